This is an optimization exercise on Yosys and OpenROAD, whose aim is small area, a short achievable clock period and few clock cycles per item, not a production implementation. Where RTL was checked, it was by simulation tests only, not by an equivalence proof against the original. The runs stand in the order in which they began. Some may have run side by side, so a run need not build on the results above it, and the first need not be the original design. The series may have gaps, and a smaller design here may also do less where the tests do not look. No functional check of the RTL was part of runs 1 and 2. No activity file was given, so power comes from the tool's default toggle rates.

File: flow/design.v
module gf_inv (
    input  wire [7:0] a,
    output reg  [7:0] y
);
    always @(*) begin
        case (a)
            8'h00: y = 8'h00;
            8'h01: y = 8'h01;
            8'h02: y = 8'h8e;
            8'h03: y = 8'hf4;
            8'h04: y = 8'h47;
            8'h05: y = 8'ha7;
            8'h06: y = 8'h7a;
            8'h07: y = 8'hba;
            8'h08: y = 8'had;
            8'h09: y = 8'h9d;
            8'h0a: y = 8'hdd;
            8'h0b: y = 8'h98;
            8'h0c: y = 8'h3d;
            8'h0d: y = 8'haa;
            8'h0e: y = 8'h5d;
            8'h0f: y = 8'h96;
            8'h10: y = 8'hd8;
            8'h11: y = 8'h72;
            8'h12: y = 8'hc0;
            8'h13: y = 8'h58;
            8'h14: y = 8'he0;
            8'h15: y = 8'h3e;
            8'h16: y = 8'h4c;
            8'h17: y = 8'h66;
            8'h18: y = 8'h90;
            8'h19: y = 8'hde;
            8'h1a: y = 8'h55;
            8'h1b: y = 8'h80;
            8'h1c: y = 8'ha0;
            8'h1d: y = 8'h83;
            8'h1e: y = 8'h4b;
            8'h1f: y = 8'h2a;
            8'h20: y = 8'h6c;
            8'h21: y = 8'hed;
            8'h22: y = 8'h39;
            8'h23: y = 8'h51;
            8'h24: y = 8'h60;
            8'h25: y = 8'h56;
            8'h26: y = 8'h2c;
            8'h27: y = 8'h8a;
            8'h28: y = 8'h70;
            8'h29: y = 8'hd0;
            8'h2a: y = 8'h1f;
            8'h2b: y = 8'h4a;
            8'h2c: y = 8'h26;
            8'h2d: y = 8'h8b;
            8'h2e: y = 8'h33;
            8'h2f: y = 8'h6e;
            8'h30: y = 8'h48;
            8'h31: y = 8'h89;
            8'h32: y = 8'h6f;
            8'h33: y = 8'h2e;
            8'h34: y = 8'ha4;
            8'h35: y = 8'hc3;
            8'h36: y = 8'h40;
            8'h37: y = 8'h5e;
            8'h38: y = 8'h50;
            8'h39: y = 8'h22;
            8'h3a: y = 8'hcf;
            8'h3b: y = 8'ha9;
            8'h3c: y = 8'hab;
            8'h3d: y = 8'h0c;
            8'h3e: y = 8'h15;
            8'h3f: y = 8'he1;
            8'h40: y = 8'h36;
            8'h41: y = 8'h5f;
            8'h42: y = 8'hf8;
            8'h43: y = 8'hd5;
            8'h44: y = 8'h92;
            8'h45: y = 8'h4e;
            8'h46: y = 8'ha6;
            8'h47: y = 8'h04;
            8'h48: y = 8'h30;
            8'h49: y = 8'h88;
            8'h4a: y = 8'h2b;
            8'h4b: y = 8'h1e;
            8'h4c: y = 8'h16;
            8'h4d: y = 8'h67;
            8'h4e: y = 8'h45;
            8'h4f: y = 8'h93;
            8'h50: y = 8'h38;
            8'h51: y = 8'h23;
            8'h52: y = 8'h68;
            8'h53: y = 8'h8c;
            8'h54: y = 8'h81;
            8'h55: y = 8'h1a;
            8'h56: y = 8'h25;
            8'h57: y = 8'h61;
            8'h58: y = 8'h13;
            8'h59: y = 8'hc1;
            8'h5a: y = 8'hcb;
            8'h5b: y = 8'h63;
            8'h5c: y = 8'h97;
            8'h5d: y = 8'h0e;
            8'h5e: y = 8'h37;
            8'h5f: y = 8'h41;
            8'h60: y = 8'h24;
            8'h61: y = 8'h57;
            8'h62: y = 8'hca;
            8'h63: y = 8'h5b;
            8'h64: y = 8'hb9;
            8'h65: y = 8'hc4;
            8'h66: y = 8'h17;
            8'h67: y = 8'h4d;
            8'h68: y = 8'h52;
            8'h69: y = 8'h8d;
            8'h6a: y = 8'hef;
            8'h6b: y = 8'hb3;
            8'h6c: y = 8'h20;
            8'h6d: y = 8'hec;
            8'h6e: y = 8'h2f;
            8'h6f: y = 8'h32;
            8'h70: y = 8'h28;
            8'h71: y = 8'hd1;
            8'h72: y = 8'h11;
            8'h73: y = 8'hd9;
            8'h74: y = 8'he9;
            8'h75: y = 8'hfb;
            8'h76: y = 8'hda;
            8'h77: y = 8'h79;
            8'h78: y = 8'hdb;
            8'h79: y = 8'h77;
            8'h7a: y = 8'h06;
            8'h7b: y = 8'hbb;
            8'h7c: y = 8'h84;
            8'h7d: y = 8'hcd;
            8'h7e: y = 8'hfe;
            8'h7f: y = 8'hfc;
            8'h80: y = 8'h1b;
            8'h81: y = 8'h54;
            8'h82: y = 8'ha1;
            8'h83: y = 8'h1d;
            8'h84: y = 8'h7c;
            8'h85: y = 8'hcc;
            8'h86: y = 8'he4;
            8'h87: y = 8'hb0;
            8'h88: y = 8'h49;
            8'h89: y = 8'h31;
            8'h8a: y = 8'h27;
            8'h8b: y = 8'h2d;
            8'h8c: y = 8'h53;
            8'h8d: y = 8'h69;
            8'h8e: y = 8'h02;
            8'h8f: y = 8'hf5;
            8'h90: y = 8'h18;
            8'h91: y = 8'hdf;
            8'h92: y = 8'h44;
            8'h93: y = 8'h4f;
            8'h94: y = 8'h9b;
            8'h95: y = 8'hbc;
            8'h96: y = 8'h0f;
            8'h97: y = 8'h5c;
            8'h98: y = 8'h0b;
            8'h99: y = 8'hdc;
            8'h9a: y = 8'hbd;
            8'h9b: y = 8'h94;
            8'h9c: y = 8'hac;
            8'h9d: y = 8'h09;
            8'h9e: y = 8'hc7;
            8'h9f: y = 8'ha2;
            8'ha0: y = 8'h1c;
            8'ha1: y = 8'h82;
            8'ha2: y = 8'h9f;
            8'ha3: y = 8'hc6;
            8'ha4: y = 8'h34;
            8'ha5: y = 8'hc2;
            8'ha6: y = 8'h46;
            8'ha7: y = 8'h05;
            8'ha8: y = 8'hce;
            8'ha9: y = 8'h3b;
            8'haa: y = 8'h0d;
            8'hab: y = 8'h3c;
            8'hac: y = 8'h9c;
            8'had: y = 8'h08;
            8'hae: y = 8'hbe;
            8'haf: y = 8'hb7;
            8'hb0: y = 8'h87;
            8'hb1: y = 8'he5;
            8'hb2: y = 8'hee;
            8'hb3: y = 8'h6b;
            8'hb4: y = 8'heb;
            8'hb5: y = 8'hf2;
            8'hb6: y = 8'hbf;
            8'hb7: y = 8'haf;
            8'hb8: y = 8'hc5;
            8'hb9: y = 8'h64;
            8'hba: y = 8'h07;
            8'hbb: y = 8'h7b;
            8'hbc: y = 8'h95;
            8'hbd: y = 8'h9a;
            8'hbe: y = 8'hae;
            8'hbf: y = 8'hb6;
            8'hc0: y = 8'h12;
            8'hc1: y = 8'h59;
            8'hc2: y = 8'ha5;
            8'hc3: y = 8'h35;
            8'hc4: y = 8'h65;
            8'hc5: y = 8'hb8;
            8'hc6: y = 8'ha3;
            8'hc7: y = 8'h9e;
            8'hc8: y = 8'hd2;
            8'hc9: y = 8'hf7;
            8'hca: y = 8'h62;
            8'hcb: y = 8'h5a;
            8'hcc: y = 8'h85;
            8'hcd: y = 8'h7d;
            8'hce: y = 8'ha8;
            8'hcf: y = 8'h3a;
            8'hd0: y = 8'h29;
            8'hd1: y = 8'h71;
            8'hd2: y = 8'hc8;
            8'hd3: y = 8'hf6;
            8'hd4: y = 8'hf9;
            8'hd5: y = 8'h43;
            8'hd6: y = 8'hd7;
            8'hd7: y = 8'hd6;
            8'hd8: y = 8'h10;
            8'hd9: y = 8'h73;
            8'hda: y = 8'h76;
            8'hdb: y = 8'h78;
            8'hdc: y = 8'h99;
            8'hdd: y = 8'h0a;
            8'hde: y = 8'h19;
            8'hdf: y = 8'h91;
            8'he0: y = 8'h14;
            8'he1: y = 8'h3f;
            8'he2: y = 8'he6;
            8'he3: y = 8'hf0;
            8'he4: y = 8'h86;
            8'he5: y = 8'hb1;
            8'he6: y = 8'he2;
            8'he7: y = 8'hf1;
            8'he8: y = 8'hfa;
            8'he9: y = 8'h74;
            8'hea: y = 8'hf3;
            8'heb: y = 8'hb4;
            8'hec: y = 8'h6d;
            8'hed: y = 8'h21;
            8'hee: y = 8'hb2;
            8'hef: y = 8'h6a;
            8'hf0: y = 8'he3;
            8'hf1: y = 8'he7;
            8'hf2: y = 8'hb5;
            8'hf3: y = 8'hea;
            8'hf4: y = 8'h03;
            8'hf5: y = 8'h8f;
            8'hf6: y = 8'hd3;
            8'hf7: y = 8'hc9;
            8'hf8: y = 8'h42;
            8'hf9: y = 8'hd4;
            8'hfa: y = 8'he8;
            8'hfb: y = 8'h75;
            8'hfc: y = 8'h7f;
            8'hfd: y = 8'hff;
            8'hfe: y = 8'h7e;
            8'hff: y = 8'hfd;
            default: y = 8'h00;
        endcase
    end
endmodule
module gf_mul (
    input  wire [7:0] a,
    input  wire [7:0] b,
    output wire [7:0] y
);
    wire [7:0] ax [0:7];
    assign ax[0] = a;
    genvar k;
    generate
        for (k = 1; k < 8; k = k + 1) begin : g_shift
            assign ax[k] = {ax[k-1][6:0], 1'b0} ^ (ax[k-1][7] ? 8'h1d : 8'h00);
        end
    endgenerate
    assign y = (b[0] ? ax[0] : 8'h00) ^ (b[1] ? ax[1] : 8'h00)
             ^ (b[2] ? ax[2] : 8'h00) ^ (b[3] ? ax[3] : 8'h00)
             ^ (b[4] ? ax[4] : 8'h00) ^ (b[5] ? ax[5] : 8'h00)
             ^ (b[6] ? ax[6] : 8'h00) ^ (b[7] ? ax[7] : 8'h00);
endmodule
module gf_pow2 (
    input  wire [2:0] e,
    output reg  [7:0] y
);
    always @(*) begin
        case (e)
            3'd0: y = 8'h01;
            3'd1: y = 8'h02;
            3'd2: y = 8'h04;
            3'd3: y = 8'h08;
            3'd4: y = 8'h10;
            3'd5: y = 8'h20;
            3'd6: y = 8'h40;
            default: y = 8'h80;
        endcase
    end
endmodule
module gf_mul_pow2 #(
    parameter integer E = 0
) (
    input  wire [7:0] a,
    output wire [7:0] y
);
    wire [7:0] ax [0:E];
    assign ax[0] = a;
    genvar k;
    generate
        for (k = 1; k <= E; k = k + 1) begin : g_shift
            assign ax[k] = {ax[k-1][6:0], 1'b0} ^ (ax[k-1][7] ? 8'h1d : 8'h00);
        end
    endgenerate
    assign y = ax[E];
endmodule
module stripe_rebuild (
    input  wire         clk,
    input  wire         rst,
    input  wire         in_valid,
    output wire         in_ready,
    input  wire [2:0]   in_rot,
    input  wire [3:0]   in_era,
    input  wire [3:0]   in_erb,
    input  wire [639:0] in_lanes,
    output reg          out_valid,
    input  wire         out_ready,
    output reg  [63:0]  out_a,
    output reg  [63:0]  out_b
);
    genvar i, k;
    wire [3:0] p_ch = {in_rot, 1'b0};
    wire [3:0] q_ch = {in_rot, 1'b1};
    wire       p_er = (p_ch == in_era) | (p_ch == in_erb);
    wire       q_er = (q_ch == in_era) | (q_ch == in_erb);
    wire [63:0] p_lane = in_lanes[64*p_ch +: 64];
    wire [63:0] q_lane = in_lanes[64*q_ch +: 64];
    wire [3:0]  d_ch  [0:7];    
    wire [63:0] d_all [0:7];    
    wire [63:0] d_pr  [0:7];    
    wire [7:0]  d_er;           
    generate
        for (i = 0; i < 8; i = i + 1) begin : g_data
            assign d_ch[i]  = (i < p_ch) ? i[3:0] : (i[3:0] + 4'd2);
            assign d_er[i]  = (d_ch[i] == in_era) | (d_ch[i] == in_erb);
            assign d_all[i] = in_lanes[64*d_ch[i] +: 64];
            assign d_pr[i]  = d_er[i] ? 64'h0 : d_all[i];
        end
    endgenerate
    reg [2:0] x_idx;
    reg [2:0] y_idx;
    reg [1:0] n_der;
    integer j;
    always @(*) begin
        x_idx = 3'd0;
        y_idx = 3'd0;
        n_der = 2'd0;
        for (j = 7; j >= 0; j = j - 1) begin
            if (d_er[j]) begin
                x_idx = j[2:0];
                n_der = n_der + 2'd1;
            end
        end
        for (j = 0; j < 8; j = j + 1) begin
            if (d_er[j]) y_idx = j[2:0];
        end
    end
    wire [7:0] gx;         
    wire [7:0] gd;         
    wire [7:0] gx_inv;     
    wire [7:0] den_inv;    
    wire [7:0] ca2;        
    wire [7:0] cb2;        
    gf_pow2 u_gx   (.e(x_idx), .y(gx));
    gf_pow2 u_gd   (.e(y_idx - x_idx), .y(gd));
    gf_inv  u_gxi  (.a(gx), .y(gx_inv));
    gf_inv  u_den  (.a(gd ^ 8'h01), .y(den_inv));
    gf_mul  u_ca2  (.a(gd), .b(den_inv), .y(ca2));
    gf_mul  u_cb2  (.a(gx_inv), .b(den_inv), .y(cb2));
    reg [7:0] ca;
    reg [7:0] cb;
    always @(*) begin
        if (n_der == 2'd2) begin
            ca = ca2;
            cb = cb2;
        end else if (n_der == 2'd1 && p_er) begin
            ca = 8'h00;
            cb = gx_inv;
        end else if (n_der == 2'd1) begin
            ca = 8'h01;
            cb = 8'h00;
        end else begin
            ca = 8'h00;
            cb = 8'h00;
        end
    end
    wire [63:0] val_x;     
    wire [63:0] val_y;     
    wire [63:0] val_p;     
    wire [63:0] val_q;     
    generate
        for (k = 0; k < 8; k = k + 1) begin : g_byte
            wire [7:0] gq [0:7];
            for (i = 0; i < 8; i = i + 1) begin : g_q
                gf_mul_pow2 #(.E(i)) u_gi (.a(d_pr[i][8*k +: 8]), .y(gq[i]));
            end
            wire [7:0] p_part = d_pr[0][8*k +: 8] ^ d_pr[1][8*k +: 8] ^ d_pr[2][8*k +: 8]
                              ^ d_pr[3][8*k +: 8] ^ d_pr[4][8*k +: 8] ^ d_pr[5][8*k +: 8]
                              ^ d_pr[6][8*k +: 8] ^ d_pr[7][8*k +: 8];
            wire [7:0] q_part = gq[0] ^ gq[1] ^ gq[2] ^ gq[3] ^ gq[4] ^ gq[5] ^ gq[6] ^ gq[7];
            wire [7:0] pxy = (p_er ? 8'h00 : p_lane[8*k +: 8]) ^ p_part;
            wire [7:0] qxy = (q_er ? 8'h00 : q_lane[8*k +: 8]) ^ q_part;
            wire [7:0] ta, tb, tq;
            gf_mul u_ta (.a(pxy), .b(ca), .y(ta));
            gf_mul u_tb (.a(qxy), .b(cb), .y(tb));
            wire [7:0] dx = ta ^ tb;
            gf_mul u_tq (.a(dx), .b(gx), .y(tq));
            assign val_x[8*k +: 8] = dx;
            assign val_y[8*k +: 8] = pxy ^ dx;
            assign val_p[8*k +: 8] = p_part ^ dx;
            assign val_q[8*k +: 8] = q_part ^ tq;
        end
    endgenerate
    wire [3:0] x_ch = d_ch[x_idx];
    wire [3:0] y_ch = d_ch[y_idx];
    reg [63:0] res_a;
    reg [63:0] res_b;
    always @(*) begin
        if (in_era == p_ch)       res_a = val_p;
        else if (in_era == q_ch)  res_a = val_q;
        else if (in_era == x_ch)  res_a = val_x;
        else                      res_a = val_y;
        if (in_erb == p_ch)       res_b = val_p;
        else if (in_erb == q_ch)  res_b = val_q;
        else if (in_erb == x_ch)  res_b = val_x;
        else                      res_b = val_y;
    end
    assign in_ready = ~out_valid | out_ready;
    always @(posedge clk) begin
        if (rst) begin
            out_valid <= 1'b0;
        end else begin
            if (in_ready) out_valid <= in_valid;
            if (in_valid && in_ready) begin
                out_a <= res_a;
                out_b <= res_b;
            end
        end
    end
endmodule
File: flow/run.sh
#!/bin/bash
# synth_recipe.tcl (not shown) runs the flow's synth.tcl, then flattens the netlist and writes it again
# the make line also repeats each setting of config.mk as NAME=value (left out here)
make -C /OpenROAD-flow-scripts/flow DESIGN_CONFIG=/design/flow/config.mk WORK_HOME=/design/flow/orfs CLKGATE_MAP_FILE= SYNTH_SCRIPT=/design/flow/synth_recipe.tcl finish
File: flow/config.mk
export PLATFORM = sky130hd
export DESIGN_NAME = stripe_rebuild
export DESIGN_NICKNAME = stripe_rebuild
export VERILOG_FILES = /design/flow/design.v
export SDC_FILE = /design/flow/constraint.sdc
export NUM_CORES = 4
export LEC_CHECK = 0
export CAP_MARGIN = 20
export CORE_MARGIN = 2
export CORE_UTILIZATION = 25
export PLACE_DENSITY = 0.35
export SLEW_MARGIN = 20
File: flow/constraint.sdc
create_clock -name core_clock -period 15.0 [get_ports {clk}]
set_input_delay 3.0000 -clock core_clock [delete_from_list [all_inputs] [get_ports {clk}]]
set_output_delay 3.0000 -clock core_clock [all_outputs]
set_load 0.01 [all_outputs]
==> results by group, run 1 <==
Worst setup path
  • Setup Crit Path Kind: in -> reg
  • WP buf/inv: 10
  • CP max stage delay: 900 ps
  • CP Data Required Time: 15,280 ps
  • Crit path max-delay family: XOR/XNOR gates
  • R2R Setup Slk: 12,340 ps
  • Slowest stage cell, crit path: a211oi_1
  • Critical Path AT: 14,160 ps
  • Setup crit start kind: primary input
  • Crit Path Max Fanout: 26
  • Crit path capture type: flip-flop

Clock network
  • CTS root buf: clkbuf_16
  • Setup bufs post-CTS: 0
  • Clock net sink count: 129
  • Number of buffers created by CTS: 25
  • Clk Latency, worst-skew pair: 560 ps
  • Max clock buf depth: 3
  • Post-CTS sizing: 0
  • TritonCTS clock tree: built
  • Reg clk slew, reported paths: 70 ps
  • Htree depth: 4
  • Cts hold-fix bufs: 0

Outcome
  • Outcome: finished clean

Floorplanning
  • Die X: 559 microns
  • Core area: 306,000 sq um
  • Full die area: 312,000 sq um
  • Starting Density: 0.252
  • Die Ht: 559 microns
  • Rows: 203
  • I/O Pins: 785

Route
  • Total wire length: 608,000 microns
  • Final ANT Viol Nets: 0
  • Initial DRC Count: 13,400
  • Initial DRT Pass Iterations: 7
  • DR WL/cell: 41.1 microns
  • Vias per Instance: 5.91
  • # DRC: 0
  • Overall via count from detail_route: 87,600

Layout
  • Nets: 11,400
  • Area growth syn-to-layout: 18.7%
  • Non-filler cells, final: 14,800
  • Layout cell share with drive strength beyond 1: 0.0913
  • Design area: 91,300 sq um

Yosys
  • Mux contribution to synthesized area: 0.0957
  • Compound-Gate Fraction of Synth Area: 0.201
  • Simple-gate portion of the synthesized area: 0.162
  • Cell variety after synth: 123
  • Post-synthesis async set-or-reset flop share: 0
  • Mapped Avg Cell Area: 7.52 sq um
  • Mapped cell area: 77,000 sq um
  • Area share of fa/ha/maj cells after synthesis: 0.00351
  • Xor/xnor cell area share of the yosys netlist: 0.424
  • Post-synth EDFFs: 128
  • Mapped Cells: 10,200
  • Yosys synthesis warning count: 12
  • Prevailing post-synth register cell: edfxtp_1
  • Register area share after synthesis: 0.0502
  • Syn Nets: 10,900
  • #FFs+latches synth: 129
  • Largest family of logic cells by synthesized area: XOR/XNOR gates

STA
  • Final-report setup violation count: 0
  • Setup TNS: 0 ps
  • Pins Over Slew Limit: 0
  • Final WS setup: 1120 ps
  • Fmax: 72.0 MHz
  • Slew headroom: 0.0914
  • Worst clock skew: 22.8 ps
  • Final Cycle Share: 0.925
  • Fin crit period: 13,880 ps
  • Worst Tran Pin Value: 1350 ps
  • Unrepaired setup endpoints after global routing: false
  • Final hold violations: 0

Worst hold path
  • Min-Delay Path Class: reg -> reg

Global route
  • Grt total ovfl: 0
  • First-pass GRT wire length: 795,000 microns
  • Vias in the first global route: 80,900
  • Largest net degree at the start of global routing: 128
  • Initial antenna violation count: 75
  • GR Util All Layers: 0.371

Place
  • I/O Buffers: 784
  • Post-DP HPWL: 480,000 microns
  • Worst slack, placed: 895 ps
  • Placer Congestion: 0.991
  • Placed Instance Area: 90,500 sq um
  • Placed Cells: 14,800

Job
  • Max-Cap Viols: 0
[worst min-delay path: cells and delay by family (launching register included)]
kind / cells / cell delay [ps]
flip-flops: 1 / 310
AND/OR/NAND/NOR: 3 / 290
[synth_stat cells, drive strengths merged (20+ instances only)]
cell / number / share of area
o22ai: 267 / 0.022
clkbuf: 408 / 0.020
a221oi: 137 / 0.016
a21oi: 748 / 0.049
xnor2: 1905 / 0.22
xor2: 889 / 0.11
o21ai: 381 / 0.025
and2: 35 / 0.0028
o221ai: 47 / 0.0053
or3: 22 / 0.0019
o21a: 21 / 0.0020
ha: 20 / 0.0033
buf: 531 / 0.041
o32ai: 27 / 0.0032
mux2i: 692 / 0.090
xor3: 35 / 0.011
o211ai: 70 / 0.0068
mux2: 36 / 0.0054
a221o: 20 / 0.0026
a31oi: 27 / 0.0022
o311ai: 27 / 0.0031
a222oi: 21 / 0.0027
nor2: 1154 / 0.057
and3: 84 / 0.0068
a22oi: 193 / 0.019
nor3: 217 / 0.015
nor4: 56 / 0.0049
a211oi: 161 / 0.016
a211o: 36 / 0.0041
edfxtp: 128 / 0.050
inv: 54 / 0.0026
nor2b: 25 / 0.0020
nand3: 164 / 0.011
xnor3: 280 / 0.082
nand2: 993 / 0.048
or2: 20 / 0.0016
[area by class of cell]
class | instances | area [sq um]
inverter | 59 | 236
sequential | 129 | 3860
clock inverter | 5 | 47.5
fill | 33200 | 215000
timing repair buffer | 1357 | 12400
multi-input combinational | 9107 | 68900
antenna | 29 | 72.6
clock buffer | 27 | 643
tap | 4100 | 5130
[per-layer routing]
layer | track usage | part of all wire | up-vias
met5 | 0 | 0.00022 | -
met4 | 0.131 | 0.042 | 20
met3 | 0.0834 | 0.10 | 709
met2 | 0.537 | 0.41 | 5860
met1 | 0.530 | 0.45 | 44300
li1 | - | - | 36700
[flip-flops by register name, indices dropped and copies added (netlist names)]
register	flops
out_a	64
out_valid	1
out_b	64
[metrics by stage]
stage	util	hold slack, ps
floorplan	-	625
global placement	0.296	613
detailed placement	0.296	636
CTS	0.298	647
global route	0.298	697
finish	0.298	637
[kinds of logic after synthesis]
group	after synthesis
AO/OA/AOI/OAI	2369
AND/OR/NAND/NOR	2880
multiplexers	728
adder cells (fa/ha/maj)	21
buffers and inverters	998
flip-flops	129
XOR/XNOR	3109
[worst paths after layout]
check                  from         to  depth (start not counted)
setup / recovery  in_era[3]  out_a[11]                         42
hold / removal    out_valid  out_valid                          3
setup reg to reg  out_valid  out_b[63]                          4
hold reg to reg   out_valid  out_valid                          3
[cell usage in the layout, fill, tap and decap left out, drive strengths merged, types with 47 or more instances in the layout]
cell,netlist,layout
nand2,993,993
nor4,56,56
buf,531,578
nor3,217,217
edfxtp,128,128
and3,84,84
nor2,1154,1154
clkdlybuf4s50,0,779
inv,54,54
mux2i,692,692
o21ai,381,381
xnor2,1905,1905
a22oi,193,193
nand3,164,164
a211oi,161,161
xor2,889,889
o211ai,70,70
xnor3,280,280
o22ai,267,267
a221oi,137,137
o221ai,47,47
a21oi,748,748
Power of run 1 is left out: the tool's default activity adds up to more than one toggle a clock period on the data nets, which glitch-free logic cannot reach.
==> run 2: changes to the inputs <==
==> flow/design.v (replaced) <==
module gf_coef (
    input  wire       two_d,
    input  wire [2:0] x,
    input  wire [2:0] y,
    output reg  [7:0] k
);
    always @(*) begin
        case ({two_d, x, y})
            7'h00: k = 8'h01;
            7'h01: k = 8'h01;
            7'h02: k = 8'h01;
            7'h03: k = 8'h01;
            7'h04: k = 8'h01;
            7'h05: k = 8'h01;
            7'h06: k = 8'h01;
            7'h07: k = 8'h01;
            7'h08: k = 8'h8e;
            7'h09: k = 8'h8e;
            7'h0a: k = 8'h8e;
            7'h0b: k = 8'h8e;
            7'h0c: k = 8'h8e;
            7'h0d: k = 8'h8e;
            7'h0e: k = 8'h8e;
            7'h0f: k = 8'h8e;
            7'h10: k = 8'h47;
            7'h11: k = 8'h47;
            7'h12: k = 8'h47;
            7'h13: k = 8'h47;
            7'h14: k = 8'h47;
            7'h15: k = 8'h47;
            7'h16: k = 8'h47;
            7'h17: k = 8'h47;
            7'h18: k = 8'had;
            7'h19: k = 8'had;
            7'h1a: k = 8'had;
            7'h1b: k = 8'had;
            7'h1c: k = 8'had;
            7'h1d: k = 8'had;
            7'h1e: k = 8'had;
            7'h1f: k = 8'had;
            7'h20: k = 8'hd8;
            7'h21: k = 8'hd8;
            7'h22: k = 8'hd8;
            7'h23: k = 8'hd8;
            7'h24: k = 8'hd8;
            7'h25: k = 8'hd8;
            7'h26: k = 8'hd8;
            7'h27: k = 8'hd8;
            7'h28: k = 8'h6c;
            7'h29: k = 8'h6c;
            7'h2a: k = 8'h6c;
            7'h2b: k = 8'h6c;
            7'h2c: k = 8'h6c;
            7'h2d: k = 8'h6c;
            7'h2e: k = 8'h6c;
            7'h2f: k = 8'h6c;
            7'h30: k = 8'h36;
            7'h31: k = 8'h36;
            7'h32: k = 8'h36;
            7'h33: k = 8'h36;
            7'h34: k = 8'h36;
            7'h35: k = 8'h36;
            7'h36: k = 8'h36;
            7'h37: k = 8'h36;
            7'h38: k = 8'h1b;
            7'h39: k = 8'h1b;
            7'h3a: k = 8'h1b;
            7'h3b: k = 8'h1b;
            7'h3c: k = 8'h1b;
            7'h3d: k = 8'h1b;
            7'h3e: k = 8'h1b;
            7'h3f: k = 8'h1b;
            7'h41: k = 8'hf4;
            7'h42: k = 8'ha7;
            7'h43: k = 8'h9d;
            7'h44: k = 8'h72;
            7'h45: k = 8'hed;
            7'h46: k = 8'h5f;
            7'h47: k = 8'h54;
            7'h48: k = 8'hf4;
            7'h4a: k = 8'h7a;
            7'h4b: k = 8'hdd;
            7'h4c: k = 8'hc0;
            7'h4d: k = 8'h39;
            7'h4e: k = 8'hf8;
            7'h4f: k = 8'ha1;
            7'h50: k = 8'ha7;
            7'h51: k = 8'h7a;
            7'h53: k = 8'h3d;
            7'h54: k = 8'he0;
            7'h55: k = 8'h60;
            7'h56: k = 8'h92;
            7'h57: k = 8'h7c;
            7'h58: k = 8'h9d;
            7'h59: k = 8'hdd;
            7'h5a: k = 8'h3d;
            7'h5c: k = 8'h90;
            7'h5d: k = 8'h70;
            7'h5e: k = 8'h30;
            7'h5f: k = 8'h49;
            7'h60: k = 8'h72;
            7'h61: k = 8'hc0;
            7'h62: k = 8'he0;
            7'h63: k = 8'h90;
            7'h65: k = 8'h48;
            7'h66: k = 8'h38;
            7'h67: k = 8'h18;
            7'h68: k = 8'hed;
            7'h69: k = 8'h39;
            7'h6a: k = 8'h60;
            7'h6b: k = 8'h70;
            7'h6c: k = 8'h48;
            7'h6e: k = 8'h24;
            7'h6f: k = 8'h1c;
            7'h70: k = 8'h5f;
            7'h71: k = 8'hf8;
            7'h72: k = 8'h92;
            7'h73: k = 8'h30;
            7'h74: k = 8'h38;
            7'h75: k = 8'h24;
            7'h77: k = 8'h12;
            7'h78: k = 8'h54;
            7'h79: k = 8'ha1;
            7'h7a: k = 8'h7c;
            7'h7b: k = 8'h49;
            7'h7c: k = 8'h18;
            7'h7d: k = 8'h1c;
            7'h7e: k = 8'h12;
            default: k = 8'h00;
        endcase
    end
endmodule
module gf_mul_pow2 #(
    parameter integer E = 0
) (
    input  wire [7:0] a,
    output wire [7:0] y
);
    wire [7:0] ax [0:E];
    assign ax[0] = a;
    genvar k;
    generate
        for (k = 1; k <= E; k = k + 1) begin : g_shift
            assign ax[k] = {ax[k-1][6:0], 1'b0} ^ (ax[k-1][7] ? 8'h1d : 8'h00);
        end
    endgenerate
    assign y = ax[E];
endmodule
module gf_mul_powv (
    input  wire [7:0] a,
    input  wire [2:0] e,
    output wire [7:0] y
);
    wire [7:0] a1, a2, a4;
    wire [7:0] s0, s1;
    gf_mul_pow2 #(.E(1)) u1 (.a(a),  .y(a1));
    assign s0 = e[0] ? a1 : a;
    gf_mul_pow2 #(.E(2)) u2 (.a(s0), .y(a2));
    assign s1 = e[1] ? a2 : s0;
    gf_mul_pow2 #(.E(4)) u4 (.a(s1), .y(a4));
    assign y  = e[2] ? a4 : s1;
endmodule
module gf_mul_sh (
    input  wire [7:0]  a,
    input  wire [63:0] bx,
    output wire [7:0]  y
);
    assign y = (a[0] ? bx[ 7: 0] : 8'h00) ^ (a[1] ? bx[15: 8] : 8'h00)
             ^ (a[2] ? bx[23:16] : 8'h00) ^ (a[3] ? bx[31:24] : 8'h00)
             ^ (a[4] ? bx[39:32] : 8'h00) ^ (a[5] ? bx[47:40] : 8'h00)
             ^ (a[6] ? bx[55:48] : 8'h00) ^ (a[7] ? bx[63:56] : 8'h00);
endmodule
module gf_shifts (
    input  wire [7:0]  b,
    output wire [63:0] bx
);
    assign bx[7:0] = b;
    genvar j;
    generate
        for (j = 1; j < 8; j = j + 1) begin : g_s
            assign bx[8*j +: 8] = {bx[8*j-2 -: 7], 1'b0} ^ (bx[8*j-1] ? 8'h1d : 8'h00);
        end
    endgenerate
endmodule
module stripe_rebuild (
    input  wire         clk,
    input  wire         rst,
    input  wire         in_valid,
    output wire         in_ready,
    input  wire [2:0]   in_rot,
    input  wire [3:0]   in_era,
    input  wire [3:0]   in_erb,
    input  wire [639:0] in_lanes,
    output reg          out_valid,
    input  wire         out_ready,
    output wire [63:0]  out_a,
    output wire [63:0]  out_b
);
    genvar c, k;
    wire [3:0] p_ch = {in_rot, 1'b0};
    wire [3:0] q_ch = {in_rot, 1'b1};
    wire era_p = (in_era == p_ch);
    wire era_q = (in_era == q_ch);
    wire erb_p = (in_erb == p_ch);
    wire erb_q = (in_erb == q_ch);
    wire p_er  = era_p | erb_p;
    wire q_er  = era_q | erb_q;
    wire dd    = ~p_er & ~q_er;
    wire [3:0] ia = (in_era < p_ch) ? in_era : (in_era - 4'd2);
    wire [3:0] ib = (in_erb < p_ch) ? in_erb : (in_erb - 4'd2);
    wire [2:0] xa = ia[2:0];
    wire [2:0] xb = ib[2:0];
    wire [9:0] m_p;      
    wire [9:0] m_lo;     
    wire [9:0] m_hi;     
    wire [9:0] m_q;      
    generate
        for (c = 0; c < 10; c = c + 1) begin : g_mask
            wire er = (in_era == c) | (in_erb == c);
            assign m_p[c]  = ~er & (q_ch != c);
            assign m_lo[c] = ~er & (c < p_ch);
            assign m_hi[c] = ~er & (c > q_ch);
            assign m_q[c]  = ~er & (q_ch == c);
        end
    endgenerate
    wire [63:0] sp_n;
    wire [63:0] sq_n;
    generate
        for (k = 0; k < 8; k = k + 1) begin : g_byte
            wire [7:0] v  [0:9];
            wire [7:0] sq [0:9];
            for (c = 0; c < 10; c = c + 1) begin : g_ch
                assign v[c] = in_lanes[64*c + 8*k +: 8];
                wire [7:0] wlo, whi;
                if (c < 8) begin : g_lo
                    gf_mul_pow2 #(.E(c)) u_lo (.a(v[c]), .y(wlo));
                end else begin : g_nlo
                    assign wlo = 8'h00;
                end
                if (c >= 2) begin : g_hi
                    gf_mul_pow2 #(.E(c - 2)) u_hi (.a(v[c]), .y(whi));
                end else begin : g_nhi
                    assign whi = 8'h00;
                end
                assign sq[c] = ({8{m_lo[c]}} & wlo) | ({8{m_hi[c]}} & whi)
                             | ({8{m_q[c]}} & v[c]);
            end
            assign sp_n[8*k +: 8] = ({8{m_p[0]}} & v[0]) ^ ({8{m_p[1]}} & v[1])
                          ^ ({8{m_p[2]}} & v[2]) ^ ({8{m_p[3]}} & v[3])
                          ^ ({8{m_p[4]}} & v[4]) ^ ({8{m_p[5]}} & v[5])
                          ^ ({8{m_p[6]}} & v[6]) ^ ({8{m_p[7]}} & v[7])
                          ^ ({8{m_p[8]}} & v[8]) ^ ({8{m_p[9]}} & v[9]);
            assign sq_n[8*k +: 8] = sq[0] ^ sq[1] ^ sq[2] ^ sq[3] ^ sq[4]
                           ^ sq[5] ^ sq[6] ^ sq[7] ^ sq[8] ^ sq[9];
        end
    endgenerate
    wire [7:0]  kc_n;
    wire [2:0]  e_n = (era_p | era_q | dd) ? xb : xa;
    gf_coef u_coef (.two_d(dd), .x(era_p ? xb : xa), .y(xb), .k(kc_n));
    reg [63:0] sp_r, sq_r;
    reg [7:0]  kc_r;
    reg [2:0]  e_r;
    reg        en_r, q_er_r, era_q_r, era_p_r;
    assign in_ready = ~out_valid | out_ready;
    always @(posedge clk) begin
        if (rst) begin
            out_valid <= 1'b0;
        end else begin
            if (in_ready) out_valid <= in_valid;
            if (in_valid && in_ready) begin
                sp_r    <= sp_n;
                sq_r    <= sq_n;
                kc_r    <= kc_n;
                e_r     <= e_n;
                en_r    <= ~p_er;
                q_er_r  <= q_er;
                era_q_r <= era_q;
                era_p_r <= era_p;
            end
        end
    end
    wire [63:0] kx;
    gf_shifts u_ksh (.b(kc_r), .bx(kx));
    generate
        for (k = 0; k < 8; k = k + 1) begin : g_solve
            wire [7:0] sp = sp_r[8*k +: 8];
            wire [7:0] spe, t;
            gf_mul_powv u_pe (.a(sp), .e(e_r), .y(spe));
            wire [7:0] w = sq_r[8*k +: 8] ^ ({8{en_r}} & spe);
            gf_mul_sh   u_t  (.a(w), .bx(kx), .y(t));
            assign out_a[8*k +: 8] = q_er_r ? (era_q_r ? w : sp) : (era_p_r ? (sp ^ t) : t);
            assign out_b[8*k +: 8] = q_er_r ? (era_q_r ? sp : w) : (era_p_r ? t : (sp ^ t));
        end
    endgenerate
endmodule
==> run 2 against run 1 <==
Area after synthesis is 30% lower; worst setup slack better by 4100 ps; utilization is 0.25 points higher; highest routed layer unchanged; count of clock-buffer cells in the layout is 8 lower; first-iteration DRC count is 47% lower; die area is 30% lower; worst hold slack worse by 9.9 ps; critical path depth is 26 lower; largest cell class unchanged; routed wire length is 45% lower.
==> results by group, run 2 <==
Global route
  • First-pass GRT wire length: 450,000 microns (-43%)
  • Initial antenna violation count: 115 (+53%)
  • GR Util All Layers: 0.291 (-0.0792)
  • Grt total ovfl: 0 (unchanged)
  • Largest net degree at the start of global routing: 154 (+20%)
  • Vias in the first global route: 51,700 (-36%)

Place
  • Post-DP HPWL: 274,000 microns (-43%)
  • Worst slack, placed: 5800 ps (+4900 ps)
  • Placed Instance Area: 63,800 sq um (-30%)
  • I/O Buffers: 784 (unchanged)
  • Placer Congestion: 0.970 (-2.1%)
  • Placed Cells: 10,500 (-29%)

STA
  • Final hold slack: 628 ps (-9.87 ps)
  • Worst clock skew: 12.4 ps (-10.4 ps)
  • Final Cycle Share: 0.649 (-0.276)
  • Setup TNS: 0 ps (unchanged)
  • Fmax: 103 MHz (+43%)
  • Unrepaired setup endpoints after global routing: false
  • Worst Tran Pin Value: 1190 ps (-169 ps)
  • Pins Over Slew Limit: 0 (unchanged)
  • Fin crit period: 9740 ps (-4140 ps)
  • Slew headroom: 0.209 (+0.118)
  • Final hold violations: 0 (unchanged)
  • Final-report setup violation count: 0 (unchanged)
  • Final WS setup: 5260 ps (+4140 ps)

Floorplanning
  • Rows: 170 (-16%)
  • Core area: 215,000 sq um (-30%)
  • Die X: 469 microns (-16%)
  • Starting Density: 0.251 (about the same)
  • I/O Pins: 785 (unchanged)
  • Full die area: 220,000 sq um (-30%)
  • Die Ht: 469 microns (-16%)

Clock network
  • Htree depth: 4 (unchanged)
  • CTS root buf: clkbuf_16
  • Reg clk slew, reported paths: 60 ps (about the same)
  • TritonCTS clock tree: built
  • Post-CTS sizing: 0 (unchanged)
  • Cts hold-fix bufs: 0 (unchanged)
  • Clk Latency, worst-skew pair: 450 ps (-110 ps)
  • Setup bufs post-CTS: 0 (unchanged)
  • Clock net sink count: 144 (+12%)
  • Max clock buf depth: 2 (-1)
  • Number of buffers created by CTS: 17 (-32%)

Worst setup path
  • Slowest stage cell, crit path: xor2_1
  • Critical Path AT: 6740 ps (-7420 ps)
  • CP max stage delay: 870 ps (-30 ps)
  • Setup Crit Path Kind: reg -> out
  • Crit path max-delay family: XOR/XNOR gates
  • Crit Path Max Fanout: 65 (+150%)
  • CP Data Required Time: 12,000 ps (-3280 ps)
  • Setup crit start kind: flip-flop
  • Crit path capture type: primary output
  • Crit path cell chain: buf_4, buf_4, buf_4, nor2_1, o21bai_1, xnor2_1, a211o_1, xor2_1, nand2_1, xnor2_1, xnor2_1, xnor2_1, xnor2_1, xor3_1, o21ai_1, clkdlybuf4s50_1
  • CP most frequent cell: xnor2_1
  • WP buf/inv: 4 (-6)

Power
  • P_leak: 23.3 nW
  • Maximum VDD drop: 0.0000866 V
  • Overall power: 11.3 mW
  • P per Cell Area: 175 nW/um^2

Yosys
  • Post-synth EDFFs: 143 (+12%)
  • Cell variety after synth: 95 (-23%)
  • Post-synthesis async set-or-reset flop share: 0 (unchanged)
  • Most common cell in the synthesized netlist: xnor2_1
  • #FFs+latches synth: 144 (+12%)
  • Synth top area share: 0.317 (+0.108)
  • Prevailing post-synth register cell: edfxtp_1
  • Mapped Cells: 7,511 (-27%)
  • Mapped Avg Cell Area: 7.18 sq um (-4.5%)
  • Register area share after synthesis: 0.0800 (+0.0298)
  • Area contributors post-synth: xnor2_1 32%, xor2_1 9.8%, nand2_1 9.4%
  • Top cells by count, synth: 1,953 x xnor2_1, 1,358 x nand2_1, 609 x clkbuf_1
  • Yosys synthesis warning count: 10 (-2)
  • Mapped cell area: 53,900 sq um (-30%)
  • Yosys top cell by area: xnor2_1
  • Syn Nets: 8,187 (-25%)

Layout
  • Register area: 4310 sq um (+12%)
  • Nets: 8,387 (-26%)
  • Layout cell share with drive strength beyond 1: 0.0461 (-0.0452)
  • Commonest non-fill, non-tap cell in the layout: xnor2_1
  • Non-filler cells, final: 10,600 (-28%)
  • Fillers: 23,200 (-30%)
  • Utilization after layout: 0.301 (+0.00251)
  • Most frequent cells in the layout: 1,935 x xnor2_1, 1,355 x nand2_1, 781 x clkdlybuf4s50_1, 604 x xor2_1, 460 x nor2_1
  • Multi-input logic area: 46,700 sq um (-32%)
  • Area growth syn-to-layout: 19.7%
  • Design area: 64,600 sq um (-29%)
  • Top Registers: sp_r x64, sq_r x64, kc_r x8

Route
  • Vias per Instance: 5.30 (-10%)
  • DR WL/cell: 31.4 microns (-24%)
  • Met1 WL: 159,000 microns (-41%)
  • Total wire length: 334,000 microns (-45%)
  • # DRC: 0 (unchanged)
  • Top sig layer: met5
  • Final ANT Viol Nets: 0 (unchanged)
  • DR WL met2: 140,000 microns (-44%)
  • Initial DRC Count: 7,161 (-47%)
  • Met3 Wirelength: 21,500 microns (-65%)
  • Overall via count from detail_route: 56,200 (-36%)
  • Initial DRT Pass Iterations: 9 (+2)

Job
  • Max-Cap Viols: 0 (unchanged)

Worst hold path
  • Min-Delay Path Class: reg -> reg

Outcome
  • Outcome: finished clean
==> run 2: kinds of logic (layout without fill, tap and decap cells) <==
group           count (synthesis)  in the layout  share of synthesized area
buf+inv                       826           1039                     0.0613
other cells                     0             57                          0
compound gates               1359           1359                      0.178
fa+ha+maj                      21             21                    0.00487
flops                         144            144                     0.0800
xor+xnor                     2631           2631                      0.446
mux                           193            193                     0.0460
simple gates                 2337           2337                      0.184
==> run 2: power breakdown <==
part | switching [mW] | total, mW | internal [mW]
Sequential | 0.250 | 0.908 | 0.658
Combinational | 5.46 | 9.93 | 4.47
Clock | 0.173 | 0.438 | 0.265
Total | 5.88 | 11.3 | 5.39
==> run 2: layer usage <==
metal  up-vias  track usage
li1      25700            -
met1     27500        0.435
met2      2694        0.425
met3       327       0.0257
met4        16        0.113
met5         -            0
==> run 2: worst register-to-register path, cell delays in order (launching register included) <==
cell and delay, ps:
dfxtp_1 310, nor2b_1 150, nor3b_2 640, buf_4 720, buf_4 850
==> run 2: final cells by class <==
class                   count  share of cell area
repair buffers            949               0.141
inverters                  58             0.00339
flip-flops and latches    144              0.0668
diodes                     57             0.00221
clock inverters            13             0.00269
well taps                2838              0.0550
clock buffers              19             0.00670
multi-input cells        6541               0.722
==> run 2: worst paths after layout <==
path / startpoint / to / slack, ps / depth (start not counted)
setup / recovery: e_r[0] / out_a[2] / 5260 / 16
hold / removal: out_valid / out_valid / 630 / 3
setup reg to reg: out_valid / sp_r[29] / 11880 / 4
hold reg to reg: out_valid / out_valid / 630 / 3
==> run 3: changes to the inputs <==
==> flow/design.v (replaced) <==
module gf_coef (
    input  wire [1:0] mode,
    input  wire [2:0] x,
    input  wire [2:0] y,
    output reg  [7:0] k1,
    output reg  [7:0] k2
);
    always @(*) begin
        case ({mode, x, y})
            8'h01: begin k1 = 8'hf4; k2 = 8'hf5; end
            8'h02: begin k1 = 8'ha7; k2 = 8'ha6; end
            8'h03: begin k1 = 8'h9d; k2 = 8'h9c; end
            8'h04: begin k1 = 8'h72; k2 = 8'h73; end
            8'h05: begin k1 = 8'hed; k2 = 8'hec; end
            8'h06: begin k1 = 8'h5f; k2 = 8'h5e; end
            8'h07: begin k1 = 8'h54; k2 = 8'h55; end
            8'h08: begin k1 = 8'hf4; k2 = 8'hf4; end
            8'h0a: begin k1 = 8'h7a; k2 = 8'hf5; end
            8'h0b: begin k1 = 8'hdd; k2 = 8'ha6; end
            8'h0c: begin k1 = 8'hc0; k2 = 8'h9c; end
            8'h0d: begin k1 = 8'h39; k2 = 8'h73; end
            8'h0e: begin k1 = 8'hf8; k2 = 8'hec; end
            8'h0f: begin k1 = 8'ha1; k2 = 8'h5e; end
            8'h10: begin k1 = 8'ha7; k2 = 8'ha7; end
            8'h11: begin k1 = 8'h7a; k2 = 8'hf4; end
            8'h13: begin k1 = 8'h3d; k2 = 8'hf5; end
            8'h14: begin k1 = 8'he0; k2 = 8'ha6; end
            8'h15: begin k1 = 8'h60; k2 = 8'h9c; end
            8'h16: begin k1 = 8'h92; k2 = 8'h73; end
            8'h17: begin k1 = 8'h7c; k2 = 8'hec; end
            8'h18: begin k1 = 8'h9d; k2 = 8'h9d; end
            8'h19: begin k1 = 8'hdd; k2 = 8'ha7; end
            8'h1a: begin k1 = 8'h3d; k2 = 8'hf4; end
            8'h1c: begin k1 = 8'h90; k2 = 8'hf5; end
            8'h1d: begin k1 = 8'h70; k2 = 8'ha6; end
            8'h1e: begin k1 = 8'h30; k2 = 8'h9c; end
            8'h1f: begin k1 = 8'h49; k2 = 8'h73; end
            8'h20: begin k1 = 8'h72; k2 = 8'h72; end
            8'h21: begin k1 = 8'hc0; k2 = 8'h9d; end
            8'h22: begin k1 = 8'he0; k2 = 8'ha7; end
            8'h23: begin k1 = 8'h90; k2 = 8'hf4; end
            8'h25: begin k1 = 8'h48; k2 = 8'hf5; end
            8'h26: begin k1 = 8'h38; k2 = 8'ha6; end
            8'h27: begin k1 = 8'h18; k2 = 8'h9c; end
            8'h28: begin k1 = 8'hed; k2 = 8'hed; end
            8'h29: begin k1 = 8'h39; k2 = 8'h72; end
            8'h2a: begin k1 = 8'h60; k2 = 8'h9d; end
            8'h2b: begin k1 = 8'h70; k2 = 8'ha7; end
            8'h2c: begin k1 = 8'h48; k2 = 8'hf4; end
            8'h2e: begin k1 = 8'h24; k2 = 8'hf5; end
            8'h2f: begin k1 = 8'h1c; k2 = 8'ha6; end
            8'h30: begin k1 = 8'h5f; k2 = 8'h5f; end
            8'h31: begin k1 = 8'hf8; k2 = 8'hed; end
            8'h32: begin k1 = 8'h92; k2 = 8'h72; end
            8'h33: begin k1 = 8'h30; k2 = 8'h9d; end
            8'h34: begin k1 = 8'h38; k2 = 8'ha7; end
            8'h35: begin k1 = 8'h24; k2 = 8'hf4; end
            8'h37: begin k1 = 8'h12; k2 = 8'hf5; end
            8'h38: begin k1 = 8'h54; k2 = 8'h54; end
            8'h39: begin k1 = 8'ha1; k2 = 8'h5f; end
            8'h3a: begin k1 = 8'h7c; k2 = 8'hed; end
            8'h3b: begin k1 = 8'h49; k2 = 8'h72; end
            8'h3c: begin k1 = 8'h18; k2 = 8'h9d; end
            8'h3d: begin k1 = 8'h1c; k2 = 8'ha7; end
            8'h3e: begin k1 = 8'h12; k2 = 8'hf4; end
            8'h40: begin k1 = 8'h01; k2 = 8'h00; end
            8'h41: begin k1 = 8'h01; k2 = 8'h00; end
            8'h42: begin k1 = 8'h01; k2 = 8'h00; end
            8'h43: begin k1 = 8'h01; k2 = 8'h00; end
            8'h44: begin k1 = 8'h01; k2 = 8'h00; end
            8'h45: begin k1 = 8'h01; k2 = 8'h00; end
            8'h46: begin k1 = 8'h01; k2 = 8'h00; end
            8'h47: begin k1 = 8'h01; k2 = 8'h00; end
            8'h48: begin k1 = 8'h8e; k2 = 8'h00; end
            8'h49: begin k1 = 8'h8e; k2 = 8'h00; end
            8'h4a: begin k1 = 8'h8e; k2 = 8'h00; end
            8'h4b: begin k1 = 8'h8e; k2 = 8'h00; end
            8'h4c: begin k1 = 8'h8e; k2 = 8'h00; end
            8'h4d: begin k1 = 8'h8e; k2 = 8'h00; end
            8'h4e: begin k1 = 8'h8e; k2 = 8'h00; end
            8'h4f: begin k1 = 8'h8e; k2 = 8'h00; end
            8'h50: begin k1 = 8'h47; k2 = 8'h00; end
            8'h51: begin k1 = 8'h47; k2 = 8'h00; end
            8'h52: begin k1 = 8'h47; k2 = 8'h00; end
            8'h53: begin k1 = 8'h47; k2 = 8'h00; end
            8'h54: begin k1 = 8'h47; k2 = 8'h00; end
            8'h55: begin k1 = 8'h47; k2 = 8'h00; end
            8'h56: begin k1 = 8'h47; k2 = 8'h00; end
            8'h57: begin k1 = 8'h47; k2 = 8'h00; end
            8'h58: begin k1 = 8'had; k2 = 8'h00; end
            8'h59: begin k1 = 8'had; k2 = 8'h00; end
            8'h5a: begin k1 = 8'had; k2 = 8'h00; end
            8'h5b: begin k1 = 8'had; k2 = 8'h00; end
            8'h5c: begin k1 = 8'had; k2 = 8'h00; end
            8'h5d: begin k1 = 8'had; k2 = 8'h00; end
            8'h5e: begin k1 = 8'had; k2 = 8'h00; end
            8'h5f: begin k1 = 8'had; k2 = 8'h00; end
            8'h60: begin k1 = 8'hd8; k2 = 8'h00; end
            8'h61: begin k1 = 8'hd8; k2 = 8'h00; end
            8'h62: begin k1 = 8'hd8; k2 = 8'h00; end
            8'h63: begin k1 = 8'hd8; k2 = 8'h00; end
            8'h64: begin k1 = 8'hd8; k2 = 8'h00; end
            8'h65: begin k1 = 8'hd8; k2 = 8'h00; end
            8'h66: begin k1 = 8'hd8; k2 = 8'h00; end
            8'h67: begin k1 = 8'hd8; k2 = 8'h00; end
            8'h68: begin k1 = 8'h6c; k2 = 8'h00; end
            8'h69: begin k1 = 8'h6c; k2 = 8'h00; end
            8'h6a: begin k1 = 8'h6c; k2 = 8'h00; end
            8'h6b: begin k1 = 8'h6c; k2 = 8'h00; end
            8'h6c: begin k1 = 8'h6c; k2 = 8'h00; end
            8'h6d: begin k1 = 8'h6c; k2 = 8'h00; end
            8'h6e: begin k1 = 8'h6c; k2 = 8'h00; end
            8'h6f: begin k1 = 8'h6c; k2 = 8'h00; end
            8'h70: begin k1 = 8'h36; k2 = 8'h00; end
            8'h71: begin k1 = 8'h36; k2 = 8'h00; end
            8'h72: begin k1 = 8'h36; k2 = 8'h00; end
            8'h73: begin k1 = 8'h36; k2 = 8'h00; end
            8'h74: begin k1 = 8'h36; k2 = 8'h00; end
            8'h75: begin k1 = 8'h36; k2 = 8'h00; end
            8'h76: begin k1 = 8'h36; k2 = 8'h00; end
            8'h77: begin k1 = 8'h36; k2 = 8'h00; end
            8'h78: begin k1 = 8'h1b; k2 = 8'h00; end
            8'h79: begin k1 = 8'h1b; k2 = 8'h00; end
            8'h7a: begin k1 = 8'h1b; k2 = 8'h00; end
            8'h7b: begin k1 = 8'h1b; k2 = 8'h00; end
            8'h7c: begin k1 = 8'h1b; k2 = 8'h00; end
            8'h7d: begin k1 = 8'h1b; k2 = 8'h00; end
            8'h7e: begin k1 = 8'h1b; k2 = 8'h00; end
            8'h7f: begin k1 = 8'h1b; k2 = 8'h00; end
            8'h80: begin k1 = 8'h01; k2 = 8'h01; end
            8'h81: begin k1 = 8'h01; k2 = 8'h01; end
            8'h82: begin k1 = 8'h01; k2 = 8'h01; end
            8'h83: begin k1 = 8'h01; k2 = 8'h01; end
            8'h84: begin k1 = 8'h01; k2 = 8'h01; end
            8'h85: begin k1 = 8'h01; k2 = 8'h01; end
            8'h86: begin k1 = 8'h01; k2 = 8'h01; end
            8'h87: begin k1 = 8'h01; k2 = 8'h01; end
            8'h88: begin k1 = 8'h01; k2 = 8'h02; end
            8'h89: begin k1 = 8'h01; k2 = 8'h02; end
            8'h8a: begin k1 = 8'h01; k2 = 8'h02; end
            8'h8b: begin k1 = 8'h01; k2 = 8'h02; end
            8'h8c: begin k1 = 8'h01; k2 = 8'h02; end
            8'h8d: begin k1 = 8'h01; k2 = 8'h02; end
            8'h8e: begin k1 = 8'h01; k2 = 8'h02; end
            8'h8f: begin k1 = 8'h01; k2 = 8'h02; end
            8'h90: begin k1 = 8'h01; k2 = 8'h04; end
            8'h91: begin k1 = 8'h01; k2 = 8'h04; end
            8'h92: begin k1 = 8'h01; k2 = 8'h04; end
            8'h93: begin k1 = 8'h01; k2 = 8'h04; end
            8'h94: begin k1 = 8'h01; k2 = 8'h04; end
            8'h95: begin k1 = 8'h01; k2 = 8'h04; end
            8'h96: begin k1 = 8'h01; k2 = 8'h04; end
            8'h97: begin k1 = 8'h01; k2 = 8'h04; end
            8'h98: begin k1 = 8'h01; k2 = 8'h08; end
            8'h99: begin k1 = 8'h01; k2 = 8'h08; end
            8'h9a: begin k1 = 8'h01; k2 = 8'h08; end
            8'h9b: begin k1 = 8'h01; k2 = 8'h08; end
            8'h9c: begin k1 = 8'h01; k2 = 8'h08; end
            8'h9d: begin k1 = 8'h01; k2 = 8'h08; end
            8'h9e: begin k1 = 8'h01; k2 = 8'h08; end
            8'h9f: begin k1 = 8'h01; k2 = 8'h08; end
            8'ha0: begin k1 = 8'h01; k2 = 8'h10; end
            8'ha1: begin k1 = 8'h01; k2 = 8'h10; end
            8'ha2: begin k1 = 8'h01; k2 = 8'h10; end
            8'ha3: begin k1 = 8'h01; k2 = 8'h10; end
            8'ha4: begin k1 = 8'h01; k2 = 8'h10; end
            8'ha5: begin k1 = 8'h01; k2 = 8'h10; end
            8'ha6: begin k1 = 8'h01; k2 = 8'h10; end
            8'ha7: begin k1 = 8'h01; k2 = 8'h10; end
            8'ha8: begin k1 = 8'h01; k2 = 8'h20; end
            8'ha9: begin k1 = 8'h01; k2 = 8'h20; end
            8'haa: begin k1 = 8'h01; k2 = 8'h20; end
            8'hab: begin k1 = 8'h01; k2 = 8'h20; end
            8'hac: begin k1 = 8'h01; k2 = 8'h20; end
            8'had: begin k1 = 8'h01; k2 = 8'h20; end
            8'hae: begin k1 = 8'h01; k2 = 8'h20; end
            8'haf: begin k1 = 8'h01; k2 = 8'h20; end
            8'hb0: begin k1 = 8'h01; k2 = 8'h40; end
            8'hb1: begin k1 = 8'h01; k2 = 8'h40; end
            8'hb2: begin k1 = 8'h01; k2 = 8'h40; end
            8'hb3: begin k1 = 8'h01; k2 = 8'h40; end
            8'hb4: begin k1 = 8'h01; k2 = 8'h40; end
            8'hb5: begin k1 = 8'h01; k2 = 8'h40; end
            8'hb6: begin k1 = 8'h01; k2 = 8'h40; end
            8'hb7: begin k1 = 8'h01; k2 = 8'h40; end
            8'hb8: begin k1 = 8'h01; k2 = 8'h80; end
            8'hb9: begin k1 = 8'h01; k2 = 8'h80; end
            8'hba: begin k1 = 8'h01; k2 = 8'h80; end
            8'hbb: begin k1 = 8'h01; k2 = 8'h80; end
            8'hbc: begin k1 = 8'h01; k2 = 8'h80; end
            8'hbd: begin k1 = 8'h01; k2 = 8'h80; end
            8'hbe: begin k1 = 8'h01; k2 = 8'h80; end
            8'hbf: begin k1 = 8'h01; k2 = 8'h80; end
            8'hc0: begin k1 = 8'h01; k2 = 8'h00; end
            8'hc1: begin k1 = 8'h01; k2 = 8'h00; end
            8'hc2: begin k1 = 8'h01; k2 = 8'h00; end
            8'hc3: begin k1 = 8'h01; k2 = 8'h00; end
            8'hc4: begin k1 = 8'h01; k2 = 8'h00; end
            8'hc5: begin k1 = 8'h01; k2 = 8'h00; end
            8'hc6: begin k1 = 8'h01; k2 = 8'h00; end
            8'hc7: begin k1 = 8'h01; k2 = 8'h00; end
            8'hc8: begin k1 = 8'h01; k2 = 8'h00; end
            8'hc9: begin k1 = 8'h01; k2 = 8'h00; end
            8'hca: begin k1 = 8'h01; k2 = 8'h00; end
            8'hcb: begin k1 = 8'h01; k2 = 8'h00; end
            8'hcc: begin k1 = 8'h01; k2 = 8'h00; end
            8'hcd: begin k1 = 8'h01; k2 = 8'h00; end
            8'hce: begin k1 = 8'h01; k2 = 8'h00; end
            8'hcf: begin k1 = 8'h01; k2 = 8'h00; end
            8'hd0: begin k1 = 8'h01; k2 = 8'h00; end
            8'hd1: begin k1 = 8'h01; k2 = 8'h00; end
            8'hd2: begin k1 = 8'h01; k2 = 8'h00; end
            8'hd3: begin k1 = 8'h01; k2 = 8'h00; end
            8'hd4: begin k1 = 8'h01; k2 = 8'h00; end
            8'hd5: begin k1 = 8'h01; k2 = 8'h00; end
            8'hd6: begin k1 = 8'h01; k2 = 8'h00; end
            8'hd7: begin k1 = 8'h01; k2 = 8'h00; end
            8'hd8: begin k1 = 8'h01; k2 = 8'h00; end
            8'hd9: begin k1 = 8'h01; k2 = 8'h00; end
            8'hda: begin k1 = 8'h01; k2 = 8'h00; end
            8'hdb: begin k1 = 8'h01; k2 = 8'h00; end
            8'hdc: begin k1 = 8'h01; k2 = 8'h00; end
            8'hdd: begin k1 = 8'h01; k2 = 8'h00; end
            8'hde: begin k1 = 8'h01; k2 = 8'h00; end
            8'hdf: begin k1 = 8'h01; k2 = 8'h00; end
            8'he0: begin k1 = 8'h01; k2 = 8'h00; end
            8'he1: begin k1 = 8'h01; k2 = 8'h00; end
            8'he2: begin k1 = 8'h01; k2 = 8'h00; end
            8'he3: begin k1 = 8'h01; k2 = 8'h00; end
            8'he4: begin k1 = 8'h01; k2 = 8'h00; end
            8'he5: begin k1 = 8'h01; k2 = 8'h00; end
            8'he6: begin k1 = 8'h01; k2 = 8'h00; end
            8'he7: begin k1 = 8'h01; k2 = 8'h00; end
            8'he8: begin k1 = 8'h01; k2 = 8'h00; end
            8'he9: begin k1 = 8'h01; k2 = 8'h00; end
            8'hea: begin k1 = 8'h01; k2 = 8'h00; end
            8'heb: begin k1 = 8'h01; k2 = 8'h00; end
            8'hec: begin k1 = 8'h01; k2 = 8'h00; end
            8'hed: begin k1 = 8'h01; k2 = 8'h00; end
            8'hee: begin k1 = 8'h01; k2 = 8'h00; end
            8'hef: begin k1 = 8'h01; k2 = 8'h00; end
            8'hf0: begin k1 = 8'h01; k2 = 8'h00; end
            8'hf1: begin k1 = 8'h01; k2 = 8'h00; end
            8'hf2: begin k1 = 8'h01; k2 = 8'h00; end
            8'hf3: begin k1 = 8'h01; k2 = 8'h00; end
            8'hf4: begin k1 = 8'h01; k2 = 8'h00; end
            8'hf5: begin k1 = 8'h01; k2 = 8'h00; end
            8'hf6: begin k1 = 8'h01; k2 = 8'h00; end
            8'hf7: begin k1 = 8'h01; k2 = 8'h00; end
            8'hf8: begin k1 = 8'h01; k2 = 8'h00; end
            8'hf9: begin k1 = 8'h01; k2 = 8'h00; end
            8'hfa: begin k1 = 8'h01; k2 = 8'h00; end
            8'hfb: begin k1 = 8'h01; k2 = 8'h00; end
            8'hfc: begin k1 = 8'h01; k2 = 8'h00; end
            8'hfd: begin k1 = 8'h01; k2 = 8'h00; end
            8'hfe: begin k1 = 8'h01; k2 = 8'h00; end
            8'hff: begin k1 = 8'h01; k2 = 8'h00; end
            default: begin k1 = 8'h00; k2 = 8'h00; end
        endcase
    end
endmodule
module gf_shifts (
    input  wire [7:0]  b,
    output wire [63:0] bx
);
    assign bx[7:0] = b;
    genvar j;
    generate
        for (j = 1; j < 8; j = j + 1) begin : g_s
            assign bx[8*j +: 8] = {bx[8*j-2 -: 7], 1'b0} ^ (bx[8*j-1] ? 8'h1d : 8'h00);
        end
    endgenerate
endmodule
module gf_mul_sh (
    input  wire [7:0]  a,
    input  wire [63:0] bx,
    output wire [7:0]  y
);
    assign y = (a[0] ? bx[ 7: 0] : 8'h00) ^ (a[1] ? bx[15: 8] : 8'h00)
             ^ (a[2] ? bx[23:16] : 8'h00) ^ (a[3] ? bx[31:24] : 8'h00)
             ^ (a[4] ? bx[39:32] : 8'h00) ^ (a[5] ? bx[47:40] : 8'h00)
             ^ (a[6] ? bx[55:48] : 8'h00) ^ (a[7] ? bx[63:56] : 8'h00);
endmodule
module stripe_rebuild (
    input  wire         clk,
    input  wire         rst,
    input  wire         in_valid,
    output wire         in_ready,
    input  wire [2:0]   in_rot,
    input  wire [3:0]   in_era,
    input  wire [3:0]   in_erb,
    input  wire [639:0] in_lanes,
    output reg          out_valid,
    input  wire         out_ready,
    output wire [63:0]  out_a,
    output wire [63:0]  out_b
);
    genvar c, k, i;
    function [7:0] mulg(input [7:0] a);
        mulg = {a[6:0], 1'b0} ^ (a[7] ? 8'h1d : 8'h00);
    endfunction
    wire [3:0] p_ch = {in_rot, 1'b0};
    wire [3:0] q_ch = {in_rot, 1'b1};
    wire era_p = (in_era == p_ch);
    wire era_q = (in_era == q_ch);
    wire erb_p = (in_erb == p_ch);
    wire erb_q = (in_erb == q_ch);
    wire p_er  = era_p | erb_p;
    wire q_er  = era_q | erb_q;
    wire [3:0] ia = (in_era < p_ch) ? in_era : (in_era - 4'd2);
    wire [3:0] ib = (in_erb < p_ch) ? in_erb : (in_erb - 4'd2);
    wire [9:0] m_lo;     
    wire [9:0] m_hi;     
    wire [9:0] m_pp;     
    wire [9:0] m_qp;     
    generate
        for (c = 0; c < 10; c = c + 1) begin : g_mask
            wire er = (in_era == c) | (in_erb == c);
            assign m_lo[c] = ~er & (c < p_ch);
            assign m_hi[c] = ~er & (c > q_ch);
            assign m_pp[c] = ~er & (p_ch == c);
            assign m_qp[c] = ~er & (q_ch == c);
        end
    endgenerate
    wire [63:0] sp_n;
    wire [63:0] sq_n;
    generate
        for (k = 0; k < 8; k = k + 1) begin : g_byte
            wire [7:0] v [0:9];
            wire [7:0] d [0:7];      
            wire [7:0] h [0:7];      
            for (c = 0; c < 10; c = c + 1) begin : g_ch
                assign v[c] = in_lanes[64*c + 8*k +: 8];
            end
            for (i = 0; i < 8; i = i + 1) begin : g_d
                assign d[i] = ({8{m_lo[i]}} & v[i]) | ({8{m_hi[i+2]}} & v[i+2]);
            end
            assign h[7] = d[7];
            for (i = 6; i >= 0; i = i - 1) begin : g_h
                assign h[i] = mulg(h[i+1]) ^ d[i];
            end
            wire [7:0] pv = ({8{m_pp[0]}} & v[0]) | ({8{m_pp[2]}} & v[2]) | ({8{m_pp[4]}} & v[4])
                          | ({8{m_pp[6]}} & v[6]) | ({8{m_pp[8]}} & v[8]);
            wire [7:0] qv = ({8{m_qp[1]}} & v[1]) | ({8{m_qp[3]}} & v[3]) | ({8{m_qp[5]}} & v[5])
                          | ({8{m_qp[7]}} & v[7]) | ({8{m_qp[9]}} & v[9]);
            assign sp_n[8*k +: 8] = d[0] ^ d[1] ^ d[2] ^ d[3] ^ d[4] ^ d[5] ^ d[6] ^ d[7] ^ pv;
            assign sq_n[8*k +: 8] = h[0] ^ qv;
        end
    endgenerate
    wire [1:0] mode = {q_er, p_er};      
    wire [2:0] xd   = (era_p | era_q) ? ib[2:0] : ia[2:0];
    wire [7:0] k1_n, k2_n;
    gf_coef u_coef (.mode(mode), .x(xd), .y(ib[2:0]), .k1(k1_n), .k2(k2_n));
    wire sa_p_n = q_er ? ~era_q : era_p;
    wire sa_t_n = q_er ?  era_q : 1'b1;
    wire sb_p_n = q_er ? ~erb_q : ~era_p;
    wire sb_t_n = q_er ?  erb_q : 1'b1;
    reg [63:0] sp_r, sq_r;
    reg [7:0]  k1_r, k2_r;
    reg        sa_p, sa_t, sb_p, sb_t;
    assign in_ready = ~out_valid | out_ready;
    always @(posedge clk) begin
        if (rst) begin
            out_valid <= 1'b0;
        end else begin
            if (in_ready) out_valid <= in_valid;
            if (in_valid && in_ready) begin
                sp_r <= sp_n;
                sq_r <= sq_n;
                k1_r <= k1_n;
                k2_r <= k2_n;
                sa_p <= sa_p_n;
                sa_t <= sa_t_n;
                sb_p <= sb_p_n;
                sb_t <= sb_t_n;
            end
        end
    end
    wire [63:0] k1x, k2x;
    gf_shifts u_k1 (.b(k1_r), .bx(k1x));
    gf_shifts u_k2 (.b(k2_r), .bx(k2x));
    generate
        for (k = 0; k < 8; k = k + 1) begin : g_solve
            wire [7:0] sp = sp_r[8*k +: 8];
            wire [7:0] t1, t2;
            gf_mul_sh u_t1 (.a(sq_r[8*k +: 8]), .bx(k1x), .y(t1));
            gf_mul_sh u_t2 (.a(sp),             .bx(k2x), .y(t2));
            wire [7:0] t = t1 ^ t2;
            assign out_a[8*k +: 8] = ({8{sa_p}} & sp) ^ ({8{sa_t}} & t);
            assign out_b[8*k +: 8] = ({8{sb_p}} & sp) ^ ({8{sb_t}} & t);
        end
    endgenerate
endmodule
==> run 3 against run 2 <==
Flip-flop and latch count grew 5; synthesized cell count is 25% lower; register-to-register slack better by 50 ps; clock power barely moved; worst hold slack improved by 4.9 ps; combinational power increased by 22%; total power rose by 24%; still clean on timing, DRC and antenna; count of clock-buffer cells in the layout shrank 1; global-route usage is 0.50 points higher; highest routed layer unchanged; critical path type unchanged; largest cell class unchanged.
==> results by group, run 3 <==
Outcome
  • Outcome: finished clean

Place
  • I/O Buffers: 784 (unchanged)
  • Post-DP HPWL: 210,000 microns (-23%)
  • Placer Congestion: 0.963 (-0.73%)

STA
  • Worst Tran Pin Value: 1120 ps (-65.8 ps)
  • Slew headroom: 0.248 (+0.0385)
  • Final hold slack: 633 ps (+4.92 ps)
  • Fmax: 119 MHz (+16%)
  • Pins Over Slew Limit: 0 (unchanged)
  • Fin crit period: 8390 ps (-1350 ps)
  • Final Cycle Share: 0.559 (-0.0900)
  • Worst clock skew: 15.9 ps (+3.47 ps)
  • Final hold violations: 0 (unchanged)
  • Unrepaired setup endpoints after global routing: false
  • Final-report setup violation count: 0 (unchanged)
  • Setup TNS: 0 ps (unchanged)

Power
  • P_leak: 18.8 nW (-19%)
  • Net switching power: 7.19 mW (+22%)
  • P per Cell Area: 263 nW/um^2 (+50%)
  • Switching part of the total: 0.516 (-0.00615)
  • Maximum VDD drop: 0.000132 V (+53%)
  • Logic pwr share: 0.870 (-0.011)
  • Sequential Power Share: 0.098 (+0.018)
  • Clock power frac: 0.032 (-0.007)
  • P_int: 6.75 mW (+25%)

Layout
  • Fillers: 18,200 (-22%)
  • Area growth syn-to-layout: 24.0%
  • Nets: 6,745 (-20%)
  • Multi-input logic area: 36,400 sq um (-22%)
  • Most frequent cells in the layout: 1,565 x xnor2_1, 1,477 x nand2_1, 784 x clkdlybuf4s50_1, 594 x xor2_1, 350 x a22o_1
  • Register area: 4460 sq um (+3.5%)
  • Top Registers: sp_r x64, sq_r x64
  • Layout cell share with drive strength beyond 1: 0.0473 (+0.00125)
  • Commonest non-fill, non-tap cell in the layout: xnor2_1

Floorplanning
  • Rows: 151 (-11%)
  • Core area: 170,000 sq um (-21%)
  • Starting Density: 0.252 (+0.000811)
  • Die Ht: 418 microns (-11%)
  • Die X: 418 microns (-11%)
  • Full die area: 174,000 sq um (-21%)
  • I/O Pins: 785 (unchanged)

Yosys
  • Mapped cell area: 42,800 sq um (-21%)
  • Cell variety after synth: 89 (-6.3%)
  • Mapped Cells: 5,640 (-25%)
  • Yosys synthesis warning count: 2 (-8)
  • Top cells by count, synth: 1,567 x xnor2_1, 1,477 x nand2_1, 598 x xor2_1
  • Prevailing post-synth register cell: edfxtp_1
  • Post-synth EDFFs: 148 (+3.5%)
  • Syn Nets: 6,315 (-23%)
  • #FFs+latches synth: 149 (+3.5%)
  • Area contributors post-synth: xnor2_1 32%, nand2_1 13%, xor2_1 12%
  • Mapped Avg Cell Area: 7.59 sq um (+5.6%)
  • Register area share after synthesis: 0.104 (+0.0244)
  • Post-synthesis async set-or-reset flop share: 0 (unchanged)
  • Yosys top cell by area: xnor2_1
  • Most common cell in the synthesized netlist: xnor2_1
  • Synth top area share: 0.321 (+0.00371)

Worst setup path
  • Reg2reg path depth: 5 (+1)
  • Critical Path AT: 5390 ps (-1350 ps)
  • Setup Crit Path Kind: reg -> out
  • CP most frequent cell: xnor2_1
  • Crit path capture type: primary output
  • CP max stage delay: 770 ps (-100 ps)
  • Crit path cell chain: buf_4, xor3_2, xor2_4, buf_4, xor2_1, nand2_1, xor2_1, xnor2_1, xnor2_1, nor2b_1, xnor2_1, clkdlybuf4s50_1
  • CP Data Required Time: 12,000 ps (about the same)
  • Reg-to-reg startpoint: out_valid
  • Setup crit start kind: flip-flop
  • Crit Path Max Fanout: 41 (-37%)
  • Setup crit start: k1_r[7]
  • Slowest stage cell, crit path: xor2_1

Route
  • Total wire length: 269,000 microns (-19%)
  • Initial DRC Count: 5,723 (-20%)
  • Vias per Instance: 5.31 (+0.30%)
  • DR WL/cell: 32.2 microns (+2.6%)
  • # DRC: 0 (unchanged)
  • Final ANT Viol Nets: 0 (unchanged)
  • Overall via count from detail_route: 44,300 (-21%)
  • Initial DRT Pass Iterations: 7 (-2)

Global route
  • Grt total ovfl: 0 (unchanged)
  • Largest net degree at the start of global routing: 67 (-56%)
  • GR Util All Layers: 0.296 (+0.00496)
  • Vias in the first global route: 42,600 (-17%)
  • First-pass GRT wire length: 367,000 microns (-18%)
  • Initial antenna violation count: 115 (unchanged)

Clock network
  • CTS root buf: clkbuf_16
  • Htree depth: 4 (unchanged)
  • Reg clk slew, reported paths: 80 ps (+20 ps)
  • Max clock buf depth: 2 (unchanged)
  • TritonCTS clock tree: built
  • Clk Latency, worst-skew pair: 490 ps (+40 ps)
  • Number of buffers created by CTS: 17 (unchanged)
  • Cts hold-fix bufs: 0 (unchanged)
  • Setup bufs post-CTS: 0 (unchanged)
  • Post-CTS sizing: 0 (unchanged)
  • Clock net sink count: 149 (+3.5%)

Worst hold path
  • Min-Delay Path Class: reg -> reg
  • Hold Path Stages: 3 (unchanged)
  • HP Start: out_valid

Job
  • Max-Cap Viols: 0 (unchanged)
==> run 3: worst max-delay path, delay by kind of cell (launching register included) <==
kind / cells / cell delay (ps)
xor+xnor: 7 / 2530
buf+inv: 3 / 1700
flops: 1 / 370
simple gates: 2 / 250
==> run 3: final cells by class <==
cell class	instances	share of cell area
clock inverters	14	0.00259
multi-input cells	4998	0.686
well taps	2218	0.0523
flip-flops and latches	149	0.0841
inverters	15	0.00106
clock buffers	18	0.00828
diodes	46	0.00217
repair buffers	889	0.163
==> run 3: kinds of logic (layout without fill, tap and decap cells) <==
group | Yosys count | count (layout) | share of synthesized area
AO/OA/AOI/OAI | 995 | 995 | 0.189
XOR/XNOR | 2246 | 2246 | 0.481
adder cells (fa/ha/maj) | 21 | 21 | 0.00608
buffers and inverters | 493 | 936 | 0.0499
flip-flops | 149 | 149 | 0.104
multiplexers | 32 | 32 | 0.00863
other | 0 | 46 | 0
AND/OR/NAND/NOR | 1704 | 1704 | 0.161
==> run 3: worst paths after layout <==
check	to	slack, ps
min reg2reg	out_valid	630
min	out_valid	630
max reg2reg	sp_r[43]	11930
max	out_b[44]	6610
==> run 3: power groups by stage <==
stage | registers, mW | logic, mW | clock network, mW
2_1_floorplan | 0.787 | 7.85 | 0
3_3_place_gp | 1.37 | 12.1 | 0
3_5_place_dp | 1.37 | 12.2 | 0
4_1_cts | 1.36 | 12.2 | 0.459
5_1_grt | 1.38 | 13.0 | 0.471
6_report | 1.37 | 12.1 | 0.440
==> run 3: stage by stage <==
step / utilization / setup WS (ps) / cells / cell area (sq um) / total power, mW
floorplan: - / 392 / 5640 / 42800 / 8.64
global placement: 0.309 / 6660 / 8269 / 52400 / 13.5
detailed placement: 0.309 / 6590 / 8269 / 52400 / 13.6
CTS: 0.312 / 6480 / 8301 / 52900 / 14.0
global route: 0.313 / 6310 / 8338 / 53000 / 14.8
finish: 0.313 / 6610 / 8347 / 53100 / 13.9
==> run 3: layer usage <==
layer  wire length [microns]  GRT usage  vias up
li1                        -          -    19900
met1                  120000      0.405    21800
met2                  123000      0.478     2235
met4                    7630     0.0825       58
met3                   19000     0.0484      370
met5                     387          0        -
Testbench counts for the RTL of run 3, summed over its fixed seeds: cycles 2,056, beats 2,048.
==> run 4: changes to the inputs <==
==> flow/flow/run.sh (new file) <==
#!/bin/bash
# Standard layout, with timing repair asked to leave more setup slack than
# the default (it aims for slack >= SETUP_SLACK_MARGIN at the design's
# clock period; constraints unchanged).
cp standard.sh standard_sh.txt
export SETUP_SLACK_MARGIN=8.5
bash standard.sh > standard.log 2>&1
==> flow/standard.sh (new file) <==
#!/bin/bash
# synth_recipe.tcl (not shown) runs the flow's synth.tcl, then flattens the netlist and writes it again
# the make line also repeats each setting of config.mk as NAME=value (left out here)
make -C /OpenROAD-flow-scripts/flow DESIGN_CONFIG=/design/flow/config.mk WORK_HOME=/design/flow/orfs CLKGATE_MAP_FILE= SYNTH_SCRIPT=/design/flow/synth_recipe.tcl "${@:-finish}"
--- a/flow/config.mk
+++ b/flow/config.mk
@@ -7,6 +7,6 @@
 export LEC_CHECK = 0
 export CAP_MARGIN = 20
 export CORE_MARGIN = 2
-export CORE_UTILIZATION = 25
-export PLACE_DENSITY = 0.35
+export CORE_UTILIZATION = 40
+export PLACE_DENSITY = 0.6
 export SLEW_MARGIN = 20
removed: flow/run.sh
==> run 4 against run 3 <==
Still clean on timing, DRC and antenna; sequential share of layout area fell by 0.54 points; first-iteration DRC count grew 53%; fmax up 23%; non-clock buffer count grew 212; flip-flop and latch count stayed put.
==> results by group, run 4 <==
Outcome
  • Outcome: finished clean

Worst setup path
  • Setup crit start kind: flip-flop
  • CP max stage delay: 520 ps (-250 ps)
  • CP most frequent cell: buf_6
  • CP Data Required Time: 12,000 ps (about the same)
  • Crit path cell chain: buf_12, xor3_4, buf_6, buf_6, xor2_4, buf_6, buf_6, buf_6, buf_6, nand2_2, xor2_1, xnor2_1, xnor2_2, buf_4, nand2_4, xor2_2, buf_2
  • Crit Path Max Fanout: 7 (-83%)
  • Slowest stage cell, crit path: xor3_4
  • Critical Path AT: 3810 ps (-1580 ps)
  • Setup Crit Path Kind: reg -> out
  • R2R Setup Slk: 11,610 ps (-320 ps)
  • Crit path capture type: primary output

Layout
  • Non-filler cells, final: 7,801 (-6.5%)
  • Fillers: 9,824 (-46%)
  • Nets: 6,959 (+3.2%)
  • Most frequent cells in the layout: 1,437 x xnor2_1, 1,421 x nand2_1, 644 x clkdlybuf4s50_1, 547 x xor2_1, 350 x a22o_1
  • Commonest non-fill, non-tap cell in the layout: xnor2_1
  • Area growth syn-to-layout: 32.5%
  • Layout cell share with drive strength beyond 1: 0.141 (+0.0937)
  • Top Registers: sp_r x64, sq_r x64

Clock network
  • TritonCTS clock tree: built
  • Number of buffers created by CTS: 17 (unchanged)
  • Max clock buf depth: 2 (unchanged)
  • CTS root buf: clkbuf_16
  • Reg clk slew, reported paths: 60 ps (-20 ps)
  • Clock net sink count: 149 (unchanged)
  • Htree depth: 4 (unchanged)
  • Clk Latency, worst-skew pair: 490 ps (about the same)

Yosys
  • Yosys synthesis warning count: 2 (unchanged)
  • Most common cell in the synthesized netlist: xnor2_1
  • Area contributors post-synth: xnor2_1 32%, nand2_1 13%, xor2_1 12%
  • Mapped cell area: 42,800 sq um (unchanged)
  • Post-synthesis async set-or-reset flop share: 0 (unchanged)
  • #FFs+latches synth: 149 (unchanged)
  • Mapped Cells: 5,640 (unchanged)
  • Synth top area share: 0.321 (unchanged)
  • Yosys top cell by area: xnor2_1
  • Prevailing post-synth register cell: edfxtp_1
  • Post-synth EDFFs: 148 (unchanged)
  • Mapped Avg Cell Area: 7.59 sq um (unchanged)
  • Cell variety after synth: 89 (unchanged)
  • Syn Nets: 6,315 (unchanged)
  • Register area share after synthesis: 0.104 (unchanged)
  • Top cells by count, synth: 1,567 x xnor2_1, 1,477 x nand2_1, 598 x xor2_1

STA
  • Worst Tran Pin Value: 1060 ps (-59.9 ps)
  • Slew headroom: 0.293 (+0.0453)
  • Fin crit period: 6810 ps (-1570 ps)
  • Pins Over Slew Limit: 0 (unchanged)
  • Final Cycle Share: 0.454 (-0.105)
  • Final-report setup violation count: 0 (unchanged)
  • Setup TNS: 0 ps (unchanged)
  • Worst clock skew: 8.40 ps (-7.52 ps)
  • Final hold violations: 0 (unchanged)
  • Unrepaired setup endpoints after global routing: true
  • Fmax: 147 MHz (+23%)

Floorplanning
  • Rows: 119 (-21%)
  • Core area: 106,000 sq um (-38%)
  • I/O Pins: 785 (unchanged)
  • Die X: 331 microns (-21%)
  • Full die area: 110,000 sq um (-37%)
  • Starting Density: 0.405 (+0.153)
  • Die Ht: 331 microns (-21%)

Power
  • P_int: 7.45 mW (+10%)
  • Switching part of the total: 0.511 (-0.00457)
  • Maximum VDD drop: 0.000180 V (+36%)
  • Sequential Power Share: 0.090 (-0.008)
  • Clock power frac: 0.032 (about the same)
  • Logic pwr share: 0.878 (+0.008)
  • Net switching power: 7.79 mW (+8.4%)
  • P_leak: 21.5 nW (+15%)
  • P per Cell Area: 269 nW/um^2 (+2.4%)

Route
  • Vias per Instance: 6.21 (+17%)
  • Final ANT Viol Nets: 0 (unchanged)
  • Total wire length: 249,000 microns (-7.7%)
  • # DRC: 0 (unchanged)
  • Initial DRC Count: 8,751 (+53%)
  • Overall via count from detail_route: 48,500 (+9.3%)
  • Initial DRT Pass Iterations: 10 (+3)
  • DR WL/cell: 31.9 microns (-1.2%)

Worst hold path
  • Min-Delay Path Class: reg -> reg

Global route
  • First-pass GRT wire length: 334,000 microns (-8.9%)
  • Largest net degree at the start of global routing: 68 (+1.5%)
  • Vias in the first global route: 44,700 (+4.8%)
  • Grt total ovfl: 0 (unchanged)
  • Initial antenna violation count: 147 (+28%)
  • GR Util All Layers: 0.423 (+0.126)

Place
  • Placer Congestion: 1.07 (+11%)
  • Placed Cells: 7,425 (-10%)
  • Post-DP HPWL: 176,000 microns (-16%)
  • I/O Buffers: 784 (unchanged)

Job
  • Max-Cap Viols: 0 (unchanged)
==> run 4: cell counts after synthesis <==
Identical to the previous run, type by type.
==> run 4: worst paths after layout <==
path,startpoint,to,cells after the start
min,out_valid,out_valid,4
max reg2reg,out_valid,sp_r[20],5
max,k1_r[6],out_b[58],17
min reg2reg,out_valid,out_valid,4
==> run 4: per-layer routing <==
| layer | wire length, microns | GRT usage | up-vias |
|---|---|---|---|
| met4 | 22300 | 0.291 | 72 |
| met5 | 476 | 0 | - |
| met1 | 87300 | 0.523 | 22600 |
| met3 | 38300 | 0.155 | 1126 |
| met2 | 100000 | 0.607 | 4309 |
| li1 | - | - | 20400 |
==> run 4: power groups by stage <==
stage          registers [mW]  clock network (mW)  logic [mW]
4_1_cts                  1.29               0.489        12.4
2_1_floorplan           0.782                   0        7.85
3_5_place_dp             1.29                   0        11.7
3_3_place_gp             1.29                   0        11.6
5_1_grt                  1.35               0.504        14.1
6_report                 1.37               0.482        13.4
==> run 4: cell type report <==
class                           instances  area, sq um  area share
Antenna cell                          113          283     0.00499
Clock buffer                           19          443     0.00781
Clock inverter                         13          196     0.00347
Inverter                               15         71.3     0.00126
Multi-Input combinational cell       5000        38500       0.680
Sequential cell                       149         4460      0.0788
Tap cell                             1391         1740      0.0307
Timing Repair Buffer                 1101        10900       0.193
==> run 4: repair_timing <==
item,in CTS,in global routing
endpoints found under the setup margin,248,173
pin swaps,224,216
resized for setup,655,344
setup buffers,141,66
gates cloned,15,9
hold buffers,0,0
==> run 4: worst max-delay path, delay by kind of cell, from the launching register on <==
family,cells,cell delay (ps)
XOR/XNOR,6,1520
buffers and inverters,9,1230
AND/OR/NAND/NOR,2,120
flip-flops,1,440
==> run 4: kinds of logic after synthesis <==
group,share of synthesized area
muxes,0.00863
xor gates and xnor gates,0.481
and+or+nand+nor,0.161
adders and majority gates,0.00608
DFF,0.104
AOI/OAI and AO/OA,0.189
buffers and inverters,0.0499
==> run 4: per-stage QoR <==
step | power, mW | instance area (sq um) | hold slack, ps | setup WS (ps) | util
after floorplan | 8.63 | 42800 | 617 | 7760 | -
after global placement | 12.9 | 51200 | 594 | 6990 | 0.484
after detailed placement | 13.0 | 51200 | 605 | 6950 | 0.484
after CTS | 14.2 | 54800 | 736 | 8260 | 0.518
after global routing | 16.0 | 56600 | 755 | 8100 | 0.536
final | 15.2 | 56700 | 729 | 8190 | 0.536
==> run 5: changes to the inputs <==
--- a/flow/config.mk
+++ b/flow/config.mk
@@ -7,6 +7,6 @@
 export LEC_CHECK = 0
 export CAP_MARGIN = 20
 export CORE_MARGIN = 2
-export CORE_UTILIZATION = 40
-export PLACE_DENSITY = 0.6
+export CORE_UTILIZATION = 25
+export PLACE_DENSITY = 0.35
 export SLEW_MARGIN = 20
==> run 5 against run 4 <==
Still clean on timing, DRC and antenna; design area up 4.3%; flip-flop and latch count unchanged; fmax up 2.8%; first-iteration DRC count down 35%; clock power down about 10%; worst setup slack better by 190 ps.
==> results by group, run 5 <==
Power
  • P_leak: 22.4 nW (+3.9%)
  • P per Cell Area: 264 nW/um^2 (-1.9%)
  • Maximum VDD drop: 0.000148 V (-18%)
  • Overall power: 15.6 mW (+2.3%)

Place
  • Placed Cells: 8,264 (+11%)
  • Placed Instance Area: 52,400 sq um (+2.2%)
  • Placer Congestion: 0.945 (-11%)
  • Post-DP HPWL: 210,000 microns (+19%)
  • Worst slack, placed: 7000 ps (+44.1 ps)
  • I/O Buffers: 784 (unchanged)

Floorplanning
  • Rows: 151 (+27%)
  • Die X: 418 microns (+26%)
  • Core area: 170,000 sq um (+60%)
  • I/O Pins: 785 (unchanged)
  • Die Ht: 418 microns (+26%)
  • Full die area: 174,000 sq um (+59%)
  • Starting Density: 0.252 (-0.153)

Worst setup path
  • Reg2reg path depth: 4 (-1)
  • R2R Setup Slk: 12,610 ps (+1000 ps)
  • Crit path capture type: primary output
  • Crit path max-delay family: XOR/XNOR gates
  • Crit Path Max Fanout: 7 (unchanged)
  • Setup Crit Path Kind: reg -> out
  • WP buf/inv: 5 (-4)
  • CP Data Required Time: 12,000 ps (about the same)
  • CP endpoint: out_b[19]
  • Reg-to-reg startpoint: out_valid
  • Slowest stage cell, crit path: xor3_4
  • Setup crit start kind: flip-flop
  • Setup crit start: k1_r[6]
  • Crit path depth: 13 (-4)
  • CP max stage delay: 490 ps (-30 ps)
  • Reg2reg end: sp_r[56]
  • Critical Path AT: 3630 ps (-180 ps)
  • Crit path cell chain: buf_12, xor3_4, buf_6, buf_12, buf_4, nand2_1, xor2_1, xnor2_1, xnor3_1, xnor2_2, nand2_1, xor2_1, buf_2

Layout
  • Nets: 7,024 (+0.93%)
  • Non-filler cells, final: 8,621 (+11%)
  • Area growth syn-to-layout: 38.2%
  • Commonest non-fill, non-tap cell in the layout: xnor2_1
  • Design area: 59,100 sq um (+4.3%)
  • Most frequent cells in the layout: 1,396 x xnor2_1, 1,386 x nand2_1, 645 x clkdlybuf4s50_1, 555 x xor2_1, 349 x a22o_1
  • Top Registers: sp_r x64, sq_r x64
  • Utilization after layout: 0.349 (-0.188)
  • Layout cell share with drive strength beyond 1: 0.160 (+0.0188)

Route
  • Vias per Instance: 5.43 (-13%)
  • DR WL/cell: 33.5 microns (+5.1%)
  • Final ANT Viol Nets: 0 (unchanged)
  • Total wire length: 289,000 microns (+16%)
  • Met1 WL: 123,000 microns (+41%)
  • Met3 Wirelength: 21,000 microns (-45%)
  • # DRC: 0 (unchanged)
  • Initial DRC Count: 5,694 (-35%)
  • Overall via count from detail_route: 46,800 (-3.4%)
  • Top sig layer: met5
  • Initial DRT Pass Iterations: 8 (-2)
  • DR WL met2: 132,000 microns (+31%)

STA
  • Fin crit period: 6630 ps (-187 ps)
  • Worst Tran Pin Value: 1040 ps (-19.0 ps)
  • Slew headroom: 0.306 (+0.0126)
  • Final WS setup: 8370 ps (+187 ps)
  • Final hold violations: 0 (unchanged)
  • Setup TNS: 0 ps (unchanged)
  • Worst clock skew: 25.8 ps (+17.4 ps)
  • Final Cycle Share: 0.442 (-0.0125)
  • Unrepaired setup endpoints after global routing: true
  • Final hold slack: 720 ps (-8.87 ps)
  • Final-report setup violation count: 0 (unchanged)
  • Fmax: 151 MHz (+2.8%)
  • Pins Over Slew Limit: 0 (unchanged)

Yosys
  • Register area share after synthesis: 0.104 (unchanged)
  • Most common cell in the synthesized netlist: xnor2_1
  • Cell variety after synth: 89 (unchanged)
  • Top cells by count, synth: 1,567 x xnor2_1, 1,477 x nand2_1, 598 x xor2_1
  • #FFs+latches synth: 149 (unchanged)
  • Yosys top cell by area: xnor2_1
  • Mapped Cells: 5,640 (unchanged)
  • Yosys synthesis warning count: 2 (unchanged)
  • Syn Nets: 6,315 (unchanged)
  • Post-synthesis async set-or-reset flop share: 0 (unchanged)
  • Mapped Avg Cell Area: 7.59 sq um (unchanged)
  • Synth top area share: 0.321 (unchanged)
  • Prevailing post-synth register cell: edfxtp_1
  • Mapped cell area: 42,800 sq um (unchanged)
  • Post-synth EDFFs: 148 (unchanged)
  • Area contributors post-synth: xnor2_1 32%, nand2_1 13%, xor2_1 12%

Clock network
  • Clock net sink count: 149 (unchanged)
  • Reg clk slew, reported paths: 80 ps (+20 ps)
  • Clk Latency, worst-skew pair: 500 ps (about the same)
  • CTS root buf: clkbuf_16
  • Htree depth: 4 (unchanged)
  • Number of buffers created by CTS: 17 (unchanged)
  • Max clock buf depth: 2 (unchanged)
  • TritonCTS clock tree: built

Global route
  • First-pass GRT wire length: 388,000 microns (+16%)
  • GR Util All Layers: 0.315 (-0.107)
  • Vias in the first global route: 45,000 (+0.73%)
  • Largest net degree at the start of global routing: 131 (+93%)
  • Grt total ovfl: 0 (unchanged)
  • Initial antenna violation count: 117 (-20%)

Outcome
  • Outcome: finished clean

Worst hold path
  • Min-Delay Path Class: reg -> reg
  • Hold Path Stages: 4 (unchanged)

Job
  • Max-Cap Viols: 0 (unchanged)
==> run 5: what timing repair did <==
action | 4_1_cts | 5_1_grt
resized for setup | 696 | 428
cloned | 37 | 7
hold endpoints to repair | 0 | 0
endpoints found under the setup margin | 254 | 166
setup buffers | 152 | 88
hold buffers | 0 | 0
pin swaps | 259 | 271
==> run 5: worst min-delay path by stage <==
stage	endpoint	slack [ps]	start
global route	out_valid	790	out_valid
finish	out_valid	720	out_valid
global placement	out_valid	600	out_valid
CTS	out_valid	730	out_valid
detailed placement	out_valid	590	out_valid
floorplan	out_valid	620	out_valid
==> run 5: area by class of cell <==
| type | count | area (sq um) |
|---|---|---|
| multi-input combinational | 5001 | 39000 |
| timing repair buffer | 1165 | 12200 |
| clock buffer | 19 | 443 |
| sequential | 149 | 4460 |
| antenna | 41 | 103 |
| clock inverter | 13 | 114 |
| inverter | 15 | 68.8 |
| fill | 17700 | 111000 |
| tap | 2218 | 2780 |
==> run 5: kinds of logic after synthesis <==
| kind of cell | Yosys count | share of synthesized area |
|---|---|---|
| xor gates and xnor gates | 2246 | 0.481 |
| muxes | 32 | 0.00863 |
| AOI/OAI and AO/OA | 995 | 0.189 |
| adders and majority gates | 21 | 0.00608 |
| buffers and inverters | 493 | 0.0499 |
| and+or+nand+nor | 1704 | 0.161 |
| DFF | 149 | 0.104 |
==> run 5: power by group <==
| group | switching, mW | total [mW] | internal, mW |
|---|---|---|---|
| logic | 7.12 | 13.7 | 6.60 |
| registers | 0.681 | 1.44 | 0.764 |
| clock network | 0.213 | 0.434 | 0.221 |
==> run 5: layer usage <==
metal / track usage / vias to the layer above
met5: 0 / -
met4: 0.124 / 48
met3: 0.0479 / 529
met2: 0.510 / 2660
met1: 0.419 / 23100
li1: - / 20500
==> run 5: tightest hold or removal path: stages (launching register included) <==
cell	delay, ps
dfxtp_1	310
nor2b_4	120
buf_4	130
nor2_1	80
nor2_1	40
==> run 6: changes to the inputs <==
==> flow/flow/run.sh (replaced) <==
#!/bin/bash
cp standard.sh standard_sh.txt
export SETUP_SLACK_MARGIN=9.5
export BUFFER_PORTS_ARGS="-buffer_cell sky130_fd_sc_hd__buf_1"
bash standard.sh > standard.log 2>&1
==> run 6 against run 5 <==
Now fails the layout checks on antenna violations; sequential share of layout area is 0.48 points lower; utilization is 2.3 points higher; via count is 4.5% higher; first-iteration DRC count is 5.5% higher; critical path depth stayed put; total power is 5.5% higher; register-to-register slack worse by 640 ps; combinational power is 7% higher.
==> results by group, run 6 <==
Place
  • Placed Instance Area: 48,400 sq um (-7.6%)
  • Placed Cells: 8,257 (-0.085%)
  • Placer Congestion: 1.01 (+7.4%)
  • I/O Buffers: 784 (unchanged)
  • Post-DP HPWL: 204,000 microns (-2.9%)

Route
  • Initial DRC Count: 6,007 (+5.5%)
  • Total wire length: 303,000 microns (+4.9%)
  • # DRC: 0 (unchanged)
  • DR WL/cell: 33.9 microns (+1.2%)
  • Overall via count from detail_route: 48,900 (+4.5%)
  • Vias per Instance: 5.47 (+0.83%)
  • Initial DRT Pass Iterations: 9 (+1)
  • Final ANT Viol Nets: 1 (+1)

Layout
  • Commonest non-fill, non-tap cell in the layout: nand2_1
  • Utilization after layout: 0.372 (+0.0235)
  • Fillers: 17,600 (-0.51%)
  • Register area: 4460 sq um (unchanged)
  • Area growth syn-to-layout: 47.5%
  • Nets: 7,299 (+3.9%)
  • Multi-input logic area: 42,900 sq um (+10%)
  • Most frequent cells in the layout: 1,362 x nand2_1, 1,248 x xnor2_1, 646 x buf_1, 449 x xor2_1, 316 x xnor2_2
  • Layout cell share with drive strength beyond 1: 0.269 (+0.110)
  • Top Registers: sp_r x64, sq_r x64
  • Design area: 63,100 sq um (+6.7%)
  • Non-filler cells, final: 8,938 (+3.7%)

Floorplanning
  • Core area: 170,000 sq um (unchanged)
  • Die X: 418 microns (unchanged)
  • Starting Density: 0.252 (unchanged)
  • Die Ht: 418 microns (unchanged)
  • I/O Pins: 785 (unchanged)
  • Rows: 151 (unchanged)
  • Full die area: 174,000 sq um (unchanged)

Worst setup path
  • Setup Crit Path Kind: reg -> out
  • Crit path capture type: primary output
  • Critical Path AT: 3610 ps (-20 ps)
  • Setup crit start kind: flip-flop
  • Crit path cell chain: buf_12, xor3_4, xor2_4, buf_6, xor2_4, buf_6, nand2_2, xnor2_2, xnor3_1, xnor2_2, nand2_1, xor2_2, buf_2
  • CP Data Required Time: 12,000 ps (about the same)
  • CP max stage delay: 510 ps (+20 ps)
  • R2R Setup Slk: 11,970 ps (-640 ps)
  • Slowest stage cell, crit path: xor3_4
  • Crit Path Max Fanout: 5 (-2)

Yosys
  • Yosys top cell by area: xnor2_1
  • Yosys synthesis warning count: 2 (unchanged)
  • Syn Nets: 6,315 (unchanged)
  • Most common cell in the synthesized netlist: xnor2_1
  • Mapped cell area: 42,800 sq um (unchanged)
  • Post-synth EDFFs: 148 (unchanged)
  • Cell variety after synth: 89 (unchanged)
  • Prevailing post-synth register cell: edfxtp_1
  • #FFs+latches synth: 149 (unchanged)
  • Mapped Avg Cell Area: 7.59 sq um (unchanged)
  • Register area share after synthesis: 0.104 (unchanged)
  • Synth top area share: 0.321 (unchanged)
  • Mapped Cells: 5,640 (unchanged)
  • Area contributors post-synth: xnor2_1 32%, nand2_1 13%, xor2_1 12%
  • Post-synthesis async set-or-reset flop share: 0 (unchanged)
  • Top cells by count, synth: 1,567 x xnor2_1, 1,477 x nand2_1, 598 x xor2_1

Power
  • Maximum VDD drop: 0.000140 V (-5.1%)
  • P_leak: 24.3 nW (+8.4%)
  • P per Cell Area: 261 nW/um^2 (-1.1%)

STA
  • Pins Over Slew Limit: 0 (unchanged)
  • Fmax: 151 MHz (+0.25%)
  • Setup TNS: 0 ps (unchanged)
  • Final-report setup violation count: 0 (unchanged)
  • Unrepaired setup endpoints after global routing: true
  • Final hold slack: 722 ps (+1.22 ps)
  • Slew headroom: 0.268 (-0.0377)
  • Fin crit period: 6610 ps (-16.5 ps)
  • Worst clock skew: 19.0 ps (-6.88 ps)
  • Final hold violations: 0 (unchanged)
  • Worst Tran Pin Value: 1100 ps (+55.4 ps)
  • Final Cycle Share: 0.441 (-0.00110)

Outcome
  • Outcome: finished with violations
  • Blocking Checks: antenna violations

Global route
  • Vias in the first global route: 46,200 (+2.6%)
  • Largest net degree at the start of global routing: 68 (-48%)
  • First-pass GRT wire length: 399,000 microns (+2.8%)
  • GR Util All Layers: 0.327 (+0.0121)
  • Grt total ovfl: 0 (unchanged)
  • Initial antenna violation count: 133 (+14%)

Clock network
  • Max clock buf depth: 2 (unchanged)
  • Reg clk slew, reported paths: 80 ps (about the same)
  • TritonCTS clock tree: built
  • CTS root buf: clkbuf_16
  • Clk Latency, worst-skew pair: 500 ps (about the same)
  • Number of buffers created by CTS: 17 (unchanged)
  • Htree depth: 4 (unchanged)
  • Cts hold-fix bufs: 0 (unchanged)
  • Clock net sink count: 149 (unchanged)

Worst hold path
  • Min-Delay Path Class: reg -> reg

Job
  • Max-Cap Viols: 0 (unchanged)
-- run 6: cell counts after synthesis --
Identical to the previous run, type by type.
-- run 6: power breakdown --
| group | internal (mW) | switching (mW) | leakage [nW] |
|---|---|---|---|
| sequential | 0.764 | 0.671 | 1.39 |
| clock | 0.232 | 0.206 | 0.278 |
| combinational | 7.02 | 7.56 | 22.6 |
-- run 6: area by class of cell --
type	instances	area share
clock inverters	14	0.00222
inverters	15	0.00135
diodes	83	0.00329
well taps	2218	0.0440
repair buffers	1433	0.192
clock buffers	18	0.00680
multi-input cells	5008	0.679
flip-flops and latches	149	0.0707
-- run 6: critical path: cells and delay by family, from the launching register on --
kind / cells / cell delay, ps
flops: 1 / 440
buf+inv: 4 / 600
xor+xnor: 7 / 1870
simple gates: 2 / 200
-- run 6: kinds of logic (layout without fill, tap and decap cells) --
group                      Yosys count  in the layout  synth area share
other                                0             83                 0
adders and majority gates           21             21           0.00608
xor gates and xnor gates          2246           2248             0.481
muxes                               32             34           0.00863
buffers and inverters              493           1480            0.0499
DFF                                149            149             0.104
and+or+nand+nor                   1704           1707             0.161
AOI/OAI and AO/OA                  995            998             0.189
-- run 6: layer usage --
metal | wire length [microns] | global-route usage | up-vias
met5 | 388 | 0 | -
met3 | 24700 | 0.0502 | 718
met2 | 136000 | 0.519 | 2919
li1 | - | - | 21000
met4 | 19000 | 0.179 | 62
met1 | 122000 | 0.425 | 24200
-- run 6: worst paths after layout --
path | startpoint | end | cells past startpoint
setup / recovery | k2_r[7] | out_a[3] | 13
hold reg to reg | out_valid | out_valid | 4
hold / removal | out_valid | out_valid | 4
setup reg to reg | out_valid | sq_r[41] | 6
-- run 6: metrics by stage --
| step | power (mW) | setup WS (ps) |
|---|---|---|
| 6_report | 16.5 | 8390 |
| 4_1_cts | 15.4 | 8330 |
| 3_3_place_gp | 12.5 | 7500 |
| 3_5_place_dp | 12.5 | 7390 |
| 5_1_grt | 17.4 | 8260 |
| 2_1_floorplan | 9.03 | 7760 |
-- run 6: repair_timing --
| action | 4_1_cts | 5_1_grt |
|---|---|---|
| gates resized for setup | 911 | 555 |
| pin swaps | 371 | 478 |
| cloned | 75 | 12 |
| setup endpoints to repair | 273 | 315 |
| setup buffers | 309 | 170 |
==> run 7: changes to the inputs <==
==> flow/flow/run.sh (replaced) <==
#!/bin/bash
cp standard.sh standard_sh.txt
export SETUP_SLACK_MARGIN=8.5
export BUFFER_PORTS_ARGS="-buffer_cell sky130_fd_sc_hd__buf_1"
bash standard.sh > standard.log 2>&1
==> run 7 against run 6 <==
The run now finishes clean; die area did not move; flip-flop and latch count unchanged; routed wire length is 8.8% lower; critical endpoint is now out_a[35]; largest cell class unchanged.
==> results by group, run 7 <==
Power
  • Clock power frac: 0.031 (+0.004)
  • Logic pwr share: 0.870 (-0.016)
  • P per Cell Area: 275 nW/um^2 (+5.6%)
  • Net switching power: 7.79 mW (-7.7%)
  • P_int: 6.90 mW (-14%)
  • P_leak: 19.6 nW (-19%)
  • Sequential Power Share: 0.098 (+0.011)
  • Maximum VDD drop: 0.000132 V (-5.4%)
  • Switching part of the total: 0.530 (+0.0177)

Worst hold path
  • Min-Delay Path Class: reg -> reg

Route
  • Initial DRT Pass Iterations: 8 (-1)
  • # DRC: 0 (unchanged)
  • Initial DRC Count: 5,539 (-7.8%)
  • Vias per Instance: 5.39 (-1.5%)
  • Total wire length: 276,000 microns (-8.8%)
  • Overall via count from detail_route: 46,200 (-5.6%)
  • Final ANT Viol Nets: 0 (-1)
  • DR WL/cell: 32.3 microns (-4.8%)

Clock network
  • Clk Latency, worst-skew pair: 500 ps (about the same)
  • CTS root buf: clkbuf_16
  • Cts hold-fix bufs: 0 (unchanged)
  • Reg clk slew, reported paths: 80 ps (about the same)
  • Max clock buf depth: 2 (unchanged)
  • Clock net sink count: 149 (unchanged)
  • TritonCTS clock tree: built
  • Htree depth: 4 (unchanged)
  • Number of buffers created by CTS: 17 (unchanged)

Layout
  • Area growth syn-to-layout: 24.7%
  • Nets: 6,940 (-4.9%)
  • Fillers: 18,400 (+4.2%)
  • Layout cell share with drive strength beyond 1: 0.136 (-0.133)
  • Commonest non-fill, non-tap cell in the layout: nand2_1
  • Most frequent cells in the layout: 1,437 x nand2_1, 1,411 x xnor2_1, 674 x buf_1, 552 x xor2_1, 350 x a22o_1
  • Non-filler cells, final: 8,566 (-4.2%)
  • Top Registers: sp_r x64, sq_r x64

STA
  • Slew headroom: 0.327 (+0.0590)
  • Fin crit period: 6640 ps (+24.0 ps)
  • Unrepaired setup endpoints after global routing: true
  • Worst clock skew: 18.4 ps (-0.565 ps)
  • Pins Over Slew Limit: 0 (unchanged)
  • Final-report setup violation count: 0 (unchanged)
  • Worst Tran Pin Value: 1000 ps (-94.5 ps)
  • Final Cycle Share: 0.442 (+0.00160)
  • Fmax: 151 MHz (-0.36%)
  • Setup TNS: 0 ps (unchanged)
  • Final hold violations: 0 (unchanged)

Worst setup path
  • Setup Crit Path Kind: reg -> out
  • Critical Path AT: 3640 ps (+30 ps)
  • CP Data Required Time: 12,000 ps (about the same)
  • Crit Path Max Fanout: 8 (+3)
  • Crit path capture type: primary output
  • Setup crit start kind: flip-flop

Yosys
  • Register area share after synthesis: 0.104 (unchanged)
  • Syn Nets: 6,315 (unchanged)
  • Post-synth EDFFs: 148 (unchanged)
  • Synth top area share: 0.321 (unchanged)
  • #FFs+latches synth: 149 (unchanged)
  • Mapped cell area: 42,800 sq um (unchanged)
  • Area contributors post-synth: xnor2_1 32%, nand2_1 13%, xor2_1 12%
  • Yosys top cell by area: xnor2_1
  • Most common cell in the synthesized netlist: xnor2_1
  • Mapped Cells: 5,640 (unchanged)
  • Top cells by count, synth: 1,567 x xnor2_1, 1,477 x nand2_1, 598 x xor2_1
  • Prevailing post-synth register cell: edfxtp_1
  • Post-synthesis async set-or-reset flop share: 0 (unchanged)
  • Yosys synthesis warning count: 2 (unchanged)
  • Cell variety after synth: 89 (unchanged)
  • Mapped Avg Cell Area: 7.59 sq um (unchanged)

Outcome
  • Outcome: finished clean

Global route
  • GR Util All Layers: 0.296 (-0.0319)
  • Grt total ovfl: 0 (unchanged)
  • Vias in the first global route: 43,100 (-6.7%)
  • Initial antenna violation count: 119 (-11%)
  • First-pass GRT wire length: 366,000 microns (-8.1%)
  • Largest net degree at the start of global routing: 65 (-4.4%)

Place
  • Placer Congestion: 0.970 (-4.4%)
  • Placed Cells: 8,264 (+0.085%)
  • Post-DP HPWL: 204,000 microns (-0.12%)
  • I/O Buffers: 784 (unchanged)

Floorplanning
  • I/O Pins: 785 (unchanged)
  • Die Ht: 418 microns (unchanged)
  • Die X: 418 microns (unchanged)
  • Core area: 170,000 sq um (unchanged)
  • Full die area: 174,000 sq um (unchanged)
  • Starting Density: 0.252 (unchanged)
  • Rows: 151 (unchanged)

Job
  • Max-Cap Viols: 0 (unchanged)
## run 7: cell counts after synthesis
Identical to the previous run, type by type.
## run 7: worst paths after layout
kind              startpoint         to  slack [ps]  cells after the start
setup reg to reg   out_valid   sq_r[41]       11720                      5
hold / removal     out_valid  out_valid         620                      3
setup / recovery     k1_r[6]  out_a[35]        8360                     13
hold reg to reg    out_valid  out_valid         620                      3
## run 7: final cells by class
type	instances	area, sq um	share of cell area
diodes	70	175	0.00328
clock buffers	18	439	0.00823
clock inverters	14	155	0.00291
inverters	15	67.6	0.00127
multi-input cells	4999	38600	0.723
flip-flops and latches	149	4460	0.0837
well taps	2218	2780	0.0520
repair buffers	1083	6700	0.126
## run 7: repair_timing
item	4_1_cts	5_1_grt
pin swaps	115	216
endpoints found under the setup margin	232	149
cloned	14	20
gates resized for setup	270	342
setup buffers	89	77
## run 7: logic make-up (layout without fill, tap and decap cells)
| family | Yosys count | in the layout | synth area share |
|---|---|---|---|
| other | 0 | 70 | 0 |
| buffers and inverters | 493 | 1130 | 0.0499 |
| flip-flops | 149 | 149 | 0.104 |
| XOR/XNOR | 2246 | 2246 | 0.481 |
| AND/OR/NAND/NOR | 1704 | 1704 | 0.161 |
| adder cells (fa/ha/maj) | 21 | 21 | 0.00608 |
| AO/OA/AOI/OAI | 995 | 995 | 0.189 |
| multiplexers | 32 | 33 | 0.00863 |
## run 7: critical path, cell delays in order, from the launching register on
cell	delay (ps)
edfxtp_1	450
buf_12	180
xor3_4	540
xor2_4	270
buf_6	160
xor2_4	160
buf_12	170
nand2_4	60
xnor2_2	160
xnor3_1	270
xnor2_2	270
nand2_1	100
xor2_1	190
buf_2	140
## run 7: power groups by stage
stage	clock network (mW)	logic (mW)	registers (mW)
3_3_place_gp	0	10.7	1.42
2_1_floorplan	0	7.85	0.782
5_1_grt	0.490	13.6	1.44
4_1_cts	0.477	11.8	1.40
3_5_place_dp	0	10.7	1.41
6_report	0.459	12.8	1.44
## run 7: through the flow
stage               total power, mW  area [sq um]  setup slack [ps]  hold slack [ps]  utilization
global route                   15.6         53300              8210              662        0.314
CTS                            13.7         50500              8320              629        0.298
detailed placement             12.1         47400              7050              618        0.280
floorplan                      8.63         42800              7760              617            -
finish                         14.7         53300              8360              615        0.314
global placement               12.1         47400              7040              605        0.279
## run 7: metal layers
layer,up-vias,GRT usage,share of wire
li1,20300,-,-
met1,23000,0.411,0.44
met2,2451,0.463,0.45
met3,440,0.0370,0.068
met4,44,0.112,0.044
met5,-,0,0.0010
==> run 8: changes to the inputs <==
==> flow/flow/run.sh (replaced) <==
#!/bin/bash
cp standard.sh standard_sh.txt
export SETUP_SLACK_MARGIN=8.25
export BUFFER_PORTS_ARGS="-buffer_cell sky130_fd_sc_hd__buf_1"
bash standard.sh > standard.log 2>&1
==> run 8 against run 7 <==
Largest cell class unchanged; critical endpoint is now sq_r[36]; final cell count down 1.4%; sequential share of layout area up 0.55 points; clock power about the same; global-route usage down 0.40 points; critical path type is now in -> reg.
==> results by group, run 8 <==
Yosys
  • Mapped cell area: 42,800 sq um (unchanged)
  • Yosys top cell by area: xnor2_1
  • Cell variety after synth: 89 (unchanged)
  • Mapped Cells: 5,640 (unchanged)
  • Top cells by count, synth: 1,567 x xnor2_1, 1,477 x nand2_1, 598 x xor2_1
  • Area share of fa/ha/maj cells after synthesis: 0.00608 (unchanged)
  • Compound-Gate Fraction of Synth Area: 0.189 (unchanged)
  • Post-synthesis async set-or-reset flop share: 0 (unchanged)
  • Mapped Avg Cell Area: 7.59 sq um (unchanged)
  • Post-synth EDFFs: 148 (unchanged)
  • Syn Nets: 6,315 (unchanged)
  • Largest family of logic cells by synthesized area: XOR/XNOR gates
  • Register area share after synthesis: 0.104 (unchanged)
  • Most common cell in the synthesized netlist: xnor2_1
  • Synth top area share: 0.321 (unchanged)
  • Mux contribution to synthesized area: 0.00863 (unchanged)
  • #FFs+latches synth: 149 (unchanged)
  • Yosys synthesis warning count: 2 (unchanged)
  • Prevailing post-synth register cell: edfxtp_1
  • Area contributors post-synth: xnor2_1 32%, nand2_1 13%, xor2_1 12%
  • Simple-gate portion of the synthesized area: 0.161 (unchanged)
  • Xor/xnor cell area share of the yosys netlist: 0.481 (unchanged)

STA
  • Final hold violations: 0 (unchanged)
  • Fin crit period: 6740 ps (+101 ps)
  • Final Cycle Share: 0.449 (+0.00675)
  • Fmax: 148 MHz (-1.5%)
  • Pins Over Slew Limit: 0 (unchanged)
  • Setup TNS: 0 ps (unchanged)
  • Unrepaired setup endpoints after global routing: true
  • Slew headroom: 0.280 (-0.0470)
  • Worst clock skew: 17.3 ps (-1.04 ps)
  • Final-report setup violation count: 0 (unchanged)
  • Worst Tran Pin Value: 1070 ps (+70.0 ps)

Layout
  • Commonest non-fill, non-tap cell in the layout: xnor2_1
  • Area growth syn-to-layout: 16.9%
  • Utilization after layout: 0.295 (-0.0195)
  • Layout cell share with drive strength beyond 1: 0.0735 (-0.0625)
  • Most frequent cells in the layout: 1,522 x xnor2_1, 1,477 x nand2_1, 768 x buf_1, 578 x xor2_1, 350 x a22o_1
  • Nets: 6,823 (-1.7%)
  • Top Registers: sp_r x64, sq_r x64

Route
  • Initial DRT Pass Iterations: 9 (+1)
  • Overall via count from detail_route: 45,200 (-2.1%)
  • Total wire length: 267,000 microns (-3.5%)
  • Initial DRC Count: 5,362 (-3.2%)
  • DR WL/cell: 31.6 microns (-2.2%)
  • # DRC: 0 (unchanged)
  • Vias per Instance: 5.35 (-0.79%)
  • Final ANT Viol Nets: 0 (unchanged)

Worst hold path
  • Min-Delay Path Class: reg -> reg

Global route
  • GR Util All Layers: 0.292 (-0.00399)
  • Initial antenna violation count: 120 (+0.84%)
  • First-pass GRT wire length: 362,000 microns (-1.2%)
  • Grt total ovfl: 0 (unchanged)
  • Vias in the first global route: 42,700 (-1.0%)
  • Largest net degree at the start of global routing: 65 (unchanged)

Floorplanning
  • Starting Density: 0.252 (unchanged)
  • I/O Pins: 785 (unchanged)
  • Die Ht: 418 microns (unchanged)
  • Die X: 418 microns (unchanged)
  • Full die area: 174,000 sq um (unchanged)
  • Core area: 170,000 sq um (unchanged)
  • Rows: 151 (unchanged)

Worst setup path
  • Slowest stage cell, crit path: buf_1
  • CP most frequent cell: xnor2_1
  • CP max stage delay: 550 ps (about the same)
  • Crit path cell chain: buf_1, nand2b_1, o221a_4, buf_6, a22oi_1, xor2_1, xnor2_1, xnor2_2, xnor2_4, xnor3_1, xnor2_1
  • Setup crit start kind: primary input
  • Setup Crit Path Kind: in -> reg
  • Critical Path AT: 6970 ps (+3330 ps)
  • Crit Path Max Fanout: 48 (+40)
  • Crit path capture type: flip-flop
  • CP Data Required Time: 15,230 ps (+3230 ps)

Clock network
  • Cts hold-fix bufs: 0 (unchanged)
  • Max clock buf depth: 2 (unchanged)
  • Clk Latency, worst-skew pair: 500 ps (about the same)
  • Reg clk slew, reported paths: 80 ps (about the same)
  • Clock net sink count: 149 (unchanged)
  • TritonCTS clock tree: built
  • Number of buffers created by CTS: 17 (unchanged)
  • CTS root buf: clkbuf_16
  • Htree depth: 4 (unchanged)

Power
  • Maximum VDD drop: 0.000123 V (-7.1%)
  • P_leak: 17.6 nW (-10%)
  • P per Cell Area: 264 nW/um^2 (-4.0%)

Outcome
  • Outcome: finished clean

Place
  • Placer Congestion: 0.970 (unchanged)
  • I/O Buffers: 784 (unchanged)
  • Post-DP HPWL: 204,000 microns (unchanged)

Job
  • Max-Cap Viols: 0 (unchanged)
run 8: layout make-up:
| class | instances | area [sq um] |
|---|---|---|
| Antenna cell | 70 | 175 |
| Tap cell | 2218 | 2780 |
| Clock inverter | 14 | 155 |
| Sequential cell | 149 | 4460 |
| Timing Repair Buffer | 967 | 4900 |
| Fill cell | 18600 | 120000 |
| Multi-Input combinational cell | 4998 | 37100 |
| Clock buffer | 18 | 439 |
| Inverter | 15 | 56.3 |
run 8: worst max-delay path: cells and delay by family:
kind / cells / cell delay, ps
and+or+nand+nor: 1 / 330
buffers and inverters: 2 / 1090
xor gates and xnor gates: 6 / 1680
AOI/OAI and AO/OA: 2 / 830
run 8: logic make-up after synthesis:
| family | count (synthesis) |
|---|---|
| AND/OR/NAND/NOR | 1704 |
| adder cells (fa/ha/maj) | 21 |
| flip-flops | 149 |
| AO/OA/AOI/OAI | 995 |
| buffers and inverters | 493 |
| multiplexers | 32 |
| XOR/XNOR | 2246 |
run 8: worst paths after layout:
check | to | cells past startpoint | slack, ps | from
setup reg to reg | sq_r[41] | 5 | 11780 | out_valid
hold reg to reg | out_valid | 3 | 620 | out_valid
setup / recovery | sq_r[36] | 11 | 8260 | in_erb[1]
hold / removal | out_valid | 3 | 620 | out_valid
run 8: power by group:
part           internal, mW  switching, mW  leakage (nW)
Clock                 0.241          0.219         0.293
Sequential            0.764          0.661          1.39
Combinational          4.94           6.41          16.0
Total                  5.94           7.29          17.6
run 8: per-layer routing:
metal  part of all wire  global-route usage
met3              0.066              0.0338
met5             0.0011                   0
met2               0.45               0.457
met4              0.035               0.104
met1               0.45               0.410
run 8: what timing repair did:
item | in CTS | in global routing
endpoints found under the setup margin | 195 | 113
gates resized for setup | 108 | 64
setup buffers | 53 | 21
cloned | 6 | 3
pin swaps | 25 | 37
run 8: through the flow:
stage / power (mW) / worst slack, ps / cells / hold WS [ps] / area (sq um)
2_1_floorplan: 8.63 / 7760 / 5640 / 617 / 42800
3_3_place_gp: 12.1 / 7040 / 8264 / 605 / 47400
3_5_place_dp: 12.1 / 7050 / 8264 / 618 / 47400
4_1_cts: 13.1 / 8210 / 8355 / 629 / 49300
5_1_grt: 14.1 / 8130 / 8438 / 662 / 50000
6_report: 13.2 / 8260 / 8449 / 618 / 50000
==> run 9: changes to the inputs <==
==> flow/flow/run.sh (replaced) <==
#!/bin/bash
cp standard.sh standard_sh.txt
export SETUP_SLACK_MARGIN=7.75
export BUFFER_PORTS_ARGS="-buffer_cell sky130_fd_sc_hd__buf_1"
bash standard.sh > standard.log 2>&1
==> run 9 against run 8 <==
Still clean; combinational power decreased by 4%; routed wire length down 1.3%; sequential power is essentially flat; register-to-register slack better by 130 ps; flip-flop and latch count unchanged; utilization decreased by 0.72 points.
==> results by group, run 9 <==
Clock network
  • TritonCTS clock tree: built
  • Max clock buf depth: 2 (unchanged)
  • CTS root buf: clkbuf_16
  • Reg clk slew, reported paths: 70 ps (about the same)
  • Number of buffers created by CTS: 17 (unchanged)
  • Htree depth: 4 (unchanged)
  • Clk Latency, worst-skew pair: 500 ps (about the same)
  • Cts hold-fix bufs: 0 (unchanged)
  • Clock net sink count: 149 (unchanged)

Job
  • Max-Cap Viols: 0 (unchanged)

Layout
  • Layout cell share with drive strength beyond 1: 0.0546 (-0.0189)
  • Utilization after layout: 0.288 (-0.00724)
  • Nets: 6,761 (-0.91%)
  • Fillers: 18,700 (+0.25%)
  • Register area: 4460 sq um (unchanged)
  • Top Registers: sp_r x64, sq_r x64
  • Area growth syn-to-layout: 14.1%
  • Most frequent cells in the layout: 1,555 x xnor2_1, 1,477 x nand2_1, 780 x buf_1, 585 x xor2_1, 350 x a22o_1
  • Design area: 48,800 sq um (-2.5%)
  • Multi-input logic area: 36,800 sq um (-0.86%)
  • Commonest non-fill, non-tap cell in the layout: xnor2_1

Yosys
  • Prevailing post-synth register cell: edfxtp_1
  • Register area share after synthesis: 0.104 (unchanged)
  • Post-synthesis async set-or-reset flop share: 0 (unchanged)
  • Mapped cell area: 42,800 sq um (unchanged)
  • Yosys synthesis warning count: 2 (unchanged)
  • Syn Nets: 6,315 (unchanged)
  • Mapped Cells: 5,640 (unchanged)
  • Cell variety after synth: 89 (unchanged)
  • Top cells by count, synth: 1,567 x xnor2_1, 1,477 x nand2_1, 598 x xor2_1
  • Mapped Avg Cell Area: 7.59 sq um (unchanged)
  • #FFs+latches synth: 149 (unchanged)
  • Post-synth EDFFs: 148 (unchanged)
  • Area contributors post-synth: xnor2_1 32%, nand2_1 13%, xor2_1 12%
  • Most common cell in the synthesized netlist: xnor2_1
  • Yosys top cell by area: xnor2_1
  • Synth top area share: 0.321 (unchanged)

STA
  • Fin crit period: 7250 ps (+514 ps)
  • Pins Over Slew Limit: 0 (unchanged)
  • Setup TNS: 0 ps (unchanged)
  • Worst clock skew: 17.2 ps (-0.161 ps)
  • Final hold violations: 0 (unchanged)
  • Unrepaired setup endpoints after global routing: true
  • Final Cycle Share: 0.483 (+0.0343)
  • Worst Tran Pin Value: 1120 ps (+43.7 ps)
  • Slew headroom: 0.248 (-0.0319)
  • Fmax: 138 MHz (-7.1%)
  • Final-report setup violation count: 0 (unchanged)

Worst setup path
  • Reg2reg path depth: 5 (unchanged)
  • Setup crit start kind: primary input
  • Crit path cell chain: buf_1, and4bb_2, nor3_4, buf_4, buf_4, a22oi_1, xor2_1, xnor2_1, xnor2_2, xnor2_4, xnor3_1, xnor2_1
  • CP max stage delay: 590 ps (+40 ps)
  • Setup Crit Path Kind: in -> reg
  • CP Data Required Time: 15,230 ps (about the same)
  • Slowest stage cell, crit path: buf_4
  • Crit path capture type: flip-flop
  • Critical Path AT: 7490 ps (+520 ps)
  • Crit Path Max Fanout: 32 (-33%)

Route
  • Vias per Instance: 5.34 (-0.29%)
  • Initial DRT Pass Iterations: 10 (+1)
  • # DRC: 0 (unchanged)
  • DR WL/cell: 31.4 microns (-0.44%)
  • Total wire length: 263,000 microns (-1.3%)
  • Overall via count from detail_route: 44,700 (-1.1%)
  • Initial DRC Count: 5,175 (-3.5%)
  • Final ANT Viol Nets: 0 (unchanged)

Global route
  • Grt total ovfl: 0 (unchanged)
  • Vias in the first global route: 42,800 (+0.28%)
  • Initial antenna violation count: 136 (+13%)
  • First-pass GRT wire length: 358,000 microns (-1.0%)
  • Largest net degree at the start of global routing: 66 (+1.5%)
  • GR Util All Layers: 0.289 (-0.00259)

Floorplanning
  • Die Ht: 418 microns (unchanged)
  • Full die area: 174,000 sq um (unchanged)
  • Die X: 418 microns (unchanged)
  • Core area: 170,000 sq um (unchanged)
  • Starting Density: 0.252 (unchanged)
  • Rows: 151 (unchanged)
  • I/O Pins: 785 (unchanged)

Place
  • Placer Congestion: 0.967 (-0.32%)
  • Placed Instance Area: 47,400 sq um (about the same)
  • Post-DP HPWL: 203,000 microns (-0.52%)
  • I/O Buffers: 784 (unchanged)

Power
  • P per Cell Area: 262 nW/um^2 (-0.89%)
  • P_leak: 16.9 nW (-4.1%)
  • Maximum VDD drop: 0.000133 V (+8.1%)
  • Overall power: 12.8 mW (-3.3%)

Worst hold path
  • Min-Delay Path Class: reg -> reg
  • Hold Path Stages: 3 (unchanged)

Outcome
  • Outcome: finished clean
## run 9: kinds of logic after synthesis
family | Yosys count | synth area share
AOI/OAI and AO/OA | 995 | 0.189
xor gates and xnor gates | 2246 | 0.481
adders and majority gates | 21 | 0.00608
buffers and inverters | 493 | 0.0499
DFF | 149 | 0.104
muxes | 32 | 0.00863
and+or+nand+nor | 1704 | 0.161
## run 9: layout make-up
| type | instances | area share |
|---|---|---|
| timing repair buffer | 904 | 0.0822 |
| multi-input combinational | 4999 | 0.753 |
| tap | 2218 | 0.0569 |
| inverter | 15 | 0.00118 |
| antenna | 62 | 0.00318 |
| clock inverter | 15 | 0.00333 |
| sequential | 149 | 0.0915 |
| clock buffer | 17 | 0.00872 |
## run 9: through the flow
| stage | cells | hold slack, ps | worst slack (ps) |
|---|---|---|---|
| final | 8379 | 645 | 7750 |
| after floorplan | 5640 | 654 | 7760 |
| after global routing | 8372 | 683 | 7640 |
| after detailed placement | 8265 | 638 | 6740 |
| after CTS | 8304 | 650 | 7690 |
| after global placement | 8265 | 634 | 6760 |
## run 9: worst paths after layout
| kind | slack, ps | startpoint | endpoint |
|---|---|---|---|
| setup / recovery | 7750 | in_erb[3] | sq_r[36] |
| setup reg to reg | 11910 | out_valid | sq_r[62] |
| hold / removal | 640 | out_valid | out_valid |
| hold reg to reg | 640 | out_valid | out_valid |
## run 9: timing repair
item | CTS | global route
pin swaps | 5 | 4
setup buffers | 6 | 12
cloned | 1 | 1
setup endpoints to repair | 117 | 63
gates resized for setup | 50 | 26
## run 9: worst max-delay path: cells and delay by family
| family | cells | cell delay (ps) |
|---|---|---|
| buf+inv | 3 | 1680 |
| xor+xnor | 6 | 1610 |
| simple gates | 2 | 870 |
| compound gates | 1 | 220 |
## run 9: per-layer routing
layer  vias to the layer above  wire [microns]  track usage  part of all wire
met5                         -             371            0            0.0014
met4                        58           10600        0.113             0.040
met3                       429           18900       0.0417             0.072
met2                      2324          115000        0.445              0.44
met1                     22000          118000        0.404              0.45
li1                      19900               -            -                 -
## run 9: where the power goes
| part | switching [mW] | internal (mW) | total, mW | leakage (nW) |
|---|---|---|---|---|
| combinational | 6.34 | 4.59 | 10.9 | 15.2 |
| sequential | 0.647 | 0.764 | 1.41 | 1.39 |
| clock | 0.213 | 0.235 | 0.448 | 0.289 |
| total | 7.20 | 5.59 | 12.8 | 16.9 |
==> run 10: changes to the inputs <==
==> flow/flow/run.sh (replaced) <==
#!/bin/bash
cp standard.sh standard_sh.txt
export SETUP_SLACK_MARGIN=8.0
export BUFFER_PORTS_ARGS="-buffer_cell sky130_fd_sc_hd__buf_1"
bash standard.sh > standard.log 2>&1
==> run 10 against run 9 <==
Count of clock-buffer cells in the layout rose by 1; via count is 0.25% higher; final cell count is 0.24% higher; sequential share of layout area fell by 0.055 points; clock skew is 2.4 ps higher; routed wire length increased by 0.12%; largest power group unchanged.
==> results by group, run 10 <==
Power
  • Sequential Power Share: 0.111 (about the same)
  • Logic pwr share: 0.854 (about the same)
  • Overall power: 12.9 mW (+0.48%)
  • P per Cell Area: 262 nW/um^2 (-0.12%)
  • Maximum VDD drop: 0.000129 V (-3.1%)
  • Clock power frac: 0.036 (about the same)
  • Switching part of the total: 0.559 (-0.00360)
  • P_int: 5.66 mW (+1.3%)
  • Net switching power: 7.19 mW (-0.16%)
  • P_leak: 17.1 nW (+0.98%)

Worst setup path
  • Crit path cell chain: buf_8, xor3_4, xor2_4, buf_6, nand2_1, xnor2_1, xnor2_1, xnor2_1, nand2_1, xor2_1, buf_1
  • Reg2reg end: sq_r[26]
  • CP Data Required Time: 12,000 ps (-3230 ps)
  • Crit Path Max Fanout: 38 (+19%)
  • Critical Path AT: 3880 ps (-3610 ps)
  • Reg2reg path depth: 5 (unchanged)
  • Reg-to-reg startpoint: out_valid
  • Slowest stage cell, crit path: xor3_4
  • WP buf/inv: 3 (unchanged)
  • Crit path max-delay family: XOR/XNOR gates
  • CP max stage delay: 540 ps (-50 ps)
  • Setup crit start kind: flip-flop
  • Setup Crit Path Kind: reg -> out
  • R2R Setup Slk: 11,760 ps (-150 ps)
  • CP most frequent cell: xnor2_1
  • Crit path capture type: primary output

Floorplanning
  • Starting Density: 0.252 (unchanged)
  • Full die area: 174,000 sq um (unchanged)
  • Die X: 418 microns (unchanged)
  • Rows: 151 (unchanged)
  • I/O Pins: 785 (unchanged)
  • Core area: 170,000 sq um (unchanged)
  • Die Ht: 418 microns (unchanged)

STA
  • Worst clock skew: 19.6 ps (+2.42 ps)
  • Setup TNS: 0 ps (unchanged)
  • Final hold slack: 618 ps (-26.8 ps)
  • Slew headroom: 0.323 (+0.0747)
  • Fin crit period: 6880 ps (-370 ps)
  • Final hold violations: 0 (unchanged)
  • Final-report setup violation count: 0 (unchanged)
  • Final WS setup: 8120 ps (+370 ps)
  • Worst Tran Pin Value: 1010 ps (-111 ps)
  • Unrepaired setup endpoints after global routing: true
  • Fmax: 145 MHz (+5.4%)
  • Pins Over Slew Limit: 0 (unchanged)
  • Final Cycle Share: 0.459 (-0.0247)

Yosys
  • Prevailing post-synth register cell: edfxtp_1
  • Yosys top cell by area: xnor2_1
  • Cell variety after synth: 89 (unchanged)
  • Synth top area share: 0.321 (unchanged)
  • Syn Nets: 6,315 (unchanged)
  • Area contributors post-synth: xnor2_1 32%, nand2_1 13%, xor2_1 12%
  • Yosys synthesis warning count: 2 (unchanged)
  • Register area share after synthesis: 0.104 (unchanged)
  • Top cells by count, synth: 1,567 x xnor2_1, 1,477 x nand2_1, 598 x xor2_1
  • Mapped Avg Cell Area: 7.59 sq um (unchanged)
  • Post-synth EDFFs: 148 (unchanged)
  • Mapped Cells: 5,640 (unchanged)
  • #FFs+latches synth: 149 (unchanged)
  • Most common cell in the synthesized netlist: xnor2_1
  • Post-synthesis async set-or-reset flop share: 0 (unchanged)
  • Mapped cell area: 42,800 sq um (unchanged)

Clock network
  • TritonCTS clock tree: built
  • Clk Latency, worst-skew pair: 500 ps (about the same)
  • Reg clk slew, reported paths: 80 ps (about the same)
  • Max clock buf depth: 2 (unchanged)
  • Htree depth: 4 (unchanged)
  • CTS root buf: clkbuf_16
  • Cts hold-fix bufs: 0 (unchanged)
  • Number of buffers created by CTS: 17 (unchanged)
  • Clock net sink count: 149 (unchanged)

Route
  • # DRC: 0 (unchanged)
  • Overall via count from detail_route: 44,800 (+0.25%)
  • DR WL/cell: 31.4 microns (-0.12%)
  • Initial DRC Count: 5,267 (+1.8%)
  • Initial DRT Pass Iterations: 9 (-1)
  • Final ANT Viol Nets: 0 (unchanged)
  • Vias per Instance: 5.34 (about the same)
  • Total wire length: 264,000 microns (+0.12%)

Worst hold path
  • HP Start: out_valid
  • End point of the worst hold path: out_valid
  • Hold Path Stages: 3 (unchanged)
  • Min-Delay Path Class: reg -> reg

Layout
  • Fillers: 18,700 (+0.037%)
  • Layout cell share with drive strength beyond 1: 0.0585 (+0.00390)
  • Non-filler cells, final: 8,399 (+0.24%)
  • Most frequent cells in the layout: 1,551 x xnor2_1, 1,477 x nand2_1, 781 x buf_1, 583 x xor2_1, 350 x a22o_1
  • Area growth syn-to-layout: 14.8%
  • Top Registers: sp_r x64, sq_r x64
  • Utilization after layout: 0.289 (+0.00173)
  • Design area: 49,100 sq um (+0.60%)
  • Nets: 6,782 (+0.31%)
  • Commonest non-fill, non-tap cell in the layout: xnor2_1

Place
  • Worst slack, placed: 7050 ps (+306 ps)
  • Placed Instance Area: 47,400 sq um (about the same)
  • I/O Buffers: 784 (unchanged)
  • Placed Cells: 8,264 (-0.012%)
  • Placer Congestion: 0.970 (+0.32%)
  • Post-DP HPWL: 204,000 microns (+0.53%)

Global route
  • First-pass GRT wire length: 359,000 microns (+0.14%)
  • Initial antenna violation count: 119 (-13%)
  • Largest net degree at the start of global routing: 65 (-1.5%)
  • GR Util All Layers: 0.289 (-0.000401)
  • Vias in the first global route: 42,400 (-0.80%)
  • Grt total ovfl: 0 (unchanged)

Outcome
  • Outcome: finished clean

Job
  • Max-Cap Viols: 0 (unchanged)
## run 10: cell counts after synthesis
Identical to the previous run, type by type.
## run 10: final cells by class
class,count,area [sq um],area share
antenna,61,153,0.00311
clock buffer,18,439,0.00894
clock inverter,14,155,0.00316
inverter,15,56.3,0.00115
multi-input combinational,4998,36800,0.749
sequential,149,4460,0.0909
tap,2218,2780,0.0565
timing repair buffer,926,4290,0.0873
## run 10: worst register-to-register path: cells and delay by family, from the launching register on
| family | cells | cell delay [ps] |
|---|---|---|
| flops | 1 | 320 |
| simple gates | 2 | 330 |
| buf+inv | 3 | 2170 |
## run 10: cell families (layout without fill, tap and decap cells)
family | Yosys count | in the layout | synth area share
mux | 32 | 32 | 0.00863
other cells | 0 | 61 | 0
buf+inv | 493 | 973 | 0.0499
xor+xnor | 2246 | 2246 | 0.481
fa+ha+maj | 21 | 21 | 0.00608
simple gates | 1704 | 1704 | 0.161
flops | 149 | 149 | 0.104
compound gates | 995 | 995 | 0.189
## run 10: what timing repair did
action / CTS / global route
endpoints found under the hold margin: 0 / 0
gates resized for setup: 63 / 25
cloned: 0 / 3
setup buffers: 29 / 10
pin swaps: 13 / 7
endpoints found under the setup margin: 157 / 102
## run 10: routing by layer
layer	part of all wire	GRT usage	vias to the layer above	routed length (microns)
met4	0.036	0.107	44	9560
li1	-	-	20000	-
met3	0.065	0.0338	369	17100
met5	0.0011	0	-	289
met2	0.44	0.448	2364	117000
met1	0.45	0.407	22100	120000
## run 10: worst max path at each step
stage / startpoint / to / slack [ps] / cells after the start
2_1_floorplan: out_ready / k1_r[0] / 7760 / 2
3_3_place_gp: in_rot[2] / sq_r[36] / 7040 / 12
3_5_place_dp: in_rot[2] / sq_r[36] / 7050 / 12
4_1_cts: k1_r[5] / out_b[51] / 8000 / 11
5_1_grt: in_rot[2] / k2_r[0] / 7910 / 14
6_report: k1_r[6] / out_a[56] / 8120 / 11
## run 10: power by group through the flow
| stage | logic (mW) | clock network (mW) | registers (mW) |
|---|---|---|---|
| after floorplan | 7.85 | 0 | 0.782 |
| after CTS | 10.9 | 0.477 | 1.40 |
| after global placement | 10.7 | 0 | 1.42 |
| after detailed placement | 10.7 | 0 | 1.41 |
| final | 11.0 | 0.461 | 1.42 |
| after global routing | 11.8 | 0.489 | 1.42 |
==> run 11: changes to the inputs <==
--- a/flow/config.mk
+++ b/flow/config.mk
@@ -8,5 +8,5 @@
 export CAP_MARGIN = 20
 export CORE_MARGIN = 2
 export CORE_UTILIZATION = 25
-export PLACE_DENSITY = 0.35
+export PLACE_DENSITY = 0.5
 export SLEW_MARGIN = 20
==> run 11 against run 10 <==
Clock skew is 2.4 ps lower; critical path depth up 1; sequential power about the same; area after synthesis is the same; fmax is 0.67% lower; worst setup slack worse by 46 ps; sequential share of layout area is essentially flat; utilization about the same; critical endpoint is now sq_r[36]; largest cell class unchanged.
==> results by group, run 11 <==
Layout
  • Most frequent cells in the layout: 1,556 x xnor2_1, 1,477 x nand2_1, 779 x buf_1, 585 x xor2_1, 350 x a22o_1
  • Area growth syn-to-layout: 14.6%
  • Commonest non-fill, non-tap cell in the layout: xnor2_1
  • Non-filler cells, final: 8,391 (-0.095%)
  • Utilization after layout: 0.289 (-0.000398)
  • Layout cell share with drive strength beyond 1: 0.0545 (-0.00403)
  • Nets: 6,757 (-0.37%)
  • Top Registers: sp_r x64, sq_r x64

Worst setup path
  • Crit Path Max Fanout: 47 (+24%)
  • Setup crit start kind: primary input
  • CP most frequent cell: xnor2_1
  • WP buf/inv: 4 (+1)
  • Crit path capture type: flip-flop
  • Crit path max-delay family: buffers and inverters
  • Crit path cell chain: clkdlybuf4s15_2, inv_1, nor3_4, buf_6, buf_4, a22oi_2, xnor2_1, xnor2_1, xnor2_1, xnor2_4, xnor3_1, xnor2_1
  • Setup Crit Path Kind: in -> reg
  • CP Data Required Time: 15,230 ps (+3230 ps)
  • CP max stage delay: 570 ps (+30 ps)
  • Critical Path AT: 7160 ps (+3280 ps)
  • Slowest stage cell, crit path: buf_4

Route
  • Overall via count from detail_route: 45,800 (+2.2%)
  • Initial DRC Count: 6,303 (+20%)
  • Initial DRT Pass Iterations: 9 (unchanged)
  • Final ANT Viol Nets: 0 (unchanged)
  • Vias per Instance: 5.46 (+2.3%)
  • Total wire length: 258,000 microns (-2.0%)
  • # DRC: 0 (unchanged)
  • DR WL/cell: 30.8 microns (-1.9%)

Place
  • I/O Buffers: 784 (unchanged)
  • Placer Congestion: 1.04 (+7.2%)
  • Placed Cells: 8,251 (-0.16%)
  • Worst slack, placed: 6450 ps (-595 ps)
  • Post-DP HPWL: 197,000 microns (-3.2%)

Yosys
  • Most common cell in the synthesized netlist: xnor2_1
  • Mapped Cells: 5,640 (unchanged)
  • Cell variety after synth: 89 (unchanged)
  • Post-synthesis async set-or-reset flop share: 0 (unchanged)
  • Mapped Avg Cell Area: 7.59 sq um (unchanged)
  • #FFs+latches synth: 149 (unchanged)
  • Area contributors post-synth: xnor2_1 32%, nand2_1 13%, xor2_1 12%
  • Top cells by count, synth: 1,567 x xnor2_1, 1,477 x nand2_1, 598 x xor2_1
  • Post-synth EDFFs: 148 (unchanged)
  • Register area share after synthesis: 0.104 (unchanged)
  • Mapped cell area: 42,800 sq um (unchanged)
  • Prevailing post-synth register cell: edfxtp_1
  • Yosys synthesis warning count: 2 (unchanged)
  • Yosys top cell by area: xnor2_1
  • Syn Nets: 6,315 (unchanged)
  • Synth top area share: 0.321 (unchanged)

Floorplanning
  • Core area: 170,000 sq um (unchanged)
  • Full die area: 174,000 sq um (unchanged)
  • Rows: 151 (unchanged)
  • Die Ht: 418 microns (unchanged)
  • I/O Pins: 785 (unchanged)
  • Starting Density: 0.252 (unchanged)
  • Die X: 418 microns (unchanged)

Clock network
  • Max clock buf depth: 2 (unchanged)
  • CTS root buf: clkbuf_16
  • Reg clk slew, reported paths: 80 ps (about the same)
  • Htree depth: 4 (unchanged)
  • Number of buffers created by CTS: 17 (unchanged)
  • TritonCTS clock tree: built
  • Clock net sink count: 149 (unchanged)
  • Clk Latency, worst-skew pair: 490 ps (about the same)
  • Cts hold-fix bufs: 0 (unchanged)

STA
  • Fmax: 144 MHz (-0.67%)
  • Final WS setup: 8070 ps (-46.3 ps)
  • Final hold violations: 0 (unchanged)
  • Final hold slack: 611 ps (-6.72 ps)
  • Fin crit period: 6930 ps (+46.3 ps)
  • Setup TNS: 0 ps (unchanged)
  • Pins Over Slew Limit: 0 (unchanged)
  • Final Cycle Share: 0.462 (+0.00309)
  • Worst Tran Pin Value: 1040 ps (+38.4 ps)
  • Worst clock skew: 17.2 ps (-2.43 ps)
  • Slew headroom: 0.304 (-0.0185)
  • Final-report setup violation count: 0 (unchanged)
  • Unrepaired setup endpoints after global routing: true

Outcome
  • Outcome: finished clean

Power
  • P_leak: 17.0 nW (-0.69%)
  • Maximum VDD drop: 0.000138 V (+6.9%)
  • P per Cell Area: 263 nW/um^2 (+0.55%)

Worst hold path
  • Min-Delay Path Class: reg -> reg

Global route
  • First-pass GRT wire length: 351,000 microns (-2.2%)
  • Initial antenna violation count: 129 (+8.4%)
  • Largest net degree at the start of global routing: 139 (+110%)
  • Vias in the first global route: 43,200 (+1.8%)
  • GR Util All Layers: 0.281 (-0.00761)
  • Grt total ovfl: 0 (unchanged)

Job
  • Max-Cap Viols: 0 (unchanged)
## run 11: cell counts after synthesis
Identical to the previous run, type by type.
## run 11: final timing paths
check,slack (ps),from,cells after the start,end
setup / recovery,8070,in_rot[2],12,sq_r[36]
hold / removal,610,out_valid,3,out_valid
setup reg to reg,12680,out_valid,3,sq_r[47]
hold reg to reg,610,out_valid,3,out_valid
## run 11: where the power goes
part	switching (mW)	internal (mW)	total, mW
registers	0.641	0.764	1.41
logic	6.42	4.60	11.0
clock network	0.224	0.258	0.482
## run 11: routing by layer
| layer | vias to the layer above | global-route usage | share of wire |
|---|---|---|---|
| met4 | 48 | 0.136 | 0.051 |
| met2 | 2873 | 0.430 | 0.44 |
| met5 | - | 0 | 0.0013 |
| met1 | 22400 | 0.378 | 0.42 |
| li1 | 20000 | - | - |
| met3 | 546 | 0.0528 | 0.087 |
## run 11: cell families (layout without fill, tap and decap cells)
logic type	after synthesis	in the layout	synth area share
fa+ha+maj	21	21	0.00608
simple gates	1704	1704	0.161
buf+inv	493	947	0.0499
mux	32	32	0.00863
xor+xnor	2246	2246	0.481
compound gates	995	996	0.189
other cells	0	78	0
flops	149	149	0.104
## run 11: metrics by stage
stage | instance area, sq um | power, mW
6_report | 49000 | 12.9
2_1_floorplan | 42800 | 8.63
3_5_place_dp | 47400 | 12.2
4_1_cts | 48500 | 12.8
3_3_place_gp | 47400 | 12.1
5_1_grt | 49000 | 13.7
## run 11: layout make-up
cell class | count | area, sq um
diodes | 78 | 195
clock buffers | 18 | 439
clock inverters | 14 | 184
fillers | 18600 | 121000
inverters | 15 | 58.8
multi-input cells | 4999 | 36800
flip-flops and latches | 149 | 4460
well taps | 2218 | 2780
repair buffers | 900 | 4130
## run 11: what timing repair did
item	4_1_cts	5_1_grt
gates resized for setup	66	39
setup buffers	18	7
setup endpoints to repair	153	75
pin swaps	9	6
gates cloned	1	4
## run 11: worst min-delay path: stages (launching register included)
cell and delay (ps):
dfxtp_1 320, nor2b_4 130, nor2_1 80, nor2_1 40
==> run 12: changes to the inputs <==
--- a/flow/config.mk
+++ b/flow/config.mk
@@ -7,6 +7,6 @@
 export LEC_CHECK = 0
 export CAP_MARGIN = 20
 export CORE_MARGIN = 2
-export CORE_UTILIZATION = 25
-export PLACE_DENSITY = 0.5
+export CORE_UTILIZATION = 30
+export PLACE_DENSITY = 0.45
 export SLEW_MARGIN = 20
==> run 12 against run 11 <==
Sequential power down 3%; via count down 0.31%; combinational power barely moved; clock power down 6.2%; design area is 0.80% lower; worst setup slack better by 9.0 ps; critical endpoint is now out_b[31]; flip-flop and latch count unchanged; total power fell by 0.59%.
==> results by group, run 12 <==
Outcome
  • Outcome: finished clean

Yosys
  • Most common cell in the synthesized netlist: xnor2_1
  • Post-synthesis async set-or-reset flop share: 0 (unchanged)
  • Mapped Cells: 5,640 (unchanged)
  • #FFs+latches synth: 149 (unchanged)
  • Yosys top cell by area: xnor2_1
  • Mapped Avg Cell Area: 7.59 sq um (unchanged)
  • Register area share after synthesis: 0.104 (unchanged)
  • Cell variety after synth: 89 (unchanged)
  • Area contributors post-synth: xnor2_1 32%, nand2_1 13%, xor2_1 12%
  • Syn Nets: 6,315 (unchanged)
  • Yosys synthesis warning count: 2 (unchanged)
  • Top cells by count, synth: 1,567 x xnor2_1, 1,477 x nand2_1, 598 x xor2_1
  • Post-synth EDFFs: 148 (unchanged)
  • Mapped cell area: 42,800 sq um (unchanged)
  • Prevailing post-synth register cell: edfxtp_1
  • Synth top area share: 0.321 (unchanged)

Clock network
  • Max clock buf depth: 2 (unchanged)
  • Clock net sink count: 149 (unchanged)
  • TritonCTS clock tree: built
  • Clk Latency, worst-skew pair: 480 ps (about the same)
  • Htree depth: 4 (unchanged)
  • Reg clk slew, reported paths: 80 ps (about the same)
  • CTS root buf: clkbuf_16
  • Number of buffers created by CTS: 17 (unchanged)

Place
  • Placed Cells: 7,927 (-3.9%)
  • Placer Congestion: 0.991 (-4.6%)
  • I/O Buffers: 784 (unchanged)
  • Post-DP HPWL: 187,000 microns (-5.4%)

STA
  • Worst clock skew: 16.8 ps (-0.320 ps)
  • Worst Tran Pin Value: 1010 ps (-32.1 ps)
  • Final-report setup violation count: 0 (unchanged)
  • Slew headroom: 0.326 (+0.0214)
  • Unrepaired setup endpoints after global routing: true
  • Final Cycle Share: 0.461 (-0.000597)
  • Final hold violations: 0 (unchanged)
  • Fin crit period: 6920 ps (-8.95 ps)
  • Fmax: 145 MHz (+0.13%)
  • Final hold slack: 621 ps (+9.93 ps)
  • Pins Over Slew Limit: 0 (unchanged)
  • Setup TNS: 0 ps (unchanged)

Worst setup path
  • Setup Crit Path Kind: reg -> out
  • Setup crit start kind: flip-flop
  • Crit Path Max Fanout: 21 (-55%)
  • Crit path capture type: primary output
  • Critical Path AT: 3920 ps (-3240 ps)
  • CP Data Required Time: 12,000 ps (-3230 ps)

Floorplanning
  • Starting Density: 0.302 (+0.0500)
  • I/O Pins: 785 (unchanged)
  • Full die area: 146,000 sq um (-17%)
  • Rows: 138 (-8.6%)
  • Die Ht: 382 microns (-8.6%)
  • Die X: 382 microns (-8.6%)
  • Core area: 142,000 sq um (-17%)

Power
  • P_leak: 17.0 nW (about the same)
  • Maximum VDD drop: 0.000334 V (+140%)
  • P per Cell Area: 264 nW/um^2 (+0.22%)

Worst hold path
  • Min-Delay Path Class: reg -> reg

Global route
  • Initial antenna violation count: 153 (+19%)
  • Largest net degree at the start of global routing: 144 (+3.6%)
  • First-pass GRT wire length: 342,000 microns (-2.6%)
  • Vias in the first global route: 42,900 (-0.57%)
  • Grt total ovfl: 0 (unchanged)
  • GR Util All Layers: 0.323 (+0.0418)

Route
  • Initial DRT Pass Iterations: 9 (unchanged)
  • Total wire length: 248,000 microns (-4.1%)
  • Initial DRC Count: 5,704 (-9.5%)
  • # DRC: 0 (unchanged)
  • Overall via count from detail_route: 45,700 (-0.31%)
  • Vias per Instance: 5.66 (+3.7%)
  • Final ANT Viol Nets: 0 (unchanged)
  • DR WL/cell: 30.7 microns (-0.29%)

Layout
  • Utilization after layout: 0.344 (+0.0545)
  • Commonest non-fill, non-tap cell in the layout: xnor2_1
  • Fillers: 15,400 (-17%)
  • Multi-input logic area: 36,800 sq um (about the same)
  • Top Registers: sp_r x64, sq_r x64
  • Layout cell share with drive strength beyond 1: 0.0545 (unchanged)
  • Nets: 6,759 (+0.030%)
  • Register area: 4460 sq um (unchanged)
  • Most frequent cells in the layout: 1,552 x xnor2_1, 1,477 x nand2_1, 782 x buf_1, 584 x xor2_1, 350 x a22o_1
  • Area growth syn-to-layout: 13.7%
  • Non-filler cells, final: 8,068 (-3.8%)

Job
  • Max-Cap Viols: 0 (unchanged)
==> run 12: per-layer routing <==
layer	track usage	part of all wire	up-vias
met1	0.437	0.42	22100
met4	0.159	0.051	102
li1	-	-	20000
met2	0.481	0.43	2959
met5	0	0.0028	-
met3	0.0707	0.10	599
==> run 12: through the flow <==
stage                     total power, mW  setup slack, ps  cell area (sq um)
after floorplan                      8.63             7760              42800
after detailed placement             12.1             7530              47000
after global placement               12.0             7590              47000
after global routing                 13.6             7920              48600
final                                12.8             8080              48600
after CTS                            12.7             8000              48000
==> run 12: final timing paths <==
kind	startpoint	endpoint	slack (ps)	cells after the start
worst max-delay path	k1_r[1]	out_b[31]	8080	11
worst min-delay path	out_valid	out_valid	620	3
worst max register to register	out_valid	sq_r[44]	12780	3
worst min register to register	out_valid	out_valid	620	3
==> run 12: worst max-delay path, cell delays in order, from the launching register on <==
cell	delay [ps]
edfxtp_1	330
buf_4	280
xor3_4	670
xor2_4	290
buf_12	270
nand2_1	100
xnor2_1	180
xnor2_1	490
xnor2_1	210
nand2_1	90
xor2_1	300
buf_1	200
==> run 12: power by group <==
group | switching (mW) | leakage (nW) | internal (mW)
clock network | 0.193 | 0.279 | 0.259
logic | 6.37 | 15.3 | 4.64
registers | 0.605 | 1.39 | 0.765
total | 7.16 | 17.0 | 5.67
==> run 12: final cells by class <==
type / count / area share
Sequential cell: 149 / 0.0918
Inverter: 15 / 0.00121
Tap cell: 1890 / 0.0486
Antenna cell: 83 / 0.00427
Clock buffer: 18 / 0.00882
Multi-Input combinational cell: 4998 / 0.757
Clock inverter: 12 / 0.00316
Timing Repair Buffer: 903 / 0.0855
==> run 12: repair_timing <==
action,CTS,global route
gates cloned,0,4
pin swaps,5,9
gates resized for setup,64,37
hold buffers,0,0
endpoints found under the setup margin,120,91
setup buffers,9,15
==> run 12: kinds of logic (layout without fill, tap and decap cells) <==
group	after synthesis	count (layout)	synth area share
buffers and inverters	493	948	0.0499
adder cells (fa/ha/maj)	21	21	0.00608
multiplexers	32	32	0.00863
AND/OR/NAND/NOR	1704	1704	0.161
XOR/XNOR	2246	2246	0.481
AO/OA/AOI/OAI	995	995	0.189
flip-flops	149	149	0.104
other	0	83	0

==> separate check: timing with driven ports <==
The flow's constraints put no driver on any port. The routed layouts listed below were extracted and timed again, unchanged, in two steps. Step 1: set_driving_cell puts a clkbuf_16 on clk and a buf_2 on each other input, an assumption about the parent block. Step 2, shift: input delay + t, output delay - t, t = (earliest + latest rising clock arrival at the registers) / 2. This alone moves slack from input paths to output paths. a / b / c = ideal ports / drivers / drivers and shift; a / b = the first two.
run | t (ns) | setup slack, ns | latest minus earliest clock arrival (ns)
run 1 | 0.636 | 1.119 / 1.160 / 0.524 | 0.043 / 0.044
run 2 | 0.512 | 5.260 / 5.191 / 5.703 | 0.020 / 0.021
run 3 | 0.538 | 6.610 / 6.551 / 6.352 | 0.018 / 0.018
run 4 | 0.544 | 8.185 / 8.122 / 8.057 | 0.015 / 0.015
run 5 | 0.546 | 8.372 / 8.314 / 7.902 | 0.026 / 0.026
run 6 | 0.557 | 8.389 / 8.326 / 8.608 | 0.020 / 0.020
run 7 | 0.555 | 8.365 / 8.301 / 7.950 | 0.018 / 0.018
run 8 | 0.555 | 8.264 / 8.211 / 7.656 | 0.018 / 0.018
run 9 | 0.554 | 7.749 / 7.690 / 7.136 | 0.034 / 0.033
run 10 | 0.557 | 8.120 / 8.056 / 7.565 | 0.020 / 0.020
run 11 | 0.540 | 8.073 / 8.029 / 7.489 | 0.023 / 0.023
run 12 | 0.536 | 8.082 / 8.023 / 7.573 | 0.016 / 0.017
The setup slack of run 9, which loses most, moves by -0.059 ns with the drivers and by -0.613 ns with both steps.
